What follows belongs to an exercise in optimizing a design on an open flow for small area and a short achievable clock period; a production flow would make more cautious choices.
Where RTL was checked, it was by simulation tests only, not by an equivalence proof against the original.
Order is by start time. A run may have started before the one above it ended, and the first run may already hold edits.
The series may have gaps, and a smaller design here may also do less where the tests do not look.
Only the layout flow was run in runs 3 to 13 and 15; the RTL was not checked for function there.
Power is estimated from default activity; no workload was simulated.

**flow/run.sh**
```bash
#!/bin/bash
# synth_recipe.tcl (not shown) runs the flow's synth.tcl, then flattens the netlist and writes it again
# the make line also repeats each setting of config.mk as NAME=value (left out here)
make -C /OpenROAD-flow-scripts/flow DESIGN_CONFIG=/design/flow/config.mk WORK_HOME=/design/flow/orfs CLKGATE_MAP_FILE= SYNTH_SCRIPT=/design/flow/synth_recipe.tcl finish
```
**flow/config.mk**
```make
export PLATFORM = sky130hd
export DESIGN_NAME = rank_filter
export DESIGN_NICKNAME = rank_filter
export VERILOG_FILES = /design/flow/design.v
export SDC_FILE = /design/flow/constraint.sdc
export NUM_CORES = 4
export LEC_CHECK = 0
export CAP_MARGIN = 20
export CORE_MARGIN = 2
export CORE_UTILIZATION = 25
export PLACE_DENSITY = 0.45
export SLEW_MARGIN = 20
```
**flow/constraint.sdc**
```tcl
create_clock -name core_clock -period 24.0 [get_ports {clk}]
set_input_delay 4.8000 -clock core_clock [delete_from_list [all_inputs] [get_ports {clk}]]
set_output_delay 4.8000 -clock core_clock [all_outputs]
set_load 0.01 [all_outputs]
```
**flow/design.v**
```verilog
module rank_filter (
    input  wire               clk,
    input  wire               rst,         
    input  wire [2:0]         rf_half,     
    input  wire               rf_mode,     
    input  wire [15:0]        rf_thresh,   
    input  wire               in_valid,
    input  wire signed [17:0] in_data,
    output reg                out_valid,
    output reg  signed [17:0] out_data,
    output reg                out_hit
);
    localparam integer N = 15;   
    reg signed [17:0] win [0:N-1];
    reg        [15:0] thresh_q;
    reg               valid_q;
    integer i;
    always @(posedge clk) begin
        if (rst) begin
            for (i = 0; i < N; i = i + 1)
                win[i] <= 18'sd0;
            thresh_q <= 16'd0;
            valid_q  <= 1'b0;
        end else begin
            valid_q <= in_valid;
            if (in_valid) begin
                win[0] <= in_data;
                for (i = 1; i < N; i = i + 1)
                    win[i] <= win[i-1];
                thresh_q <= rf_thresh;
            end
        end
    end
    reg        [3:0]  rank   [0:N-1];
    reg signed [17:0] median;
    reg signed [17:0] centre;
    reg        [4:0]  last;           
    integer j, k;
    always @(*) begin
        last = {1'b0, rf_half, 1'b0};
        for (k = 0; k < N; k = k + 1) begin
            rank[k] = 4'd0;
            for (j = 0; j < N; j = j + 1) begin
                if (j != k && j <= last) begin
                    if (win[j] < win[k] || (win[j] == win[k] && j < k))
                        rank[k] = rank[k] + 4'd1;
                end
            end
        end
        median = 18'sd0;
        for (k = 0; k < N; k = k + 1) begin
            if (k <= last && rank[k] == {1'b0, rf_half})
                median = win[k];
        end
        centre = win[rf_half];
    end
    wire signed [18:0] diff    = centre - median;
    wire        [18:0] absdiff = diff[18] ? -diff : diff;
    wire               keep    = rf_mode && (absdiff <= {3'b000, thresh_q});
    wire signed [17:0] y       = keep ? centre : median;
    always @(posedge clk) begin
        if (rst) begin
            out_valid <= 1'b0;
            out_data  <= 18'sd0;
            out_hit   <= 1'b0;
        end else begin
            out_valid <= valid_q;
            if (valid_q) begin
                out_data <= y;
                out_hit  <= (y != centre);
            end
        end
    end
endmodule
```
==> results of run 1 <==
-- cells by family after synthesis --
logic type	synth area share (%)
mux	6.105
simple gates	20.34
buf+inv	4.101
xor+xnor	7.039
flops	7.691
fa+ha+maj	33.23
compound gates	21.49
-- critical path, delay by kind of cell --
family,cells,cell delay (ns)
AOI/OAI and AO/OA,40,7.83
adders and majority gates,15,4.41
and+or+nand+nor,26,3.35
buffers and inverters,9,1.36
muxes,5,1.12
xor gates and xnor gates,2,0.34
-- layout make-up --
type	count	area, um^2
antenna	30	75.07
clock buffer	56	1259
clock inverter	28	410.4
fill	33850	226500
inverter	617	2316
multi-input combinational	8917	70810
sequential	307	6147
tap	4180	5230
timing repair buffer	680	5269
-- state kept, by name, summed over array words and instances, names as in the netlist --
register   flops
win          270
out_hit        1
valid_q        1
out_data      18
out_valid      1
thresh_q      16
-- through the flow --
stage | hold slack (ns) | util [%] | instances | total power [mW]
after floorplan | 0.4604 | - | 10080 | 6.380
after global placement | 0.4785 | 28.19 | 14700 | 9.182
after detailed placement | 0.4809 | 28.20 | 14700 | 9.153
after CTS | 0.4965 | 28.72 | 14780 | 10.03
after global routing | 0.5197 | 28.75 | 14790 | 11.03
final | 0.4925 | 28.77 | 14820 | 10.26
-- synth_stat cells, types with 56 or more instances --
cell and count:
a211oi_1 153, a21o_1 207, a21oi_1 752, a31oi_1 81, and2_1 87, and3_1 110, and4_1 57, clkbuf_1 150
dfxtp_1 307, ha_1 2120, inv_1 612, mux2_2 70, mux2i_1 396, nand2_1 712, nand2b_1 118, nand3_1 264
nand4_1 367, nor2_1 878, nor2b_1 149, nor3_1 165, nor4_1 75, o211ai_1 118, o21a_1 98, o21ai_0 432
o22ai_1 56, or3_1 56, xnor2_1 295, xnor3_1 69, xor2_1 111
-- worst paths after layout --
kind	to	start	cells after the start	slack (ns)
worst max-delay path	out_data[10]	rf_half[2]	97	1.30
worst min-delay path	thresh_q[13]	thresh_q[13]	2	0.49
worst max register to register	out_data[10]	win[1][0]	108	2.15
worst min register to register	thresh_q[13]	thresh_q[13]	2	0.49
-- power by group through the flow --
stage	registers (mW)	logic [mW]	clock network, mW
finish	0.552	8.90	0.810
global route	0.553	9.64	0.832
CTS	0.553	8.66	0.814
detailed placement	0.564	8.59	0
global placement	0.565	8.62	0
floorplan	0.559	5.82	0
-- routing by layer --
| metal | vias to the layer above | track usage (%) | wire (um) |
|---|---|---|---|
| met5 | - | 0 | 77 |
| met4 | 12 | 29.95 | 60530 |
| met3 | 1451 | 8.025 | 57570 |
| met2 | 5589 | 49.22 | 230000 |
| met1 | 45050 | 43.39 | 233000 |
| li1 | 39290 | - | - |
-- repair_timing --
action | in CTS | in global routing
endpoints found under the setup margin | 0 | 19
resized for setup | 0 | 12
setup buffers | 0 | 1
==> notes.md, run 1 <==
- Run status: finished clean
- Critical Path Slowest Stage Cell: a2111oi_4
- Asr flop ratio synth: 0%
- Logic pwr share: 86.7%
- Fin. Hold Viols: 0
- Most frequent cells in the layout: 2120 x ha_1, 872 x nor2_1, 748 x a21oi_1, 708 x nand2_1, 621 x buf_4
- Die height: 569.4 um
- Synth cell types: 124
- Antenna violations before repair: 82
- Detailed Route WL: 581200 um
- CTS Buf Count: 46
- Area Growth Syn to Fin: 14.52%
- Min-delay worst type: flip-flop to flip-flop
- Die X: 569.4 um
- Dpl cell area: 89680 um^2
- Clock tree sinks: 307
- Initial Util: 25.13%
- Hold Buf Count CTS: 0
- Drt first pass iters: 9
- RSZ-0062 raised after global routing: false
- Delay of the slowest cell on the worst path: 0.51 ns
- Ys flop type: dfxtp_1
- CTS H-tree depth: 2
- Gr usage total: 34.53%
- Critical Path Fanout Max: 10
- Mapped Cells: 10080
- Largest net degree at the start of global routing: 125
- Vias in the first global route: 84420
- Fmax: 0.04406 GHz
- Most common cell after layout, fill and taps aside: ha_1
- Final setup violation count: 0
- Final WS setup: 1.305 ns
- Setup CP Type: primary input to flip-flop
- Post-Route Skew: 0.04755 ns
- Num rows: 207
- Fin crit period: 22.70 ns
- Startpoint Class: primary input
- Syn_area_per_cell: 7.930 um^2
- Fin area: 91520 um^2
- Top cells by area in the synthesized netlist: ha_1 33%, dfxtp_1 7.7%, mux2i_1 5.0%
- Sw power: 5.591 mW
- Die area: 324200 um^2
- Pre-CTS setup slack: 0.4806 ns
- Root buf cell: clkbuf_16
- Core footprint: 318100 um^2
- Sw frac: 54.50%
- Global-route wire length before repair: 761000 um
- Clk slew on worst S/H paths: 0.07 ns
- Syn_nets: 12240
- DR DRC count: 0
- Sequential cell area fraction in the yosys report: 7.691%
- Share of layout cells above drive strength 1: 9.203%
- PD cells: 112.1 nW/um^2
- Number of synthesized flops with an enable pin: 0
- DR WL/cell: 39.23 um
- Nets: 12730
- Relative slew slack: 17.36%
- GRT Residual Overflow: 0
- Routability cong.: 1.089
- Sequential group share of total power: 5.4%
- Area share of the largest cell type after synthesis: 33.19%
- Post-route ant nets: 0
- Clock tree buffer depth: 3
- 1st-iter DRT viols: 12210
- Peak VDD IR: 0.2419 mV
- Max-Cap Viols: 0
- Pint: 4.667 mW
- Final Max Tran Viols: 0
- Hpwl dp: 433900 um
- Worst skew pair latency: 0.72 ns
- Port bufs: 60
- Synthesized cell area: 79910 um^2
- Setup TNS: 0 ns
- IO Count: 61
- Post-synth top area cell: ha_1
- Fin crit share: 94.56%
- Syn. warnings: 3
- Least-Margin Pin Slew: 1.238 ns
- Setup crit end kind: flip-flop
- Synth Register Bits: 307
- CTS tree: built
- Leakage: 43.40 nW
- Worst EP required: 24.62 ns
- Most used cell, CP: ha_1
- WP data arrival: 23.31 ns
- Clk pwr share: 7.9%
- Vias/cell: 6.169
- Vias: 91390
==> inputs of run 2 (changes only) <==
==> flow/design.v (replaced) <==
module rank_filter (
    input  wire               clk,
    input  wire               rst,         
    input  wire [2:0]         rf_half,     
    input  wire               rf_mode,     
    input  wire [15:0]        rf_thresh,   
    input  wire               in_valid,
    input  wire signed [17:0] in_data,
    output reg                out_valid,
    output reg  signed [17:0] out_data,
    output reg                out_hit
);
    localparam integer N = 15;   
    reg signed [17:0] x_q;
    reg        [15:0] th_q;
    reg               v0;
    reg               rst_q;
    reg        [2:0]  h_q;
    reg               mode_q;
    always @(posedge clk) begin
        x_q    <= in_data;
        th_q   <= rf_thresh;
        v0     <= in_valid & ~rst;
        rst_q  <= rst;
        h_q    <= rf_half;
        mode_q <= rf_mode;
    end
    reg signed [17:0] w    [0:N-1];    
    reg        [3:0]  r    [0:N-1];    
    reg        [N-1:0] fill;           
    reg  [N-1:0] inwin;    
    reg  [3:0]   r_old;    
    integer k;
    always @(*) begin
        for (k = 0; k < N; k = k + 1)
            inwin[k] = (k < {h_q, 1'b0});
        r_old = r[{h_q, 1'b0}];
    end
    reg  [N-1:0] c;
    reg  [N-1:0] dn;        
    reg  [3:0]   rn [0:N-1];
    reg  [N-1:0] sel;       
    always @(*) begin
        for (k = 0; k < N; k = k + 1) begin
            c[k]  = inwin[k] & (fill[k] ? (x_q < w[k]) : x_q[17]);
            dn[k] = (r_old < r[k]);
            rn[k] = r[k] - {3'b000, dn[k]} + {3'b000, c[k]};
            sel[k] = inwin[k] & (rn[k] == {1'b0, h_q});
        end
    end
    reg [3:0] pop;
    always @(*) begin
        pop = 4'd0;
        for (k = 0; k < N; k = k + 1)
            pop = pop + {3'b000, c[k]};
    end
    wire [3:0] rx    = {h_q, 1'b0} - pop;
    wire       sel_x = (pop == {1'b0, h_q});
    reg signed [17:0] med;
    always @(*) begin
        med = sel_x ? x_q : 18'sd0;
        for (k = 0; k < N; k = k + 1)
            med = med | ((sel[k] & fill[k]) ? w[k] : 18'sd0);
    end
    wire signed [17:0] cen = fill[h_q - 3'd1] ? w[h_q - 3'd1] : 18'sd0;
    always @(posedge clk) begin
        if (v0) begin
            w[0] <= x_q;
            for (k = 1; k < N; k = k + 1)
                w[k] <= w[k-1];
        end
        if (rst_q) begin
            fill <= {N{1'b0}};
            for (k = 0; k < N; k = k + 1)
                r[k] <= k[3:0];
        end else if (v0) begin
            fill <= {fill[N-2:0], 1'b1};
            r[0] <= rx;
            for (k = 1; k < N; k = k + 1)
                r[k] <= rn[k-1];
        end
    end
    reg signed [17:0] med_q, cen_q;
    reg        [15:0] th2_q;
    reg               v1;
    always @(posedge clk) begin
        med_q <= med;
        cen_q <= cen;
        th2_q <= th_q;
        v1    <= v0 & ~rst;
    end
    wire signed [18:0] diff    = cen_q - med_q;
    wire        [18:0] absdiff = diff[18] ? -diff : diff;
    wire               keep    = mode_q && (absdiff <= {3'b000, th2_q});
    wire signed [17:0] y       = keep ? cen_q : med_q;
    always @(posedge clk) begin
        out_valid <= v1 & ~rst;
        out_data  <= y;
        out_hit   <= ~keep & (med_q != cen_q);
    end
endmodule
==> notes.md, run 2 <==
- CTS resizes: 0 (unchanged)
- Worst EP required: 24.57 ns (-0.05 ns)
- Setup Fix Bufs, Post-CTS: 0 (unchanged)
- GRT Residual Overflow: 0 (unchanged)
- Hold Buf Count CTS: 0 (unchanged)
- Multi-input gate area: 13960 um^2 (-80%)
- Metal3 WL: 3463 um (-94%)
- Met2 routed WL: 39370 um (-83%)
- Setup crit end kind: flip-flop
- ANT cells: 0 (-100%)
- Fin. Hold Viols: 0 (unchanged)
- M1 WL: 38980 um (-83%)
- Most frequent cells in the layout: 386 x inv_1, 381 x ha_1, 252 x edfxtp_1, 185 x dfxtp_1, 120 x a21oi_1
- Relative slew slack: 26.02% (+8.7 points)
- DR WL/cell: 20.32 um (-48%)
- Vias: 19650 (-78%)
- IO Count: 61 (unchanged)
- Area share of the largest cell type after synthesis: 28.11% (-5.1 points)
- Synth Register Bits: 439 (+43%)
- Clk slew on worst S/H paths: 0.06 ns (about the same)
- Syn. warnings: 4 (+1)
- Leakage: 13.44 nW (-69%)
- Fmax: 0.1288 GHz (+190%)
- Final setup violation count: 0 (unchanged)
- PD cells: 100.6 nW/um^2 (-10%)
- Die height: 332.1 um (-42%)
- Worst skew pair latency: 0.63 ns (-0.09 ns)
- WP data arrival: 8.33 ns (-14.98 ns)
- Antenna violations before repair: 0 (-100%)
- CTS Buf Count: 52 (+13%)
- Synth cell types: 78 (-37%)
- Syn_area_per_cell: 10.41 um^2 (+31%)
- Cell with the most instances after synthesis: inv_1
- DR DRC count: 0 (unchanged)
- Clock tree buffer depth: 3 (unchanged)
- 1st-iter DRT viols: 1510 (-88%)
- Biggest regs: w (252), r (60)
- Fin crit share: 32.36% (-62 points)
- Highest metal used: met4
- Core footprint: 106900 um^2 (-66%)
- Synthesized cell area: 26920 um^2 (-66%)
- Post-synth top area cell: edfxtp_1
- Setup CP Type: flip-flop to flip-flop
- Mapped Cells: 2585 (-74%)
- Clock tree sinks: 439 (+43%)
- Max-Cap Viols: 0 (unchanged)
- Vias/cell: 4.779 (-23%)
- Share of layout cells above drive strength 1: 6.866% (-2.3 points)
- Die area: 110300 um^2 (-66%)
- Nets: 3113 (-76%)
- Peak VDD IR: 0.1468 mV (-39%)
- Top reg by flops: w
- Global-route wire length before repair: 127000 um (-83%)
- Sequential cell area fraction in the yosys report: 42.02% (+34 points)
- Routability cong.: 0.7937 (-27%)
- Sequential cell area: 11320 um^2 (+84%)
- Syn_nets: 3032 (-75%)
- Min-delay worst type: flip-flop to flip-flop
- Vias in the first global route: 19700 (-77%)
- Pre-CTS setup slack: 16.32 ns (+15.84 ns)
- Initial Util: 25.18% (+0.054 points)
- CTS tree: built
- Die X: 332.1 um (-42%)
- Detailed Route WL: 83550 um (-86%)
- Most common cell after layout, fill and taps aside: inv_1
- Critical Path Fanout Max: 18 (+8)
- Area Growth Syn to Fin: 15.55%
- Asr flop ratio synth: 0% (unchanged)
- Gr usage total: 14.96% (-20 points)
- Fin crit period: 7.766 ns (-14.93 ns)
- Max FFs per register: 252 (-6.7%)
- Fill count: 11250 (-67%)
- Ys flop type: edfxtp_1
- Port bufs: 60 (unchanged)
- Leading cell types by count after synthesis: 386 x inv_1, 381 x ha_1, 252 x edfxtp_1
- CTS H-tree depth: 2 (unchanged)
- RSZ-0062 raised after global routing: false
- Num rows: 120 (-42%)
- Top cells by area in the synthesized netlist: edfxtp_1 28%, ha_1 18%, dfxtp_1 14%
- Final Max Tran Viols: 0 (unchanged)
- Startpoint Class: flip-flop
- Setup TNS: 0 ns (unchanged)
- Root buf cell: clkbuf_16
- Post-route ant nets: 0 (unchanged)
- Largest net degree at the start of global routing: 151 (+21%)
- Run status: finished clean
- Final WS setup: 16.23 ns (+14.93 ns)
- Post-Route Skew: 0.03267 ns (-0.01488 ns)
- Hpwl dp: 60000 um (-86%)
- Least-Margin Pin Slew: 1.110 ns (-0.1282 ns)
- Drt first pass iters: 7 (-2)
- Number of synthesized flops with an enable pin: 252 (+252)
[run 2: through the flow]
step           total power [mW]  cell area (um^2)  instances  hold WS, ns  util (%)
3_3_place_gp              2.332             29410       4015       0.3117     27.51
4_1_cts                   3.162             31100       4112       0.3224     29.09
3_5_place_dp              2.338             29410       4015       0.3132     27.51
2_1_floorplan             1.996             26920       2585       0.3096         -
6_report                  3.130             31100       4112       0.3197     29.10
5_1_grt                   3.393             31100       4112       0.3254     29.10
[run 2: critical path, stage by stage (launching register included)]
cell and delay, ns:
dfxtp_1 0.84, ha_1 0.36, a21o_1 0.15, a21o_1 0.17
a21o_1 0.18, a21o_1 0.17, a21oi_1 0.25, o21ai_0 0.21
a211o_1 0.38, a211oi_1 0.46, fa_1 0.47, inv_1 0.08
fa_1 0.44, fa_1 0.55, fa_1 0.42, inv_1 0.07
ha_1 0.15, inv_1 0.05, fa_1 0.37, xor2_1 0.24
xor2_1 0.16, and4_1 0.94, a22o_1 0.27, a221oi_1 0.04
and3_1 0.18, nand3_1 0.07
[run 2: kinds of logic (layout without fill, tap and decap cells)]
group | Yosys count | after routing | synth area share, %
simple gates | 443 | 443 | 8.362
xor+xnor | 97 | 97 | 3.156
mux | 63 | 63 | 2.649
buf+inv | 463 | 587 | 6.493
fa+ha+maj | 406 | 406 | 19.57
compound gates | 674 | 674 | 17.75
flops | 439 | 439 | 42.02
[run 2: power by group]
part | leakage (nW) | switching [mW] | internal [mW]
logic | 8.70 | 0.794 | 0.616
registers | 3.91 | 0.0630 | 0.855
clock network | 0.831 | 0.338 | 0.464
[run 2: final cells by class]
class                           instances  area share, %
Inverter                              387          4.670
Tap cell                             1403          5.644
Multi-Input combinational cell       1683          44.89
Timing Repair Buffer                  103          3.009
Clock inverter                         23         0.7321
Clock buffer                           74          4.678
Sequential cell                       439          36.38
[run 2: final timing paths]
| kind | from | endpoint | slack [ns] | depth (start not counted) |
|---|---|---|---|---|
| worst max-delay path | x_q[1] | med_q[8] | 16.23 | 25 |
| worst min-delay path | th_q[8] | th2_q[8] | 0.32 | 0 |
| worst max register to register | x_q[1] | med_q[8] | 16.23 | 25 |
| worst min register to register | th_q[8] | th2_q[8] | 0.32 | 0 |
[run 2: layer usage]
metal	up-vias	GRT usage [%]
met4	0	3.801
li1	9618	-
met3	104	1.903
met5	-	0
met2	402	24.90
met1	9526	20.43
==> inputs of run 3 (changes only) <==
--- a/flow/design.v
+++ b/flow/design.v
@@ -39,12 +39,17 @@
     reg  [N-1:0] c;
     reg  [N-1:0] dn;        
-    reg  [3:0]   rn [0:N-1];
+    reg  [3:0]   rm  [0:N-1];
+    reg  [3:0]   rn  [0:N-1];
+    reg  [N-1:0] e0, e1;    
     reg  [N-1:0] sel;       
     always @(*) begin
         for (k = 0; k < N; k = k + 1) begin
-            c[k]  = inwin[k] & (fill[k] ? (x_q < w[k]) : x_q[17]);
-            dn[k] = (r_old < r[k]);
-            rn[k] = r[k] - {3'b000, dn[k]} + {3'b000, c[k]};
-            sel[k] = inwin[k] & (rn[k] == {1'b0, h_q});
+            c[k]   = inwin[k] & (fill[k] ? (x_q < w[k]) : x_q[17]);
+            dn[k]  = (r_old < r[k]);
+            rm[k]  = r[k] - {3'b000, dn[k]};
+            rn[k]  = rm[k] + {3'b000, c[k]};
+            e0[k]  = inwin[k] & (rm[k] == {1'b0, h_q});
+            e1[k]  = inwin[k] & (rm[k] == {1'b0, h_q} - 4'd1);
+            sel[k] = c[k] ? e1[k] : e0[k];
         end
     end
@@ -56,5 +61,5 @@
     end
     wire [3:0] rx    = {h_q, 1'b0} - pop;
-    wire       sel_x = (pop == {1'b0, h_q});
+    wire       sel_x = ~|sel;    
     reg signed [17:0] med;
     always @(*) begin
@@ -90,12 +95,15 @@
         v1    <= v0 & ~rst;
     end
-    wire signed [18:0] diff    = cen_q - med_q;
-    wire        [18:0] absdiff = diff[18] ? -diff : diff;
-    wire               keep    = mode_q && (absdiff <= {3'b000, th2_q});
-    wire signed [17:0] y       = keep ? cen_q : med_q;
+    wire signed [18:0] diff     = cen_q - med_q;
+    wire               dneg     = diff[18];
+    wire               upper_ok = (diff[17:16] == {2{dneg}});
+    wire        [15:0] u        = diff[15:0] ^ {16{dneg}};
+    wire        [16:0] tdiff    = {1'b0, th2_q} - {1'b0, u} - {16'd0, dneg};
+    wire               keep     = mode_q & upper_ok & ~tdiff[16];
+    wire signed [17:0] y        = keep ? cen_q : med_q;
     always @(posedge clk) begin
         out_valid <= v1 & ~rst;
         out_data  <= y;
-        out_hit   <= ~keep & (med_q != cen_q);
+        out_hit   <= ~keep & (diff != 19'd0);
     end
 endmodule
==> notes.md, run 3 <==
- Min-delay worst type: flip-flop to flip-flop
- Number of synthesized flops with an enable pin: 252 (unchanged)
- Fin. Hold Viols: 0 (unchanged)
- Delay of the slowest cell on the worst path: 0.70 ns (-0.24 ns)
- Die X: 341.6 um (+2.8%)
- Pre-CTS setup slack: 17.16 ns (+0.8383 ns)
- Clock tree sinks: 439 (unchanged)
- Startpoint Class: flip-flop
- Drt first pass iters: 7 (unchanged)
- Die height: 341.6 um (+2.8%)
- Synth cell types: 97 (+24%)
- Routability cong.: 0.8777 (+11%)
- Setup TNS: 0 ns (unchanged)
- Crit path buffers/inverters: 4 (+1)
- WP data arrival: 7.53 ns (-0.80 ns)
- Post-Route Skew: 0.03737 ns (+0.004696 ns)
- Vias in the first global route: 21930 (+11%)
- Fin cells: 4447 (+8.1%)
- Final Max Tran Viols: 0 (unchanged)
- Syn. warnings: 5 (+1)
- IO Count: 61 (unchanged)
- Asr flop ratio synth: 0% (unchanged)
- Final setup violation count: 0 (unchanged)
- Share of layout cells above drive strength 1: 6.787% (-0.079 points)
- Critical Path Slowest Stage Cell: nand2_2
- Mapped Cells: 2835 (+9.7%)
- Ys flop type: edfxtp_1
- CTS Buf Count: 50 (-3.8%)
- RSZ-0062 raised after global routing: false
- Max FFs per register: 252 (unchanged)
- FF-to-FF Start: h_q[2]
- Worst skew pair latency: 0.66 ns (+0.03 ns)
- Crit path max-delay family: simple AND/OR/NAND/NOR gates
- ANT cells: 0 (unchanged)
- PD cells: 81.22 nW/um^2 (-19%)
- Leakage: 13.76 nW (+2.4%)
- Core footprint: 112800 um^2 (+5.5%)
- Worst EP required: 24.59 ns (+0.02 ns)
- Post-route ant nets: 0 (unchanged)
- Nets: 3358 (+7.9%)
- Hpwl dp: 76480 um (+27%)
- Leading cell types by count after synthesis: 423 x inv_1, 402 x ha_1, 252 x edfxtp_1
- Peak VDD IR: 0.05812 mV (-60%)
- CTS tree: built
- Setup crit end kind: flip-flop
- Fin crit share: 28.93% (-3.4 points)
- Fill count: 11820 (+5.0%)
- CTS H-tree depth: 2 (unchanged)
- Final WS setup: 17.06 ns (+0.8231 ns)
- Max-Cap Viols: 0 (unchanged)
- Hold Buf Count CTS: 0 (unchanged)
- Global-route wire length before repair: 153600 um (+21%)
- Vias: 22620 (+15%)
- Worst hold slack: 0.3248 ns (+0.005091 ns)
- Fmax: 0.1440 GHz (+12%)
- Clk slew on worst S/H paths: 0.06 ns (about the same)
- Area share of the largest cell type after synthesis: 26.56% (-1.6 points)
- Setup CP Type: flip-flop to flip-flop
- Most used cell, CP: buf_4
- Synth Register Bits: 439 (unchanged)
- Biggest regs: w (252), r (60)
- Post-synth top area cell: edfxtp_1
- Most frequent cells in the layout: 423 x inv_1, 402 x ha_1, 252 x edfxtp_1, 185 x dfxtp_1, 146 x a21oi_1
- Synthesized cell area: 28490 um^2 (+5.8%)
- Num rows: 123 (+2.5%)
- 1st-iter DRT viols: 2260 (+50%)
- Port bufs: 60 (unchanged)
- Clock tree buffer depth: 3 (unchanged)
- Fin crit period: 6.943 ns (-0.8231 ns)
- Top cells by area in the synthesized netlist: edfxtp_1 27%, ha_1 18%, dfxtp_1 13%
- Detailed Route WL: 105400 um (+26%)
- Initial Util: 25.26% (+0.077 points)
- Gr usage total: 17.77% (+2.8 points)
- Sequential cell area fraction in the yosys report: 39.70% (-2.3 points)
- Antenna violations before repair: 2 (+2)
- Sequential cell area: 11320 um^2 (unchanged)
- Run status: finished clean
- Cell with the most instances after synthesis: inv_1
- Relative slew slack: 23.90% (-2.1 points)
- GRT Residual Overflow: 0 (unchanged)
- Multi-input gate area: 15300 um^2 (+9.6%)
- CTS resizes: 0 (unchanged)
- Least-Margin Pin Slew: 1.139 ns (+0.02909 ns)
- DR DRC count: 0 (unchanged)
- Critical Path Start: h_q[2]
- HP Start: th_q[4]
- Syn_area_per_cell: 10.05 um^2 (-3.5%)
- Placed Cells: 4352 (+8.4%)
- Setup Fix Bufs, Post-CTS: 0 (unchanged)
- Largest net degree at the start of global routing: 72 (-52%)
- Vias/cell: 5.087 (+6.4%)
- Critical Path Fanout Max: 31 (+13)
- Crit path cell chain: buf_4 > inv_1 > nand2_2 > nor2_1 > nor2_1 > a21oi_2 > buf_4 > a21boi_0 > o21ai_0 > nand2b_1 > a21oi_1 > ha_1 > ha_1 > xor3_1 > o21ai_0 > and4_1 > nor4_1 > a311oi_1 > o2111ai_1 > nor4_4 > buf_4 > nand2_1 > nand4_1
- Root buf cell: clkbuf_16
- Syn_nets: 3288 (+8.4%)
- Die area: 116700 um^2 (+5.8%)
- Area Growth Syn to Fin: 14.93%
- Most common cell after layout, fill and taps aside: inv_1
- DR WL/cell: 23.71 um (+17%)
- Top reg by flops: w
run 3: cell count changes after synthesis, sizes merged, moves of 21 or more:
cell / delta
a21oi: +28
nand2: +37
a21o: -72
a222oi: -28
nor2: +31
xnor2: +26
a22oi: -36
ha: +21
a22o: +33
inv: +37
run 3: area by class of cell:
type / instances / share of cell area [%]
inverters: 427 / 4.895
flip-flops and latches: 439 / 34.56
multi-input cells: 1884 / 46.71
well taps: 1500 / 5.732
clock inverters: 35 / 1.276
repair buffers: 103 / 2.843
clock buffers: 59 / 3.985
run 3: worst register-to-register path: cells and delay by family (launching register included):
| kind | cells | cell delay (ns) |
|---|---|---|
| XOR/XNOR | 1 | 0.32 |
| AO/OA/AOI/OAI | 7 | 1.89 |
| flip-flops | 1 | 0.30 |
| adder cells (fa/ha/maj) | 2 | 0.47 |
| buffers and inverters | 4 | 1.50 |
| AND/OR/NAND/NOR | 9 | 2.39 |
run 3: stage by stage:
| step | util [%] | cell area, um^2 | total power, mW |
|---|---|---|---|
| 4_1_cts | 29.01 | 32730 | 2.686 |
| 5_1_grt | 29.03 | 32750 | 2.843 |
| 3_3_place_gp | 27.49 | 31010 | 1.857 |
| 3_5_place_dp | 27.49 | 31010 | 1.855 |
| 6_report | 29.03 | 32750 | 2.660 |
| 2_1_floorplan | - | 28490 | 1.570 |
run 3: cell families (layout without fill, tap and decap cells):
kind of cell | count (synthesis) | count (layout) | synth area share [%]
AOI/OAI and AO/OA | 712 | 712 | 18.14
xor gates and xnor gates | 136 | 136 | 4.233
buffers and inverters | 512 | 624 | 6.872
and+or+nand+nor | 545 | 545 | 9.705
adders and majority gates | 412 | 412 | 18.36
muxes | 79 | 79 | 2.999
DFF | 439 | 439 | 39.70
run 3: report_power, final:
group / total (mW) / internal [mW] / switching [mW]
logic: 0.907 / 0.397 / 0.510
clock network: 0.818 / 0.470 / 0.348
registers: 0.935 / 0.861 / 0.0747
total: 2.66 / 1.73 / 0.932
run 3: routing by layer:
metal  vias to the layer above  wire length, um  track usage (%)
met2                       924            45310            27.03
met1                     10960            48710            25.32
met4                         0             3494            5.910
met3                       195             7925            3.039
met5                         -                0                0
li1                      10540                -                -
run 3: path summary, 6_finish.rpt:
check / cells past startpoint / slack [ns] / end
max: 23 / 17.06 / med_q[8]
min: 0 / 0.32 / th2_q[4]
max reg2reg: 23 / 17.06 / med_q[8]
min reg2reg: 0 / 0.32 / th2_q[4]
==> inputs of run 4 (changes only) <==
--- a/flow/design.v
+++ b/flow/design.v
@@ -11,4 +11,5 @@
     output reg                out_hit
 );
+    localparam integer M = 14;   
     localparam integer N = 15;   
     reg signed [17:0] x_q;
@@ -26,24 +27,45 @@
         mode_q <= rf_mode;
     end
-    reg signed [17:0] w    [0:N-1];    
+    reg signed [17:0] w    [0:M-1];    
     reg        [3:0]  r    [0:N-1];    
-    reg        [N-1:0] fill;           
-    reg  [N-1:0] inwin;    
+    reg        [M-1:0] fill;           
+    function lt18(input [17:0] a, input [17:0] b);
+        reg [17:0] g, p;
+        reg [8:0]  g1, p1;
+        reg [2:0]  g2, p2;
+        integer i;
+        begin
+            g = ~a & b;
+            p = ~a | b;
+            g[17] = a[17] & ~b[17];
+            p[17] = a[17] | ~b[17];
+            for (i = 0; i < 9; i = i + 1) begin
+                g1[i] = g[2*i+1] | (p[2*i+1] & g[2*i]);
+                p1[i] = p[2*i+1] & p[2*i];
+            end
+            for (i = 0; i < 3; i = i + 1) begin
+                g2[i] = g1[3*i+2] | (p1[3*i+2] & (g1[3*i+1] | (p1[3*i+1] & g1[3*i])));
+                p2[i] = p1[3*i+2] & p1[3*i+1] & p1[3*i];
+            end
+            lt18 = g2[2] | (p2[2] & (g2[1] | (p2[1] & g2[0])));
+        end
+    endfunction
+    reg  [M-1:0] inwin;    
     reg  [3:0]   r_old;    
     integer k;
     always @(*) begin
-        for (k = 0; k < N; k = k + 1)
+        for (k = 0; k < M; k = k + 1)
             inwin[k] = (k < {h_q, 1'b0});
         r_old = r[{h_q, 1'b0}];
     end
-    reg  [N-1:0] c;
-    reg  [N-1:0] dn;        
-    reg  [3:0]   rm  [0:N-1];
-    reg  [3:0]   rn  [0:N-1];
-    reg  [N-1:0] e0, e1;    
-    reg  [N-1:0] sel;       
+    reg  [M-1:0] c;
+    reg  [M-1:0] dn;        
+    reg  [3:0]   rm  [0:M-1];
+    reg  [3:0]   rn  [0:M-1];
+    reg  [M-1:0] e0, e1;    
+    reg  [M-1:0] sel;       
     always @(*) begin
-        for (k = 0; k < N; k = k + 1) begin
-            c[k]   = inwin[k] & (fill[k] ? (x_q < w[k]) : x_q[17]);
+        for (k = 0; k < M; k = k + 1) begin
+            c[k]   = inwin[k] & (fill[k] ? lt18(x_q, w[k]) : x_q[17]);
             dn[k]  = (r_old < r[k]);
             rm[k]  = r[k] - {3'b000, dn[k]};
@@ -57,5 +79,5 @@
     always @(*) begin
         pop = 4'd0;
-        for (k = 0; k < N; k = k + 1)
+        for (k = 0; k < M; k = k + 1)
             pop = pop + {3'b000, c[k]};
     end
@@ -65,5 +87,5 @@
     always @(*) begin
         med = sel_x ? x_q : 18'sd0;
-        for (k = 0; k < N; k = k + 1)
+        for (k = 0; k < M; k = k + 1)
             med = med | ((sel[k] & fill[k]) ? w[k] : 18'sd0);
     end
@@ -72,13 +94,13 @@
         if (v0) begin
             w[0] <= x_q;
-            for (k = 1; k < N; k = k + 1)
+            for (k = 1; k < M; k = k + 1)
                 w[k] <= w[k-1];
         end
         if (rst_q) begin
-            fill <= {N{1'b0}};
+            fill <= {M{1'b0}};
             for (k = 0; k < N; k = k + 1)
                 r[k] <= k[3:0];
         end else if (v0) begin
-            fill <= {fill[N-2:0], 1'b1};
+            fill <= {fill[M-2:0], 1'b1};
             r[0] <= rx;
             for (k = 1; k < N; k = k + 1)
==> notes.md, run 4 <==
- Min-delay worst type: flip-flop to flip-flop
- Setup crit end kind: flip-flop
- DR WL/cell: 24.78 um (+4.5%)
- Ys flop type: edfxtp_1
- Number of synthesized flops with an enable pin: 252 (unchanged)
- Die area: 106800 um^2 (-8.5%)
- Fmax: 0.1303 GHz (-9.5%)
- Vias: 21230 (-6.1%)
- Pre-CTS setup slack: 16.41 ns (-0.7495 ns)
- CTS Buf Count: 53 (+6.0%)
- Least-Margin Pin Slew: 1.219 ns (+0.08028 ns)
- Post-route ant nets: 0 (unchanged)
- Fin crit period: 7.675 ns (+0.7320 ns)
- Port bufs: 60 (unchanged)
- Leakage: 11.31 nW (-18%)
- Setup Fix Bufs, Post-CTS: 0 (unchanged)
- RSZ-0062 raised after global routing: false
- Synthesized cell area: 26050 um^2 (-8.6%)
- Syn_nets: 2797 (-15%)
- PD cells: 91.59 nW/um^2 (+13%)
- Top cells by area in the synthesized netlist: edfxtp_1 29%, dfxtp_1 14%, ha_1 7.8%
- Critical Path Fanout Max: 23 (-26%)
- Startpoint Class: flip-flop
- Leading cell types by count after synthesis: 260 x inv_1, 252 x edfxtp_1, 187 x dfxtp_1
- Final Max Tran Viols: 0 (unchanged)
- Mapped Cells: 2577 (-9.1%)
- Global-route wire length before repair: 145200 um (-5.5%)
- Most frequent cells in the layout: 260 x inv_1, 252 x edfxtp_1, 184 x dfxtp_1, 163 x nand2_1, 163 x ha_1
- Core footprint: 103500 um^2 (-8.3%)
- IO Count: 61 (unchanged)
- Area share of the largest cell type after synthesis: 29.05% (+2.5 points)
- Setup TNS: 0 ns (unchanged)
- Largest net degree at the start of global routing: 161 (+120%)
- Initial Util: 25.17% (-0.085 points)
- Post-synth top area cell: edfxtp_1
- Num rows: 118 (-4.1%)
- Antenna violations before repair: 3 (+1)
- Relative slew slack: 18.53% (-5.4 points)
- Area Growth Syn to Fin: 15.87%
- Worst skew pair latency: 0.67 ns (about the same)
- Detailed Route WL: 99890 um (-5.3%)
- Drt first pass iters: 8 (+1)
- Syn. warnings: 5 (unchanged)
- Final setup violation count: 0 (unchanged)
- CTS tree: built
- Root buf cell: clkbuf_16
- Post-Route Skew: 0.06026 ns (+0.02289 ns)
- 1st-iter DRT viols: 2838 (+26%)
- Max-Cap Viols: 0 (unchanged)
- Syn_area_per_cell: 10.11 um^2 (+0.59%)
- CTS resizes: 0 (unchanged)
- Crit path buffers/inverters: 5 (+1)
- Crit path cell chain: buf_4 > inv_1 > a21oi_1 > o2111ai_1 > a2111oi_0 > or3_1 > inv_1 > fa_1 > inv_1 > fa_1 > inv_1 > fa_1 > fa_1 > fa_1 > fa_1 > ha_1 > a21o_1 > a21oi_1 > xnor2_1 > a211oi_1
- Max FFs per register: 252 (unchanged)
- Cell with the most instances after synthesis: inv_1
- Vias/cell: 5.266 (+3.5%)
- Run status: finished clean
- Delay of the slowest cell on the worst path: 1.06 ns (+0.36 ns)
- DR DRC count: 0 (unchanged)
- Routability cong.: 0.9329 (+6.3%)
- Clock tree buffer depth: 3 (unchanged)
- WP data arrival: 8.25 ns (+0.72 ns)
- Fin. Hold Viols: 0 (unchanged)
- Synth Register Bits: 439 (unchanged)
- Hpwl dp: 69240 um (-9.5%)
- Hold Buf Count CTS: 0 (unchanged)
- Die X: 326.8 um (-4.3%)
- Die height: 326.8 um (-4.3%)
- Nets: 2825 (-16%)
- GRT Residual Overflow: 0 (unchanged)
- CTS H-tree depth: 2 (unchanged)
- Setup CP Type: flip-flop to flip-flop
- Asr flop ratio synth: 0% (unchanged)
- Clk slew on worst S/H paths: 0.06 ns (about the same)
- Worst EP required: 24.57 ns (-0.02 ns)
- Biggest regs: w (252), r (60)
- Most common cell after layout, fill and taps aside: inv_1
- Top reg by flops: w
- Vias in the first global route: 20810 (-5.1%)
- Synth cell types: 91 (-6.2%)
- Peak VDD IR: 0.08146 mV (+40%)
- Fin crit share: 31.98% (+3.0 points)
- Clock tree sinks: 439 (unchanged)
- Share of layout cells above drive strength 1: 7.849% (+1.1 points)
- Critical Path Slowest Stage Cell: a2111oi_0
- Final WS setup: 16.32 ns (-0.7320 ns)
- Sequential cell area fraction in the yosys report: 43.42% (+3.7 points)
- Crit path max-delay family: adder cells
- Most used cell, CP: fa_1
- Gr usage total: 18.20% (+0.43 points)
-- run 4: cell type report --
type,count,area (um^2)
clock inverters,44,671.9
repair buffers,101,920.9
flip-flops and latches,439,11320
well taps,1380,1727
inverters,275,1035
fillers,10780,73310
clock buffers,56,1348
diodes,1,2.502
multi-input cells,1735,13170
-- run 4: cell families after synthesis --
logic type      after synthesis  share of synthesized area (%)
fa+ha+maj                   229                          10.99
compound gates              674                          19.30
flops                       439                          43.42
simple gates                605                          11.89
xor+xnor                    153                          5.144
mux                          74                          3.035
buf+inv                     403                          6.229
-- run 4: where the power goes --
group	total (mW)	internal, mW	switching [mW]
combinational	0.908	0.401	0.506
clock	0.936	0.565	0.371
sequential	0.921	0.858	0.0633
total	2.76	1.82	0.941
-- run 4: worst paths after layout --
kind / endpoint / start / slack (ns) / cells past startpoint
worst max register to register: r[0][3] / x_q[17] / 16.32 / 20
worst min register to register: th2_q[2] / th_q[2] / 0.33 / 0
worst min-delay path: th2_q[2] / th_q[2] / 0.33 / 0
worst max-delay path: r[0][3] / x_q[17] / 16.32 / 20
-- run 4: metrics by stage --
stage	area, um^2	power [mW]	cells	utilization (%)	hold slack, ns
finish	30190	2.765	4031	29.17	0.3251
global route	30180	2.938	4030	29.16	0.3325
detailed placement	28160	1.844	3930	27.21	0.3139
CTS	30180	2.795	4030	29.16	0.3180
floorplan	26050	1.577	2577	-	0.3096
global placement	28160	1.840	3930	27.21	0.3130
-- run 4: layer usage --
layer | track usage [%] | vias to the layer above | part of all wire [%]
li1 | - | 9565 | -
met1 | 25.56 | 10410 | 45
met2 | 27.58 | 1048 | 43
met3 | 3.364 | 207 | 8.9
met4 | 6.961 | 4 | 3.9
met5 | 0 | - | 0.023
==> inputs of run 5 (changes only) <==
==> flow/design.v (replaced) <==
module rank_filter (
    input  wire               clk,
    input  wire               rst,         
    input  wire [2:0]         rf_half,     
    input  wire               rf_mode,     
    input  wire [15:0]        rf_thresh,   
    input  wire               in_valid,
    input  wire signed [17:0] in_data,
    output reg                out_valid,
    output reg  signed [17:0] out_data,
    output reg                out_hit
);
    localparam integer M = 14;   
    localparam integer N = 15;   
    function lt18(input [17:0] a, input [17:0] b);
        reg [17:0] g, p;
        reg [8:0]  g1, p1;
        reg [2:0]  g2, p2;
        integer i;
        begin
            g = ~a & b;
            p = ~a | b;
            g[17] = a[17] & ~b[17];
            p[17] = a[17] | ~b[17];
            for (i = 0; i < 9; i = i + 1) begin
                g1[i] = g[2*i+1] | (p[2*i+1] & g[2*i]);
                p1[i] = p[2*i+1] & p[2*i];
            end
            for (i = 0; i < 3; i = i + 1) begin
                g2[i] = g1[3*i+2] | (p1[3*i+2] & (g1[3*i+1] | (p1[3*i+1] & g1[3*i])));
                p2[i] = p1[3*i+2] & p1[3*i+1] & p1[3*i];
            end
            lt18 = g2[2] | (p2[2] & (g2[1] | (p2[1] & g2[0])));
        end
    endfunction
    function lt4s(input [3:0] a, input [3:0] b);
        reg [3:0] g, p;
        begin
            g = ~a & b;
            p = ~a | b;
            g[3] = a[3] & ~b[3];
            p[3] = a[3] | ~b[3];
            lt4s = g[3] | (p[3] & (g[2] | (p[2] & (g[1] | (p[1] & g[0])))));
        end
    endfunction
    integer k;
    reg signed [17:0] x_q;
    reg        [15:0] th_q;
    reg               v0;
    reg               rst_q;
    reg        [2:0]  h_q;
    reg               mode_q;
    always @(posedge clk) begin
        x_q    <= in_data;
        th_q   <= rf_thresh;
        v0     <= in_valid & ~rst;
        rst_q  <= rst;
        h_q    <= rf_half;
        mode_q <= rf_mode;
    end
    reg [M-1:0] inwin;     
    always @(*)
        for (k = 0; k < M; k = k + 1)
            inwin[k] = (k < {h_q, 1'b0});
    reg signed [17:0] w [0:N-1];       
    reg        [N-1:0] fill;           
    reg [M-1:0] c;         
    always @(*)
        for (k = 0; k < M; k = k + 1)
            c[k] = inwin[k] & (fill[k] ? lt18(x_q, w[k]) : x_q[17]);
    reg [M-1:0] c_q;
    reg [15:0]  th2_q;
    reg         v1;
    always @(posedge clk) begin
        if (v0) begin
            w[0] <= x_q;
            for (k = 1; k < N; k = k + 1)
                w[k] <= w[k-1];
        end
        if (rst_q)
            fill <= {N{1'b0}};
        else if (v0)
            fill <= {fill[N-2:0], 1'b1};
        c_q   <= c;
        th2_q <= th_q;
        v1    <= v0 & ~rst;
    end
    reg [3:0] r [0:N-1];   
    reg [3:0] r_old;       
    reg [M-1:0] dn;        
    reg [M-1:0] em, e0, ep;
    reg [M-1:0] sel;       
    reg [3:0]   rn [0:M-1];
    always @(*) begin
        for (k = 0; k < M; k = k + 1) begin
            dn[k] = lt4s(r_old, r[k]);
            em[k] = inwin[k] & (r[k] == 4'b1111);
            e0[k] = inwin[k] & (r[k] == 4'b0000);
            ep[k] = inwin[k] & (r[k] == 4'b0001);
            sel[k] = c_q[k] ? (dn[k] ? e0[k] : em[k])
                            : (dn[k] ? ep[k] : e0[k]);
            if (c_q[k] & ~dn[k])
                rn[k] = r[k] + 4'd1;
            else if (dn[k] & ~c_q[k])
                rn[k] = r[k] - 4'd1;
            else
                rn[k] = r[k];
        end
    end
    reg [3:0] pop;
    always @(*) begin
        pop = 4'd0;
        for (k = 0; k < M; k = k + 1)
            pop = pop + {3'b000, c_q[k]};
    end
    wire [3:0] rx    = {1'b0, h_q} - pop;
    wire       sel_x = ~|sel;    
    reg signed [17:0] med;
    always @(*) begin
        med = sel_x ? w[0] : 18'sd0;
        for (k = 0; k < M; k = k + 1)
            med = med | ((sel[k] & fill[k+1]) ? w[k+1] : 18'sd0);
    end
    wire signed [17:0] cen = fill[h_q] ? w[h_q] : 18'sd0;
    always @(posedge clk) begin
        if (rst_q) begin
            for (k = 0; k < N; k = k + 1)
                r[k] <= k[3:0] - {1'b0, h_q};
            r_old <= {1'b0, h_q};
        end else if (v1) begin
            r[0] <= rx;
            for (k = 1; k < N; k = k + 1)
                r[k] <= rn[k-1];
            r_old <= rn[{h_q, 1'b0} - 4'd1];
        end
    end
    wire signed [18:0] diff     = cen - med;
    wire               dneg     = diff[18];
    wire               upper_ok = (diff[17:16] == {2{dneg}});
    wire        [15:0] u        = diff[15:0] ^ {16{dneg}};
    wire        [16:0] tdiff    = {1'b0, th2_q} - {1'b0, u} - {16'd0, dneg};
    wire               keep     = mode_q & upper_ok & ~tdiff[16];
    wire signed [17:0] y        = keep ? cen : med;
    always @(posedge clk) begin
        out_valid <= v1 & ~rst;
        out_data  <= y;
        out_hit   <= ~keep & (diff != 19'd0);
    end
endmodule
==> notes.md, run 5 <==
- Critical Path Slowest Stage Cell: clkinv_1
- Top cells by area in the synthesized netlist: edfxtp_1 38%, dfxtp_1 8.3%, ha_1 6.0%
- Area share of the largest cell type after synthesis: 38.24% (+9.2 points)
- Asr flop ratio synth: 0% (unchanged)
- Critical Path Fanout Max: 40 (+74%)
- Max FFs per register: 270 (+7.1%)
- Min-delay worst type: flip-flop to flip-flop
- Most frequent cells in the layout: 329 x edfxtp_1, 207 x inv_1, 185 x nand2_1, 134 x nor2_1, 124 x ha_1
- GRT Residual Overflow: 0 (unchanged)
- CTS tree: built
- Final Max Tran Viols: 0 (unchanged)
- Pre-CTS setup slack: 13.74 ns (-2.675 ns)
- Hold Buf Count CTS: 0 (unchanged)
- Fin crit share: 42.33% (+10 points)
- Share of layout cells above drive strength 1: 7.343% (-0.51 points)
- Placed Cells: 3843 (-2.2%)
- Multiplexer area fraction after synthesis: 2.668% (-0.37 points)
- Fin crit period: 10.16 ns (+2.483 ns)
- Fill count: 10680 (-0.91%)
- Delay of the slowest cell on the worst path: 0.89 ns (-0.17 ns)
- Worst reg2reg endpoint: out_data[15]
- Largest net degree at the start of global routing: 164 (+1.9%)
- IO Count: 61 (unchanged)
- Crit path to: out_data[15]
- 1st-iter DRT viols: 2494 (-12%)
- Initial Util: 25.28% (+0.11 points)
- Leakage: 10.66 nW (-5.7%)
- Max-Cap Viols: 0 (unchanged)
- Gr usage total: 17.68% (-0.52 points)
- Sequential cell area fraction in the yosys report: 46.53% (+3.1 points)
- CTS H-tree depth: 2 (unchanged)
- WP data arrival: 10.66 ns (+2.41 ns)
- Vias: 21410 (+0.83%)
- Clock tree sinks: 436 (-0.68%)
- Die area: 105900 um^2 (-0.82%)
- Vias/cell: 5.430 (+3.1%)
- Root buf cell: clkbuf_16
- Vias in the first global route: 21100 (+1.4%)
- Sequential cell area: 12030 um^2 (+6.3%)
- Post-synthesis compound-gate area fraction: 20.38% (+1.1 points)
- Synthesized cell area: 25840 um^2 (-0.83%)
- Worst skew pair latency: 0.63 ns (-0.04 ns)
- Clk slew on worst S/H paths: 0.06 ns (about the same)
- Antenna violations before repair: 3 (unchanged)
- Dpl cell area: 27990 um^2 (-0.61%)
- Biggest regs: w (270), r (56)
- Number of synthesized flops with an enable pin: 329 (+31%)
- Peak VDD IR: 0.06294 mV (-23%)
- Syn_nets: 2679 (-4.2%)
- Die X: 325.5 um (-0.41%)
- Post-route ant nets: 0 (unchanged)
- Nets: 2706 (-4.2%)
- DR DRC count: 0 (unchanged)
- Routability cong.: 0.9261 (-0.73%)
- Simple-gate portion of the synthesized area: 11.14% (-0.74 points)
- Post-Route Skew: 0.04434 ns (-0.01591 ns)
- Fmax: 0.09844 GHz (-24%)
- CTS Buf Count: 53 (unchanged)
- Total power: 2.620 mW (-5.2%)
- Most common cell after layout, fill and taps aside: edfxtp_1
- Detailed Route WL: 96590 um (-3.3%)
- Setup crit end kind: flip-flop
- Final setup violation count: 0 (unchanged)
- Die height: 325.5 um (-0.41%)
- Run status: finished clean
- RSZ-0062 raised after global routing: false
- Most used cell, CP: ha_1
- Clock tree buffer depth: 3 (unchanged)
- Worst EP required: 24.50 ns (-0.07 ns)
- Core footprint: 102200 um^2 (-1.3%)
- Global-route wire length before repair: 142100 um (-2.2%)
- Fin. Hold Viols: 0 (unchanged)
- Multi-input gate area: 12510 um^2 (-5.0%)
- Setup TNS: 0 ns (unchanged)
- Drt first pass iters: 9 (+1)
- Fin cells: 3942 (-2.2%)
- Relative slew slack: 21.24% (+2.7 points)
- Critical Path Start: h_q[2]
- Post-synth top area cell: edfxtp_1
- Final WS setup: 13.84 ns (-2.483 ns)
- Fin area: 29720 um^2 (-1.5%)
- Area Growth Syn to Fin: 15.05%
- ANT cells: 0 (-1)
- Cell with the most instances after synthesis: edfxtp_1
- Main combinational cell family by area after synthesis: compound AO/OA/AOI/OAI gates
- R2R cell count: 35 (+75%)
- Setup Fix Bufs, Post-CTS: 0 (unchanged)
- XOR/XNOR Fraction of Synth Area: 3.119% (-2.0 points)
- Port bufs: 60 (unchanged)
- Num rows: 117 (-0.85%)
- Hpwl dp: 68160 um (-1.6%)
- Leading cell types by count after synthesis: 329 x edfxtp_1, 207 x inv_1, 185 x nand2_1
- Syn. warnings: 4 (-1)
- PD cells: 88.16 nW/um^2 (-3.7%)
- Setup CP Type: flip-flop to flip-flop
- Least-Margin Pin Slew: 1.152 ns (-0.06740 ns)
- Crit path buffers/inverters: 6 (+1)
- Post-layout util: 29.09% (-0.077 points)
- CTS resizes: 0 (unchanged)
- Worst hold slack: 0.3236 ns (-0.001503 ns)
- Synth cell types: 84 (-7.7%)
- Synth Register Bits: 436 (-0.68%)
- Top reg by flops: w
- Startpoint Class: flip-flop
- Worst path depth: 35 (+75%)
- Syn_area_per_cell: 10.32 um^2 (+2.1%)
- Crit path max-delay family: compound AO/OA/AOI/OAI gates
- FF-to-FF Start: h_q[2]
- Mapped Cells: 2503 (-2.9%)
- Worst reg-to-reg setup slack: 13.84 ns (-2.48 ns)
- DR WL/cell: 24.50 um (-1.1%)
- Adder-cell share of the synthesized area: 10.97% (-0.014 points)
- Ys flop type: edfxtp_1
-- run 5: cell types whose count changed after synthesis, moves of 29 or more --
cell / before / now
dfxtp_1: 187 / 107
edfxtp_1: 252 / 329
inv_1: 260 / 207
maj3_1: 48 / 95
ha_1: 163 / 124
o211ai_1: 47 / 11
nand2b_1: 65 / 31
o21ai_0: 83 / 115
xnor2_1: 107 / 75
clkbuf_1: 73 / 103
xor2_1: 46 / 17
-- run 5: kinds of logic after synthesis --
kind of cell / Yosys count
AO/OA/AOI/OAI: 733
AND/OR/NAND/NOR: 590
flip-flops: 436
buffers and inverters: 348
adder cells (fa/ha/maj): 240
XOR/XNOR: 92
multiplexers: 64
-- run 5: cell type report --
type	count	area share (%)
multi-input combinational	1719	42.07
sequential	436	40.47
tap	1368	5.759
clock buffer	71	4.959
timing repair buffer	101	3.098
inverter	219	2.766
clock inverter	28	0.8798
-- run 5: worst min-delay path by stage --
stage,depth (start not counted),endpoint,slack (ns),startpoint
after detailed placement,0,th2_q[9],0.31,th_q[9]
after global placement,0,th2_q[14],0.31,th_q[14]
after CTS,0,th2_q[9],0.33,th_q[9]
after floorplan,0,th2_q[0],0.31,th_q[0]
final,0,th2_q[12],0.32,th_q[12]
after global routing,0,th2_q[1],0.33,th_q[1]
-- run 5: routing by layer --
| metal | vias up | track usage, % | part of all wire (%) |
|---|---|---|---|
| li1 | 9529 | - | - |
| met1 | 10620 | 23.62 | 43 |
| met2 | 1058 | 28.87 | 46 |
| met3 | 196 | 3.397 | 8.0 |
| met4 | 6 | 5.259 | 3.0 |
| met5 | - | 0 | 0.037 |
-- run 5: worst register-to-register path: cells and delay by family, from the launching register on --
kind                       cells  cell delay, ns
buffers and inverters          6            2.10
muxes                          2            0.72
adders and majority gates      4            1.70
and+or+nand+nor                9            1.51
xor gates and xnor gates       1            0.15
DFF                            1            0.31
AOI/OAI and AO/OA             13            3.56
-- run 5: power breakdown --
part | internal (mW) | switching [mW]
Clock | 0.464 | 0.344
Combinational | 0.366 | 0.485
Sequential | 0.879 | 0.0825
==> inputs of run 6 (changes only) <==
--- a/flow/config.mk
+++ b/flow/config.mk
@@ -8,5 +8,7 @@
 export CAP_MARGIN = 20
 export CORE_MARGIN = 2
-export CORE_UTILIZATION = 25
-export PLACE_DENSITY = 0.45
+export CORE_UTILIZATION = 55
+export CTS_BUF_LIST = sky130_fd_sc_hd__clkbuf_4
+export CTS_CLUSTER_SIZE = 20
+export PLACE_DENSITY = 0.7
 export SLEW_MARGIN = 20
==> notes.md, run 6 <==
- Run status: finished clean
- Die height: 220.7 um (-32%)
- Hpwl dp: 61030 um (-10%)
- Vias in the first global route: 21590 (+2.3%)
- Antenna violations before repair: 2 (-1)
- Pint: 1.591 mW (-6.9%)
- Pre-CTS setup slack: 14.16 ns (+0.4257 ns)
- Top reg by flops: w
- Largest net degree at the start of global routing: 201 (+23%)
- Sw frac: 36.14% (+1.3 points)
- Max FFs per register: 270 (unchanged)
- Gr usage total: 36.45% (+19 points)
- Sequential group share of total power: 38.6% (+1.9 points)
- Hold Crit Endpoint: th2_q[11]
- Setup CP Type: flip-flop to flip-flop
- Relative slew slack: 24.60% (+3.4 points)
- Leading cell types by count after synthesis: 329 x edfxtp_1, 207 x inv_1, 185 x nand2_1
- Synthesized cell area: 25840 um^2 (unchanged)
- Biggest regs: w (270), r (56)
- DR WL/cell: 26.99 um (+10%)
- Synth cell types: 84 (unchanged)
- Syn. warnings: 4 (unchanged)
- Worst EP required: 24.77 ns (+0.27 ns)
- Num rows: 79 (-32%)
- M1 WL: 33120 um (-20%)
- Share of layout cells above drive strength 1: 10.63% (+3.3 points)
- WP data arrival: 10.95 ns (+0.29 ns)
- Syn_nets: 2679 (unchanged)
- Max-Cap Viols: 0 (unchanged)
- Area share of the largest cell type after synthesis: 38.24% (unchanged)
- Cell with the most instances after synthesis: edfxtp_1
- Most frequent cells in the layout: 329 x edfxtp_1, 207 x inv_1, 185 x nand2_1, 170 x clkbuf_4, 134 x nor2_1
- Final setup violation count: 0 (unchanged)
- Setup Fix Bufs, Post-CTS: 0 (unchanged)
- Final Max Tran Viols: 0 (unchanged)
- Clock tree sinks: 436 (unchanged)
- Setup crit end kind: flip-flop
- Die X: 220.7 um (-32%)
- Critical Path Fanout Max: 40 (unchanged)
- Worst skew pair latency: 0.95 ns (+0.32 ns)
- Root buf cell: clkbuf_4
- Vias: 22430 (+4.8%)
- RSZ-0062 raised after global routing: false
- Post-synth top area cell: edfxtp_1
- Sequential cell area: 12030 um^2 (unchanged)
- Final WS setup: 13.82 ns (-0.01900 ns)
- Worst reg2reg endpoint: out_data[4]
- Die area: 48720 um^2 (-54%)
- PD cells: 87.16 nW/um^2 (-1.1%)
- Startpoint Class: flip-flop
- Fin crit share: 42.41% (+0.079 points)
- Sw power: 900.3 uW (-1.2%)
- Asr flop ratio synth: 0% (unchanged)
- Post-route ant nets: 0 (unchanged)
- Detailed Route WL: 89070 um (-7.8%)
- Initial Util: 55.61% (+30 points)
- Delay of the slowest cell on the worst path: 0.90 ns (about the same)
- CTS H-tree depth: 3 (+1)
- Met2 routed WL: 39410 um (-12%)
- Routability cong.: 0.9678 (+4.5%)
- Fmax: 0.09826 GHz (-0.19%)
- Setup TNS: 0 ns (unchanged)
- Fin. Hold Viols: 0 (unchanged)
- HP Start: th_q[11]
- Most common cell after layout, fill and taps aside: edfxtp_1
- Sequential cell area fraction in the yosys report: 46.53% (unchanged)
- Mapped Cells: 2503 (unchanged)
- Port bufs: 60 (unchanged)
- CTS resizes: 0 (unchanged)
- Synth Register Bits: 436 (unchanged)
- Fill count: 3857 (-64%)
- IO Count: 61 (unchanged)
- Fin crit period: 10.18 ns (+0.01900 ns)
- Clk pwr share: 27.9% (-2.9 points)
- Least-Margin Pin Slew: 1.131 ns (-0.02062 ns)
- Number of synthesized flops with an enable pin: 329 (unchanged)
- Syn_area_per_cell: 10.32 um^2 (unchanged)
- DR DRC count: 0 (unchanged)
- Critical Path Slowest Stage Cell: and2_1
- Ys flop type: edfxtp_1
- CTS Buf Count: 117 (+120%)
- Clk slew on worst S/H paths: 0.07 ns (about the same)
- Highest metal used: met4
- Hold Buf Count CTS: 0 (unchanged)
- Core footprint: 46460 um^2 (-55%)
- Drt first pass iters: 9 (unchanged)
- Multi-input gate area: 12500 um^2 (about the same)
- GRT Residual Overflow: 0 (unchanged)
- FF-to-FF Start: h_q[2]
- Hold path depth: 0 (unchanged)
- Metal3 WL: 10960 um (+42%)
- Worst reg-to-reg setup slack: 13.82 ns (-0.02 ns)
- Post-Route Skew: 0.1002 ns (+0.05590 ns)
- CTS tree: built
- Leakage: 10.72 nW (+0.51%)
- Clock tree buffer depth: 3 (unchanged)
- Peak VDD IR: 0.05844 mV (-7.1%)
- Nets: 2763 (+2.1%)
- R2R cell count: 34 (-2.9%)
- 1st-iter DRT viols: 3327 (+33%)
- Area Growth Syn to Fin: 10.63%
- Min-delay worst type: flip-flop to flip-flop
- Logic pwr share: 33.5% (+1.0 points)
- Global-route wire length before repair: 131600 um (-7.3%)
- Vias/cell: 6.797 (+25%)
- Top cells by area in the synthesized netlist: edfxtp_1 38%, dfxtp_1 8.3%, ha_1 6.0%
## run 6: worst max path at each step
stage	end	cells past startpoint	slack, ns	startpoint
final	out_data[4]	34	13.82	h_q[2]
after CTS	out_data[13]	34	14.13	h_q[2]
after global placement	out_data[15]	34	14.55	h_q[2]
after global routing	out_data[13]	34	13.43	h_q[2]
after floorplan	out_data[10]	36	16.03	r_old[0]
after detailed placement	out_data[8]	34	14.16	h_q[2]
## run 6: logic make-up (layout without fill, tap and decap cells)
logic type	count (synthesis)	count (layout)	share of synthesized area [%]
adders and majority gates	240	240	10.97
buffers and inverters	348	535	5.187
DFF	436	436	46.53
AOI/OAI and AO/OA	733	733	20.38
xor gates and xnor gates	92	92	3.119
and+or+nand+nor	590	590	11.14
muxes	64	64	2.668
other	0	3	0
## run 6: per-layer routing
layer  vias to the layer above  global-route usage [%]
li1                       9747                       -
met1                     10700                   46.94
met2                      1598                   55.65
met3                       385                   9.842
met4                         0                   20.53
met5                         -                       0
## run 6: worst max-delay path: cells and delay by family (launching register included)
family          cells  cell delay (ns)
simple gates        6             1.69
mux                 2             0.70
compound gates     16             3.71
fa+ha+maj           4             1.71
xor+xnor            1             0.17
flops               1             0.31
buf+inv             5             1.66
## run 6: stage by stage
step / hold WS [ns] / cell area, um^2 / util (%) / total power, mW / std cells
finish: 0.3050 / 28580 / 61.52 / 2.491 / 3300
global route: 0.3275 / 28580 / 61.52 / 2.641 / 3300
CTS: 0.3248 / 28520 / 61.39 / 2.491 / 3295
detailed placement: 0.3128 / 26960 / 58.04 / 1.792 / 3073
global placement: 0.3119 / 26960 / 58.04 / 1.758 / 3073
floorplan: 0.3096 / 25840 / - / 1.556 / 2503
## run 6: cell type report
class	instances	area share, %
multi-input cells	1719	43.74
flip-flops and latches	436	42.08
clock buffers	170	4.465
repair buffers	94	3.178
inverters	219	2.876
well taps	607	2.657
clock inverters	52	0.9762
diodes	3	0.02627
## run 6: power groups by stage
stage | sequential [mW] | clock [mW] | combinational, mW
floorplan | 0.947 | 0 | 0.609
detailed placement | 0.975 | 0 | 0.817
finish | 0.961 | 0.695 | 0.835
CTS | 0.959 | 0.707 | 0.825
global placement | 0.975 | 0 | 0.783
global route | 0.966 | 0.744 | 0.931
==> inputs of run 7 (changes only) <==
--- a/flow/design.v
+++ b/flow/design.v
@@ -63,29 +63,9 @@
         for (k = 0; k < M; k = k + 1)
             inwin[k] = (k < {h_q, 1'b0});
-    reg signed [17:0] w [0:N-1];       
-    reg        [N-1:0] fill;           
+    reg signed [17:0] w [0:M-1];   
+    reg        [M-1:0] fill;       
+    reg        [3:0]   r [0:N-1];  
+    reg        [3:0]   r_old;      
     reg [M-1:0] c;         
-    always @(*)
-        for (k = 0; k < M; k = k + 1)
-            c[k] = inwin[k] & (fill[k] ? lt18(x_q, w[k]) : x_q[17]);
-    reg [M-1:0] c_q;
-    reg [15:0]  th2_q;
-    reg         v1;
-    always @(posedge clk) begin
-        if (v0) begin
-            w[0] <= x_q;
-            for (k = 1; k < N; k = k + 1)
-                w[k] <= w[k-1];
-        end
-        if (rst_q)
-            fill <= {N{1'b0}};
-        else if (v0)
-            fill <= {fill[N-2:0], 1'b1};
-        c_q   <= c;
-        th2_q <= th_q;
-        v1    <= v0 & ~rst;
-    end
-    reg [3:0] r [0:N-1];   
-    reg [3:0] r_old;       
     reg [M-1:0] dn;        
     reg [M-1:0] em, e0, ep;
@@ -94,13 +74,14 @@
     always @(*) begin
         for (k = 0; k < M; k = k + 1) begin
+            c[k]  = inwin[k] & (fill[k] ? lt18(x_q, w[k]) : x_q[17]);
             dn[k] = lt4s(r_old, r[k]);
             em[k] = inwin[k] & (r[k] == 4'b1111);
             e0[k] = inwin[k] & (r[k] == 4'b0000);
             ep[k] = inwin[k] & (r[k] == 4'b0001);
-            sel[k] = c_q[k] ? (dn[k] ? e0[k] : em[k])
-                            : (dn[k] ? ep[k] : e0[k]);
-            if (c_q[k] & ~dn[k])
+            sel[k] = c[k] ? (dn[k] ? e0[k] : em[k])
+                          : (dn[k] ? ep[k] : e0[k]);
+            if (c[k] & ~dn[k])
                 rn[k] = r[k] + 4'd1;
-            else if (dn[k] & ~c_q[k])
+            else if (dn[k] & ~c[k])
                 rn[k] = r[k] - 4'd1;
             else
@@ -112,5 +93,5 @@
         pop = 4'd0;
         for (k = 0; k < M; k = k + 1)
-            pop = pop + {3'b000, c_q[k]};
+            pop = pop + {3'b000, c[k]};
     end
     wire [3:0] rx    = {1'b0, h_q} - pop;
@@ -118,15 +99,22 @@
     reg signed [17:0] med;
     always @(*) begin
-        med = sel_x ? w[0] : 18'sd0;
+        med = sel_x ? x_q : 18'sd0;
         for (k = 0; k < M; k = k + 1)
-            med = med | ((sel[k] & fill[k+1]) ? w[k+1] : 18'sd0);
+            med = med | ((sel[k] & fill[k]) ? w[k] : 18'sd0);
     end
-    wire signed [17:0] cen = fill[h_q] ? w[h_q] : 18'sd0;
+    wire signed [17:0] cen = fill[h_q - 3'd1] ? w[h_q - 3'd1] : 18'sd0;
     always @(posedge clk) begin
+        if (v0) begin
+            w[0] <= x_q;
+            for (k = 1; k < M; k = k + 1)
+                w[k] <= w[k-1];
+        end
         if (rst_q) begin
+            fill <= {M{1'b0}};
             for (k = 0; k < N; k = k + 1)
                 r[k] <= k[3:0] - {1'b0, h_q};
             r_old <= {1'b0, h_q};
-        end else if (v1) begin
+        end else if (v0) begin
+            fill <= {fill[M-2:0], 1'b1};
             r[0] <= rx;
             for (k = 1; k < N; k = k + 1)
@@ -135,5 +123,14 @@
         end
     end
-    wire signed [18:0] diff     = cen - med;
+    reg signed [17:0] med_q, cen_q;
+    reg        [15:0] th2_q;
+    reg               v1;
+    always @(posedge clk) begin
+        med_q <= med;
+        cen_q <= cen;
+        th2_q <= th_q;
+        v1    <= v0 & ~rst;
+    end
+    wire signed [18:0] diff     = cen_q - med_q;
     wire               dneg     = diff[18];
     wire               upper_ok = (diff[17:16] == {2{dneg}});
@@ -141,5 +138,5 @@
     wire        [16:0] tdiff    = {1'b0, th2_q} - {1'b0, u} - {16'd0, dneg};
     wire               keep     = mode_q & upper_ok & ~tdiff[16];
-    wire signed [17:0] y        = keep ? cen : med;
+    wire signed [17:0] y        = keep ? cen_q : med_q;
     always @(posedge clk) begin
         out_valid <= v1 & ~rst;
--- a/flow/config.mk
+++ b/flow/config.mk
@@ -8,7 +8,5 @@
 export CAP_MARGIN = 20
 export CORE_MARGIN = 2
-export CORE_UTILIZATION = 55
-export CTS_BUF_LIST = sky130_fd_sc_hd__clkbuf_4
-export CTS_CLUSTER_SIZE = 20
-export PLACE_DENSITY = 0.7
+export CORE_UTILIZATION = 25
+export PLACE_DENSITY = 0.45
 export SLEW_MARGIN = 20
==> notes.md, run 7 <==
- Fin crit share: 32.63% (-9.8 points)
- Least-Margin Pin Slew: 1.115 ns (-0.01642 ns)
- ANT cells: 0 (-3)
- Syn_area_per_cell: 9.953 um^2 (-3.6%)
- Max-Cap Viols: 0 (unchanged)
- Vias/cell: 5.405 (-20%)
- Leakage: 11.40 nW (+6.4%)
- IO Count: 61 (unchanged)
- Post-Route Skew: 0.04538 ns (-0.05487 ns)
- Most common cell after layout, fill and taps aside: edfxtp_1
- Syn_nets: 2861 (+6.8%)
- Port bufs: 60 (unchanged)
- Leading cell types by count after synthesis: 311 x edfxtp_1, 226 x nand2_1, 222 x inv_1
- Peak VDD IR: 0.05783 mV (-1.1%)
- Sequential cell area: 11910 um^2 (-1.0%)
- Worst EP required: 24.34 ns (-0.43 ns)
- Fin area: 30880 um^2 (+8.1%)
- Mapped Cells: 2682 (+7.2%)
- Setup Fix Bufs, Post-CTS: 0 (unchanged)
- Nets: 2896 (+4.8%)
- Final Max Tran Viols: 0 (unchanged)
- Setup TNS: 0 ns (unchanged)
- Max FFs per register: 252 (-6.7%)
- Die height: 330.8 um (+50%)
- Relative slew slack: 25.52% (+0.93 points)
- Die X: 330.8 um (+50%)
- Synthesized cell area: 26690 um^2 (+3.3%)
- Top cells by area in the synthesized netlist: edfxtp_1 35%, dfxtp_1 9.6%, ha_1 6.0%
- Startpoint Class: flip-flop
- CTS Buf Count: 54 (-54%)
- CTS resizes: 0 (unchanged)
- RSZ-0062 raised after global routing: false
- Critical Path Slowest Stage Cell: a2111oi_0
- Asr flop ratio synth: 0% (unchanged)
- Dpl cell area: 28980 um^2 (+7.5%)
- Die area: 109400 um^2 (+120%)
- Clk slew on worst S/H paths: 0.06 ns (about the same)
- Worst skew pair latency: 0.66 ns (-0.29 ns)
- Setup crit end kind: flip-flop
- Drt first pass iters: 9 (unchanged)
- Vias: 22450 (+0.11%)
- Area share of the largest cell type after synthesis: 34.99% (-3.3 points)
- Synth cell types: 93 (+11%)
- Most frequent cells in the layout: 311 x edfxtp_1, 226 x nand2_1, 222 x inv_1, 135 x o21ai_0, 132 x nor2_1
- Post-synth top area cell: edfxtp_1
- DR DRC count: 0 (unchanged)
- Biggest regs: w (252), r (56)
- Top reg by flops: w
- Area Growth Syn to Fin: 15.70%
- Share of layout cells above drive strength 1: 7.637% (-3.0 points)
- Hpwl dp: 77190 um (+26%)
- Antenna violations before repair: 5 (+3)
- Routability cong.: 0.9738 (+0.62%)
- Min-delay worst type: flip-flop to flip-flop
- GRT Residual Overflow: 0 (unchanged)
- CTS tree: built
- PD cells: 89.26 nW/um^2 (+2.4%)
- Critical Path Fanout Max: 19 (-53%)
- Setup CP Type: flip-flop to flip-flop
- DR WL/cell: 26.16 um (-3.1%)
- Initial Util: 25.29% (-30 points)
- Pre-CTS setup slack: 16.23 ns (+2.071 ns)
- Sequential cell area fraction in the yosys report: 44.59% (-1.9 points)
- CTS H-tree depth: 2 (-1)
- Fmax: 0.1277 GHz (+30%)
- Syn. warnings: 4 (unchanged)
- Delay of the slowest cell on the worst path: 0.82 ns (-0.08 ns)
- Number of synthesized flops with an enable pin: 311 (-5.5%)
- Root buf cell: clkbuf_16
- Final WS setup: 16.17 ns (+2.345 ns)
- Crit path max-delay family: adder cells
- WP data arrival: 8.18 ns (-2.77 ns)
- Clock tree buffer depth: 3 (unchanged)
- Ys flop type: edfxtp_1
- Crit path buffers/inverters: 4 (-1)
- Fin crit period: 7.832 ns (-2.345 ns)
- Post-layout util: 29.26% (-32 points)
- Global-route wire length before repair: 156100 um (+19%)
- Crit path cell chain: clkinv_1 > and3_1 > a2111oi_0 > o311ai_0 > a31oi_1 > nand2b_1 > inv_1 > fa_1 > ha_1 > fa_1 > fa_1 > inv_1 > ha_1 > ha_1 > ha_1 > inv_1 > fa_1 > xor2_1 > xnor2_1 > xnor2_1 > o21ai_0
- Fin. Hold Viols: 0 (unchanged)
- Cell with the most instances after synthesis: edfxtp_1
- Vias in the first global route: 21540 (-0.21%)
- Hold Buf Count CTS: 0 (unchanged)
- Core footprint: 105600 um^2 (+130%)
- 1st-iter DRT viols: 2617 (-21%)
- Multi-input gate area: 13460 um^2 (+7.6%)
- Num rows: 119 (+51%)
- Synth Register Bits: 439 (+0.69%)
- Largest net degree at the start of global routing: 79 (-61%)
- Detailed Route WL: 108700 um (+22%)
- Post-route ant nets: 0 (unchanged)
- Gr usage total: 19.51% (-17 points)
- Run status: finished clean
- Fill count: 11000 (+190%)
- Clock tree sinks: 439 (+0.69%)
- Final setup violation count: 0 (unchanged)
-- run 7: logic make-up (layout without fill, tap and decap cells) --
family,count (synthesis),count (layout),share of synthesized area (%)
buf+inv,367,448,5.287
fa+ha+maj,206,206,9.347
compound gates,726,726,19.89
simple gates,765,765,14.29
xor+xnor,94,94,3.136
mux,85,85,3.459
flops,439,439,44.59
-- run 7: final cells by class --
class	instances	share of cell area [%]
multi-input combinational	1876	43.57
clock inverter	32	1.410
sequential	439	38.55
tap	1391	5.635
clock buffer	70	4.764
inverter	233	2.832
timing repair buffer	113	3.233
-- run 7: report_power, final --
part / leakage [nW] / internal, mW / switching (mW)
clock: 0.920 / 0.522 / 0.356
combinational: 6.46 / 0.382 / 0.519
sequential: 4.02 / 0.893 / 0.0845
total: 11.4 / 1.80 / 0.959
-- run 7: per-layer routing --
layer | GRT usage [%] | share of wire [%] | wire length, um | vias to the layer above
met2 | 31.40 | 46 | 49730 | 1090
met1 | 26.56 | 43 | 46660 | 11030
met4 | 6.600 | 3.4 | 3748 | 2
li1 | - | - | - | 10120
met5 | 0 | 0.0092 | 10 | -
met3 | 3.084 | 7.9 | 8532 | 207
-- run 7: through the flow --
step	power (mW)	instances	hold slack, ns
after floorplan	1.600	2682	0.3096
after global placement	1.899	4052	0.3108
after detailed placement	1.894	4052	0.3143
after CTS	2.784	4154	0.3272
after global routing	2.929	4154	0.3331
final	2.757	4154	0.3248
-- run 7: worst paths after layout --
kind	slack, ns	startpoint	to	depth (start not counted)
max	16.17	x_q[10]	r[0][3]	21
min reg2reg	0.32	th_q[2]	th2_q[2]	0
min	0.32	th_q[2]	th2_q[2]	0
max reg2reg	16.17	x_q[10]	r[0][3]	21
==> inputs of run 8 (changes only) <==
--- a/flow/design.v
+++ b/flow/design.v
@@ -81,19 +81,20 @@
             sel[k] = c[k] ? (dn[k] ? e0[k] : em[k])
                           : (dn[k] ? ep[k] : e0[k]);
-            if (c[k] & ~dn[k])
-                rn[k] = r[k] + 4'd1;
-            else if (dn[k] & ~c[k])
-                rn[k] = r[k] - 4'd1;
-            else
-                rn[k] = r[k];
+            rn[k] = r[k] + {{3{dn[k] & ~c[k]}}, c[k] ^ dn[k]};
         end
     end
-    reg [3:0] pop;
-    always @(*) begin
-        pop = 4'd0;
-        for (k = 0; k < M; k = k + 1)
-            pop = pop + {3'b000, c[k]};
-    end
-    wire [3:0] rx    = {1'b0, h_q} - pop;
+    wire [1:0] p0 = c[0] + c[1];
+    wire [1:0] p1 = c[2] + c[3];
+    wire [1:0] p2 = c[4] + c[5];
+    wire [1:0] p3 = c[6] + c[7];
+    wire [1:0] p4 = c[8] + c[9];
+    wire [1:0] p5 = c[10] + c[11];
+    wire [1:0] p6 = c[12] + c[13];
+    wire [2:0] q0 = p0 + p1;
+    wire [2:0] q1 = p2 + p3;
+    wire [2:0] q2 = p4 + p5;
+    wire [3:0] s0 = q0 + q1;
+    wire [3:0] s1 = q2 + p6;
+    wire [3:0] rx = {1'b0, h_q} - s0 - s1;
     wire       sel_x = ~|sel;    
     reg signed [17:0] med;
==> flow/flow/run.sh (new file) <==
#!/bin/bash
# Layout flow: the standard ORFS flow (standard.sh, unchanged synthesis),
# with two changes in how the layout is made:
#  - timing repair aims for more setup slack than the clock needs, so the
#    critical paths are sized up instead of left at minimum size;
#  - the port buffers are buf_2 cells.
# The clock period, SDC and all constraints are the standard flow's.
set -euo pipefail
bash standard.sh \
  SETUP_SLACK_MARGIN=17.6 \
  BUFFER_PORTS_ARGS="-buffer_cell sky130_fd_sc_hd__buf_2" \
  finish > flow.log 2>&1
==> flow/standard.sh (new file) <==
#!/bin/bash
# synth_recipe.tcl (not shown) runs the flow's synth.tcl, then flattens the netlist and writes it again
# the make line also repeats each setting of config.mk as NAME=value (left out here)
make -C /OpenROAD-flow-scripts/flow DESIGN_CONFIG=/design/flow/config.mk WORK_HOME=/design/flow/orfs CLKGATE_MAP_FILE= SYNTH_SCRIPT=/design/flow/synth_recipe.tcl "${@:-finish}"
removed: flow/run.sh
==> notes.md, run 8 <==
- Syn_area_per_cell: 9.880 um^2 (-0.73%)
- Post-synth top area cell: edfxtp_1
- Fill count: 11300 (+2.7%)
- Run status: finished clean
- Final Max Tran Viols: 0 (unchanged)
- Drt first pass iters: 9 (unchanged)
- Relative slew slack: 22.56% (-3.0 points)
- Area Growth Syn to Fin: 15.32%
- Die height: 335.4 um (+1.4%)
- Leakage: 11.85 nW (+3.9%)
- Setup TNS: 0 ns (unchanged)
- Fin crit period: 6.137 ns (-1.695 ns)
- Vias: 23930 (+6.6%)
- Syn_nets: 2972 (+3.9%)
- Sw frac: 39.18% (+4.4 points)
- Hold Buf Count CTS: 0 (unchanged)
- Port bufs: 60 (unchanged)
- Root buf cell: clkbuf_16
- Nets: 3006 (+3.8%)
- IO Count: 61 (unchanged)
- Antenna violations before repair: 11 (+6)
- GRT Residual Overflow: 0 (unchanged)
- Max FFs per register: 252 (unchanged)
- Worst EP required: 24.34 ns (about the same)
- Area share of the largest cell type after synthesis: 34.01% (-0.97 points)
- Routability cong.: 0.9886 (+1.5%)
- Most common cell after layout, fill and taps aside: edfxtp_1
- Gr usage total: 20.43% (+0.92 points)
- Clk pwr share: 26.8% (-5.0 points)
- Startpoint Class: flip-flop
- Initial Util: 25.22% (-0.062 points)
- CTS H-tree depth: 2 (unchanged)
- Clock tree sinks: 439 (unchanged)
- Sw power: 1.283 mW (+34%)
- Synth cell types: 107 (+15%)
- Mapped Cells: 2779 (+3.6%)
- Number of synthesized flops with an enable pin: 311 (unchanged)
- WP data arrival: 6.48 ns (-1.70 ns)
- CTS Buf Count: 52 (-3.7%)
- Fin crit share: 25.57% (-7.1 points)
- Detailed Route WL: 118100 um (+8.7%)
- Post-Route Skew: 0.06467 ns (+0.01929 ns)
- Clock tree buffer depth: 3 (unchanged)
- Die area: 112500 um^2 (+2.8%)
- Worst skew pair latency: 0.68 ns (+0.02 ns)
- Clk slew on worst S/H paths: 0.06 ns (about the same)
- RSZ-0062 raised after global routing: false
- Syn. warnings: 4 (unchanged)
- Pint: 1.992 mW (+11%)
- Hpwl dp: 84920 um (+10%)
- Top reg by flops: w
- Most frequent cells in the layout: 311 x edfxtp_1, 246 x inv_1, 154 x nand2_1, 152 x nor2_1, 128 x a21oi_1
- CTS tree: built
- Core footprint: 108900 um^2 (+3.1%)
- Synth Register Bits: 439 (unchanged)
- Peak VDD IR: 0.06315 mV (+9.2%)
- DR DRC count: 0 (unchanged)
- Fmax: 0.1629 GHz (+28%)
- Die X: 335.4 um (+1.4%)
- Vias in the first global route: 22490 (+4.4%)
- Sequential cell area fraction in the yosys report: 43.34% (-1.2 points)
- Global-route wire length before repair: 167900 um (+7.6%)
- Synthesized cell area: 27460 um^2 (+2.9%)
- Cell with the most instances after synthesis: edfxtp_1
- Share of layout cells above drive strength 1: 11.94% (+4.3 points)
- Min-delay worst type: flip-flop to flip-flop
- DR WL/cell: 27.64 um (+5.7%)
- Logic pwr share: 41.5% (+8.8 points)
- Critical Path Fanout Max: 19 (unchanged)
- Top cells by area in the synthesized netlist: edfxtp_1 34%, dfxtp_1 9.3%, ha_1 5.8%
- Biggest regs: w (252), r (56)
- PD cells: 103.4 nW/um^2 (+16%)
- Post-layout util: 29.09% (-0.17 points)
- Asr flop ratio synth: 0% (unchanged)
- Vias/cell: 5.601 (+3.6%)
- Largest net degree at the start of global routing: 166 (+110%)
- Num rows: 121 (+1.7%)
- Post-route ant nets: 0 (unchanged)
- Setup CP Type: flip-flop to flip-flop
- Fin. Hold Viols: 0 (unchanged)
- Final setup violation count: 0 (unchanged)
- Least-Margin Pin Slew: 1.154 ns (+0.03914 ns)
- Sequential group share of total power: 31.7% (-3.8 points)
- 1st-iter DRT viols: 3110 (+19%)
- Leading cell types by count after synthesis: 311 x edfxtp_1, 248 x inv_1, 154 x nand2_1
- Setup crit end kind: flip-flop
- Ys flop type: edfxtp_1
- Max-Cap Viols: 0 (unchanged)
[run 8: final cells by class]
class                           count  area, um^2  share of cell area (%)
Antenna cell                        1       2.502                0.007903
Clock buffer                       66        1394                   4.402
Clock inverter                     32       479.2                   1.513
Inverter                          271        1036                   3.272
Multi-Input combinational cell   1918       14170                   44.76
Sequential cell                   439       11940                   37.69
Tap cell                         1414        1769                   5.587
Timing Repair Buffer              131       877.1                   2.770
[run 8: repair_timing]
action,in CTS,in global routing
pin swaps,2,5
setup buffers,3,5
gates cloned,0,0
setup endpoints to repair,20,19
gates resized for setup,24,56
[run 8: worst paths after layout]
path / start / end / slack [ns] / cells after the start
max: x_q[4] / r[0][3] / 17.86 / 20
min reg2reg: th_q[8] / th2_q[8] / 0.33 / 0
min: th_q[8] / th2_q[8] / 0.33 / 0
max reg2reg: x_q[4] / r[0][3] / 17.86 / 20
[run 8: critical path, stage by stage, from the launching register on]
cell      delay (ns)
dfxtp_2         0.53
inv_2           0.24
a222oi_1        0.35
o211ai_1        0.29
a222oi_1        0.73
o22ai_1         0.19
buf_4           0.24
fa_1            0.41
ha_1            0.29
ha_1            0.31
fa_1            0.48
inv_1           0.04
ha_1            0.29
ha_1            0.28
ha_1            0.14
inv_1           0.05
fa_1            0.37
xnor2_1         0.18
xnor2_1         0.16
xnor2_1         0.14
o21ai_0         0.09
[run 8: power by group through the flow]
stage / Combinational (mW) / Clock [mW] / Sequential, mW
detailed placement: 1.32 / 0 / 1.05
global placement: 1.32 / 0 / 1.05
CTS: 1.34 / 0.898 / 1.04
global route: 1.53 / 0.926 / 1.05
floorplan: 0.934 / 0 / 1.02
finish: 1.36 / 0.879 / 1.04
[run 8: cells by family (layout without fill, tap and decap cells)]
kind of cell	count (synthesis)	after routing	synth area share (%)
DFF	439	439	43.34
other	0	1	0
AOI/OAI and AO/OA	863	863	22.88
muxes	72	72	2.752
buffers and inverters	422	500	5.997
xor gates and xnor gates	80	80	2.552
and+or+nand+nor	713	713	13.48
adders and majority gates	190	190	8.995
[run 8: metrics by stage]
step	hold slack, ns	cell area, um^2	setup WS [ns]	total power [mW]	std cells
after global routing	0.3352	31660	17.60	3.502	4271
final	0.3270	31670	17.86	3.275	4272
after global placement	0.3118	29470	16.89	2.378	4165
after CTS	0.3305	31430	17.60	3.275	4266
after floorplan	0.3096	27460	18.13	1.949	2779
after detailed placement	0.3139	29470	16.82	2.372	4165
[run 8: layer usage]
layer  wire length [um]  share of wire [%]  global-route usage (%)
met1              51070                 43                   28.23
met5                 55              0.047                       0
met3              10780                9.1                   4.106
met2              50440                 43                   30.55
met4               5732                4.9                   9.264
==> inputs of run 9 (changes only) <==
==> flow/run.sh (new file) <==
#!/bin/bash
# synth_recipe.tcl (not shown) runs the flow's synth.tcl, then flattens the netlist and writes it again
# the make line also repeats each setting of config.mk as NAME=value (left out here)
make -C /OpenROAD-flow-scripts/flow DESIGN_CONFIG=/design/flow/config.mk WORK_HOME=/design/flow/orfs CLKGATE_MAP_FILE= SYNTH_SCRIPT=/design/flow/synth_recipe.tcl finish
removed: flow/flow/run.sh
removed: flow/standard.sh
==> notes.md, run 9 <==
- Fill count: 11350 (+0.46%)
- Die area: 112500 um^2 (unchanged)
- Mapped Cells: 2779 (unchanged)
- Relative slew slack: 8.108% (-14 points)
- Antenna violations before repair: 6 (-5)
- Post-route ant nets: 0 (unchanged)
- Vias in the first global route: 22800 (+1.3%)
- Setup Fix Bufs, Post-CTS: 0 (-3)
- Syn_area_per_cell: 9.880 um^2 (unchanged)
- Drt first pass iters: 9 (unchanged)
- Sequential cell area fraction in the yosys report: 43.34% (unchanged)
- CTS Buf Count: 55 (+5.8%)
- Multi-input gate area: 14000 um^2 (-1.2%)
- Nets: 3002 (-0.13%)
- Leading cell types by count after synthesis: 311 x edfxtp_1, 248 x inv_1, 154 x nand2_1
- Worst skew pair latency: 0.67 ns (about the same)
- Post-Route Skew: 0.05568 ns (-0.008996 ns)
- Fin crit period: 7.177 ns (+1.040 ns)
- Worst reg-to-reg setup slack: 16.82 ns (-1.04 ns)
- Final setup violation count: 0 (unchanged)
- DR WL/cell: 27.98 um (+1.2%)
- Max-Cap Viols: 0 (unchanged)
- Core footprint: 108900 um^2 (unchanged)
- Routability cong.: 0.9503 (-3.9%)
- Setup crit end kind: flip-flop
- Top reg by flops: w
- Critical Path Fanout Max: 45 (+26)
- DR DRC count: 0 (unchanged)
- Num rows: 121 (unchanged)
- Placed Cells: 4166 (+0.024%)
- Run status: finished clean
- Area share of the largest cell type after synthesis: 34.01% (unchanged)
- Post-synth top area cell: edfxtp_1
- Cell with the most instances after synthesis: edfxtp_1
- RSZ-0062 raised after global routing: false
- PD cells: 103.7 nW/um^2 (+0.29%)
- Synth Register Bits: 439 (unchanged)
- Fin. Hold Viols: 0 (unchanged)
- Number of synthesized flops with an enable pin: 311 (unchanged)
- Root buf cell: clkbuf_16
- Hold path depth: 0 (unchanged)
- Biggest regs: w (252), r (56)
- Top cells by area in the synthesized netlist: edfxtp_1 34%, dfxtp_1 9.3%, ha_1 5.8%
- Largest net degree at the start of global routing: 167 (+0.60%)
- Vias/cell: 5.635 (+0.61%)
- CTS H-tree depth: 2 (unchanged)
- R2R cell count: 23 (+15%)
- Global-route wire length before repair: 170000 um (+1.3%)
- FF-to-FF Start: h_q[2]
- Share of layout cells above drive strength 1: 8.543% (-3.4 points)
- HP Start: th_q[14]
- Clk slew on worst S/H paths: 0.06 ns (about the same)
- CTS resizes: 0 (-100%)
- Least-Margin Pin Slew: 1.378 ns (+0.2246 ns)
- Sequential cell area: 11910 um^2 (-0.24%)
- Setup TNS: 0 ns (unchanged)
- Final WS setup: 16.82 ns (-1.040 ns)
- Setup CP Type: flip-flop to flip-flop
- Hpwl dp: 85530 um (+0.73%)
- IO Count: 61 (unchanged)
- Synth cell types: 107 (unchanged)
- Fin cells: 4271 (-0.023%)
- WP data arrival: 7.53 ns (+1.05 ns)
- Port bufs: 60 (unchanged)
- Detailed Route WL: 119500 um (+1.2%)
- Worst EP required: 24.36 ns (+0.02 ns)
- Clock tree buffer depth: 3 (unchanged)
- Pre-CTS setup slack: 16.90 ns (+0.07660 ns)
- Asr flop ratio synth: 0% (unchanged)
- Hold Buf Count CTS: 0 (unchanged)
- Most common cell after layout, fill and taps aside: edfxtp_1
- Fmax: 0.1393 GHz (-14%)
- Most frequent cells in the layout: 311 x edfxtp_1, 248 x inv_1, 154 x nand2_1, 152 x nor2_1, 130 x a21oi_1
- Leakage: 11.83 nW (-0.10%)
- 1st-iter DRT viols: 3636 (+17%)
- Startpoint Class: flip-flop
- Synthesized cell area: 27460 um^2 (unchanged)
- Area Growth Syn to Fin: 15.68%
- Gr usage total: 20.73% (+0.29 points)
- CTS tree: built
- Max FFs per register: 252 (unchanged)
- Vias: 24070 (+0.59%)
- Syn. warnings: 4 (unchanged)
- Die height: 335.4 um (unchanged)
- Worst hold slack: 0.3251 ns (-0.001849 ns)
- Ys flop type: edfxtp_1
- Min-delay worst type: flip-flop to flip-flop
- Clock tree sinks: 439 (unchanged)
- Die X: 335.4 um (unchanged)
- Initial Util: 25.22% (unchanged)
- Worst reg2reg endpoint: r[0][3]
- Fin crit share: 29.90% (+4.3 points)
- GRT Residual Overflow: 0 (unchanged)
- Final Max Tran Viols: 0 (unchanged)
- Peak VDD IR: 0.05805 mV (-8.1%)
- Syn_nets: 2972 (unchanged)
- Hold Crit Endpoint: th2_q[14]
## run 9: cell counts after synthesis
No cell type changed its count.
## run 9: worst max-delay path by stage
stage | from | end | slack, ns | cells past startpoint
2_1_floorplan | v0 | r[0][0] | 15.96 | 3
3_3_place_gp | cen_q[0] | out_data[0] | 16.93 | 26
3_5_place_dp | cen_q[0] | out_data[0] | 16.90 | 26
4_1_cts | cen_q[0] | out_data[0] | 16.91 | 26
5_1_grt | cen_q[0] | out_data[0] | 16.64 | 26
6_report | h_q[2] | r[0][3] | 16.82 | 23
## run 9: where the power goes
part	switching (mW)	total, mW	internal, mW
Combinational	0.797	1.35	0.550
Clock	0.368	0.907	0.540
Sequential	0.113	1.04	0.927
## run 9: cell families (layout without fill, tap and decap cells)
group                      after synthesis  after routing  synth area share (%)
AOI/OAI and AO/OA                      863            863                 22.88
and+or+nand+nor                        713            713                 13.48
DFF                                    439            439                 43.34
buffers and inverters                  422            499                 5.997
adders and majority gates              190            190                 8.995
xor gates and xnor gates                80             80                 2.552
muxes                                   72             72                 2.752
other                                    0              1                     0
## run 9: metrics by stage
stage                     power (mW)  utilization (%)  cell area (um^2)
after floorplan                1.952                -             27460
after global placement         2.394            27.35             29770
after detailed placement       2.391            27.35             29770
after CTS                      3.318            29.16             31750
after global routing           3.522            29.18             31760
final                          3.294            29.18             31760
## run 9: worst max-delay path, cell delays in order (launching register included)
cell and delay, ns:
dfxtp_1 0.30, buf_4 0.21, inv_2 0.26, ha_2 0.25, buf_4 0.62, nand2_1 0.81, and2_1 0.51, o2111ai_1 0.29
and2_1 0.42, inv_1 0.10, fa_1 0.43, ha_1 0.20, ha_1 0.29, fa_1 0.49, inv_1 0.04, ha_1 0.28
ha_1 0.28, ha_1 0.13, inv_1 0.04, fa_1 0.37, xnor2_1 0.17, xnor2_1 0.16, xnor2_1 0.14, o21ai_0 0.08
## run 9: layout make-up
type                       count  area share [%]
clock inverter                33           1.395
inverter                     271           3.203
timing repair buffer         124           3.443
sequential                   439           37.49
clock buffer                  71           4.814
tap                         1414           5.570
multi-input combinational   1918           44.08
antenna                        1        0.007879
## run 9: per-layer routing
layer  track usage, %  vias to the layer above  share of wire (%)
met5                0                        -              0.022
met4            9.274                        4                4.8
met3            4.043                      287                9.1
met2            31.41                     1378                 43
met1            28.42                    11800                 43
li1                 -                    10600                  -
==> inputs of run 10 (changes only) <==
--- a/flow/design.v
+++ b/flow/design.v
@@ -114,5 +114,5 @@
             fill <= {M{1'b0}};
             for (k = 0; k < N; k = k + 1)
-                r[k] <= k[3:0] - {1'b0, h_q};
+                r[k] <= k[0] ? -((k[3:0] + 4'd1) >> 1) : (k[3:0] >> 1);
             r_old <= {1'b0, h_q};
         end else if (v0) begin
==> flow/flow/run.sh (new file) <==
#!/bin/bash
# Layout flow: the standard ORFS flow (standard.sh, unchanged synthesis),
# with two changes in how the layout is made:
#  - timing repair aims for more setup slack than the clock needs, so the
#    critical paths are sized up instead of left at minimum size;
#  - the port buffers are buf_2 cells.
# The clock period, SDC and all constraints are the standard flow's.
set -euo pipefail
bash standard.sh \
  SETUP_SLACK_MARGIN=18.0 \
  BUFFER_PORTS_ARGS="-buffer_cell sky130_fd_sc_hd__buf_2" \
  finish > flow.log 2>&1
==> flow/standard.sh (new file) <==
#!/bin/bash
# synth_recipe.tcl (not shown) runs the flow's synth.tcl, then flattens the netlist and writes it again
# the make line also repeats each setting of config.mk as NAME=value (left out here)
make -C /OpenROAD-flow-scripts/flow DESIGN_CONFIG=/design/flow/config.mk WORK_HOME=/design/flow/orfs CLKGATE_MAP_FILE= SYNTH_SCRIPT=/design/flow/synth_recipe.tcl "${@:-finish}"
--- a/flow/config.mk
+++ b/flow/config.mk
@@ -8,5 +8,6 @@
 export CAP_MARGIN = 20
 export CORE_MARGIN = 2
-export CORE_UTILIZATION = 25
-export PLACE_DENSITY = 0.45
+export CORE_UTILIZATION = 40
+export CTS_BUF_LIST = sky130_fd_sc_hd__clkbuf_8
+export PLACE_DENSITY = 0.6
 export SLEW_MARGIN = 20
removed: flow/run.sh
==> notes.md, run 10 <==
- Detailed Route WL: 107700 um (-9.9%)
- Clock tree buffer depth: 3 (unchanged)
- Synthesized cell area: 26370 um^2 (-4.0%)
- Die height: 260.7 um (-22%)
- IO Count: 61 (unchanged)
- Leakage: 11.49 nW (-2.9%)
- Syn_area_per_cell: 9.901 um^2 (+0.20%)
- WP data arrival: 1.17 ns (-6.36 ns)
- Root buf cell: clkbuf_8
- Fin. Hold Viols: 0 (unchanged)
- R2R cell count: 25 (+8.7%)
- Port bufs: 60 (unchanged)
- Max-Cap Viols: 0 (unchanged)
- Area share of the largest cell type after synthesis: 29.04% (-5.0 points)
- Cell with the most instances after synthesis: inv_1
- Nets: 2928 (-2.5%)
- Most common cell after layout, fill and taps aside: inv_1
- HP Start: th_q[0]
- Biggest regs: w (252), r (56)
- Post-synth top area cell: edfxtp_1
- Fmax: 0.1674 GHz (+20%)
- Dpl cell area: 27530 um^2 (-7.5%)
- Hold Crit Endpoint: th2_q[0]
- Syn. warnings: 4 (unchanged)
- Crit path cell chain: buf_6
- Worst reg-to-reg setup slack: 18.15 ns (+1.33 ns)
- Least-Margin Pin Slew: 1.222 ns (-0.1562 ns)
- Pre-CTS setup slack: 17.17 ns (+0.2672 ns)
- 1st-iter DRT viols: 3423 (-5.9%)
- FF-to-FF Start: x_q[17]
- Critical Path Fanout Max: 1 (-98%)
- Area Growth Syn to Fin: 14.04%
- DR WL/cell: 29.28 um (+4.6%)
- Gr usage total: 31.20% (+10 points)
- Setup crit end kind: primary output
- DR DRC count: 0 (unchanged)
- Num rows: 94 (-22%)
- Top cells by area in the synthesized netlist: edfxtp_1 29%, dfxtp_1 14%, ha_1 5.6%
- Run status: finished clean
- Fin crit share: 24.89% (-5.0 points)
- Post-Route Skew: 0.05459 ns (-0.001086 ns)
- Leading cell types by count after synthesis: 266 x inv_1, 255 x edfxtp_1, 184 x dfxtp_1
- Drt first pass iters: 12 (+3)
- Global-route wire length before repair: 155200 um (-8.7%)
- Fin crit period: 5.974 ns (-1.203 ns)
- Share of layout cells above drive strength 1: 14.83% (+6.3 points)
- Crit path buffers/inverters: 1 (-5)
- Setup TNS: 0 ns (unchanged)
- Crit path max-delay family: flip-flops
- Final setup violation count: 0 (unchanged)
- PD cells: 92.27 nW/um^2 (-11%)
- Die area: 67980 um^2 (-40%)
- Min-delay worst type: flip-flop to flip-flop
- Clock tree sinks: 439 (unchanged)
- Asr flop ratio synth: 0% (unchanged)
- Top reg by flops: w
- Critical Path Slowest Stage Cell: dfxtp_2
- Synth cell types: 86 (-20%)
- Hpwl dp: 72680 um (-15%)
- Routability cong.: 1.000 (+5.2%)
- Antenna violations before repair: 6 (unchanged)
- Post-layout util: 45.90% (+17 points)
- Die X: 260.7 um (-22%)
- Relative slew slack: 18.34% (+10 points)
- Clk slew on worst S/H paths: 0.06 ns (about the same)
- CTS tree: built
- Number of synthesized flops with an enable pin: 255 (-18%)
- CTS Buf Count: 81 (+47%)
- Worst EP required: 19.20 ns (-5.16 ns)
- Sequential cell area fraction in the yosys report: 43.01% (-0.33 points)
- Vias: 23650 (-1.7%)
- Delay of the slowest cell on the worst path: 0.35 ns (-0.46 ns)
- Worst skew pair latency: 0.72 ns (+0.05 ns)
- Most frequent cells in the layout: 275 x inv_1, 255 x edfxtp_1, 155 x dfxtp_1, 147 x nand2_1, 144 x nor2_1
- Syn_nets: 2848 (-4.2%)
- Post-route ant nets: 0 (unchanged)
- Ys flop type: edfxtp_1
- Vias in the first global route: 22790 (-0.039%)
- CTS H-tree depth: 3 (+1)
- Initial Util: 40.25% (+15 points)
- Final WS setup: 18.03 ns (+1.203 ns)
- Vias/cell: 6.429 (+14%)
- Setup CP Type: flip-flop to primary output
- Peak VDD IR: 0.05126 mV (-12%)
- Core footprint: 65510 um^2 (-40%)
- Final Max Tran Viols: 0 (unchanged)
- Startpoint Class: flip-flop
- Hold path depth: 0 (unchanged)
- Largest net degree at the start of global routing: 80 (-52%)
- GRT Residual Overflow: 0 (unchanged)
- Max FFs per register: 252 (unchanged)
- RSZ-0062 raised after global routing: true
- Worst reg2reg endpoint: r[0][3]
- Synth Register Bits: 439 (unchanged)
- Total power: 2.774 mW (-16%)
- Fin area: 30070 um^2 (-5.3%)
- Mapped Cells: 2663 (-4.2%)
==> run 10: cell types whose count changed in the layout (fill, tap and decap cells not counted), sizes merged, moves of 26 or more <==
cell           change
o21ai             -75
a221oi            -27
a22o              +44
clkdlybuf4s50     -60
a221o             -28
a211oi            +30
dfxtp             +56
maj3              +36
clkbuf            +26
buf               +67
a22oi             +44
edfxtp            -56
a32oi             +28
==> run 10: kinds of logic after synthesis <==
group           after synthesis  synth area share, %
compound gates              766                21.53
xor+xnor                     81                2.691
fa+ha+maj                   218                10.38
buf+inv                     417                6.165
flops                       439                43.01
mux                          79                3.441
simple gates                663                12.78
==> run 10: final cells by class <==
| type | instances | area (um^2) |
|---|---|---|
| Timing Repair Buffer | 132 | 949.7 |
| Timing Repair inverter | 1 | 5.005 |
| Sequential cell | 439 | 11400 |
| Tap cell | 864 | 1081 |
| Multi-Input combinational cell | 1807 | 13720 |
| Inverter | 281 | 1102 |
| Fill cell | 6125 | 35440 |
| Clock buffer | 96 | 1321 |
| Antenna cell | 3 | 7.507 |
| Clock inverter | 56 | 475.5 |
==> run 10: how the worst max path moves through the flow <==
stage	start	endpoint	slack (ns)	cells past startpoint
6_report	out_data[4]	out_data[4]	18.03	1
5_1_grt	w[5][3]	r[0][3]	17.93	26
4_1_cts	out_data[4]	out_data[4]	17.97	1
3_5_place_dp	x_q[17]	r[0][3]	17.17	23
3_3_place_gp	x_q[17]	r[0][3]	17.04	23
2_1_floorplan	cen_q[0]	out_data[10]	18.32	27
==> run 10: what timing repair did <==
| item | in CTS | in global routing |
|---|---|---|
| endpoints found under the setup margin | 31 | 23 |
| hold buffers | 0 | 0 |
| gates resized for setup | 58 | 51 |
| setup buffers | 16 | 22 |
| pin swaps | 7 | 16 |
| gates cloned | 1 | 0 |
==> run 10: report_power, final <==
| part | total (mW) | switching [mW] | internal, mW |
|---|---|---|---|
| registers | 0.954 | 0.0848 | 0.870 |
| clock network | 0.799 | 0.361 | 0.438 |
| logic | 1.02 | 0.570 | 0.451 |
| total | 2.77 | 1.02 | 1.76 |
==> run 10: metrics by stage <==
step,hold slack [ns],instances
floorplan,0.3096,2663
global placement,0.3121,3483
detailed placement,0.3128,3483
CTS,0.3266,3652
global route,0.3313,3678
finish,0.3262,3679
==> run 10: metal layers <==
layer / GRT usage (%) / share of wire, % / vias to the layer above / wire length [um]
li1: - / - / 10160 / -
met1: 39.79 / 39 / 11440 / 42080
met4: 17.25 / 6.3 / 4 / 6805
met5: 0 / 0.031 / - / 33
met2: 47.50 / 43 / 1608 / 46710
met3: 8.955 / 11 / 448 / 12090
==> inputs of run 11 (changes only) <==
--- a/flow/config.mk
+++ b/flow/config.mk
@@ -8,6 +8,5 @@
 export CAP_MARGIN = 20
 export CORE_MARGIN = 2
-export CORE_UTILIZATION = 40
-export CTS_BUF_LIST = sky130_fd_sc_hd__clkbuf_8
-export PLACE_DENSITY = 0.6
+export CORE_UTILIZATION = 25
+export PLACE_DENSITY = 0.45
 export SLEW_MARGIN = 20
==> notes.md, run 11 <==
- Run status: finished clean
- Area share of the largest cell type after synthesis: 29.04% (unchanged)
- Biggest regs: w (252), r (56)
- Die X: 328.7 um (+26%)
- IO Count: 61 (unchanged)
- Crit path max-delay family: flip-flops
- Ys flop type: edfxtp_1
- Min-delay worst type: flip-flop to flip-flop
- Final WS setup: 18.09 ns (+0.06080 ns)
- Crit path buffers/inverters: 1 (unchanged)
- Fin crit period: 5.914 ns (-0.06080 ns)
- Fin cells: 4156 (+13%)
- Setup CP Type: flip-flop to primary output
- Fin. Hold Viols: 0 (unchanged)
- CTS Buf Count: 50 (-38%)
- Most common cell after layout, fill and taps aside: inv_1
- Hold Buf Count CTS: 0 (unchanged)
- Synth Register Bits: 439 (unchanged)
- Worst hold slack: 0.3257 ns (-0.0004620 ns)
- Gr usage total: 19.63% (-12 points)
- Mapped Cells: 2663 (unchanged)
- Syn_area_per_cell: 9.901 um^2 (unchanged)
- Antenna violations before repair: 2 (-4)
- Critical Path Fanout Max: 1 (unchanged)
- Delay of the slowest cell on the worst path: 0.34 ns (about the same)
- Dpl cell area: 28260 um^2 (+2.6%)
- Leading cell types by count after synthesis: 266 x inv_1, 255 x edfxtp_1, 184 x dfxtp_1
- Worst reg-to-reg setup slack: 18.17 ns (+0.02 ns)
- Asr flop ratio synth: 0% (unchanged)
- Fin crit share: 24.64% (-0.25 points)
- Largest net degree at the start of global routing: 182 (+130%)
- Die area: 108100 um^2 (+59%)
- Worst path depth: 1 (unchanged)
- Final setup violation count: 0 (unchanged)
- Share of layout cells above drive strength 1: 12.95% (-1.9 points)
- Top reg by flops: w
- Worst reg2reg endpoint: r[0][3]
- Vias in the first global route: 21620 (-5.1%)
- Vias: 22800 (-3.6%)
- Max-Cap Viols: 0 (unchanged)
- Critical Path Start: out_data[9]
- Num rows: 119 (+27%)
- Global-route wire length before repair: 156200 um (+0.62%)
- Core footprint: 105000 um^2 (+60%)
- Routability cong.: 0.9581 (-4.2%)
- Relative slew slack: 24.14% (+5.8 points)
- Max FFs per register: 252 (unchanged)
- Post-synth top area cell: edfxtp_1
- Initial Util: 25.12% (-15 points)
- Top cells by area in the synthesized netlist: edfxtp_1 29%, dfxtp_1 14%, ha_1 5.6%
- Syn. warnings: 4 (unchanged)
- Port bufs: 60 (unchanged)
- Fill count: 10970 (+79%)
- Setup TNS: 0 ns (unchanged)
- Detailed Route WL: 109000 um (+1.2%)
- Hpwl dp: 74000 um (+1.8%)
- GRT Residual Overflow: 0 (unchanged)
- Most frequent cells in the layout: 261 x inv_1, 255 x edfxtp_1, 164 x dfxtp_1, 147 x nand2_1, 143 x nor2_1
- Multi-input gate area: 13650 um^2 (-0.51%)
- CTS tree: built
- Hold Crit Endpoint: th2_q[0]
- Placed Cells: 4019 (+15%)
- Post-Route Skew: 0.04619 ns (-0.008394 ns)
- Hold path depth: 0 (unchanged)
- FF-to-FF Start: h_q[2]
- Crit path cell chain: buf_2
- CTS H-tree depth: 2 (-1)
- Cell with the most instances after synthesis: inv_1
- WP data arrival: 1.11 ns (-0.06 ns)
- Sequential cell area fraction in the yosys report: 43.01% (unchanged)
- Synth cell types: 86 (unchanged)
- Startpoint Class: flip-flop
- Least-Margin Pin Slew: 1.135 ns (-0.08720 ns)
- Setup crit end kind: primary output
- RSZ-0062 raised after global routing: true
- Clock tree sinks: 439 (unchanged)
- DR DRC count: 0 (unchanged)
- Number of synthesized flops with an enable pin: 255 (unchanged)
- PD cells: 90.23 nW/um^2 (-2.2%)
- Root buf cell: clkbuf_16
- Vias/cell: 5.486 (-15%)
- Clk slew on worst S/H paths: 0.06 ns (about the same)
- Sequential cell area: 11380 um^2 (-0.14%)
- DR WL/cell: 26.23 um (-10%)
- 1st-iter DRT viols: 3261 (-4.7%)
- Fmax: 0.1691 GHz (+1.0%)
- Critical Path Slowest Stage Cell: dfxtp_1
- Die height: 328.7 um (+26%)
- Post-route ant nets: 0 (unchanged)
- Fin area: 30540 um^2 (+1.6%)
- Peak VDD IR: 0.08251 mV (+61%)
- Clock tree buffer depth: 3 (unchanged)
- Worst EP required: 19.20 ns (about the same)
- Drt first pass iters: 7 (-5)
- Worst skew pair latency: 0.65 ns (-0.07 ns)
- R2R cell count: 23 (-8.0%)
- Pre-CTS setup slack: 17.24 ns (+0.07950 ns)
- Final Max Tran Viols: 0 (unchanged)
- Synthesized cell area: 26370 um^2 (unchanged)
- Area Growth Syn to Fin: 15.82%
- Nets: 2907 (-0.72%)
- HP Start: th_q[0]
- Syn_nets: 2848 (unchanged)
- Leakage: 11.37 nW (-1.0%)
==> run 11: power by group <==
part	internal, mW	switching, mW	leakage [nW]
logic	0.440	0.561	6.61
clock network	0.463	0.344	0.840
registers	0.868	0.0787	3.93
total	1.77	0.984	11.4
==> run 11: logic make-up after synthesis <==
family          Yosys count  synth area share, %
flops                   439                43.01
mux                      79                3.441
fa+ha+maj               218                10.38
compound gates          766                21.53
buf+inv                 417                6.165
simple gates            663                12.78
xor+xnor                 81                2.691
==> run 11: how the worst max path moves through the flow <==
stage	to	slack (ns)
after floorplan	out_data[10]	18.32
after global placement	r[0][3]	17.23
after detailed placement	r[0][3]	17.24
after CTS	r[0][3]	17.97
after global routing	r[0][3]	17.97
final	out_data[9]	18.09
==> run 11: through the flow <==
| stage | power (mW) | utilization [%] |
|---|---|---|
| global route | 2.942 | 29.09 |
| finish | 2.755 | 29.09 |
| CTS | 2.768 | 28.86 |
| floorplan | 1.644 | - |
| detailed placement | 1.926 | 26.92 |
| global placement | 1.928 | 26.92 |
==> run 11: final cells by class <==
cell class / count / share of cell area, %
antenna: 1 / 0.008195
multi-input combinational: 1807 / 44.72
timing repair buffer: 142 / 3.139
timing repair inverter: 1 / 0.01639
inverter: 281 / 3.569
tap: 1391 / 5.700
sequential: 439 / 37.28
clock inverter: 23 / 0.8769
clock buffer: 71 / 4.696
==> run 11: worst reg2reg max path, cell delays in order (launching register included) <==
cell	delay, ns
dfxtp_1	0.30
buf_4	0.33
or2_2	0.33
o221ai_1	0.24
nor3_1	0.71
nand4_1	0.37
o211ai_1	0.21
buf_4	0.17
fa_2	0.20
ha_1	0.13
inv_1	0.05
fa_1	0.53
inv_1	0.05
fa_1	0.47
inv_1	0.04
ha_1	0.26
ha_1	0.28
ha_1	0.13
inv_1	0.05
fa_2	0.35
xnor2_2	0.15
xnor2_1	0.13
mux2i_1	0.15
nor2_1	0.05
==> run 11: per-layer routing <==
| layer | vias up | track usage (%) | wire length, um |
|---|---|---|---|
| met2 | 1310 | 29.37 | 46270 |
| met3 | 293 | 4.583 | 10640 |
| met4 | 0 | 8.388 | 5320 |
| met5 | - | 0 | 0 |
| met1 | 11090 | 26.92 | 46790 |
| li1 | 10100 | - | - |
==> run 11: timing repair <==
item | 4_1_cts | 5_1_grt
gates cloned | 1 | 0
setup endpoints to repair | 22 | 21
resized for setup | 43 | 33
pin swaps | 7 | 14
setup buffers | 23 | 18
==> inputs of run 12 (changes only) <==
--- a/flow/design.v
+++ b/flow/design.v
@@ -69,17 +69,14 @@
     reg [M-1:0] c;         
     reg [M-1:0] dn;        
-    reg [M-1:0] em, e0, ep;
+    reg [3:0]   rm  [0:M-1];   
+    reg [3:0]   rn  [0:M-1];   
     reg [M-1:0] sel;       
-    reg [3:0]   rn [0:M-1];
     always @(*) begin
         for (k = 0; k < M; k = k + 1) begin
-            c[k]  = inwin[k] & (fill[k] ? lt18(x_q, w[k]) : x_q[17]);
-            dn[k] = lt4s(r_old, r[k]);
-            em[k] = inwin[k] & (r[k] == 4'b1111);
-            e0[k] = inwin[k] & (r[k] == 4'b0000);
-            ep[k] = inwin[k] & (r[k] == 4'b0001);
-            sel[k] = c[k] ? (dn[k] ? e0[k] : em[k])
-                          : (dn[k] ? ep[k] : e0[k]);
-            rn[k] = r[k] + {{3{dn[k] & ~c[k]}}, c[k] ^ dn[k]};
+            c[k]   = inwin[k] & (fill[k] ? lt18(x_q, w[k]) : x_q[17]);
+            dn[k]  = lt4s(r_old, r[k]);
+            rm[k]  = r[k] - {3'b000, dn[k]};
+            rn[k]  = rm[k] + {3'b000, c[k]};
+            sel[k] = inwin[k] & (c[k] ? (rm[k] == 4'b1111) : (rm[k] == 4'b0000));
         end
     end
@@ -104,5 +101,4 @@
             med = med | ((sel[k] & fill[k]) ? w[k] : 18'sd0);
     end
-    wire signed [17:0] cen = fill[h_q - 3'd1] ? w[h_q - 3'd1] : 18'sd0;
     always @(posedge clk) begin
         if (v0) begin
@@ -124,20 +120,20 @@
         end
     end
-    reg signed [17:0] med_q, cen_q;
+    reg signed [17:0] med_n;       
     reg        [15:0] th2_q;
     reg               v1;
     always @(posedge clk) begin
-        med_q <= med;
-        cen_q <= cen;
+        med_n <= ~med;
         th2_q <= th_q;
         v1    <= v0 & ~rst;
     end
-    wire signed [18:0] diff     = cen_q - med_q;
+    wire signed [17:0] cen = fill[h_q] ? w[h_q] : 18'sd0;
+    wire        [18:0] diff     = {cen[17], cen} + {med_n[17], med_n} + 19'd1;
     wire               dneg     = diff[18];
     wire               upper_ok = (diff[17:16] == {2{dneg}});
-    wire        [15:0] u        = diff[15:0] ^ {16{dneg}};
-    wire        [16:0] tdiff    = {1'b0, th2_q} - {1'b0, u} - {16'd0, dneg};
+    wire        [15:0] un       = ~(diff[15:0] ^ {16{dneg}});
+    wire        [16:0] tdiff    = {1'b0, th2_q} + {1'b1, un} + {16'd0, ~dneg};
     wire               keep     = mode_q & upper_ok & ~tdiff[16];
-    wire signed [17:0] y        = keep ? cen_q : med_q;
+    wire signed [17:0] y        = keep ? cen : ~med_n;
     always @(posedge clk) begin
         out_valid <= v1 & ~rst;
==> notes.md, run 12 <==
- Run status: finished clean
- Multi-input gate area: 13150 um^2 (-3.7%)
- Pre-CTS setup slack: 16.11 ns (-1.135 ns)
- RSZ-0062 raised after global routing: true
- Crit path buffers/inverters: 1 (unchanged)
- Initial Util: 25.16% (+0.046 points)
- Sequential cell area: 11020 um^2 (-3.2%)
- Setup CP Type: flip-flop to primary output
- Hpwl dp: 69910 um (-5.5%)
- Least-Margin Pin Slew: 1.151 ns (+0.01555 ns)
- WP data arrival: 1.15 ns (+0.04 ns)
- Worst EP required: 19.20 ns (about the same)
- Post-route ant nets: 0 (unchanged)
- Min-delay worst type: flip-flop to flip-flop
- Asr flop ratio synth: 0% (unchanged)
- Sequential cell area fraction in the yosys report: 43.64% (+0.62 points)
- Clock tree buffer depth: 3 (unchanged)
- Synthesized cell area: 25160 um^2 (-4.6%)
- Routability cong.: 0.9562 (-0.20%)
- Syn. warnings: 5 (+1)
- Critical Path Fanout Max: 1 (unchanged)
- Synth cell types: 113 (+31%)
- Antenna violations before repair: 1 (-1)
- Max-Cap Viols: 0 (unchanged)
- Port bufs: 60 (unchanged)
- PD cells: 84.14 nW/um^2 (-6.8%)
- Synth Register Bits: 421 (-4.1%)
- R2R cell count: 21 (-8.7%)
- Root buf cell: clkbuf_16
- Post-synth top area cell: edfxtp_1
- Leakage: 11.25 nW (-1.1%)
- Detailed Route WL: 99850 um (-8.4%)
- Final setup violation count: 0 (unchanged)
- Worst skew pair latency: 0.65 ns (about the same)
- Vias in the first global route: 20520 (-5.1%)
- Die height: 321.3 um (-2.3%)
- Worst reg-to-reg setup slack: 18.13 ns (-0.04 ns)
- Setup crit end kind: primary output
- Drt first pass iters: 8 (+1)
- Fin crit period: 5.954 ns (+0.04090 ns)
- Hold path depth: 0 (unchanged)
- IO Count: 61 (unchanged)
- Clock tree sinks: 421 (-4.1%)
- GRT Residual Overflow: 0 (unchanged)
- Setup TNS: 0 ns (unchanged)
- Fill count: 10240 (-6.6%)
- Startpoint Class: flip-flop
- Biggest regs: w (252), r (56)
- Leading cell types by count after synthesis: 255 x edfxtp_1, 229 x inv_1, 167 x nor2_1
- Most frequent cells in the layout: 255 x edfxtp_1, 223 x inv_1, 160 x nor2_1, 150 x nand2_1, 150 x dfxtp_1
- Largest net degree at the start of global routing: 173 (-4.9%)
- Most common cell after layout, fill and taps aside: edfxtp_1
- DR WL/cell: 25.64 um (-2.3%)
- FF-to-FF Start: x_q[8]
- Worst reg2reg endpoint: r[0][3]
- Critical Path Slowest Stage Cell: dfxtp_1
- Fin crit share: 24.81% (+0.17 points)
- Ys flop type: edfxtp_1
- Peak VDD IR: 0.05313 mV (-36%)
- Share of layout cells above drive strength 1: 16.50% (+3.5 points)
- Syn_nets: 2620 (-8.0%)
- Core footprint: 100000 um^2 (-4.7%)
- Area share of the largest cell type after synthesis: 30.43% (+1.4 points)
- Number of synthesized flops with an enable pin: 255 (unchanged)
- Top reg by flops: w
- CTS Buf Count: 53 (+6.0%)
- Top cells by area in the synthesized netlist: edfxtp_1 30%, dfxtp_1 13%, ha_1 5.3%
- Nets: 2707 (-6.9%)
- CTS tree: built
- Relative slew slack: 23.30% (-0.85 points)
- Hold Crit Endpoint: th2_q[15]
- 1st-iter DRT viols: 2444 (-25%)
- Fmax: 0.1679 GHz (-0.69%)
- Die X: 321.3 um (-2.3%)
- Syn_area_per_cell: 10.22 um^2 (+3.2%)
- Post-Route Skew: 0.03675 ns (-0.009446 ns)
- Delay of the slowest cell on the worst path: 0.36 ns (+0.02 ns)
- Clk slew on worst S/H paths: 0.06 ns (about the same)
- Die area: 103200 um^2 (-4.5%)
- HP Start: th_q[15]
- Vias: 20890 (-8.4%)
- Mapped Cells: 2462 (-7.5%)
- Area Growth Syn to Fin: 18.63%
- DR DRC count: 0 (unchanged)
- Fin. Hold Viols: 0 (unchanged)
- Gr usage total: 18.79% (-0.85 points)
- Global-route wire length before repair: 144500 um (-7.5%)
- Num rows: 116 (-2.5%)
- Vias/cell: 5.364 (-2.2%)
- Final Max Tran Viols: 0 (unchanged)
- Crit path cell chain: buf_2
- Final WS setup: 18.05 ns (-0.04090 ns)
- Max FFs per register: 252 (unchanged)
- CTS H-tree depth: 2 (unchanged)
- Crit path max-delay family: flip-flops
- Cell with the most instances after synthesis: edfxtp_1
## run 12: cell types whose count changed after synthesis, sizes merged, moves of 21 or more
cell and delta:
inv -40, maj3 +21, a22oi -27, a22o -46
nor3 -27, a222oi +27, nor2 +23, o211ai -21
a32oi -33, a2111oi +30, clkbuf -25
## run 12: worst max-delay path by stage
stage	slack [ns]	endpoint	depth (start not counted)	startpoint
2_1_floorplan	18.03	out_data[10]	29	h_q[1]
3_3_place_gp	16.31	out_data[5]	26	h_q[0]
3_5_place_dp	16.11	out_data[2]	26	h_q[0]
4_1_cts	18.01	out_data[0]	1	out_data[0]
5_1_grt	17.92	out_data[11]	29	h_q[2]
6_report	18.05	out_data[9]	1	out_data[9]
## run 12: metal layers
metal / GRT usage [%] / share of wire, % / routed length, um
met1: 25.25 / 43 / 42850
met4: 8.982 / 5.1 / 5048
met5: 0 / 0.013 / 13
met3: 3.992 / 8.3 / 8274
met2: 28.61 / 44 / 43670
## run 12: logic make-up (layout without fill, tap and decap cells)
| logic type | after synthesis | after routing | synth area share, % |
|---|---|---|---|
| adder cells (fa/ha/maj) | 212 | 212 | 9.975 |
| multiplexers | 79 | 79 | 3.356 |
| other | 0 | 2 | 0 |
| AND/OR/NAND/NOR | 650 | 650 | 13.32 |
| flip-flops | 421 | 421 | 43.64 |
| buffers and inverters | 360 | 492 | 6.141 |
| AO/OA/AOI/OAI | 650 | 650 | 20.44 |
| XOR/XNOR | 90 | 90 | 3.133 |
## run 12: layout make-up
cell class	count	area share, %
multi-input cells	1681	44.06
repair buffers	147	4.175
clock buffers	74	5.269
repair inverters	1	0.02515
inverters	244	3.299
diodes	2	0.01677
clock inverters	26	0.8131
flip-flops and latches	421	36.90
well taps	1298	5.441
## run 12: where the power goes
group          total [mW]  internal [mW]  switching, mW
combinational       0.771          0.335          0.436
sequential          0.898          0.833         0.0643
clock               0.843          0.500          0.342
## run 12: repair_timing
action | 4_1_cts | 5_1_grt
setup buffers | 25 | 20
cloned | 2 | 4
hold buffers | 0 | 0
endpoints found under the setup margin | 27 | 24
gates resized for setup | 79 | 86
pin swaps | 12 | 21
## run 12: per-stage QoR
stage	util, %	hold WS [ns]	instances	power (mW)	instance area, um^2
detailed placement	26.84	0.3121	3741	1.610	26840
finish	29.85	0.3251	3894	2.512	29850
floorplan	-	0.3096	2462	1.401	25190
CTS	29.23	0.3301	3868	2.501	29230
global route	29.85	0.3313	3892	2.647	29850
global placement	26.83	0.3180	3741	1.600	26830
==> inputs of run 13 (changes only) <==
--- a/flow/config.mk
+++ b/flow/config.mk
@@ -9,4 +9,6 @@
 export CORE_MARGIN = 2
 export CORE_UTILIZATION = 25
+export CTS_CLUSTER_DIAMETER = 80
+export CTS_CLUSTER_SIZE = 24
 export PLACE_DENSITY = 0.45
 export SLEW_MARGIN = 20
==> notes.md, run 13 <==
- Clock tree buffer depth: 3 (unchanged)
- Highest metal used: met4
- Max FFs per register: 252 (unchanged)
- Global-route wire length before repair: 143100 um (-0.98%)
- XOR/XNOR Fraction of Synth Area: 3.133% (unchanged)
- 1st-iter DRT viols: 2379 (-2.7%)
- Nets: 2697 (-0.37%)
- Post-route ant nets: 0 (unchanged)
- Simple-gate portion of the synthesized area: 13.32% (unchanged)
- CTS Buf Count: 38 (-28%)
- Most frequent cells in the layout: 255 x edfxtp_1, 222 x inv_1, 160 x nor2_1, 151 x dfxtp_1, 150 x nand2_1
- Least-Margin Pin Slew: 1.076 ns (-0.07412 ns)
- Core footprint: 100000 um^2 (unchanged)
- Fin. Hold Viols: 0 (unchanged)
- Critical Path Slowest Stage Cell: dfxtp_1
- Multiplexer area fraction after synthesis: 3.356% (unchanged)
- Vias: 20910 (+0.11%)
- Area Growth Syn to Fin: 17.12%
- Setup TNS: 0 ns (unchanged)
- Final WS setup: 18.08 ns (+0.03130 ns)
- WP data arrival: 1.12 ns (-0.03 ns)
- Multi-input gate area: 13160 um^2 (about the same)
- IO Count: 61 (unchanged)
- Fill count: 10280 (+0.36%)
- CTS H-tree depth: 2 (unchanged)
- Setup CP Type: flip-flop to primary output
- CTS tree: built
- Max-Cap Viols: 0 (unchanged)
- Fin crit period: 5.923 ns (-0.03130 ns)
- Die height: 321.3 um (unchanged)
- Setup crit end kind: primary output
- Area share of the largest cell type after synthesis: 30.43% (unchanged)
- Synth cell types: 113 (unchanged)
- Worst skew pair latency: 0.60 ns (-0.05 ns)
- Leading cell types by count after synthesis: 255 x edfxtp_1, 229 x inv_1, 167 x nor2_1
- Gr usage total: 18.58% (-0.20 points)
- Fin crit share: 24.68% (-0.13 points)
- M1 WL: 42930 um (+0.19%)
- Routability cong.: 0.9562 (unchanged)
- Min-delay worst type: flip-flop to flip-flop
- Die area: 103200 um^2 (unchanged)
- Share of layout cells above drive strength 1: 16.24% (-0.26 points)
- Delay of the slowest cell on the worst path: 0.38 ns (+0.02 ns)
- Startpoint Class: flip-flop
- Pre-CTS setup slack: 16.11 ns (unchanged)
- Number of synthesized flops with an enable pin: 255 (unchanged)
- Post-Route Skew: 0.03474 ns (-0.002010 ns)
- Sequential cell area fraction in the yosys report: 43.64% (unchanged)
- Synth Register Bits: 421 (unchanged)
- Asr flop ratio synth: 0% (unchanged)
- Main combinational cell family by area after synthesis: compound AO/OA/AOI/OAI gates
- Final Max Tran Viols: 0 (unchanged)
- ANT cells: 0 (-2)
- Syn_nets: 2620 (unchanged)
- GRT Residual Overflow: 0 (unchanged)
- Worst EP required: 19.20 ns (about the same)
- Drt first pass iters: 10 (+2)
- Most common cell after layout, fill and taps aside: edfxtp_1
- Crit path buffers/inverters: 1 (unchanged)
- Biggest regs: w (252), r (56)
- Met2 routed WL: 43830 um (+0.37%)
- RSZ-0062 raised after global routing: false
- Hold Buf Count CTS: 0 (unchanged)
- Post-synthesis compound-gate area fraction: 20.44% (unchanged)
- Top cells by area in the synthesized netlist: edfxtp_1 30%, dfxtp_1 13%, ha_1 5.3%
- Port bufs: 60 (unchanged)
- Synthesized cell area: 25160 um^2 (unchanged)
- Worst reg-to-reg setup slack: 18.10 ns (-0.03 ns)
- Vias/cell: 5.409 (+0.84%)
- Final setup violation count: 0 (unchanged)
- Largest net degree at the start of global routing: 173 (unchanged)
- Initial Util: 25.16% (unchanged)
- Run status: finished clean
- Root buf cell: clkbuf_16
- Crit path max-delay family: flip-flops
- Leakage: 11.05 nW (-1.7%)
- Mapped Cells: 2462 (unchanged)
- Adder-cell share of the synthesized area: 9.975% (unchanged)
- Critical Path Fanout Max: 1 (unchanged)
- Syn_area_per_cell: 10.22 um^2 (unchanged)
- Antenna violations before repair: 0 (-1)
- Ys flop type: edfxtp_1
- Crit path cell chain: buf_2
- Cell with the most instances after synthesis: edfxtp_1
- Fmax: 0.1688 GHz (+0.53%)
- Die X: 321.3 um (unchanged)
- Post-synth top area cell: edfxtp_1
- PD cells: 80.07 nW/um^2 (-4.8%)
- Num rows: 116 (unchanged)
- DR WL/cell: 25.81 um (+0.66%)
- Clk slew on worst S/H paths: 0.09 ns (+0.03 ns)
- DR DRC count: 0 (unchanged)
- Hpwl dp: 69910 um (unchanged)
- Clock tree sinks: 421 (unchanged)
- Sequential cell area: 11020 um^2 (about the same)
- Vias in the first global route: 20240 (-1.4%)
- Syn. warnings: 5 (unchanged)
- Detailed Route WL: 99790 um (about the same)
- Top reg by flops: w
- Relative slew slack: 26.70% (+3.4 points)
- Metal3 WL: 7939 um (-4.0%)
- Peak VDD IR: 0.04241 mV (-20%)
## run 13: worst paths after layout
path	to	startpoint	depth (start not counted)
worst max-delay path	out_data[0]	out_data[0]	1
worst min register to register	th2_q[15]	th_q[15]	0
worst max register to register	r[0][3]	w[3][9]	20
worst min-delay path	th2_q[15]	th_q[15]	0
## run 13: final cells by class
cell class	instances	share of cell area [%]
Sequential cell	421	37.39
Clock inverter	28	1.218
Tap cell	1298	5.511
Inverter	244	3.350
Timing Repair Buffer	151	4.432
Multi-Input combinational cell	1681	44.64
Timing Repair inverter	2	0.05095
Clock buffer	41	3.409
## run 13: worst register-to-register path, stage by stage (launching register included)
cell and delay, ns:
edfxtp_1 0.50, inv_1 0.07, a222oi_1 0.71, nand2b_1 0.15
a211o_1 0.38, nand2_1 0.11, a21oi_1 0.12, a211oi_2 0.50
fa_1 0.31, ha_1 0.25, fa_1 0.49, inv_1 0.06
fa_1 0.41, inv_1 0.08, fa_1 0.46, ha_4 0.24
fa_1 0.44, xnor2_1 0.20, xnor2_1 0.16, mux2i_1 0.10
nor2_1 0.11
## run 13: layer usage
metal | vias up | GRT usage [%]
li1 | 9396 | -
met1 | 10340 | 25.38
met2 | 985 | 28.38
met3 | 185 | 3.142
met4 | 0 | 8.972
met5 | - | 0
## run 13: cells by family (layout without fill, tap and decap cells)
group | Yosys count | count (layout)
multiplexers | 79 | 79
AND/OR/NAND/NOR | 650 | 650
buffers and inverters | 360 | 466
flip-flops | 421 | 421
adder cells (fa/ha/maj) | 212 | 212
AO/OA/AOI/OAI | 650 | 650
XOR/XNOR | 90 | 90
## run 13: repair_timing
| action | in CTS | in global routing |
|---|---|---|
| setup buffers | 26 | 21 |
| setup endpoints to repair | 25 | 22 |
| cloned | 2 | 7 |
| pin swaps | 12 | 25 |
| gates resized for setup | 78 | 93 |
## run 13: where the power goes
part | switching, mW | internal [mW] | leakage (nW)
clock network | 0.352 | 0.330 | 0.660
registers | 0.0645 | 0.832 | 3.78
logic | 0.441 | 0.341 | 6.61
## run 13: stage by stage
| step | util [%] | hold WS [ns] | instances | total power [mW] | cell area [um^2] |
|---|---|---|---|---|---|
| after floorplan | - | 0.3096 | 2462 | 1.401 | 25190 |
| after global routing | 29.47 | 0.3410 | 3866 | 2.487 | 29470 |
| after global placement | 26.83 | 0.3180 | 3741 | 1.600 | 26830 |
| final | 29.47 | 0.3327 | 3866 | 2.360 | 29470 |
| after CTS | 28.78 | 0.3383 | 3838 | 2.334 | 28780 |
| after detailed placement | 26.84 | 0.3121 | 3741 | 1.610 | 26840 |
==> inputs of run 14 (changes only) <==
--- a/flow/design.v
+++ b/flow/design.v
@@ -51,5 +51,8 @@
     reg        [2:0]  h_q;
     reg               mode_q;
+    reg        [7:1]  hsel;        
     always @(posedge clk) begin
+        for (k = 1; k < 8; k = k + 1)
+            hsel[k] <= (rf_half == k);
         x_q    <= in_data;
         th_q   <= rf_thresh;
@@ -62,5 +65,5 @@
     always @(*)
         for (k = 0; k < M; k = k + 1)
-            inwin[k] = (k < {h_q, 1'b0});
+            inwin[k] = |(hsel >> (k / 2));
     reg signed [17:0] w [0:M-1];   
     reg        [M-1:0] fill;       
@@ -101,4 +104,10 @@
             med = med | ((sel[k] & fill[k]) ? w[k] : 18'sd0);
     end
+    reg [3:0] r_new;
+    always @(*) begin
+        r_new = 4'd0;
+        for (k = 1; k < 8; k = k + 1)
+            r_new = r_new | (hsel[k] ? rn[2*k-1] : 4'd0);
+    end
     always @(posedge clk) begin
         if (v0) begin
@@ -117,5 +126,5 @@
             for (k = 1; k < N; k = k + 1)
                 r[k] <= rn[k-1];
-            r_old <= rn[{h_q, 1'b0} - 4'd1];
+            r_old <= r_new;
         end
     end
@@ -128,5 +137,10 @@
         v1    <= v0 & ~rst;
     end
-    wire signed [17:0] cen = fill[h_q] ? w[h_q] : 18'sd0;
+    reg signed [17:0] cen;
+    always @(*) begin
+        cen = 18'sd0;
+        for (k = 1; k < 8; k = k + 1)
+            cen = cen | ((hsel[k] & fill[k]) ? w[k] : 18'sd0);
+    end
     wire        [18:0] diff     = {cen[17], cen} + {med_n[17], med_n} + 19'd1;
     wire               dneg     = diff[18];
==> notes.md, run 14 <==
- Fin. Hold Viols: 0 (unchanged)
- Gr usage total: 19.11% (+0.53 points)
- Drt first pass iters: 9 (-1)
- Largest net degree at the start of global routing: 192 (+11%)
- Global-route wire length before repair: 139600 um (-2.4%)
- Synthesized cell area: 23810 um^2 (-5.4%)
- Cell with the most instances after synthesis: edfxtp_1
- Share of layout cells above drive strength 1: 14.26% (-2.0 points)
- Startpoint Class: flip-flop
- Critical Path Fanout Max: 3 (+2)
- Final Max Tran Viols: 0 (unchanged)
- Top cells by area in the synthesized netlist: edfxtp_1 32%, dfxtp_1 15%, ha_1 5.3%
- Most frequent cells in the layout: 255 x edfxtp_1, 181 x inv_1, 173 x nand2_1, 147 x dfxtp_1, 146 x nor2_1
- Min-delay worst type: flip-flop to flip-flop
- RSZ-0062 raised after global routing: true
- FF-to-FF Start: w[8][9]
- DR WL/cell: 25.87 um (+0.22%)
- Max-Cap Viols: 0 (unchanged)
- Biggest regs: w (252), r (56)
- Delay of the slowest cell on the worst path: 0.78 ns (+0.40 ns)
- Fmax: 0.1689 GHz (about the same)
- Port bufs: 60 (unchanged)
- Routability cong.: 0.9440 (-1.3%)
- Leakage: 10.15 nW (-8.2%)
- Hold Crit Endpoint: th2_q[10]
- Root buf cell: clkbuf_16
- Synth Register Bits: 428 (+1.7%)
- Asr flop ratio synth: 0% (unchanged)
- GRT Residual Overflow: 0 (unchanged)
- Setup CP Type: flip-flop to flip-flop
- Logic pwr share: 26.8% (-6.3 points)
- Sw frac: 34.01% (-2.3 points)
- Antenna violations before repair: 1 (+1)
- Sequential group share of total power: 42.5% (+4.5 points)
- Final setup violation count: 0 (unchanged)
- Vias: 20350 (-2.7%)
- Hpwl dp: 67430 um (-3.6%)
- Pint: 1.395 mW (-7.2%)
- Syn_nets: 2494 (-4.8%)
- Clk pwr share: 30.7% (+1.8 points)
- Most used cell, CP: ha_1
- DR DRC count: 0 (unchanged)
- Leading cell types by count after synthesis: 255 x edfxtp_1, 191 x inv_1, 174 x nand2_1
- WP data arrival: 6.36 ns (+5.24 ns)
- Core footprint: 94730 um^2 (-5.3%)
- Fin crit period: 5.920 ns (-0.003500 ns)
- IO Count: 61 (unchanged)
- R2R cell count: 20 (unchanged)
- Nets: 2581 (-4.3%)
- Post-route ant nets: 0 (unchanged)
- Sequential cell area fraction in the yosys report: 46.71% (+3.1 points)
- Max FFs per register: 252 (unchanged)
- Die area: 97710 um^2 (-5.3%)
- Clock tree sinks: 428 (+1.7%)
- Hold path depth: 0 (unchanged)
- Initial Util: 25.13% (-0.031 points)
- Worst skew pair latency: 0.59 ns (about the same)
- HP Start: th_q[10]
- Syn_area_per_cell: 10.17 um^2 (-0.50%)
- PD cells: 75.93 nW/um^2 (-5.2%)
- CTS tree: built
- Top reg by flops: w
- Fin crit share: 24.67% (about the same)
- Clock tree buffer depth: 3 (unchanged)
- 1st-iter DRT viols: 2838 (+19%)
- Clk slew on worst S/H paths: 0.09 ns (about the same)
- Post-layout util: 29.39% (-0.078 points)
- Least-Margin Pin Slew: 1.109 ns (+0.03256 ns)
- Run status: finished clean
- Synth cell types: 76 (-33%)
- Crit path cell chain: inv_1 > a222oi_1 > o211ai_1 > a21oi_1 > o21ai_1 > a21oi_2 > fa_1 > ha_1 > ha_1 > fa_1 > inv_1 > ha_1 > ha_1 > ha_1 > inv_1 > fa_2 > xnor2_2 > xnor2_1 > mux2i_1 > nor2_1
- Die height: 312.6 um (-2.7%)
- Num rows: 113 (-2.6%)
- Critical Path Slowest Stage Cell: a222oi_1
- Area share of the largest cell type after synthesis: 32.16% (+1.7 points)
- Relative slew slack: 26.07% (-0.64 points)
- Worst reg2reg endpoint: r[0][3]
- Worst reg-to-reg setup slack: 18.08 ns (-0.02 ns)
- Mapped Cells: 2341 (-4.9%)
- Vias/cell: 5.469 (+1.1%)
- Number of synthesized flops with an enable pin: 255 (unchanged)
- CTS Buf Count: 35 (-7.9%)
- Syn. warnings: 5 (unchanged)
- CTS H-tree depth: 2 (unchanged)
- Sw power: 719.0 uW (-16%)
- Peak VDD IR: 0.03695 mV (-13%)
- Post-Route Skew: 0.02743 ns (-0.007312 ns)
- Most common cell after layout, fill and taps aside: edfxtp_1
- Pre-CTS setup slack: 16.85 ns (+0.7400 ns)
- Die X: 312.6 um (-2.7%)
- Final WS setup: 18.08 ns (+0.003500 ns)
- Post-synth top area cell: edfxtp_1
- Setup TNS: 0 ns (unchanged)
- Detailed Route WL: 96230 um (-3.6%)
- Area Growth Syn to Fin: 16.96%
- Vias in the first global route: 19550 (-3.4%)
- Setup crit end kind: flip-flop
- Ys flop type: edfxtp_1
- Worst EP required: 24.44 ns (+5.24 ns)
-- run 14: metal layers --
metal	vias up	share of wire (%)	routed length [um]	track usage (%)
met5	-	0.014	13	0
met4	2	4.4	4262	8.047
met3	219	8.4	8122	2.953
met2	1102	44	42660	29.43
met1	10050	43	41170	26.60
li1	8973	-	-	-
-- run 14: logic make-up (layout without fill, tap and decap cells) --
logic type,after synthesis,count (layout),synth area share (%)
simple gates,647,647,13.49
compound gates,594,596,18.32
flops,428,428,46.71
buf+inv,304,415,4.809
fa+ha+maj,203,203,10.08
xor+xnor,88,88,3.238
mux,77,77,3.353
other cells,0,1,0
-- run 14: power groups by stage --
stage,sequential [mW],clock (mW),combinational [mW]
after floorplan,0.899,0,0.351
after global placement,0.918,0,0.517
after detailed placement,0.917,0,0.520
after CTS,0.902,0.670,0.547
after global routing,0.907,0.692,0.624
final,0.899,0.649,0.566
-- run 14: stage by stage --
step / cells / total power, mW / instance area, um^2 / hold slack, ns
3_3_place_gp: 3591 / 1.435 / 25610 / 0.3098
6_report: 3720 / 2.114 / 27840 / 0.3328
5_1_grt: 3719 / 2.223 / 27840 / 0.3391
2_1_floorplan: 2341 / 1.250 / 23820 / 0.3096
3_5_place_dp: 3591 / 1.438 / 25610 / 0.3121
4_1_cts: 3689 / 2.119 / 27440 / 0.3328
-- run 14: timing repair --
item                                    4_1_cts  5_1_grt
endpoints found under the setup margin       22       23
setup buffers                                29       28
pin swaps                                    12       16
gates resized for setup                      82       46
hold buffers                                  0        0
gates cloned                                  6        1
-- run 14: worst max-delay path by stage --
stage	startpoint	endpoint	depth (start not counted)
final	w[8][9]	r[0][3]	20
after global routing	x_q[1]	r[0][3]	25
after CTS	x_q[0]	r[0][3]	23
after detailed placement	hsel[7]	out_data[13]	28
after global placement	x_q[3]	r[0][3]	22
after floorplan	hsel[6]	out_data[10]	32
-- run 14: cell type report --
| class | count | area, um^2 |
|---|---|---|
| clock inverters | 21 | 276.5 |
| repair buffers | 149 | 1052 |
| clock buffers | 42 | 984.7 |
| well taps | 1265 | 1583 |
| fillers | 9842 | 66890 |
| diodes | 1 | 2.502 |
| multi-input cells | 1611 | 11920 |
| inverters | 198 | 803.3 |
| flip-flops and latches | 428 | 11190 |
| repair inverters | 5 | 32.53 |
-- run 14: critical path, delay by kind of cell, from the launching register on --
kind,cells,cell delay [ns]
xor gates and xnor gates,2,0.28
and+or+nand+nor,1,0.05
muxes,1,0.14
AOI/OAI and AO/OA,5,2.06
DFF,1,0.39
adders and majority gates,8,2.64
buffers and inverters,3,0.22
==> inputs of run 15 (changes only) <==
--- a/flow/design.v
+++ b/flow/design.v
@@ -68,6 +68,25 @@
     reg signed [17:0] w [0:M-1];   
     reg        [M-1:0] fill;       
-    reg        [3:0]   r [0:N-1];  
+    reg        [3:0]   r [1:N-1];  
+    reg        [M-1:0] c_prev;     
+    reg        [3:0]   rr [0:N-1];  
     reg        [3:0]   r_old;      
+    wire [1:0] p0 = c_prev[0] + c_prev[1];
+    wire [1:0] p1 = c_prev[2] + c_prev[3];
+    wire [1:0] p2 = c_prev[4] + c_prev[5];
+    wire [1:0] p3 = c_prev[6] + c_prev[7];
+    wire [1:0] p4 = c_prev[8] + c_prev[9];
+    wire [1:0] p5 = c_prev[10] + c_prev[11];
+    wire [1:0] p6 = c_prev[12] + c_prev[13];
+    wire [2:0] q0 = p0 + p1;
+    wire [2:0] q1 = p2 + p3;
+    wire [2:0] q2 = p4 + p5;
+    wire [3:0] s0 = q0 + q1;
+    wire [3:0] s1 = q2 + p6;
+    always @(*) begin
+        rr[0] = {1'b0, h_q} - s0 - s1;
+        for (k = 1; k < N; k = k + 1)
+            rr[k] = r[k];
+    end
     reg [M-1:0] c;         
     reg [M-1:0] dn;        
@@ -78,23 +97,10 @@
         for (k = 0; k < M; k = k + 1) begin
             c[k]   = inwin[k] & (fill[k] ? lt18(x_q, w[k]) : x_q[17]);
-            dn[k]  = lt4s(r_old, r[k]);
-            rm[k]  = r[k] - {3'b000, dn[k]};
+            dn[k]  = lt4s(r_old, rr[k]);
+            rm[k]  = rr[k] - {3'b000, dn[k]};
             rn[k]  = rm[k] + {3'b000, c[k]};
             sel[k] = inwin[k] & (c[k] ? (rm[k] == 4'b1111) : (rm[k] == 4'b0000));
         end
     end
-    wire [1:0] p0 = c[0] + c[1];
-    wire [1:0] p1 = c[2] + c[3];
-    wire [1:0] p2 = c[4] + c[5];
-    wire [1:0] p3 = c[6] + c[7];
-    wire [1:0] p4 = c[8] + c[9];
-    wire [1:0] p5 = c[10] + c[11];
-    wire [1:0] p6 = c[12] + c[13];
-    wire [2:0] q0 = p0 + p1;
-    wire [2:0] q1 = p2 + p3;
-    wire [2:0] q2 = p4 + p5;
-    wire [3:0] s0 = q0 + q1;
-    wire [3:0] s1 = q2 + p6;
-    wire [3:0] rx = {1'b0, h_q} - s0 - s1;
     wire       sel_x = ~|sel;    
     reg signed [17:0] med;
@@ -118,10 +124,11 @@
         if (rst_q) begin
             fill <= {M{1'b0}};
-            for (k = 0; k < N; k = k + 1)
-                r[k] <= k[0] ? -((k[3:0] + 4'd1) >> 1) : (k[3:0] >> 1);
-            r_old <= {1'b0, h_q};
+            c_prev <= {M{1'b0}};
+            for (k = 1; k < N; k = k + 1)
+                r[k] <= k[0] ? (k[3:0] >> 1) : -(k[3:0] >> 1);
+            r_old <= -{1'b0, h_q};
         end else if (v0) begin
             fill <= {fill[M-2:0], 1'b1};
-            r[0] <= rx;
+            c_prev <= c;
             for (k = 1; k < N; k = k + 1)
                 r[k] <= rn[k-1];
==> notes.md, run 15 <==
- Run status: finished clean
- Core footprint: 96850 um^2 (+2.2%)
- Peak VDD IR: 0.05808 mV (+57%)
- CTS tree: built
- Biggest regs: w (252), r (52)
- Root buf cell: clkbuf_16
- Post-synth top area cell: edfxtp_1
- Critical Path Fanout Max: 7 (+4)
- Clock tree sinks: 438 (+2.3%)
- Asr flop ratio synth: 0% (unchanged)
- Fill count: 9971 (+1.3%)
- Worst EP required: 24.52 ns (+0.08 ns)
- Synthesized cell area: 24460 um^2 (+2.7%)
- Area Growth Syn to Fin: 14.20%
- Die X: 316.8 um (+1.3%)
- Leakage: 10.21 nW (+0.59%)
- IO Count: 61 (unchanged)
- Mapped Cells: 2358 (+0.73%)
- Gr usage total: 18.08% (-1.0 points)
- Area share of the largest cell type after synthesis: 31.43% (-0.73 points)
- Detailed Route WL: 92740 um (-3.6%)
- Fin crit share: 25.89% (+1.2 points)
- DR DRC count: 0 (unchanged)
- Cell with the most instances after synthesis: edfxtp_1
- Relative slew slack: 14.78% (-11 points)
- Setup crit end kind: flip-flop
- Sequential cell area fraction in the yosys report: 46.33% (-0.38 points)
- Worst hold slack: 0.3325 ns (-0.0002750 ns)
- Antenna violations before repair: 0 (-1)
- Vias: 19800 (-2.7%)
- 1st-iter DRT viols: 2351 (-17%)
- RSZ-0062 raised after global routing: true
- Max-Cap Viols: 0 (unchanged)
- Final setup violation count: 0 (unchanged)
- Startpoint Class: flip-flop
- Fin. Hold Viols: 0 (unchanged)
- Initial Util: 25.25% (+0.12 points)
- Fmax: 0.1609 GHz (-4.7%)
- Top cells by area in the synthesized netlist: edfxtp_1 31%, dfxtp_1 15%, ha_1 5.2%
- Die height: 316.8 um (+1.3%)
- Most frequent cells in the layout: 256 x edfxtp_1, 205 x nand2_1, 167 x dfxtp_1, 162 x inv_1, 151 x nor2_1
- Setup CP Type: flip-flop to flip-flop
- Top reg by flops: w
- Nets: 2558 (-0.89%)
- Syn. warnings: 6 (+1)
- Port bufs: 60 (unchanged)
- Drt first pass iters: 7 (-2)
- Syn_nets: 2512 (+0.72%)
- Synth cell types: 98 (+29%)
- Hpwl dp: 65230 um (-3.3%)
- Global-route wire length before repair: 135000 um (-3.3%)
- Largest net degree at the start of global routing: 149 (-22%)
- WP data arrival: 6.74 ns (+0.38 ns)
- Most common cell after layout, fill and taps aside: edfxtp_1
- PD cells: 88.34 nW/um^2 (+16%)
- CTS H-tree depth: 2 (unchanged)
- Die area: 100300 um^2 (+2.7%)
- Synth Register Bits: 438 (+2.3%)
- GRT Residual Overflow: 0 (unchanged)
- Leading cell types by count after synthesis: 256 x edfxtp_1, 206 x nand2_1, 182 x dfxtp_1
- Max FFs per register: 252 (unchanged)
- Share of layout cells above drive strength 1: 12.92% (-1.3 points)
- Ys flop type: edfxtp_1
- Min-delay worst type: flip-flop to flip-flop
- Post-route ant nets: 0 (unchanged)
- Num rows: 114 (+0.88%)
- Syn_area_per_cell: 10.37 um^2 (+2.0%)
- Final Max Tran Viols: 0 (unchanged)
- Post-Route Skew: 0.06431 ns (+0.03689 ns)
- Clk slew on worst S/H paths: 0.09 ns (about the same)
- Number of synthesized flops with an enable pin: 256 (+0.39%)
- DR WL/cell: 25.02 um (-3.3%)
- Vias/cell: 5.343 (-2.3%)
- ANT cells: 0 (-1)
- Clock tree buffer depth: 3 (unchanged)
- Worst skew pair latency: 0.62 ns (+0.03 ns)
- Least-Margin Pin Slew: 1.246 ns (+0.1371 ns)
- CTS Buf Count: 34 (-2.9%)
- Vias in the first global route: 19850 (+1.5%)
- Routability cong.: 0.9200 (-2.5%)
- Fin crit period: 6.214 ns (+0.2946 ns)
- Hold Buf Count CTS: 0 (unchanged)
- Setup TNS: 0 ns (unchanged)
[run 15: cell count changes in the layout (fill, tap and decap cells not counted), moves of 18 or more]
cell | previous run | this run
dfxtp_1 | 147 | 167
buf_4 | 78 | 43
nand2_1 | 173 | 205
nor2b_1 | 67 | 89
nand3_1 | 56 | 27
inv_1 | 181 | 162
a221oi_2 | 2 | 20
o21ai_0 | 74 | 41
[run 15: cell families after synthesis]
group,count (synthesis),synth area share (%)
AND/OR/NAND/NOR,697,14.56
AO/OA/AOI/OAI,540,16.87
flip-flops,438,46.33
buffers and inverters,293,5.106
adder cells (fa/ha/maj),210,10.09
XOR/XNOR,90,3.223
multiplexers,90,3.817
[run 15: what timing repair did]
action | 4_1_cts | 5_1_grt
pin swaps | 15 | 17
endpoints found under the setup margin | 37 | 38
hold endpoints to repair | 0 | 0
setup buffers | 19 | 10
gates cloned | 2 | 2
resized for setup | 22 | 56
[run 15: per-layer routing]
metal / vias to the layer above / wire [um] / track usage [%]
met5: - / 0 / 0
met4: 0 / 3801 / 7.408
met3: 184 / 6970 / 3.515
met2: 862 / 42900 / 29.40
met1: 9868 / 39060 / 23.51
li1: 8887 / - / -
[run 15: per-stage QoR]
step / cells / power, mW / util [%] / cell area [um^2] / setup WS (ns)
final: 3706 / 2.467 / 28.84 / 27930 / 17.79
after global routing: 3706 / 2.598 / 28.84 / 27930 / 17.60
after CTS: 3694 / 2.394 / 28.50 / 27600 / 17.83
after detailed placement: 3611 / 1.615 / 26.94 / 26090 / 17.06
after global placement: 3611 / 1.598 / 26.93 / 26090 / 17.20
after floorplan: 2358 / 1.410 / - / 24480 / 18.00
[run 15: critical path: stages (launching register included)]
cell	delay [ns]
dfxtp_2	0.34
fa_2	0.56
ha_2	0.17
inv_2	0.03
fa_1	0.47
inv_1	0.05
fa_1	0.48
inv_1	0.04
ha_1	0.27
ha_1	0.30
ha_2	0.18
fa_2	0.42
maj3_2	0.31
maj3_2	0.33
ha_4	0.18
ha_4	0.17
xnor2_4	0.16
nor2_2	0.07
nor4b_4	0.13
mux2i_1	0.23
buf_4	0.17
nor2_4	0.05
buf_12	0.16
a222oi_1	0.52
nand3_1	0.18
a221oi_2	0.19
[run 15: area by class of cell]
class / count / area [um^2] / share of cell area (%)
Inverter: 179 / 671.9 / 2.406
Clock buffer: 38 / 897.1 / 3.212
Tap cell: 1276 / 1597 / 5.717
Clock inverter: 24 / 311.5 / 1.116
Sequential cell: 438 / 11350 / 40.66
Timing Repair Buffer: 124 / 954.7 / 3.418
Multi-Input combinational cell: 1627 / 12140 / 43.47
[run 15: final timing paths]
kind | cells past startpoint | start | endpoint | slack, ns
setup / recovery | 25 | c_prev[10] | med_n[4] | 17.79
hold / removal | 0 | th_q[15] | th2_q[15] | 0.33
setup reg to reg | 25 | c_prev[10] | med_n[4] | 17.79
hold reg to reg | 0 | th_q[15] | th2_q[15] | 0.33
[run 15: power breakdown]
| part | internal (mW) | total, mW | switching (mW) | leakage, nW |
|---|---|---|---|---|
| Clock | 0.313 | 0.646 | 0.333 | 0.589 |
| Combinational | 0.429 | 0.882 | 0.453 | 5.69 |
| Sequential | 0.864 | 0.939 | 0.0757 | 3.92 |
| Total | 1.61 | 2.47 | 0.862 | 10.2 |
==> inputs of run 16 (changes only) <==
==> flow/design.v: back to that of run 14 <==
--- a/flow/flow/run.sh
+++ b/flow/flow/run.sh
@@ -8,5 +8,5 @@
 set -euo pipefail
 bash standard.sh \
-  SETUP_SLACK_MARGIN=18.0 \
+  SETUP_SLACK_MARGIN=18.15 \
   BUFFER_PORTS_ARGS="-buffer_cell sky130_fd_sc_hd__buf_2" \
   finish > flow.log 2>&1
--- a/flow/config.mk
+++ b/flow/config.mk
@@ -8,7 +8,7 @@
 export CAP_MARGIN = 20
 export CORE_MARGIN = 2
-export CORE_UTILIZATION = 25
+export CORE_UTILIZATION = 45
 export CTS_CLUSTER_DIAMETER = 80
 export CTS_CLUSTER_SIZE = 24
-export PLACE_DENSITY = 0.45
+export PLACE_DENSITY = 0.65
 export SLEW_MARGIN = 20
==> notes.md, run 16 <==
- Worst path depth: 1 (-96%)
- Logic pwr share: 29.0% (-6.8 points)
- Core footprint: 52450 um^2 (-46%)
- Sw frac: 33.70% (-1.2 points)
- CTS Buf Count: 28 (-18%)
- Clk pwr share: 26.4% (+0.2 points)
- Setup TNS: 0 ns (unchanged)
- Clock tree sinks: 428 (-2.3%)
- Drt first pass iters: 10 (+3)
- Asr flop ratio synth: 0% (unchanged)
- Top reg by flops: w
- Fill count: 4628 (-54%)
- WP data arrival: 1.08 ns (-5.66 ns)
- Post-Route Skew: 0.04402 ns (-0.02030 ns)
- Num rows: 84 (-26%)
- Max-Cap Viols: 0 (unchanged)
- Final setup violation count: 0 (unchanged)
- Critical Path Fanout Max: 1 (-6)
- DR DRC count: 0 (unchanged)
- Fmax: 0.1701 GHz (+5.7%)
- Cell with the most instances after synthesis: edfxtp_1
- Routability cong.: 0.9847 (+7.0%)
- Leakage: 10.32 nW (+1.1%)
- Nets: 2620 (+2.4%)
- Share of layout cells above drive strength 1: 16.43% (+3.5 points)
- Fin crit period: 5.879 ns (-0.3352 ns)
- GRT Residual Overflow: 0 (unchanged)
- Critical Path Start: out_data[6]
- Root buf cell: clkbuf_16
- Post-route ant nets: 0 (unchanged)
- IO Count: 61 (unchanged)
- Synth cell types: 76 (-22%)
- Relative slew slack: 23.31% (+8.5 points)
- Worst skew pair latency: 0.63 ns (about the same)
- Crit path max-delay family: flip-flops
- CTS tree: built
- Syn_area_per_cell: 10.17 um^2 (-1.9%)
- Largest net degree at the start of global routing: 84 (-44%)
- Delay of the slowest cell on the worst path: 0.36 ns (-0.20 ns)
- Post-layout util: 52.35% (+24 points)
- Final WS setup: 18.12 ns (+0.3352 ns)
- Leading cell types by count after synthesis: 255 x edfxtp_1, 191 x inv_1, 174 x nand2_1
- Critical Path Slowest Stage Cell: dfxtp_2
- Biggest regs: w (252), r (56)
- Vias/cell: 6.558 (+23%)
- Area Growth Syn to Fin: 15.33%
- Detailed Route WL: 84220 um (-9.2%)
- CTS H-tree depth: 1 (-1)
- Clock tree buffer depth: 3 (unchanged)
- R2R cell count: 21 (-16%)
- Final Max Tran Viols: 0 (unchanged)
- 1st-iter DRT viols: 3432 (+46%)
- Crit path cell chain: buf_6
- Number of synthesized flops with an enable pin: 255 (-0.39%)
- Multi-input gate area: 11940 um^2 (-1.7%)
- Setup CP Type: flip-flop to primary output
- Synth Register Bits: 428 (-2.3%)
- Crit path buffers/inverters: 1 (-4)
- Post-synth top area cell: edfxtp_1
- Gr usage total: 29.86% (+12 points)
- Sequential group share of total power: 44.7% (+6.6 points)
- Initial Util: 45.39% (+20 points)
- Synthesized cell area: 23810 um^2 (-2.7%)
- Die height: 234.0 um (-26%)
- Port bufs: 60 (unchanged)
- Sw power: 676.7 uW (-21%)
- Top cells by area in the synthesized netlist: edfxtp_1 32%, dfxtp_1 15%, ha_1 5.3%
- Fin. Hold Viols: 0 (unchanged)
- Fin crit share: 24.50% (-1.4 points)
- Least-Margin Pin Slew: 1.150 ns (-0.09574 ns)
- Mapped Cells: 2341 (-0.72%)
- Max FFs per register: 252 (unchanged)
- Vias: 20840 (+5.2%)
- Die X: 234.0 um (-26%)
- Worst reg-to-reg setup slack: 18.23 ns (+0.44 ns)
- Most common cell after layout, fill and taps aside: edfxtp_1
- Most frequent cells in the layout: 255 x edfxtp_1, 179 x inv_1, 173 x nand2_1, 145 x nor2_1, 133 x dfxtp_1
- Min-delay worst type: flip-flop to flip-flop
- Area share of the largest cell type after synthesis: 32.16% (+0.73 points)
- Total power: 2.008 mW (-19%)
- Syn. warnings: 5 (-1)
- Antenna violations before repair: 3 (+3)
- Crit path to: out_data[6]
- Startpoint Class: flip-flop
- DR WL/cell: 26.50 um (+5.9%)
- Global-route wire length before repair: 123300 um (-8.6%)
- Hpwl dp: 58210 um (-11%)
- Peak VDD IR: 0.06631 mV (+14%)
- Pre-CTS setup slack: 17.19 ns (+0.1250 ns)
- Worst EP required: 19.20 ns (-5.32 ns)
- Die area: 54760 um^2 (-45%)
- Setup crit end kind: primary output
- RSZ-0062 raised after global routing: true
- Hold Buf Count CTS: 0 (unchanged)
- Sequential cell area: 11220 um^2 (-1.2%)
- Worst reg2reg endpoint: r[0][3]
- Sequential cell area fraction in the yosys report: 46.71% (+0.38 points)
- Clk slew on worst S/H paths: 0.09 ns (about the same)
- Ys flop type: edfxtp_1
- Vias in the first global route: 19380 (-2.3%)
- Pint: 1.331 mW (-17%)
- Run status: finished clean
- Syn_nets: 2494 (-0.72%)
- PD cells: 73.13 nW/um^2 (-17%)
- FF-to-FF Start: x_q[12]
## run 16: power groups by stage
| stage | Sequential, mW | Combinational [mW] | Clock [mW] |
|---|---|---|---|
| finish | 0.897 | 0.582 | 0.530 |
| global route | 0.902 | 0.633 | 0.564 |
| CTS | 0.894 | 0.536 | 0.541 |
| detailed placement | 0.910 | 0.502 | 0 |
| global placement | 0.910 | 0.491 | 0 |
| floorplan | 0.899 | 0.353 | 0 |
## run 16: cells by family (layout without fill, tap and decap cells)
logic type | count (synthesis) | count (layout) | share of synthesized area, %
simple gates | 647 | 647 | 13.49
other cells | 0 | 1 | 0
buf+inv | 304 | 450 | 4.809
xor+xnor | 88 | 88 | 3.238
flops | 428 | 428 | 46.71
mux | 77 | 77 | 3.353
compound gates | 594 | 596 | 18.32
fa+ha+maj | 203 | 203 | 10.08
## run 16: how the worst min path moves through the flow
stage / end / slack, ns / startpoint / depth (start not counted)
CTS: th2_q[5] / 0.34 / th_q[5] / 0
floorplan: th2_q[0] / 0.31 / th_q[0] / 0
global placement: th2_q[7] / 0.31 / th_q[7] / 0
finish: th2_q[5] / 0.33 / th_q[5] / 0
detailed placement: th2_q[13] / 0.31 / th_q[13] / 0
global route: th2_q[3] / 0.34 / th_q[3] / 0
## run 16: cell type report
type	instances	share of cell area [%]
clock buffers	34	2.670
multi-input cells	1611	43.47
well taps	688	3.135
inverters	198	2.939
clock inverters	18	0.8112
repair buffers	196	5.988
repair inverters	4	0.1094
diodes	1	0.009114
flip-flops and latches	428	40.87
## run 16: routing by layer
| metal | global-route usage [%] | share of wire (%) |
|---|---|---|
| met1 | 41.30 | 39 |
| met2 | 45.16 | 43 |
| met3 | 6.153 | 12 |
| met4 | 13.29 | 5.6 |
| met5 | 0 | 0.033 |
## run 16: what timing repair did
action,4_1_cts,5_1_grt
resized for setup,100,102
setup endpoints to repair,51,46
setup buffers,37,64
gates cloned,5,4
pin swaps,14,36
## run 16: stage by stage
step	std cells	cell area [um^2]	hold WS (ns)
floorplan	2341	23840	0.3096
global placement	3015	24840	0.3109
detailed placement	3015	24840	0.3121
CTS	3109	26530	0.3355
global route	3177	27450	0.3441
finish	3178	27460	0.3329
==> inputs of run 17 (changes only) <==
--- a/flow/config.mk
+++ b/flow/config.mk
@@ -8,7 +8,7 @@
 export CAP_MARGIN = 20
 export CORE_MARGIN = 2
-export CORE_UTILIZATION = 45
+export CORE_UTILIZATION = 55
 export CTS_CLUSTER_DIAMETER = 80
 export CTS_CLUSTER_SIZE = 24
-export PLACE_DENSITY = 0.65
+export PLACE_DENSITY = 0.75
 export SLEW_MARGIN = 20
==> notes.md, run 17 <==
- Run status: finished clean
- Top cells by area in the synthesized netlist: edfxtp_1 32%, dfxtp_1 15%, ha_1 5.3%
- Share of layout cells above drive strength 1: 14.42% (-2.0 points)
- R2R cell count: 16 (-24%)
- IO Count: 61 (unchanged)
- Synth cell types: 76 (unchanged)
- Setup TNS: 0 ns (unchanged)
- Number of synthesized flops with an enable pin: 255 (unchanged)
- Vias in the first global route: 19760 (+2.0%)
- Mapped Cells: 2341 (unchanged)
- Final setup violation count: 0 (unchanged)
- Core footprint: 42890 um^2 (-18%)
- Most common cell after layout, fill and taps aside: edfxtp_1
- Asr flop ratio synth: 0% (unchanged)
- Initial Util: 55.51% (+10 points)
- Port bufs: 60 (unchanged)
- Final Max Tran Viols: 0 (unchanged)
- Setup crit end kind: primary output
- DR WL/cell: 26.97 um (+1.8%)
- Die area: 44970 um^2 (-18%)
- Fin crit share: 24.45% (-0.050 points)
- Logic pwr share: 28.5% (-0.5 points)
- Sequential group share of total power: 45.1% (+0.4 points)
- ANT cells: 0 (-1)
- Worst path depth: 1 (unchanged)
- Synth Register Bits: 428 (unchanged)
- Crit path to: out_data[3]
- Hpwl dp: 56910 um (-2.2%)
- Clock tree sinks: 428 (unchanged)
- Max-Cap Viols: 0 (unchanged)
- Die height: 212.1 um (-9.4%)
- WP data arrival: 1.07 ns (about the same)
- Die X: 212.1 um (-9.4%)
- Peak VDD IR: 0.06325 mV (-4.6%)
- Critical Path Fanout Max: 1 (unchanged)
- Fin crit period: 5.867 ns (-0.01210 ns)
- Vias/cell: 6.814 (+3.9%)
- Dpl cell area: 24730 um^2 (-0.46%)
- Sw power: 668.5 uW (-1.2%)
- Critical Path Start: out_data[3]
- Fin. Hold Viols: 0 (unchanged)
- Crit path max-delay family: flip-flops
- Worst EP required: 19.20 ns (about the same)
- Least-Margin Pin Slew: 1.288 ns (+0.1376 ns)
- Nets: 2587 (-1.3%)
- Synthesized cell area: 23810 um^2 (unchanged)
- Delay of the slowest cell on the worst path: 0.36 ns (about the same)
- Sw frac: 33.50% (-0.20 points)
- Area Growth Syn to Fin: 12.73%
- Worst skew pair latency: 0.62 ns (about the same)
- Ys flop type: edfxtp_1
- Largest net degree at the start of global routing: 201 (+140%)
- Worst reg2reg endpoint: med_n[17]
- Num rows: 76 (-9.5%)
- Post-layout util: 62.58% (+10 points)
- Routability cong.: 1.010 (+2.5%)
- Post-route ant nets: 0 (unchanged)
- Crit path buffers/inverters: 1 (unchanged)
- Post-Route Skew: 0.02199 ns (-0.02203 ns)
- Global-route wire length before repair: 122100 um (-0.98%)
- GRT Residual Overflow: 0 (unchanged)
- Clk slew on worst S/H paths: 0.09 ns (about the same)
- Crit path cell chain: buf_6
- Min-delay worst type: flip-flop to flip-flop
- Antenna violations before repair: 2 (-1)
- Critical Path Slowest Stage Cell: dfxtp_2
- Gr usage total: 36.03% (+6.2 points)
- Detailed Route WL: 82000 um (-2.6%)
- Sequential cell area fraction in the yosys report: 46.71% (unchanged)
- Max FFs per register: 252 (unchanged)
- Clk pwr share: 26.5% (about the same)
- DR DRC count: 0 (unchanged)
- Fmax: 0.1704 GHz (+0.21%)
- Root buf cell: clkbuf_16
- FF-to-FF Start: r_old[1]
- CTS Buf Count: 27 (-3.6%)
- PD cells: 74.34 nW/um^2 (+1.7%)
- Syn_area_per_cell: 10.17 um^2 (unchanged)
- Cell with the most instances after synthesis: edfxtp_1
- Setup CP Type: flip-flop to primary output
- Fin area: 26840 um^2 (-2.3%)
- Most frequent cells in the layout: 255 x edfxtp_1, 182 x inv_1, 173 x nand2_1, 145 x nor2_1, 137 x dfxtp_1
- Biggest regs: w (252), r (56)
- CTS H-tree depth: 1 (unchanged)
- Top reg by flops: w
- Drt first pass iters: 10 (unchanged)
- Syn_nets: 2494 (unchanged)
- Leading cell types by count after synthesis: 255 x edfxtp_1, 191 x inv_1, 174 x nand2_1
- Leakage: 10.08 nW (-2.3%)
- Vias: 20710 (-0.60%)
- Relative slew slack: 14.13% (-9.2 points)
- Startpoint Class: flip-flop
- Clock tree buffer depth: 3 (unchanged)
- Area share of the largest cell type after synthesis: 32.16% (unchanged)
- Syn. warnings: 5 (unchanged)
- Pint: 1.327 mW (-0.34%)
- Post-synth top area cell: edfxtp_1
- Worst reg-to-reg setup slack: 18.20 ns (-0.03 ns)
- 1st-iter DRT viols: 3730 (+8.7%)
- CTS tree: built
- RSZ-0062 raised after global routing: true
run 17: cell counts after synthesis:
Identical to the previous run, type by type.
run 17: power groups by stage:
stage	registers, mW	logic [mW]	clock network (mW)
floorplan	0.899	0.353	0
global placement	0.911	0.490	0
detailed placement	0.911	0.500	0
CTS	0.898	0.535	0.533
global route	0.904	0.619	0.557
finish	0.899	0.568	0.528
run 17: layout make-up:
type | count | area, um^2
clock inverters | 15 | 197.7
multi-input cells | 1611 | 11890
clock buffers | 35 | 747.0
flip-flops and latches | 428 | 11210
well taps | 585 | 732.0
fillers | 3500 | 16050
repair buffers | 163 | 1230
repair inverters | 5 | 37.54
inverters | 198 | 795.8
run 17: worst reg2reg max path: stages, from the launching register on:
cell and delay, ns:
edfxtp_1 0.33, inv_1 0.31, maj3_1 0.48, maj3_1 0.36, maj3_1 0.36, ha_1 0.20
ha_1 0.19, xnor2_1 0.33, nor2_1 0.11, or4bb_1 0.24, nor3_1 0.06, o21ai_0 0.12
nand2_1 0.46, nor2_2 0.67, o211ai_1 0.16, or4b_1 0.49, a221oi_1 0.76
run 17: kinds of logic after synthesis:
logic type | synth area share [%]
xor+xnor | 3.238
flops | 46.71
compound gates | 18.32
buf+inv | 4.809
fa+ha+maj | 10.08
mux | 3.353
simple gates | 13.49
run 17: worst min-delay path by stage:
stage / start / to / slack, ns / cells after the start
final: th_q[2] / th2_q[2] / 0.33 / 0
after global routing: th_q[5] / th2_q[5] / 0.34 / 0
after CTS: th_q[2] / th2_q[2] / 0.33 / 0
after detailed placement: th_q[12] / th2_q[12] / 0.31 / 0
after global placement: th_q[1] / th2_q[1] / 0.31 / 0
after floorplan: th_q[0] / th2_q[0] / 0.31 / 0
run 17: routing by layer:
layer	vias up	wire (um)	GRT usage [%]
met3	329	10890	7.725
li1	8971	-	-
met5	-	80	0
met1	9784	31290	49.52
met2	1624	35170	54.41
met4	6	4563	17.05
run 17: what timing repair did:
| item | 4_1_cts | 5_1_grt |
|---|---|---|
| gates resized for setup | 96 | 65 |
| setup buffers | 42 | 31 |
| pin swaps | 10 | 19 |
| endpoints found under the setup margin | 37 | 57 |
| hold buffers | 0 | 0 |
| cloned | 7 | 0 |
run 17: per-stage QoR:
stage / instances / hold slack (ns) / total power, mW / worst slack, ns
2_1_floorplan: 2341 / 0.3096 / 1.252 / 18.16
3_3_place_gp: 2910 / 0.3102 / 1.401 / 17.08
3_5_place_dp: 2910 / 0.3139 / 1.412 / 17.22
4_1_cts: 3009 / 0.3321 / 1.965 / 18.12
5_1_grt: 3040 / 0.3391 / 2.080 / 18.04
6_report: 3040 / 0.3314 / 1.995 / 18.13
==> inputs of run 18 (changes only) <==
--- a/flow/design.v
+++ b/flow/design.v
@@ -51,7 +51,7 @@
     reg        [2:0]  h_q;
     reg               mode_q;
-    reg        [7:1]  hsel;        
+    reg        [7:0]  hsel;        
     always @(posedge clk) begin
-        for (k = 1; k < 8; k = k + 1)
+        for (k = 0; k < 8; k = k + 1)
             hsel[k] <= (rf_half == k);
         x_q    <= in_data;
@@ -65,5 +65,5 @@
     always @(*)
         for (k = 0; k < M; k = k + 1)
-            inwin[k] = |(hsel >> (k / 2));
+            inwin[k] = |(hsel[7:1] >> (k / 2));
     reg signed [17:0] w [0:M-1];   
     reg        [M-1:0] fill;       
@@ -140,5 +140,5 @@
     always @(*) begin
         cen = 18'sd0;
-        for (k = 1; k < 8; k = k + 1)
+        for (k = 0; k < 8; k = k + 1)
             cen = cen | ((hsel[k] & fill[k]) ? w[k] : 18'sd0);
     end
--- a/flow/flow/run.sh
+++ b/flow/flow/run.sh
@@ -8,5 +8,5 @@
 set -euo pipefail
 bash standard.sh \
-  SETUP_SLACK_MARGIN=18.15 \
+  SETUP_SLACK_MARGIN=18.1 \
   BUFFER_PORTS_ARGS="-buffer_cell sky130_fd_sc_hd__buf_2" \
   finish > flow.log 2>&1
--- a/flow/config.mk
+++ b/flow/config.mk
@@ -8,7 +8,7 @@
 export CAP_MARGIN = 20
 export CORE_MARGIN = 2
-export CORE_UTILIZATION = 55
+export CORE_UTILIZATION = 25
 export CTS_CLUSTER_DIAMETER = 80
 export CTS_CLUSTER_SIZE = 24
-export PLACE_DENSITY = 0.75
+export PLACE_DENSITY = 0.45
 export SLEW_MARGIN = 20
==> notes.md, run 18 <==
- Die area: 99270 um^2 (+120%)
- CTS H-tree depth: 2 (+1)
- Main combinational cell family by area after synthesis: compound AO/OA/AOI/OAI gates
- CTS Buf Count: 36 (+33%)
- Run status: finished clean
- Initial Util: 25.13% (-30 points)
- WP data arrival: 1.05 ns (-0.02 ns)
- Fill count: 9958 (+180%)
- GRT met2 Usage: 29.80% (-25 points)
- Vias in the first global route: 20140 (+1.9%)
- CTS tree: built
- Clk pwr share: 29.3% (+2.8 points)
- Gr usage total: 18.89% (-17 points)
- Critical Path Fanout Max: 1 (unchanged)
- Biggest regs: w (252), r (56)
- Post-route ant nets: 0 (unchanged)
- Top reg by flops: w
- Crit path cell chain: buf_4
- PD cells: 78.28 nW/um^2 (+5.3%)
- Sequential cell area: 11230 um^2 (+0.18%)
- Synthesized cell area: 24190 um^2 (+1.6%)
- Met3 usage: 3.848% (-3.9 points)
- IO Count: 61 (unchanged)
- Syn_area_per_cell: 10.31 um^2 (+1.4%)
- Clk slew on worst S/H paths: 0.08 ns (about the same)
- Leakage: 10.54 nW (+4.6%)
- XOR/XNOR Fraction of Synth Area: 3.186% (-0.052 points)
- Fmax: 0.1710 GHz (+0.34%)
- Final setup violation count: 0 (unchanged)
- Leading cell types by count after synthesis: 255 x edfxtp_1, 185 x inv_1, 174 x dfxtp_1
- Core footprint: 96280 um^2 (+120%)
- Sequential cell area fraction in the yosys report: 46.05% (-0.66 points)
- Number of synthesized flops with an enable pin: 255 (unchanged)
- Vias: 20440 (-1.3%)
- Area share of the largest cell type after synthesis: 31.65% (-0.51 points)
- Setup CP Type: flip-flop to primary output
- Startpoint Class: flip-flop
- Crit path buffers/inverters: 1 (unchanged)
- Share of layout cells above drive strength 1: 17.12% (+2.7 points)
- Syn_nets: 2499 (+0.20%)
- Sw frac: 34.27% (+0.77 points)
- Port bufs: 60 (unchanged)
- Hpwl dp: 65970 um (+16%)
- 1st-iter DRT viols: 2626 (-30%)
- Area Growth Syn to Fin: 18.41%
- Fin crit share: 24.36% (-0.082 points)
- Multiplexer area fraction after synthesis: 3.243% (-0.11 points)
- Global-route wire length before repair: 139800 um (+15%)
- DR WL/cell: 25.63 um (-5.0%)
- Least-Margin Pin Slew: 1.209 ns (-0.07940 ns)
- Sw power: 768.6 uW (+15%)
- Min-delay worst type: flip-flop to flip-flop
- Syn. warnings: 5 (unchanged)
- Drt first pass iters: 6 (-4)
- Die height: 315.1 um (+49%)
- Simple-gate portion of the synthesized area: 13.41% (-0.086 points)
- Top cells by area in the synthesized netlist: edfxtp_1 32%, dfxtp_1 14%, ha_1 5.2%
- Sequential group share of total power: 40.3% (-4.8 points)
- Setup crit end kind: primary output
- Vias/cell: 5.437 (-20%)
- Most frequent cells in the layout: 255 x edfxtp_1, 175 x inv_1, 148 x nor2_1, 142 x dfxtp_1, 133 x nand2_1
- Logic pwr share: 30.4% (+1.9 points)
- Relative slew slack: 19.23% (+5.1 points)
- GRT Residual Overflow: 0 (unchanged)
- Crit path max-delay family: flip-flops
- Setup TNS: 0 ns (unchanged)
- Cell with the most instances after synthesis: edfxtp_1
- Max-Cap Viols: 0 (unchanged)
- RSZ-0062 raised after global routing: false
- Asr flop ratio synth: 0% (unchanged)
- Hold Buf Count CTS: 0 (unchanged)
- Clock tree sinks: 429 (+0.23%)
- Clock tree buffer depth: 3 (unchanged)
- Peak VDD IR: 0.04085 mV (-35%)
- Pint: 1.474 mW (+11%)
- Worst reg-to-reg setup slack: 18.23 ns (+0.03 ns)
- Antenna violations before repair: 2 (unchanged)
- Detailed Route WL: 96340 um (+17%)
- Multi-input gate area: 12230 um^2 (+2.9%)
- Critical Path Slowest Stage Cell: dfxtp_1
- Largest net degree at the start of global routing: 176 (-12%)
- Fin. Hold Viols: 0 (unchanged)
- Num rows: 114 (+50%)
- Routability cong.: 0.9307 (-7.8%)
- Most common cell after layout, fill and taps aside: edfxtp_1
- Worst EP required: 19.20 ns (about the same)
- Die X: 315.1 um (+49%)
- Synth Register Bits: 429 (+0.23%)
- DR DRC count: 0 (unchanged)
- Post-synth top area cell: edfxtp_1
- Ys flop type: edfxtp_1
- Mapped Cells: 2346 (+0.21%)
- Nets: 2610 (+0.89%)
- Max FFs per register: 252 (unchanged)
- Root buf cell: clkbuf_16
- GRT Max-Usage Layer: met2
- Fin crit period: 5.847 ns (-0.01980 ns)
- Post-Route Skew: 0.03777 ns (+0.01578 ns)
- Worst skew pair latency: 0.59 ns (-0.03 ns)
- Final Max Tran Viols: 0 (unchanged)
- Total power: 2.242 mW (+12%)
- ANT cells: 0 (unchanged)
- Adder-cell share of the synthesized area: 9.832% (-0.24 points)
- Synth cell types: 87 (+14%)
- Met1 GRT Util: 25.20% (-24 points)
- Post-synthesis compound-gate area fraction: 19.31% (+0.99 points)
- Delay of the slowest cell on the worst path: 0.34 ns (-0.02 ns)
[run 18: cell count changes after synthesis, moves of 19 or more]
cell / change
a222oi_1: -29
a22o_1: +24
nand2b_1: +23
a22oi_1: +31
nand3_1: -30
o21ai_0: -19
nand2_1: -40
[run 18: path summary, 6_finish.rpt]
check             cells after the start          end   startpoint
hold reg to reg                       0     th2_q[6]      th_q[6]
setup / recovery                      1  out_data[6]  out_data[6]
hold / removal                        0     th2_q[6]      th_q[6]
setup reg to reg                     25      r[0][3]      w[3][8]
[run 18: routing by layer]
layer,up-vias,wire length [um]
li1,9015,-
met1,10100,40040
met2,1088,43440
met3,235,8643
met4,2,4198
met5,-,20
[run 18: power groups by stage]
stage	sequential, mW	combinational [mW]	clock [mW]
after floorplan	0.902	0.417	0
after global placement	0.920	0.580	0
after detailed placement	0.919	0.593	0
after CTS	0.903	0.620	0.676
after global routing	0.911	0.750	0.703
final	0.904	0.681	0.658
[run 18: final cells by class]
type,instances,area share [%]
multi-input combinational,1608,42.70
inverter,194,2.769
timing repair buffer,183,5.167
timing repair inverter,5,0.09609
clock buffer,41,3.285
clock inverter,23,1.219
tap,1276,5.573
sequential,429,39.20
[run 18: kinds of logic (layout without fill, tap and decap cells)]
family          Yosys count  in the layout
mux                      73             73
fa+ha+maj               201            201
compound gates          622            622
buf+inv                 309            446
xor+xnor                 88             88
flops                   429            429
simple gates            624            624
[run 18: through the flow]
stage | cells | instance area (um^2) | hold WS, ns | utilization [%] | setup slack (ns)
finish | 3759 | 28650 | 0.3358 | 29.75 | 18.15
global route | 3759 | 28650 | 0.3440 | 29.75 | 18.00
CTS | 3710 | 27750 | 0.3382 | 28.82 | 18.10
detailed placement | 3601 | 25900 | 0.3121 | 26.90 | 16.79
global placement | 3600 | 25890 | 0.3183 | 26.89 | 16.89
floorplan | 2346 | 24190 | 0.3096 | - | 18.19
[run 18: what timing repair did]
item                       4_1_cts  5_1_grt
setup buffers                   40       46
setup endpoints to repair       25       23
hold endpoints to repair         0        0
cloned                           5        3
pin swaps                       11       34
resized for setup               77      114
==> inputs of run 19 (changes only) <==
--- a/flow/design.v
+++ b/flow/design.v
@@ -51,7 +51,7 @@
     reg        [2:0]  h_q;
     reg               mode_q;
-    reg        [7:0]  hsel;        
+    reg        [7:1]  hsel;        
     always @(posedge clk) begin
-        for (k = 0; k < 8; k = k + 1)
+        for (k = 1; k < 8; k = k + 1)
             hsel[k] <= (rf_half == k);
         x_q    <= in_data;
@@ -65,5 +65,5 @@
     always @(*)
         for (k = 0; k < M; k = k + 1)
-            inwin[k] = |(hsel[7:1] >> (k / 2));
+            inwin[k] = |(hsel >> (k / 2));
     reg signed [17:0] w [0:M-1];   
     reg        [M-1:0] fill;       
@@ -140,5 +140,5 @@
     always @(*) begin
         cen = 18'sd0;
-        for (k = 0; k < 8; k = k + 1)
+        for (k = 1; k < 8; k = k + 1)
             cen = cen | ((hsel[k] & fill[k]) ? w[k] : 18'sd0);
     end
==> notes.md, run 19 <==
- Worst hold slack: 0.3298 ns (-0.006065 ns)
- Biggest regs: w (252), r (56)
- CTS H-tree depth: 2 (unchanged)
- Drt first pass iters: 8 (+2)
- Critical Path Start: out_data[1]
- Met3 usage: 3.743% (-0.11 points)
- Most common cell after layout, fill and taps aside: edfxtp_1
- Asr flop ratio synth: 0% (unchanged)
- Leakage: 10.16 nW (-3.7%)
- Area Growth Syn to Fin: 17.39%
- Least-Margin Pin Slew: 1.126 ns (-0.08223 ns)
- CTS tree: built
- Sequential cell area fraction in the yosys report: 46.71% (+0.66 points)
- Worst skew pair latency: 0.60 ns (about the same)
- Setup CP Type: flip-flop to primary output
- GRT Residual Overflow: 0 (unchanged)
- Crit path buffers/inverters: 1 (unchanged)
- 1st-iter DRT viols: 2787 (+6.1%)
- Cell with the most instances after synthesis: edfxtp_1
- Global-route wire length before repair: 137400 um (-1.8%)
- Area share of the largest cell type after synthesis: 32.16% (+0.51 points)
- Initial Util: 25.13% (about the same)
- Met1 GRT Util: 25.33% (+0.14 points)
- Final setup violation count: 0 (unchanged)
- Top reg by flops: w
- Detailed Route WL: 94620 um (-1.8%)
- CTS Buf Count: 34 (-5.6%)
- GRT Max-Usage Layer: met2
- Syn. warnings: 5 (unchanged)
- Vias: 20200 (-1.2%)
- Ys flop type: edfxtp_1
- FF-to-FF Start: x_q[1]
- Die height: 312.6 um (-0.79%)
- Syn_nets: 2494 (-0.20%)
- Critical Path Slowest Stage Cell: dfxtp_1
- Final Max Tran Viols: 0 (unchanged)
- DR WL/cell: 25.40 um (-0.88%)
- Final WS setup: 18.14 ns (-0.01700 ns)
- Peak VDD IR: 0.03818 mV (-6.5%)
- RSZ-0062 raised after global routing: true
- Run status: finished clean
- Hpwl dp: 66460 um (+0.74%)
- Startpoint Class: flip-flop
- WP data arrival: 1.06 ns (about the same)
- HP Start: th_q[12]
- Gr usage total: 18.75% (-0.14 points)
- Post-Route Skew: 0.03821 ns (+0.0004467 ns)
- Syn_area_per_cell: 10.17 um^2 (-1.4%)
- Synthesized cell area: 23810 um^2 (-1.6%)
- Critical Path Fanout Max: 1 (unchanged)
- Logic pwr share: 27.1% (-3.3 points)
- Clock tree buffer depth: 3 (unchanged)
- Setup TNS: 0 ns (unchanged)
- Mapped Cells: 2341 (-0.21%)
- Vias/cell: 5.423 (-0.25%)
- DR DRC count: 0 (unchanged)
- Clk slew on worst S/H paths: 0.08 ns (about the same)
- Pre-CTS setup slack: 16.98 ns (+0.1857 ns)
- Clock tree sinks: 428 (-0.23%)
- Top cells by area in the synthesized netlist: edfxtp_1 32%, dfxtp_1 15%, ha_1 5.3%
- Vias in the first global route: 19630 (-2.6%)
- Num rows: 113 (-0.88%)
- Worst EP required: 19.20 ns (about the same)
- PD cells: 74.55 nW/um^2 (-4.8%)
- Relative slew slack: 24.91% (+5.7 points)
- Fill count: 9931 (-0.27%)
- Root buf cell: clkbuf_16
- Worst reg-to-reg setup slack: 18.22 ns (about the same)
- Hold Buf Count CTS: 0 (unchanged)
- Max FFs per register: 252 (unchanged)
- Setup crit end kind: primary output
- Fin crit share: 24.43% (+0.071 points)
- Die area: 97710 um^2 (-1.6%)
- Synth cell types: 76 (-13%)
- Synth Register Bits: 428 (-0.23%)
- Antenna violations before repair: 0 (-2)
- Port bufs: 60 (unchanged)
- Min-delay worst type: flip-flop to flip-flop
- Max-Cap Viols: 0 (unchanged)
- Share of layout cells above drive strength 1: 15.33% (-1.8 points)
- Post-synth top area cell: edfxtp_1
- Sw frac: 34.33% (+0.056 points)
- Crit path max-delay family: flip-flops
- Fin. Hold Viols: 0 (unchanged)
- Routability cong.: 0.9109 (-2.1%)
- Sw power: 715.2 uW (-6.9%)
- Fmax: 0.1705 GHz (-0.29%)
- Clk pwr share: 29.7% (+0.4 points)
- IO Count: 61 (unchanged)
- Sequential group share of total power: 43.2% (+2.9 points)
- Post-route ant nets: 0 (unchanged)
- Delay of the slowest cell on the worst path: 0.36 ns (+0.02 ns)
- Fin crit period: 5.864 ns (+0.01700 ns)
- Die X: 312.6 um (-0.79%)
- Number of synthesized flops with an enable pin: 255 (unchanged)
- Largest net degree at the start of global routing: 187 (+6.3%)
- Pint: 1.368 mW (-7.2%)
- Nets: 2587 (-0.88%)
- GRT met2 Usage: 29.21% (-0.60 points)
- Leading cell types by count after synthesis: 255 x edfxtp_1, 191 x inv_1, 174 x nand2_1
- Core footprint: 94730 um^2 (-1.6%)
- Most frequent cells in the layout: 255 x edfxtp_1, 181 x inv_1, 173 x nand2_1, 145 x nor2_1, 136 x dfxtp_1
- Crit path cell chain: buf_2
==> run 19: area by class of cell <==
type	count	area [um^2]	area share [%]
timing repair buffer	157	1097	3.926
clock buffer	40	915.9	3.277
sequential	428	11210	40.12
multi-input combinational	1610	12020	43.01
inverter	198	809.5	2.897
tap	1265	1583	5.664
timing repair inverter	5	37.54	0.1343
antenna	1	2.502	0.008954
clock inverter	21	269.0	0.9626
==> run 19: final timing paths <==
| check | to | cells past startpoint |
|---|---|---|
| setup / recovery | out_data[1] | 1 |
| hold / removal | th2_q[12] | 0 |
| setup reg to reg | r[0][3] | 20 |
| hold reg to reg | th2_q[12] | 0 |
==> run 19: kinds of logic after synthesis <==
group	share of synthesized area [%]
buffers and inverters	4.809
DFF	46.71
and+or+nand+nor	13.49
xor gates and xnor gates	3.238
muxes	3.353
AOI/OAI and AO/OA	18.32
adders and majority gates	10.08
==> run 19: through the flow <==
stage	cells	area [um^2]	total power, mW	utilization, %
3_5_place_dp	3592	25630	1.438	27.05
5_1_grt	3724	27940	2.192	29.50
6_report	3725	27950	2.083	29.50
3_3_place_gp	3590	25600	1.431	27.03
2_1_floorplan	2341	23830	1.251	-
4_1_cts	3699	27540	2.084	29.08
==> run 19: power by group through the flow <==
stage                     Sequential, mW  Clock [mW]  Combinational, mW
after floorplan                    0.899           0              0.352
after global placement             0.918           0              0.514
after detailed placement           0.917           0              0.521
after CTS                          0.901       0.639              0.544
after global routing               0.907       0.663              0.622
final                              0.900       0.619              0.565
==> run 19: what timing repair did <==
item / in CTS / in global routing
setup buffers: 41 / 24
gates resized for setup: 121 / 55
cloned: 5 / 1
pin swaps: 19 / 30
endpoints found under the setup margin: 30 / 22
==> run 19: per-layer routing <==
| layer | up-vias | wire length, um |
|---|---|---|
| li1 | 8974 | - |
| met1 | 9979 | 40440 |
| met2 | 1024 | 42260 |
| met3 | 224 | 7870 |
| met4 | 0 | 4046 |
| met5 | - | 0 |
==> inputs of run 20 (changes only) <==
--- a/flow/design.v
+++ b/flow/design.v
@@ -51,7 +51,7 @@
     reg        [2:0]  h_q;
     reg               mode_q;
-    reg        [7:1]  hsel;        
+    reg        [7:0]  hsel;        
     always @(posedge clk) begin
-        for (k = 1; k < 8; k = k + 1)
+        for (k = 0; k < 8; k = k + 1)
             hsel[k] <= (rf_half == k);
         x_q    <= in_data;
@@ -65,5 +65,5 @@
     always @(*)
         for (k = 0; k < M; k = k + 1)
-            inwin[k] = |(hsel >> (k / 2));
+            inwin[k] = |(hsel[7:1] >> (k / 2));
     reg signed [17:0] w [0:M-1];   
     reg        [M-1:0] fill;       
@@ -140,5 +140,5 @@
     always @(*) begin
         cen = 18'sd0;
-        for (k = 1; k < 8; k = k + 1)
+        for (k = 0; k < 8; k = k + 1)
             cen = cen | ((hsel[k] & fill[k]) ? w[k] : 18'sd0);
     end
--- a/flow/config.mk
+++ b/flow/config.mk
@@ -8,7 +8,7 @@
 export CAP_MARGIN = 20
 export CORE_MARGIN = 2
-export CORE_UTILIZATION = 25
+export CORE_UTILIZATION = 55
 export CTS_CLUSTER_DIAMETER = 80
 export CTS_CLUSTER_SIZE = 24
-export PLACE_DENSITY = 0.45
+export PLACE_DENSITY = 0.75
 export SLEW_MARGIN = 20
==> notes.md, run 20 <==
- Largest net degree at the start of global routing: 87 (-53%)
- Total power: 2.073 mW (-0.49%)
- Fill count: 3486 (-65%)
- Core footprint: 43270 um^2 (-54%)
- Clock tree sinks: 429 (+0.23%)
- Post-route ant nets: 0 (unchanged)
- Synthesized cell area: 24190 um^2 (+1.6%)
- Post-Route Skew: 0.02651 ns (-0.01170 ns)
- Drt first pass iters: 6 (-2)
- Post-synth top area cell: edfxtp_1
- Startpoint Class: flip-flop
- Multiplexer area fraction after synthesis: 3.243% (-0.11 points)
- WP data arrival: 1.09 ns (+0.03 ns)
- 1st-iter DRT viols: 3293 (+18%)
- Biggest regs: w (252), r (56)
- Min-delay worst type: flip-flop to flip-flop
- Critical Path Slowest Stage Cell: dfxtp_2
- DR DRC count: 0 (unchanged)
- Syn. warnings: 5 (unchanged)
- Top reg by flops: w
- Leading cell types by count after synthesis: 255 x edfxtp_1, 185 x inv_1, 174 x dfxtp_1
- Vias/cell: 6.942 (+28%)
- Setup crit end kind: primary output
- CTS tree: built
- Ys flop type: edfxtp_1
- Fmax: 0.1699 GHz (-0.39%)
- Gr usage total: 36.42% (+18 points)
- Fin area: 26770 um^2 (-4.2%)
- Main combinational cell family by area after synthesis: compound AO/OA/AOI/OAI gates
- Die height: 213.7 um (-32%)
- Max FFs per register: 252 (unchanged)
- Run status: finished clean
- Routability cong.: 0.9957 (+9.3%)
- Asr flop ratio synth: 0% (unchanged)
- Area share of the largest cell type after synthesis: 31.65% (-0.51 points)
- Synth cell types: 87 (+14%)
- Top cells by area in the synthesized netlist: edfxtp_1 32%, dfxtp_1 14%, ha_1 5.2%
- Pre-CTS setup slack: 17.01 ns (+0.02770 ns)
- Detailed Route WL: 84090 um (-11%)
- Antenna violations before repair: 1 (+1)
- Cell with the most instances after synthesis: edfxtp_1
- Num rows: 76 (-33%)
- Syn_area_per_cell: 10.31 um^2 (+1.4%)
- Sequential cell area fraction in the yosys report: 46.05% (-0.66 points)
- Max-Cap Viols: 0 (unchanged)
- Number of synthesized flops with an enable pin: 255 (unchanged)
- Worst EP required: 19.20 ns (about the same)
- Synth Register Bits: 429 (+0.23%)
- Initial Util: 55.91% (+31 points)
- Nets: 2550 (-1.4%)
- Global-route wire length before repair: 123500 um (-10%)
- Die area: 45680 um^2 (-53%)
- Share of layout cells above drive strength 1: 14.22% (-1.1 points)
- Relative slew slack: 24.30% (-0.61 points)
- Root buf cell: clkbuf_16
- Clock tree buffer depth: 3 (unchanged)
- Delay of the slowest cell on the worst path: 0.37 ns (about the same)
- Final Max Tran Viols: 0 (unchanged)
- DR WL/cell: 27.99 um (+10%)
- Port bufs: 60 (unchanged)
- Crit path cell chain: buf_6
- Critical Path Fanout Max: 1 (unchanged)
- ANT cells: 0 (-1)
- Placed Cells: 2898 (-19%)
- Crit path buffers/inverters: 1 (unchanged)
- Simple-gate portion of the synthesized area: 13.41% (-0.086 points)
- Adder-cell share of the synthesized area: 9.832% (-0.24 points)
- Worst hold slack: 0.3348 ns (+0.005067 ns)
- PD cells: 77.43 nW/um^2 (+3.9%)
- IO Count: 61 (unchanged)
- Fin crit period: 5.887 ns (+0.02300 ns)
- Vias in the first global route: 19960 (+1.7%)
- Post-layout util: 61.88% (+32 points)
- Most frequent cells in the layout: 255 x edfxtp_1, 178 x inv_1, 149 x nor2_1, 146 x dfxtp_1, 134 x nand2_1
- CTS H-tree depth: 1 (-1)
- Setup CP Type: flip-flop to primary output
- CTS Buf Count: 29 (-15%)
- Mapped Cells: 2346 (+0.21%)
- Setup TNS: 0 ns (unchanged)
- Crit path max-delay family: flip-flops
- RSZ-0062 raised after global routing: true
- Worst skew pair latency: 0.62 ns (+0.02 ns)
- Fin cells: 3004 (-19%)
- Area Growth Syn to Fin: 10.67%
- Fin. Hold Viols: 0 (unchanged)
- Hold Buf Count CTS: 0 (unchanged)
- GRT Residual Overflow: 0 (unchanged)
- XOR/XNOR Fraction of Synth Area: 3.186% (-0.052 points)
- Final setup violation count: 0 (unchanged)
- Syn_nets: 2499 (+0.20%)
- Hpwl dp: 59060 um (-11%)
- Dpl cell area: 24940 um^2 (-2.7%)
- Most common cell after layout, fill and taps aside: edfxtp_1
- Fin crit share: 24.53% (+0.096 points)
- Final WS setup: 18.11 ns (-0.02300 ns)
- Die X: 213.7 um (-32%)
- Least-Margin Pin Slew: 1.133 ns (+0.006879 ns)
- Post-synthesis compound-gate area fraction: 19.31% (+0.99 points)
- Peak VDD IR: 0.06340 mV (+66%)
- Vias: 20850 (+3.2%)
- Clk slew on worst S/H paths: 0.10 ns (+0.02 ns)
- Leakage: 10.09 nW (-0.62%)
[run 20: per-layer routing]
metal | vias to the layer above | wire (um) | global-route usage (%)
met5 | - | 0 | 0
met3 | 366 | 10620 | 8.890
met1 | 10010 | 31660 | 48.13
met4 | 0 | 5557 | 18.87
met2 | 1576 | 36260 | 55.71
li1 | 8901 | - | -
[run 20: logic make-up after synthesis]
family | Yosys count
AO/OA/AOI/OAI | 622
XOR/XNOR | 88
adder cells (fa/ha/maj) | 201
buffers and inverters | 309
flip-flops | 429
multiplexers | 73
AND/OR/NAND/NOR | 624
[run 20: where the power goes]
| part | leakage [nW] | total, mW | internal, mW | switching [mW] |
|---|---|---|---|---|
| clock network | 0.483 | 0.547 | 0.247 | 0.300 |
| registers | 3.85 | 0.904 | 0.842 | 0.0620 |
| logic | 5.76 | 0.621 | 0.275 | 0.347 |
| total | 10.1 | 2.07 | 1.36 | 0.709 |
[run 20: final cells by class]
type	instances	area, um^2	share of cell area, %
tap	585	732.0	2.734
inverter	194	795.8	2.972
sequential	429	11210	41.86
clock buffer	34	765.7	2.860
clock inverter	19	231.5	0.8646
timing repair inverter	4	22.52	0.08412
timing repair buffer	131	894.6	3.341
multi-input combinational	1608	12120	45.28
[run 20: repair_timing]
action,CTS,global route
cloned,4,0
setup endpoints to repair,27,28
resized for setup,82,58
setup buffers,35,14
pin swaps,4,9
[run 20: worst paths after layout]
kind / start / to / slack [ns] / depth (start not counted)
min reg2reg: th_q[12] / th2_q[12] / 0.33 / 0
max: out_data[2] / out_data[2] / 18.11 / 1
max reg2reg: x_q[17] / r[0][3] / 18.23 / 21
min: th_q[12] / th2_q[12] / 0.33 / 0
==> inputs of run 21 (changes only) <==
--- a/flow/config.mk
+++ b/flow/config.mk
@@ -8,7 +8,7 @@
 export CAP_MARGIN = 20
 export CORE_MARGIN = 2
-export CORE_UTILIZATION = 55
+export CORE_UTILIZATION = 65
 export CTS_CLUSTER_DIAMETER = 80
 export CTS_CLUSTER_SIZE = 24
-export PLACE_DENSITY = 0.75
+export PLACE_DENSITY = 0.82
 export SLEW_MARGIN = 20
==> notes.md, run 21 <==
- Leakage: 10.06 nW (-0.36%)
- Vias: 20920 (+0.31%)
- Delay of the slowest cell on the worst path: 0.33 ns (-0.04 ns)
- RSZ-0062 raised after global routing: false
- Fin crit period: 5.884 ns (-0.003200 ns)
- Least-Margin Pin Slew: 1.171 ns (+0.03789 ns)
- Crit path cell chain: buf_2
- Dpl cell area: 24820 um^2 (-0.47%)
- Max-Cap Viols: 0 (unchanged)
- Cell with the most instances after synthesis: edfxtp_1
- Startpoint Class: flip-flop
- Die area: 38780 um^2 (-15%)
- Hpwl dp: 58140 um (-1.5%)
- GRT Residual Overflow: 0 (unchanged)
- Fmax: 0.1700 GHz (about the same)
- Final WS setup: 18.12 ns (+0.003200 ns)
- Fin crit share: 24.52% (about the same)
- Worst EP required: 19.20 ns (about the same)
- Multi-input gate area: 12180 um^2 (+0.49%)
- Max FFs per register: 252 (unchanged)
- Crit path buffers/inverters: 1 (unchanged)
- Crit path max-delay family: flip-flops
- Asr flop ratio synth: 0% (unchanged)
- Placed Cells: 2785 (-3.9%)
- Clk slew on worst S/H paths: 0.11 ns (about the same)
- Synth Register Bits: 429 (unchanged)
- Num rows: 70 (-7.9%)
- Synth cell types: 87 (unchanged)
- Gr usage total: 42.88% (+6.5 points)
- PD cells: 76.89 nW/um^2 (-0.70%)
- Fill count: 2644 (-24%)
- Critical Path Slowest Stage Cell: dfxtp_2
- Setup TNS: 0 ns (unchanged)
- Clock tree sinks: 429 (unchanged)
- IO Count: 61 (unchanged)
- Sequential cell area fraction in the yosys report: 46.05% (unchanged)
- Fin area: 26580 um^2 (-0.72%)
- Nets: 2549 (-0.039%)
- Pre-CTS setup slack: 17.06 ns (+0.05040 ns)
- Setup crit end kind: primary output
- CTS Buf Count: 26 (-10%)
- Port bufs: 60 (unchanged)
- DR WL/cell: 29.32 um (+4.7%)
- Routability cong.: 1.025 (+3.0%)
- Antenna violations before repair: 0 (-1)
- Fin cells: 2884 (-4.0%)
- Drt first pass iters: 10 (+4)
- Hold Buf Count CTS: 0 (unchanged)
- Worst skew pair latency: 0.62 ns (about the same)
- Min-delay worst type: flip-flop to flip-flop
- Die height: 196.9 um (-7.9%)
- Peak VDD IR: 0.07406 mV (+17%)
- Largest net degree at the start of global routing: 97 (+11%)
- Setup CP Type: flip-flop to primary output
- Vias in the first global route: 20100 (+0.72%)
- Detailed Route WL: 84550 um (+0.54%)
- Most common cell after layout, fill and taps aside: edfxtp_1
- Top reg by flops: w
- Most frequent cells in the layout: 255 x edfxtp_1, 177 x inv_1, 149 x nor2_1, 142 x dfxtp_1, 134 x nand2_1
- Post-route ant nets: 0 (unchanged)
- Run status: finished clean
- Biggest regs: w (252), r (56)
- Leading cell types by count after synthesis: 255 x edfxtp_1, 185 x inv_1, 174 x dfxtp_1
- FF-to-FF Start: x_q[1]
- 1st-iter DRT viols: 3367 (+2.2%)
- WP data arrival: 1.08 ns (about the same)
- Vias/cell: 7.253 (+4.5%)
- Core footprint: 36610 um^2 (-15%)
- Fin. Hold Viols: 0 (unchanged)
- Syn_nets: 2499 (unchanged)
- Global-route wire length before repair: 124200 um (+0.57%)
- CTS H-tree depth: 1 (unchanged)
- Post-Route Skew: 0.03646 ns (+0.009952 ns)
- Initial Util: 66.08% (+10 points)
- Sequential cell area: 11210 um^2 (about the same)
- Critical Path Fanout Max: 1 (unchanged)
- Number of synthesized flops with an enable pin: 255 (unchanged)
- Top cells by area in the synthesized netlist: edfxtp_1 32%, dfxtp_1 14%, ha_1 5.2%
- ANT cells: 0 (unchanged)
- Critical Path Start: out_data[11]
- Relative slew slack: 21.93% (-2.4 points)
- Clock tree buffer depth: 3 (unchanged)
- DR DRC count: 0 (unchanged)
- Syn_area_per_cell: 10.31 um^2 (unchanged)
- Final Max Tran Viols: 0 (unchanged)
- Syn. warnings: 5 (unchanged)
- Die X: 196.9 um (-7.9%)
- Root buf cell: clkbuf_16
- Final setup violation count: 0 (unchanged)
- Area Growth Syn to Fin: 9.868%
- Synthesized cell area: 24190 um^2 (unchanged)
- Ys flop type: edfxtp_1
- Mapped Cells: 2346 (unchanged)
- HP Start: th_q[1]
- CTS tree: built
- Share of layout cells above drive strength 1: 13.99% (-0.23 points)
- Post-synth top area cell: edfxtp_1
- Area share of the largest cell type after synthesis: 31.65% (unchanged)
-- run 21: cell types whose count changed in the layout (fill, tap and decap cells not counted), moves of 3 or more --
cell | before | now
buf_12 | 1 | 4
and2_1 | 9 | 13
inv_6 | 2 | 5
dfxtp_2 | 15 | 19
o21ai_0 | 54 | 51
buf_4 | 64 | 59
clkbuf_16 | 30 | 27
inv_16 | 3 | 0
and2_4 | 6 | 3
dfxtp_1 | 146 | 142
-- run 21: path summary, 6_finish.rpt --
check / end / slack, ns / cells after the start
max: out_data[11] / 18.12 / 1
min: th2_q[1] / 0.33 / 0
max reg2reg: r[0][3] / 18.15 / 23
min reg2reg: th2_q[1] / 0.33 / 0
-- run 21: routing by layer --
metal | vias up | share of wire, % | global-route usage, %
met5 | - | 0 | 0
met4 | 0 | 7.8 | 27.54
met3 | 464 | 14 | 13.79
met2 | 1661 | 42 | 63.19
met1 | 9889 | 36 | 54.58
li1 | 8904 | - | -
-- run 21: cell families (layout without fill, tap and decap cells) --
logic type | count (synthesis) | after routing | share of synthesized area [%]
compound gates | 622 | 623 | 19.31
xor+xnor | 88 | 88 | 3.186
fa+ha+maj | 201 | 201 | 9.832
buf+inv | 309 | 378 | 4.975
flops | 429 | 429 | 46.05
mux | 73 | 73 | 3.243
simple gates | 624 | 624 | 13.41
-- run 21: where the power goes --
part	switching, mW	total (mW)	internal [mW]
registers	0.0634	0.906	0.843
clock network	0.280	0.499	0.219
logic	0.360	0.638	0.278
total	0.704	2.04	1.34
-- run 21: repair_timing --
action                                  CTS  global route
resized for setup                        51            93
endpoints found under the setup margin   38            44
setup buffers                            11            33
gates cloned                              6             1
pin swaps                                 3            14
-- run 21: metrics by stage --
step / util, % / hold WS [ns] / power, mW
after floorplan: - / 0.3096 / 1.319
after global placement: 67.80 / 0.3154 / 1.469
after detailed placement: 67.80 / 0.3138 / 1.490
after CTS: 70.94 / 0.3338 / 2.000
after global routing: 72.60 / 0.3367 / 2.127
final: 72.60 / 0.3289 / 2.044
-- run 21: cell type report --
| type | instances | share of cell area (%) |
|---|---|---|
| clock buffer | 33 | 2.627 |
| clock inverter | 15 | 0.5978 |
| inverter | 194 | 2.952 |
| multi-input combinational | 1609 | 45.83 |
| sequential | 429 | 42.19 |
| tap | 468 | 2.203 |
| timing repair buffer | 130 | 3.479 |
| timing repair inverter | 6 | 0.1224 |
==> inputs of run 22 (changes only) <==
--- a/flow/design.v
+++ b/flow/design.v
@@ -49,5 +49,4 @@
     reg               v0;
     reg               rst_q;
-    reg        [2:0]  h_q;
     reg               mode_q;
     reg        [7:0]  hsel;        
@@ -59,7 +58,9 @@
         v0     <= in_valid & ~rst;
         rst_q  <= rst;
-        h_q    <= rf_half;
         mode_q <= rf_mode;
     end
+    wire [2:0] h_q = {hsel[4] | hsel[5] | hsel[6] | hsel[7],
+                      hsel[2] | hsel[3] | hsel[6] | hsel[7],
+                      hsel[1] | hsel[3] | hsel[5] | hsel[7]};
     reg [M-1:0] inwin;     
     always @(*)
@@ -70,4 +71,9 @@
     reg        [3:0]   r [0:N-1];  
     reg        [3:0]   r_old;      
+    always @(*) begin
+        r_old = 4'd0;
+        for (k = 1; k < 8; k = k + 1)
+            r_old = r_old | (hsel[k] ? r[2*k] : 4'd0);
+    end
     reg [M-1:0] c;         
     reg [M-1:0] dn;        
@@ -104,10 +110,4 @@
             med = med | ((sel[k] & fill[k]) ? w[k] : 18'sd0);
     end
-    reg [3:0] r_new;
-    always @(*) begin
-        r_new = 4'd0;
-        for (k = 1; k < 8; k = k + 1)
-            r_new = r_new | (hsel[k] ? rn[2*k-1] : 4'd0);
-    end
     always @(posedge clk) begin
         if (v0) begin
@@ -120,5 +120,4 @@
             for (k = 0; k < N; k = k + 1)
                 r[k] <= k[0] ? -((k[3:0] + 4'd1) >> 1) : (k[3:0] >> 1);
-            r_old <= {1'b0, h_q};
         end else if (v0) begin
             fill <= {fill[M-2:0], 1'b1};
@@ -126,5 +125,4 @@
             for (k = 1; k < N; k = k + 1)
                 r[k] <= rn[k-1];
-            r_old <= r_new;
         end
     end
--- a/flow/config.mk
+++ b/flow/config.mk
@@ -8,7 +8,7 @@
 export CAP_MARGIN = 20
 export CORE_MARGIN = 2
-export CORE_UTILIZATION = 65
+export CORE_UTILIZATION = 55
 export CTS_CLUSTER_DIAMETER = 80
 export CTS_CLUSTER_SIZE = 24
-export PLACE_DENSITY = 0.82
+export PLACE_DENSITY = 0.75
 export SLEW_MARGIN = 20
==> notes.md, run 22 <==
- Routability cong.: 1.033 (+0.73%)
- Leading cell types by count after synthesis: 252 x edfxtp_1, 202 x nand2_1, 190 x inv_1
- Hpwl dp: 56120 um (-3.5%)
- Num rows: 76 (+8.6%)
- Post-synth top area cell: edfxtp_1
- Leakage: 9.969 nW (-0.87%)
- Setup crit end kind: flip-flop
- Post-Route Skew: 0.02220 ns (-0.01426 ns)
- Most common cell after layout, fill and taps aside: edfxtp_1
- Gr usage total: 34.47% (-8.4 points)
- Final setup violation count: 0 (unchanged)
- Critical Path Fanout Max: 4 (+3)
- Worst EP required: 24.51 ns (+5.31 ns)
- Detailed Route WL: 79150 um (-6.4%)
- Crit path buffers/inverters: 3 (+2)
- Max-Cap Viols: 0 (unchanged)
- Clk slew on worst S/H paths: 0.10 ns (about the same)
- Fin crit period: 5.949 ns (+0.06540 ns)
- Fill count: 3545 (+34%)
- Max FFs per register: 252 (unchanged)
- Syn. warnings: 5 (unchanged)
- Clk pwr share: 24.2% (-0.2 points)
- Mapped Cells: 2386 (+1.7%)
- Global-route wire length before repair: 118200 um (-4.8%)
- Nets: 2575 (+1.0%)
- Asr flop ratio synth: 0% (unchanged)
- Relative slew slack: 20.33% (-1.6 points)
- Drt first pass iters: 8 (-2)
- GRT Residual Overflow: 0 (unchanged)
- Clock tree sinks: 426 (-0.70%)
- Sequential group share of total power: 42.2% (-2.1 points)
- Vias/cell: 6.785 (-6.4%)
- Setup CP Type: flip-flop to flip-flop
- Top reg by flops: w
- IO Count: 61 (unchanged)
- Syn_nets: 2539 (+1.6%)
- Fin. Hold Viols: 0 (unchanged)
- Number of synthesized flops with an enable pin: 252 (-1.2%)
- Core footprint: 43080 um^2 (+18%)
- Crit path max-delay family: adder cells
- Die height: 212.8 um (+8.1%)
- Root buf cell: clkbuf_16
- Pint: 1.396 mW (+4.2%)
- Antenna violations before repair: 2 (+2)
- Largest net degree at the start of global routing: 91 (-6.2%)
- Startpoint Class: flip-flop
- Post-route ant nets: 0 (unchanged)
- CTS tree: built
- Run status: finished clean
- RSZ-0062 raised after global routing: true
- Post-layout util: 61.37% (-11 points)
- Setup TNS: 0 ns (unchanged)
- 1st-iter DRT viols: 3149 (-6.5%)
- DR WL/cell: 26.14 um (-11%)
- Top cells by area in the synthesized netlist: edfxtp_1 32%, dfxtp_1 15%, ha_1 5.3%
- Hold Buf Count CTS: 0 (unchanged)
- Ys flop type: edfxtp_1
- Port bufs: 60 (unchanged)
- Clock tree buffer depth: 3 (unchanged)
- Die X: 212.8 um (+8.1%)
- CTS Buf Count: 27 (+3.8%)
- Synth cell types: 88 (+1.1%)
- Most frequent cells in the layout: 252 x edfxtp_1, 202 x nand2_1, 183 x inv_1, 142 x nor2_1, 141 x dfxtp_1
- Die area: 45280 um^2 (+17%)
- Vias: 20550 (-1.8%)
- Peak VDD IR: 0.08110 mV (+9.5%)
- Least-Margin Pin Slew: 1.195 ns (+0.02386 ns)
- Min-delay worst type: flip-flop to flip-flop
- DR DRC count: 0 (unchanged)
- Area share of the largest cell type after synthesis: 31.56% (-0.088 points)
- WP data arrival: 6.46 ns (+5.38 ns)
- Sw frac: 35.08% (+0.64 points)
- Initial Util: 55.66% (-10 points)
- Critical Path Slowest Stage Cell: fa_1
- Cell with the most instances after synthesis: edfxtp_1
- Sequential cell area fraction in the yosys report: 46.09% (about the same)
- Crit path cell chain: nand2b_1 > maj3_1 > maj3_1 > o311a_1 > o211ai_1 > a221oi_2 > a211oi_2 > buf_4 > nor2_2 > fa_1 > ha_1 > fa_1 > fa_1 > inv_2 > ha_4 > ha_4 > ha_1 > inv_1 > fa_2 > xnor2_1 > xnor2_1 > a211oi_1
- Area Growth Syn to Fin: 10.26%
- CTS H-tree depth: 1 (unchanged)
- Most used cell, CP: fa_1
- Delay of the slowest cell on the worst path: 0.51 ns (+0.18 ns)
- Fin crit share: 24.79% (+0.27 points)
- Final Max Tran Viols: 0 (unchanged)
- Vias in the first global route: 19420 (-3.4%)
- Synth Register Bits: 426 (-0.70%)
- Biggest regs: w (252), r (60)
- Logic pwr share: 33.6% (+2.4 points)
- Share of layout cells above drive strength 1: 12.45% (-1.5 points)
- Fmax: 0.1681 GHz (-1.1%)
- PD cells: 81.36 nW/um^2 (+5.8%)
- Syn_area_per_cell: 10.05 um^2 (-2.6%)
- Sw power: 754.6 uW (+7.2%)
- Synthesized cell area: 23970 um^2 (-0.90%)
- Worst skew pair latency: 0.60 ns (-0.02 ns)
[run 22: cell types whose count changed in the layout (fill, tap and decap cells not counted), sizes merged, moves of 20 or more]
cell / change
nand2: +68
o21ai: +21
a22o: -20
nand4: -20
[run 22: routing by layer]
metal  global-route usage, %  share of wire [%]
met1                   47.98                 39
met2                   51.79                 43
met3                   7.884                 13
met4                   14.47                4.9
met5                       0              0.034
[run 22: path summary, 6_finish.rpt]
kind / end / start / cells after the start / slack (ns)
max: r[0][3] / w[3][5] / 22 / 18.05
min: th2_q[15] / th_q[15] / 0 / 0.33
max reg2reg: r[0][3] / w[3][5] / 22 / 18.05
min reg2reg: th2_q[15] / th_q[15] / 0 / 0.33
[run 22: through the flow]
stage	cells	power [mW]	hold slack, ns	setup WS, ns	area (um^2)
2_1_floorplan	2386	1.381	0.3096	18.11	23980
3_3_place_gp	2937	1.552	0.3123	17.28	24760
3_5_place_dp	2938	1.567	0.3136	17.13	24790
4_1_cts	2994	2.091	0.3333	18.08	25910
5_1_grt	3027	2.258	0.3362	17.98	26430
6_report	3028	2.151	0.3319	18.05	26430
[run 22: cells by family (layout without fill, tap and decap cells)]
group	count (synthesis)	after routing	share of synthesized area, %
fa+ha+maj	191	191	9.514
flops	426	426	46.09
simple gates	655	655	13.63
compound gates	645	645	19.85
other cells	0	1	0
mux	57	57	2.390
buf+inv	322	378	5.235
xor+xnor	90	90	3.288
[run 22: worst reg2reg max path: stages, from the launching register on]
cell      delay, ns
edfxtp_1       0.50
nand2b_1       0.20
maj3_1         0.37
maj3_1         0.37
o311a_1        0.16
o211ai_1       0.35
a221oi_2       0.13
a211oi_2       0.21
buf_4          0.17
nor2_2         0.06
fa_1           0.39
ha_1           0.32
fa_1           0.50
fa_1           0.51
inv_2          0.05
ha_4           0.21
ha_4           0.25
ha_1           0.13
inv_1          0.06
fa_2           0.38
xnor2_1        0.14
xnor2_1        0.14
a211oi_1       0.24
[run 22: power by group through the flow]
stage / Sequential (mW) / Clock [mW] / Combinational [mW]
after floorplan: 0.905 / 0 / 0.476
final: 0.907 / 0.521 / 0.722
after CTS: 0.905 / 0.525 / 0.661
after global routing: 0.914 / 0.549 / 0.795
after detailed placement: 0.920 / 0 / 0.647
after global placement: 0.918 / 0 / 0.634
[run 22: area by class of cell]
class | instances | area, um^2 | area share [%]
Antenna cell | 1 | 2.502 | 0.009467
Clock buffer | 32 | 704.4 | 2.665
Clock inverter | 17 | 225.2 | 0.8520
Inverter | 200 | 793.3 | 3.001
Multi-Input combinational cell | 1638 | 11930 | 45.11
Sequential cell | 426 | 11110 | 42.05
Tap cell | 585 | 732.0 | 2.769
Timing Repair Buffer | 127 | 927.1 | 3.507
Timing Repair inverter | 2 | 10.01 | 0.03787
[run 22: timing repair]
item                                    in CTS  in global routing
setup buffers                                6                 30
resized for setup                           55                 58
cloned                                       1                  2
pin swaps                                    9                 22
endpoints found under the setup margin      27                 29
==> inputs of run 23 (changes only) <==
--- a/flow/design.v
+++ b/flow/design.v
@@ -90,17 +90,24 @@
         end
     end
-    wire [1:0] p0 = c[0] + c[1];
-    wire [1:0] p1 = c[2] + c[3];
-    wire [1:0] p2 = c[4] + c[5];
-    wire [1:0] p3 = c[6] + c[7];
-    wire [1:0] p4 = c[8] + c[9];
-    wire [1:0] p5 = c[10] + c[11];
-    wire [1:0] p6 = c[12] + c[13];
-    wire [2:0] q0 = p0 + p1;
-    wire [2:0] q1 = p2 + p3;
-    wire [2:0] q2 = p4 + p5;
-    wire [3:0] s0 = q0 + q1;
-    wire [3:0] s1 = q2 + p6;
-    wire [3:0] rx = {1'b0, h_q} - s0 - s1;
+    function [1:0] fa(input a, input b, input d);
+        fa = {(a & b) | (a & d) | (b & d), a ^ b ^ d};
+    endfunction
+    wire [13:0] nc  = ~c;
+    wire [3:0]  hp2 = {1'b0, h_q} + 4'd2;
+    wire [1:0] f0  = fa(nc[0],  nc[1],  nc[2]);
+    wire [1:0] f1  = fa(nc[3],  nc[4],  nc[5]);
+    wire [1:0] f2  = fa(nc[6],  nc[7],  nc[8]);
+    wire [1:0] f3  = fa(nc[9],  nc[10], nc[11]);
+    wire [1:0] f4  = fa(nc[12], nc[13], hp2[0]);
+    wire [1:0] f5  = fa(f0[0], f1[0], f2[0]);      
+    wire [1:0] f6  = fa(f0[1], f1[1], f2[1]);      
+    wire [1:0] f7  = fa(f3[1], f4[1], hp2[1]);     
+    wire [1:0] f8  = fa(f5[0], f3[0], f4[0]);      
+    wire [1:0] f9  = fa(f6[0], f7[0], f5[1]);      
+    wire [1:0] f10 = fa(f6[1], f7[1], hp2[2]);     
+    wire       b1  = f9[0] ^ f8[1];                
+    wire       k11 = f9[0] & f8[1];                
+    wire [1:0] f12 = fa(f10[0], f9[1], k11);       
+    wire [3:0] rx  = {hp2[3] ^ f10[1] ^ f12[1], f12[0], b1, f8[0]};
     wire       sel_x = ~|sel;    
     reg signed [17:0] med;
==> notes.md, run 23 <==
- Vias: 21040 (+2.4%)
- Final setup violation count: 0 (unchanged)
- Hpwl dp: 59140 um (+5.4%)
- Most common cell after layout, fill and taps aside: edfxtp_1
- Clock tree sinks: 426 (unchanged)
- Met3 usage: 8.260% (+0.38 points)
- Cell with the most instances after synthesis: edfxtp_1
- Share of layout cells above drive strength 1: 11.82% (-0.63 points)
- Max-Cap Viols: 0 (unchanged)
- Logic pwr share: 29.2% (-4.4 points)
- Max FFs per register: 252 (unchanged)
- Crit path buffers/inverters: 1 (-2)
- Critical Path Fanout Max: 1 (-3)
- Routability cong.: 1.011 (-2.1%)
- Number of synthesized flops with an enable pin: 252 (unchanged)
- Port bufs: 60 (unchanged)
- Leading cell types by count after synthesis: 252 x edfxtp_1, 190 x inv_1, 188 x nand2_1
- Hold Buf Count CTS: 0 (unchanged)
- Final WS setup: 18.12 ns (+0.07310 ns)
- Nets: 2568 (-0.27%)
- Post-route ant nets: 0 (unchanged)
- Setup crit end kind: primary output
- Fmax: 0.1702 GHz (+1.2%)
- Crit path to: out_data[11]
- Root buf cell: clkbuf_16
- Fin crit period: 5.876 ns (-0.07310 ns)
- Antenna violations before repair: 1 (-1)
- Pre-CTS setup slack: 17.64 ns (+0.5123 ns)
- Die area: 45710 um^2 (+0.96%)
- Worst reg-to-reg setup slack: 18.14 ns (+0.09 ns)
- Area Growth Syn to Fin: 9.086%
- Least-Margin Pin Slew: 1.227 ns (+0.03185 ns)
- IO Count: 61 (unchanged)
- Global-route wire length before repair: 123000 um (+4.0%)
- Run status: finished clean
- Drt first pass iters: 8 (unchanged)
- Fin crit share: 24.48% (-0.30 points)
- Pint: 1.320 mW (-5.5%)
- Asr flop ratio synth: 0% (unchanged)
- HP Start: th_q[5]
- Sequential group share of total power: 45.0% (+2.8 points)
- Syn_area_per_cell: 10.11 um^2 (+0.60%)
- Syn_nets: 2539 (unchanged)
- Worst hold slack: 0.3291 ns (-0.002776 ns)
- Sequential cell area fraction in the yosys report: 45.65% (-0.45 points)
- Critical Path Slowest Stage Cell: dfxtp_2
- Hold path depth: 0 (unchanged)
- Vias/cell: 6.944 (+2.3%)
- R2R cell count: 28 (+27%)
- Syn. warnings: 5 (unchanged)
- Biggest regs: w (252), r (60)
- Startpoint Class: flip-flop
- Multiplexer area fraction after synthesis: 3.184% (+0.79 points)
- Gr usage total: 36.07% (+1.6 points)
- Most frequent cells in the layout: 252 x edfxtp_1, 188 x nand2_1, 187 x inv_1, 168 x nor2_1, 147 x dfxtp_1
- DR DRC count: 0 (unchanged)
- ANT cells: 0 (-1)
- 1st-iter DRT viols: 3300 (+4.8%)
- Num rows: 76 (unchanged)
- Worst EP required: 19.20 ns (-5.31 ns)
- Crit path max-delay family: flip-flops
- Delay of the slowest cell on the worst path: 0.35 ns (-0.16 ns)
- Simple-gate portion of the synthesized area: 15.18% (+1.5 points)
- Synth cell types: 108 (+23%)
- Final Max Tran Viols: 0 (unchanged)
- Clock tree buffer depth: 3 (unchanged)
- Worst path depth: 1 (-95%)
- Relative slew slack: 18.21% (-2.1 points)
- Synthesized cell area: 24210 um^2 (+0.98%)
- Leakage: 10.03 nW (+0.60%)
- Adder-cell share of the synthesized area: 8.155% (-1.4 points)
- Setup CP Type: flip-flop to primary output
- CTS tree: built
- Top cells by area in the synthesized netlist: edfxtp_1 31%, dfxtp_1 14%, ha_1 4.7%
- Post-synth top area cell: edfxtp_1
- Peak VDD IR: 0.08544 mV (+5.4%)
- CTS Buf Count: 27 (unchanged)
- Ys flop type: edfxtp_1
- Synth Register Bits: 426 (unchanged)
- Crit path cell chain: buf_2
- DR WL/cell: 27.78 um (+6.3%)
- FF-to-FF Start: hsel[1]
- Met1 GRT Util: 47.55% (-0.43 points)
- Post-synthesis compound-gate area fraction: 19.18% (-0.67 points)
- Clk slew on worst S/H paths: 0.09 ns (about the same)
- Fin. Hold Viols: 0 (unchanged)
- Main combinational cell family by area after synthesis: compound AO/OA/AOI/OAI gates
- WP data arrival: 1.08 ns (-5.38 ns)
- GRT Residual Overflow: 0 (unchanged)
- Initial Util: 55.95% (+0.30 points)
- Worst reg2reg endpoint: out_data[8]
- GRT met2 Usage: 55.15% (+3.4 points)
- Critical Path Start: out_data[11]
- Top reg by flops: w
- Min-delay worst type: flip-flop to flip-flop
- Sw frac: 34.28% (-0.81 points)
- Worst skew pair latency: 0.60 ns (about the same)
- Post-Route Skew: 0.01434 ns (-0.007865 ns)
- Die X: 213.8 um (+0.48%)
- CTS H-tree depth: 1 (unchanged)
- RSZ-0062 raised after global routing: true
- Vias in the first global route: 19820 (+2.1%)
- Total power: 2.008 mW (-6.6%)
- Clk pwr share: 25.8% (+1.6 points)
- Die height: 213.8 um (+0.48%)
- XOR/XNOR Fraction of Synth Area: 3.220% (-0.068 points)
- Core footprint: 43270 um^2 (+0.44%)
- Mapped Cells: 2395 (+0.38%)
- Largest net degree at the start of global routing: 83 (-8.8%)
- Setup TNS: 0 ns (unchanged)
- Area share of the largest cell type after synthesis: 31.26% (-0.31 points)
- Detailed Route WL: 84180 um (+6.4%)
- PD cells: 76.04 nW/um^2 (-6.5%)
- Sw power: 688.4 uW (-8.8%)
- GRT Max-Usage Layer: met2
[run 23: layout make-up]
class,count,area [um^2]
clock buffer,33,720.7
clock inverter,17,201.4
fill,3593,16860
inverter,201,769.5
multi-input combinational,1646,11940
sequential,426,11100
tap,585,732.0
timing repair buffer,120,932.1
timing repair inverter,2,10.01
[run 23: how the worst min path moves through the flow]
stage                     slack [ns]         to
after floorplan                 0.31   th2_q[0]
after global placement          0.31  th2_q[12]
after detailed placement        0.31   th2_q[9]
after CTS                       0.33   th2_q[9]
after global routing            0.34   th2_q[9]
final                           0.33   th2_q[5]
[run 23: metrics by stage]
stage	std cells	instance area [um^2]	util, %
finish	3030	26410	61.04
global placement	2959	25010	57.80
CTS	3014	26030	60.16
detailed placement	2959	25010	57.80
floorplan	2395	24210	-
global route	3030	26410	61.04
[run 23: cells by family after synthesis]
logic type	count (synthesis)
AOI/OAI and AO/OA	613
and+or+nand+nor	708
adders and majority gates	162
muxes	73
DFF	426
xor gates and xnor gates	89
buffers and inverters	324
[run 23: layer usage]
| layer | share of wire (%) | up-vias |
|---|---|---|
| met1 | 38 | 10090 |
| met2 | 43 | 1551 |
| met3 | 12 | 331 |
| li1 | - | 9069 |
| met4 | 6.4 | 2 |
| met5 | 0.019 | - |
[run 23: repair_timing]
item | 4_1_cts | 5_1_grt
setup buffers | 5 | 11
resized for setup | 19 | 61
setup endpoints to repair | 27 | 28
pin swaps | 3 | 6
cloned | 0 | 4
[run 23: power by group through the flow]
| stage | Combinational, mW | Sequential, mW | Clock (mW) |
|---|---|---|---|
| 3_5_place_dp | 0.536 | 0.913 | 0 |
| 3_3_place_gp | 0.518 | 0.913 | 0 |
| 6_report | 0.587 | 0.904 | 0.517 |
| 2_1_floorplan | 0.386 | 0.900 | 0 |
| 4_1_cts | 0.552 | 0.899 | 0.522 |
| 5_1_grt | 0.637 | 0.909 | 0.547 |
==> inputs of run 24 (changes only) <==
--- a/flow/design.v
+++ b/flow/design.v
@@ -49,4 +49,5 @@
     reg               v0;
     reg               rst_q;
+    reg        [2:0]  h_q;
     reg               mode_q;
     reg        [7:0]  hsel;        
@@ -58,9 +59,7 @@
         v0     <= in_valid & ~rst;
         rst_q  <= rst;
+        h_q    <= rf_half;
         mode_q <= rf_mode;
     end
-    wire [2:0] h_q = {hsel[4] | hsel[5] | hsel[6] | hsel[7],
-                      hsel[2] | hsel[3] | hsel[6] | hsel[7],
-                      hsel[1] | hsel[3] | hsel[5] | hsel[7]};
     reg [M-1:0] inwin;     
     always @(*)
@@ -71,9 +70,4 @@
     reg        [3:0]   r [0:N-1];  
     reg        [3:0]   r_old;      
-    always @(*) begin
-        r_old = 4'd0;
-        for (k = 1; k < 8; k = k + 1)
-            r_old = r_old | (hsel[k] ? r[2*k] : 4'd0);
-    end
     reg [M-1:0] c;         
     reg [M-1:0] dn;        
@@ -117,4 +111,10 @@
             med = med | ((sel[k] & fill[k]) ? w[k] : 18'sd0);
     end
+    reg [3:0] r_new;
+    always @(*) begin
+        r_new = 4'd0;
+        for (k = 1; k < 8; k = k + 1)
+            r_new = r_new | (hsel[k] ? rn[2*k-1] : 4'd0);
+    end
     always @(posedge clk) begin
         if (v0) begin
@@ -127,4 +127,5 @@
             for (k = 0; k < N; k = k + 1)
                 r[k] <= k[0] ? -((k[3:0] + 4'd1) >> 1) : (k[3:0] >> 1);
+            r_old <= {1'b0, h_q};
         end else if (v0) begin
             fill <= {fill[M-2:0], 1'b1};
@@ -132,4 +133,5 @@
             for (k = 1; k < N; k = k + 1)
                 r[k] <= rn[k-1];
+            r_old <= r_new;
         end
     end
==> notes.md, run 24 <==
- Run status: finished clean
- Worst EP required: 19.20 ns (about the same)
- DR DRC count: 0 (unchanged)
- WP data arrival: 1.07 ns (about the same)
- Setup crit end kind: primary output
- Fin crit period: 5.873 ns (-0.003400 ns)
- Peak VDD IR: 0.05062 mV (-41%)
- Post-route ant nets: 0 (unchanged)
- Cell with the most instances after synthesis: edfxtp_1
- Vias/cell: 6.775 (-2.4%)
- Post-synth top area cell: edfxtp_1
- Top reg by flops: w
- Synth Register Bits: 429 (+0.70%)
- Die X: 212.3 um (-0.69%)
- Clock tree sinks: 429 (+0.70%)
- Post-synthesis compound-gate area fraction: 18.73% (-0.45 points)
- Antenna violations before repair: 1 (unchanged)
- Logic pwr share: 29.0% (-0.2 points)
- Delay of the slowest cell on the worst path: 0.35 ns (about the same)
- GRT Residual Overflow: 0 (unchanged)
- Leading cell types by count after synthesis: 255 x edfxtp_1, 234 x inv_1, 186 x nor2_1
- IO Count: 61 (unchanged)
- ANT cells: 0 (unchanged)
- Area Growth Syn to Fin: 8.325%
- Sequential group share of total power: 45.0% (about the same)
- Biggest regs: w (252), r (56)
- Fin cells: 2997 (-1.1%)
- Clk slew on worst S/H paths: 0.10 ns (about the same)
- Main combinational cell family by area after synthesis: compound AO/OA/AOI/OAI gates
- CTS Buf Count: 27 (unchanged)
- Root buf cell: clkbuf_16
- Placed Cells: 2933 (-0.88%)
- Final Max Tran Viols: 0 (unchanged)
- Num rows: 76 (unchanged)
- Pint: 1.327 mW (+0.52%)
- Drt first pass iters: 10 (+2)
- Syn. warnings: 5 (unchanged)
- Initial Util: 55.53% (-0.42 points)
- Multiplexer area fraction after synthesis: 3.481% (+0.30 points)
- Fmax: 0.1703 GHz (about the same)
- 1st-iter DRT viols: 3263 (-1.1%)
- Max FFs per register: 252 (unchanged)
- Fill count: 3686 (+2.6%)
- Mapped Cells: 2364 (-1.3%)
- Vias: 20300 (-3.5%)
- Routability cong.: 1.000 (-1.1%)
- Crit path max-delay family: flip-flops
- Asr flop ratio synth: 0% (unchanged)
- Sw frac: 33.91% (-0.37 points)
- Global-route wire length before repair: 118200 um (-3.9%)
- Post-Route Skew: 0.03426 ns (+0.01992 ns)
- Most common cell after layout, fill and taps aside: edfxtp_1
- Setup CP Type: flip-flop to primary output
- Synth cell types: 88 (-19%)
- Critical Path Slowest Stage Cell: dfxtp_1
- Dpl cell area: 24700 um^2 (-1.2%)
- Ys flop type: edfxtp_1
- DR WL/cell: 26.42 um (-4.9%)
- Fin. Hold Viols: 0 (unchanged)
- Startpoint Class: flip-flop
- Largest net degree at the start of global routing: 89 (+7.2%)
- Critical Path Fanout Max: 1 (unchanged)
- Die area: 45080 um^2 (-1.4%)
- PD cells: 77.64 nW/um^2 (+2.1%)
- Clock tree buffer depth: 3 (unchanged)
- Hpwl dp: 56690 um (-4.1%)
- Fin crit share: 24.47% (about the same)
- Core footprint: 42980 um^2 (-0.66%)
- Max-Cap Viols: 0 (unchanged)
- XOR/XNOR Fraction of Synth Area: 3.119% (-0.10 points)
- Crit path cell chain: buf_2
- Gr usage total: 34.66% (-1.4 points)
- Area share of the largest cell type after synthesis: 32.08% (+0.82 points)
- CTS tree: built
- RSZ-0062 raised after global routing: false
- Top cells by area in the synthesized netlist: edfxtp_1 32%, dfxtp_1 15%, ha_1 4.8%
- Clk pwr share: 26.0% (+0.2 points)
- Nets: 2537 (-1.2%)
- Vias in the first global route: 19270 (-2.8%)
- Least-Margin Pin Slew: 1.251 ns (+0.02415 ns)
- Syn_area_per_cell: 10.10 um^2 (-0.12%)
- Setup TNS: 0 ns (unchanged)
- Share of layout cells above drive strength 1: 9.453% (-2.4 points)
- Sw power: 680.6 uW (-1.1%)
- Synthesized cell area: 23870 um^2 (-1.4%)
- Syn_nets: 2509 (-1.2%)
- CTS H-tree depth: 1 (unchanged)
- Port bufs: 60 (unchanged)
- Adder-cell share of the synthesized area: 9.436% (+1.3 points)
- Crit path buffers/inverters: 1 (unchanged)
- Most frequent cells in the layout: 255 x edfxtp_1, 231 x inv_1, 186 x nor2_1, 166 x dfxtp_1, 157 x nand2_1
- Min-delay worst type: flip-flop to flip-flop
- Die height: 212.3 um (-0.69%)
- Simple-gate portion of the synthesized area: 12.89% (-2.3 points)
- Number of synthesized flops with an enable pin: 255 (+1.2%)
- Leakage: 9.980 nW (-0.48%)
- Relative slew slack: 16.60% (-1.6 points)
- Sequential cell area fraction in the yosys report: 46.68% (+1.0 points)
- Worst skew pair latency: 0.61 ns (about the same)
- Final setup violation count: 0 (unchanged)
- Detailed Route WL: 79180 um (-5.9%)
- Fin area: 25850 um^2 (-2.1%)
-- run 24: cells by family (layout without fill, tap and decap cells) --
| family | Yosys count | after routing |
|---|---|---|
| DFF | 429 | 429 |
| adders and majority gates | 189 | 189 |
| muxes | 79 | 79 |
| and+or+nand+nor | 625 | 625 |
| xor gates and xnor gates | 85 | 85 |
| AOI/OAI and AO/OA | 607 | 607 |
| buffers and inverters | 350 | 398 |
-- run 24: cell type report --
| class | count | area, um^2 | share of cell area [%] |
|---|---|---|---|
| clock buffers | 36 | 773.2 | 2.991 |
| repair inverters | 1 | 5.005 | 0.01936 |
| flip-flops and latches | 429 | 11160 | 43.15 |
| well taps | 585 | 732.0 | 2.831 |
| inverters | 245 | 930.9 | 3.600 |
| clock inverters | 13 | 153.9 | 0.5952 |
| multi-input cells | 1585 | 11450 | 44.28 |
| repair buffers | 103 | 655.6 | 2.536 |
-- run 24: metrics by stage --
step           worst slack (ns)  power (mW)  utilization, %  hold slack (ns)
2_1_floorplan             18.16       1.290               -           0.3096
3_3_place_gp              17.32       1.433           57.46           0.3122
3_5_place_dp              17.08       1.459           57.46           0.3138
4_1_cts                   18.11       1.987           59.80           0.3355
5_1_grt                   18.06       2.099           60.15           0.3399
6_report                  18.13       2.007           60.15           0.3339
-- run 24: final timing paths --
check                                   from           end  slack (ns)  cells past startpoint
worst min register to register       th_q[3]      th2_q[3]        0.33                      0
worst max-delay path            out_data[10]  out_data[10]       18.13                      1
worst max register to register      r_old[0]      med_n[4]       18.14                     14
worst min-delay path                 th_q[3]      th2_q[3]        0.33                      0
-- run 24: what timing repair did --
item,in CTS,in global routing
setup endpoints to repair,20,22
hold buffers,0,0
setup buffers,3,10
resized for setup,9,18
pin swaps,1,6
gates cloned,0,1
-- run 24: metal layers --
layer | track usage, % | vias up | wire length, um
met1 | 48.31 | 9640 | 31060
met4 | 15.75 | 2 | 4029
met3 | 8.996 | 294 | 10900
met5 | 0 | - | 13
li1 | - | 8857 | -
met2 | 50.65 | 1511 | 33170
-- run 24: power by group through the flow --
stage / Clock, mW / Combinational, mW / Sequential, mW
2_1_floorplan: 0 / 0.385 / 0.905
3_3_place_gp: 0 / 0.519 / 0.914
3_5_place_dp: 0 / 0.543 / 0.916
4_1_cts: 0.528 / 0.559 / 0.900
5_1_grt: 0.555 / 0.636 / 0.908
6_report: 0.523 / 0.582 / 0.903
==> inputs of run 25 (changes only) <==
--- a/flow/design.v
+++ b/flow/design.v
@@ -49,5 +49,4 @@
     reg               v0;
     reg               rst_q;
-    reg        [2:0]  h_q;
     reg               mode_q;
     reg        [7:0]  hsel;        
@@ -59,7 +58,9 @@
         v0     <= in_valid & ~rst;
         rst_q  <= rst;
-        h_q    <= rf_half;
         mode_q <= rf_mode;
     end
+    wire [2:0] h_q = {hsel[4] | hsel[5] | hsel[6] | hsel[7],
+                      hsel[2] | hsel[3] | hsel[6] | hsel[7],
+                      hsel[1] | hsel[3] | hsel[5] | hsel[7]};
     reg [M-1:0] inwin;     
     always @(*)
==> notes.md, run 25 <==
- Run status: finished clean
- Sw power: 691.4 uW (+1.6%)
- Final Max Tran Viols: 0 (unchanged)
- DR WL/cell: 28.63 um (+8.4%)
- Area Growth Syn to Fin: 11.52%
- Startpoint Class: flip-flop
- Clk slew on worst S/H paths: 0.09 ns (about the same)
- Fmax: 0.1673 GHz (-1.7%)
- Pint: 1.334 mW (+0.58%)
- Vias in the first global route: 19960 (+3.6%)
- DR DRC count: 0 (unchanged)
- Fin crit period: 5.977 ns (+0.1036 ns)
- Worst EP required: 24.50 ns (+5.30 ns)
- Fin crit share: 24.90% (+0.43 points)
- Logic pwr share: 29.8% (+0.8 points)
- Syn_area_per_cell: 10.34 um^2 (+2.5%)
- Synthesized cell area: 24060 um^2 (+0.81%)
- Min-delay worst type: flip-flop to flip-flop
- Drt first pass iters: 10 (unchanged)
- Clock tree sinks: 426 (-0.70%)
- Setup crit end kind: flip-flop
- Post-route ant nets: 0 (unchanged)
- Max FFs per register: 252 (unchanged)
- PD cells: 75.50 nW/um^2 (-2.8%)
- Least-Margin Pin Slew: 1.250 ns (-0.0005809 ns)
- Post-Route Skew: 0.01769 ns (-0.01657 ns)
- Hold Buf Count CTS: 0 (unchanged)
- Antenna violations before repair: 3 (+2)
- Clock tree buffer depth: 3 (unchanged)
- Final setup violation count: 0 (unchanged)
- Synth Register Bits: 426 (-0.70%)
- Peak VDD IR: 0.06174 mV (+22%)
- CTS tree: built
- Vias: 21150 (+4.1%)
- Crit path buffers/inverters: 5 (+4)
- Worst skew pair latency: 0.61 ns (about the same)
- Top cells by area in the synthesized netlist: edfxtp_1 32%, dfxtp_1 14%, ha_1 4.7%
- Detailed Route WL: 85860 um (+8.4%)
- Num rows: 76 (unchanged)
- Critical Path Slowest Stage Cell: or3b_4
- Area share of the largest cell type after synthesis: 31.83% (-0.26 points)
- GRT Residual Overflow: 0 (unchanged)
- Fin. Hold Viols: 0 (unchanged)
- Sequential cell area: 11140 um^2 (-0.18%)
- Max-Cap Viols: 0 (unchanged)
- Gr usage total: 37.21% (+2.6 points)
- Post-synth top area cell: edfxtp_1
- Cell with the most instances after synthesis: edfxtp_1
- Setup CP Type: flip-flop to flip-flop
- Nets: 2536 (-0.039%)
- Share of layout cells above drive strength 1: 14.38% (+4.9 points)
- Biggest regs: w (252), r (56)
- Core footprint: 43170 um^2 (+0.44%)
- Relative slew slack: 15.87% (-0.73 points)
- Fill count: 3514 (-4.7%)
- Routability cong.: 0.9980 (-0.24%)
- Post-layout util: 62.16% (+2.0 points)
- Leakage: 10.03 nW (+0.51%)
- 1st-iter DRT viols: 3459 (+6.0%)
- Asr flop ratio synth: 0% (unchanged)
- Number of synthesized flops with an enable pin: 255 (unchanged)
- Most common cell after layout, fill and taps aside: edfxtp_1
- Global-route wire length before repair: 125300 um (+6.0%)
- Crit path max-delay family: simple AND/OR/NAND/NOR gates
- Top reg by flops: w
- Most frequent cells in the layout: 255 x edfxtp_1, 160 x nand2_1, 155 x inv_1, 152 x nor2_1, 145 x dfxtp_1
- Sequential group share of total power: 44.3% (-0.7 points)
- Sw frac: 34.13% (+0.22 points)
- Clk pwr share: 25.9% (about the same)
- Synth cell types: 99 (+13%)
- Setup TNS: 0 ns (unchanged)
- CTS Buf Count: 27 (unchanged)
- Die area: 45440 um^2 (+0.79%)
- Largest net degree at the start of global routing: 89 (unchanged)
- Critical Path Fanout Max: 5 (+4)
- Die height: 213.2 um (+0.40%)
- Sequential cell area fraction in the yosys report: 46.05% (-0.62 points)
- RSZ-0062 raised after global routing: true
- Vias/cell: 7.051 (+4.1%)
- Initial Util: 55.73% (+0.20 points)
- CTS H-tree depth: 1 (unchanged)
- Die X: 213.2 um (+0.40%)
- Worst hold slack: 0.3355 ns (+0.001593 ns)
- Port bufs: 60 (unchanged)
- Multi-input gate area: 12280 um^2 (+7.3%)
- Syn_nets: 2470 (-1.6%)
- Leading cell types by count after synthesis: 255 x edfxtp_1, 171 x dfxtp_1, 160 x nand2_1
- Ys flop type: edfxtp_1
- WP data arrival: 6.48 ns (+5.41 ns)
- Delay of the slowest cell on the worst path: 0.42 ns (+0.07 ns)
- Hpwl dp: 59140 um (+4.3%)
- Root buf cell: clkbuf_16
- Syn. warnings: 5 (unchanged)
- Mapped Cells: 2326 (-1.6%)
- IO Count: 61 (unchanged)
-- run 25: cell count changes in the layout (fill, tap and decap cells not counted), sizes merged, moves of 13 or more --
cell	before	now
and4	4	19
nor2	189	154
a211oi	38	15
a22oi	111	132
inv	251	175
buf	103	142
nand3	19	51
nand4	53	35
a22o	15	28
nand2b	52	37
-- run 25: what timing repair did --
action,4_1_cts,5_1_grt
pin swaps,24,18
setup buffers,41,16
endpoints found under the setup margin,25,34
gates resized for setup,98,30
gates cloned,3,2
-- run 25: stage by stage --
stage	area, um^2	setup slack, ns	total power, mW	instances
after CTS	26570	17.98	1.992	2980
after global routing	26830	17.81	2.103	2998
after floorplan	24100	18.10	1.247	2326
after global placement	24900	17.10	1.393	2886
final	26830	18.02	2.026	2999
after detailed placement	24910	16.80	1.413	2886
-- run 25: cells by family (layout without fill, tap and decap cells) --
kind of cell	after synthesis	in the layout	share of synthesized area (%)
and+or+nand+nor	651	654	13.94
AOI/OAI and AO/OA	617	617	19.60
DFF	426	426	46.05
buffers and inverters	280	364	4.628
adders and majority gates	187	187	9.251
xor gates and xnor gates	85	85	3.094
muxes	80	80	3.427
other	0	1	0
-- run 25: path summary, 6_finish.rpt --
kind            from            to  slack, ns  cells after the start
max          fill[6]  out_data[15]      18.02                     30
min          th_q[3]      th2_q[3]       0.34                      0
min reg2reg  th_q[3]      th2_q[3]       0.34                      0
max reg2reg  fill[6]  out_data[15]      18.02                     30
-- run 25: layer usage --
metal  wire length, um  GRT usage [%]
met1             31110          48.46
met2             37360          56.62
met3             11670          9.722
met4              5691          20.47
met5                29              0
-- run 25: power groups by stage --
stage	registers [mW]	clock network (mW)	logic, mW
final	0.898	0.525	0.603
after global routing	0.902	0.550	0.651
after CTS	0.894	0.528	0.570
after detailed placement	0.910	0	0.503
after global placement	0.909	0	0.484
after floorplan	0.892	0	0.355
-- run 25: worst register-to-register path, delay by kind of cell (launching register included) --
kind	cells	cell delay, ns
AND/OR/NAND/NOR	10	2.00
buffers and inverters	5	0.59
AO/OA/AOI/OAI	9	1.42
multiplexers	2	0.52
adder cells (fa/ha/maj)	3	0.83
XOR/XNOR	1	0.18
flip-flops	1	0.35
-- run 25: final cells by class --
cell class	count	share of cell area (%)
tap	585	2.728
sequential	426	41.50
clock buffer	34	2.737
antenna	1	0.009326
inverter	170	2.434
clock inverter	16	0.7694
timing repair buffer	142	4.005
multi-input combinational	1623	45.78
timing repair inverter	2	0.03730
==> inputs of run 26 (changes only) <==
--- a/flow/design.v
+++ b/flow/design.v
@@ -49,4 +49,5 @@
     reg               v0;
     reg               rst_q;
+    reg        [2:0]  h_q;
     reg               mode_q;
     reg        [7:0]  hsel;        
@@ -58,9 +59,7 @@
         v0     <= in_valid & ~rst;
         rst_q  <= rst;
+        h_q    <= rf_half;
         mode_q <= rf_mode;
     end
-    wire [2:0] h_q = {hsel[4] | hsel[5] | hsel[6] | hsel[7],
-                      hsel[2] | hsel[3] | hsel[6] | hsel[7],
-                      hsel[1] | hsel[3] | hsel[5] | hsel[7]};
     reg [M-1:0] inwin;     
     always @(*)
--- a/flow/config.mk
+++ b/flow/config.mk
@@ -8,7 +8,7 @@
 export CAP_MARGIN = 20
 export CORE_MARGIN = 2
-export CORE_UTILIZATION = 55
+export CORE_UTILIZATION = 45
 export CTS_CLUSTER_DIAMETER = 80
 export CTS_CLUSTER_SIZE = 24
-export PLACE_DENSITY = 0.75
+export PLACE_DENSITY = 0.65
 export SLEW_MARGIN = 20
==> notes.md, run 26 <==
- Worst hold slack: 0.3315 ns (-0.003959 ns)
- Most common cell after layout, fill and taps aside: edfxtp_1
- Critical Path Slowest Stage Cell: dfxtp_4
- Setup crit end kind: primary output
- Syn_nets: 2509 (+1.6%)
- Most frequent cells in the layout: 255 x edfxtp_1, 232 x inv_1, 186 x nor2_1, 157 x nand2_1, 156 x dfxtp_1
- Area share of the largest cell type after synthesis: 32.08% (+0.26 points)
- IO Count: 61 (unchanged)
- 1st-iter DRT viols: 2986 (-14%)
- Fin crit period: 5.909 ns (-0.06770 ns)
- Leading cell types by count after synthesis: 255 x edfxtp_1, 234 x inv_1, 186 x nor2_1
- Detailed Route WL: 83770 um (-2.4%)
- Largest net degree at the start of global routing: 185 (+110%)
- Synthesized cell area: 23870 um^2 (-0.80%)
- Max-Cap Viols: 0 (unchanged)
- Hold Buf Count CTS: 0 (unchanged)
- Worst reg2reg endpoint: r[0][3]
- Sequential cell area fraction in the yosys report: 46.68% (+0.62 points)
- Final setup violation count: 0 (unchanged)
- Num rows: 84 (+11%)
- Placed Cells: 3031 (+5.0%)
- Setup CP Type: flip-flop to primary output
- Number of synthesized flops with an enable pin: 255 (unchanged)
- Asr flop ratio synth: 0% (unchanged)
- GRT Residual Overflow: 0 (unchanged)
- Hpwl dp: 59320 um (+0.30%)
- Die X: 234.3 um (+9.9%)
- Run status: finished clean
- Multiplexer area fraction after synthesis: 3.481% (+0.054 points)
- DR DRC count: 0 (unchanged)
- Delay of the slowest cell on the worst path: 0.37 ns (-0.05 ns)
- Gr usage total: 30.01% (-7.2 points)
- Top reg by flops: w
- XOR/XNOR Fraction of Synth Area: 3.119% (+0.025 points)
- Critical Path Fanout Max: 1 (-4)
- PD cells: 78.62 nW/um^2 (+4.1%)
- Relative slew slack: 17.86% (+2.0 points)
- Worst EP required: 19.20 ns (-5.30 ns)
- Mapped Cells: 2364 (+1.6%)
- Min-delay worst type: flip-flop to flip-flop
- Fin crit share: 24.62% (-0.28 points)
- Drt first pass iters: 9 (-1)
- Routability cong.: 0.9594 (-3.9%)
- Crit path max-delay family: flip-flops
- Simple-gate portion of the synthesized area: 12.89% (-1.1 points)
- Fin. Hold Viols: 0 (unchanged)
- Core footprint: 52550 um^2 (+22%)
- Main combinational cell family by area after synthesis: compound AO/OA/AOI/OAI gates
- Final WS setup: 18.09 ns (+0.06770 ns)
- Vias/cell: 6.517 (-7.6%)
- Cell with the most instances after synthesis: edfxtp_1
- Leakage: 9.984 nW (-0.46%)
- Vias: 20180 (-4.6%)
- Max FFs per register: 252 (unchanged)
- Adder-cell share of the synthesized area: 9.436% (+0.18 points)
- Area Growth Syn to Fin: 9.274%
- Critical Path Start: out_data[0]
- CTS H-tree depth: 1 (unchanged)
- DR WL/cell: 27.06 um (-5.5%)
- CTS tree: built
- Least-Margin Pin Slew: 1.232 ns (-0.01830 ns)
- Nets: 2530 (-0.24%)
- Post-route ant nets: 0 (unchanged)
- WP data arrival: 1.11 ns (-5.37 ns)
- HP Start: th_q[11]
- Syn_area_per_cell: 10.10 um^2 (-2.4%)
- Fin cells: 3096 (+3.2%)
- Hold path depth: 0 (unchanged)
- Final Max Tran Viols: 0 (unchanged)
- Clock tree buffer depth: 3 (unchanged)
- Ys flop type: edfxtp_1
- Die area: 54900 um^2 (+21%)
- Startpoint Class: flip-flop
- Top cells by area in the synthesized netlist: edfxtp_1 32%, dfxtp_1 15%, ha_1 4.8%
- Peak VDD IR: 0.06564 mV (+6.3%)
- Syn. warnings: 5 (unchanged)
- Die height: 234.3 um (+9.9%)
- Global-route wire length before repair: 123600 um (-1.3%)
- Total power: 2.051 mW (+1.2%)
- Share of layout cells above drive strength 1: 9.676% (-4.7 points)
- Fill count: 4795 (+36%)
- Worst path depth: 1 (-97%)
- Setup TNS: 0 ns (unchanged)
- Crit path cell chain: buf_6
- Fmax: 0.1692 GHz (+1.1%)
- Synth Register Bits: 429 (+0.70%)
- CTS Buf Count: 29 (+7.4%)
- Clock tree sinks: 429 (+0.70%)
- Worst reg-to-reg setup slack: 18.22 ns (+0.20 ns)
- Initial Util: 45.42% (-10 points)
- Antenna violations before repair: 0 (-3)
- Post-synthesis compound-gate area fraction: 18.73% (-0.87 points)
- Crit path to: out_data[0]
- Crit path buffers/inverters: 1 (-4)
- Biggest regs: w (252), r (56)
- Vias in the first global route: 19190 (-3.8%)
- Post-synth top area cell: edfxtp_1
- Clk slew on worst S/H paths: 0.09 ns (about the same)
- R2R cell count: 20 (-33%)
- Root buf cell: clkbuf_16
- Port bufs: 60 (unchanged)
- Post-Route Skew: 0.03115 ns (+0.01346 ns)
- RSZ-0062 raised after global routing: true
- Worst skew pair latency: 0.62 ns (about the same)
- Pre-CTS setup slack: 17.05 ns (+0.2504 ns)
- Synth cell types: 88 (-11%)
- FF-to-FF Start: x_q[7]
- ANT cells: 0 (-1)
run 26: per-stage QoR:
step           utilization (%)  instance area [um^2]
6_report                 49.63                 26080
5_1_grt                  49.63                 26080
4_1_cts                  49.40                 25960
3_5_place_dp             47.22                 24820
3_3_place_gp             47.22                 24820
2_1_floorplan                -                 23870
run 26: final cells by class:
type	instances	area, um^2	area share, %
Timing Repair inverter	2	10.01	0.03838
Clock buffer	33	740.7	2.840
Timing Repair Buffer	93	655.6	2.514
Clock inverter	21	269.0	1.031
Inverter	245	928.4	3.560
Tap cell	688	860.8	3.301
Multi-Input combinational cell	1585	11450	43.90
Sequential cell	429	11170	42.82
run 26: repair_timing:
action | 4_1_cts | 5_1_grt
gates cloned | 0 | 2
setup buffers | 3 | 5
pin swaps | 2 | 4
setup endpoints to repair | 28 | 31
resized for setup | 24 | 16
hold endpoints to repair | 0 | 0
run 26: power by group:
group | internal [mW] | switching [mW] | total [mW]
Clock | 0.252 | 0.299 | 0.552
Sequential | 0.845 | 0.0638 | 0.909
Combinational | 0.245 | 0.345 | 0.590
run 26: layer usage:
layer	part of all wire [%]	global-route usage, %	vias to the layer above	wire length [um]
met5	0	0	-	0
met4	5.0	13.15	0	4200
met3	11	5.703	247	9534
met2	43	45.46	1344	35930
met1	41	41.81	9741	34100
li1	-	-	8846	-
run 26: how the worst min path moves through the flow:
stage	end	slack [ns]
global placement	th2_q[3]	0.32
finish	th2_q[11]	0.33
CTS	th2_q[5]	0.34
global route	th2_q[5]	0.34
detailed placement	th2_q[15]	0.31
floorplan	th2_q[0]	0.31
run 26: cells by family after synthesis:
family / after synthesis
compound gates: 607
simple gates: 625
fa+ha+maj: 189
buf+inv: 350
xor+xnor: 85
flops: 429
mux: 79

## port drivers added, routing unchanged
The flow's constraints put no driver on any port. The routed layouts listed below were extracted and timed again, unchanged, in two steps.
Step 1 sets driving cells, clkbuf_16 on the clock port and buf_2 on the other inputs (assumed; they add their load-dependent delay and slew).
Step 2 times the ports against the registers' clock, not the clock port: input delays grow and output delays shrink by t, the midpoint of the rising clock arrivals with the driver on.
Three values: no drivers, after step 1, after step 2; two values: the first two.
| run | t, ns | setup WS [ns] | hold WS [ns] | worst slew at a driven data input, ns |
|---|---|---|---|---|
| run 1 | 0.791 | 1.305 / 1.375 / 0.584 | 0.493 / 0.493 / 0.493 | 0.07 |
| run 2 | 0.671 | 16.234 / 16.234 / 16.234 | 0.320 / 0.320 / 0.320 | 0.07 |
| run 3 | 0.714 | 17.057 / 17.057 / 17.057 | 0.325 / 0.325 / 0.325 | 0.05 |
| run 4 | 0.705 | 16.325 / 16.325 / 16.325 | 0.325 / 0.325 / 0.325 | 0.06 |
| run 5 | 0.672 | 13.842 / 13.842 / 13.842 | 0.324 / 0.324 / 0.324 | 0.04 |
| run 6 | 0.951 | 13.823 / 13.823 / 13.823 | 0.305 / 0.305 / 0.305 | 0.04 |
| run 7 | 0.712 | 16.168 / 16.168 / 16.168 | 0.325 / 0.325 / 0.325 | 0.05 |
| run 8 | 0.713 | 17.863 / 17.863 / 17.863 | 0.327 / 0.327 / 0.327 | 0.05 |
| run 9 | 0.716 | 16.823 / 16.823 / 16.823 | 0.325 / 0.325 / 0.325 | 0.05 |
| run 10 | 0.754 | 18.026 / 17.966 / 18.152 | 0.326 / 0.326 / 0.326 | 0.06 |
| run 11 | 0.699 | 18.086 / 18.018 / 18.172 | 0.326 / 0.326 / 0.326 | 0.05 |
| run 12 | 0.699 | 18.046 / 17.974 / 18.127 | 0.325 / 0.325 / 0.325 | 0.04 |
| run 13 | 0.657 | 18.077 / 18.006 / 18.103 | 0.333 / 0.333 / 0.333 | 0.04 |
| run 14 | 0.641 | 18.080 / 18.041 / 18.080 | 0.333 / 0.333 / 0.333 | 0.05 |
| run 15 | 0.653 | 17.786 / 17.786 / 17.786 | 0.333 / 0.333 / 0.333 | 0.05 |
| run 16 | 0.664 | 18.121 / 18.063 / 18.232 | 0.333 / 0.333 / 0.333 | 0.03 |
| run 17 | 0.669 | 18.133 / 18.069 / 18.195 | 0.331 / 0.331 / 0.331 | 0.04 |
| run 18 | 0.642 | 18.153 / 18.082 / 18.232 | 0.336 / 0.336 / 0.336 | 0.05 |
| run 19 | 0.646 | 18.136 / 18.066 / 18.215 | 0.330 / 0.330 / 0.330 | 0.06 |
| run 20 | 0.661 | 18.113 / 18.058 / 18.235 | 0.335 / 0.335 / 0.335 | 0.04 |
| run 21 | 0.665 | 18.116 / 18.057 / 18.155 | 0.329 / 0.329 / 0.329 | 0.05 |
| run 22 | 0.649 | 18.051 / 18.051 / 18.051 | 0.332 / 0.332 / 0.332 | 0.04 |
| run 23 | 0.657 | 18.124 / 18.064 / 18.137 | 0.329 / 0.329 / 0.329 | 0.05 |
| run 24 | 0.647 | 18.127 / 18.069 / 18.139 | 0.334 / 0.334 / 0.334 | 0.06 |
| run 25 | 0.661 | 18.024 / 18.024 / 18.024 | 0.336 / 0.336 / 0.336 | 0.05 |
| run 26 | 0.667 | 18.091 / 18.032 / 18.225 | 0.332 / 0.332 / 0.332 | 0.04 |
After both steps setup and hold are still met in every run listed. For run 1, which loses most, drivers alone change the setup slack by +0.070 ns; drivers and shift together by -0.721 ns.
